What follows belongs to an exercise in optimizing a design on an open flow for small area and a short achievable clock period; a production flow would make more cautious choices.
Where RTL was checked, it was by simulation tests only, not by an equivalence proof against the original.
The runs stand in the order in which they began. Some may have run side by side, so a run need not build on the results above it, and the first need not be the original design.
The series may have gaps, and a smaller design here may also do less where the tests do not look.
The RTL of runs 11, 14, 20 and 23 was laid out without a check of its function.
Power is estimated from default activity; no workload was simulated.

--- run.sh ---
#!/bin/bash
# synth_recipe.tcl (not shown) runs the flow's synth.tcl, then flattens the netlist and writes it again
# the make line also repeats each setting of config.mk as NAME=value (left out here)
make -C /OpenROAD-flow-scripts/flow DESIGN_CONFIG=/design/flow/config.mk WORK_HOME=/design/flow/orfs CLKGATE_MAP_FILE= SYNTH_SCRIPT=/design/flow/synth_recipe.tcl finish
--- config.mk ---
export PLATFORM = sky130hd
export DESIGN_NAME = acc_convert
export DESIGN_NICKNAME = acc_convert
export VERILOG_FILES = /design/flow/design.v
export SDC_FILE = /design/flow/constraint.sdc
export NUM_CORES = 4
export LEC_CHECK = 0
export CAP_MARGIN = 20
export CORE_MARGIN = 2
export CORE_UTILIZATION = 35
export SLEW_MARGIN = 20
--- constraint.sdc ---
create_clock -name core_clock -period 25.0 [get_ports {clk}]
set_input_delay 5.0000 -clock core_clock [delete_from_list [all_inputs] [get_ports {clk}]]
set_output_delay 5.0000 -clock core_clock [all_outputs]
set_load 0.01 [all_outputs]
--- design.v ---
module acc_convert (
    input             clk,
    input             rst,
    input             in_valid,
    input      [1:0]  op,
    input             sat,
    input      [5:0]  sh,
    input      [71:0] acc_in,
    input      [31:0] d_in,
    output reg        out_valid,
    output reg [31:0] d_out,
    output reg [71:0] acc_out,
    output reg        flag_v,
    output reg        flag_av
);
    localparam OP_MVA  = 2'd0;
    localparam OP_CWPK = 2'd1;
    localparam OP_CWUP = 2'd2;
    wire        acc_neg = acc_in[71];
    wire [71:0] acc_mag = acc_neg ? (~acc_in + 72'd1) : acc_in;
    reg [71:0] mva_q;       
    reg [72:0] mva_r;       
    reg        mva_ovf;
    reg [31:0] mva_d;
    reg        mva_v;
    always @* begin
        mva_q = acc_mag >> sh;
        if (sh != 6'd0)
            mva_q = mva_q + {71'd0, acc_mag[sh - 6'd1]};
        mva_r = acc_neg ? -{1'b0, mva_q} : {1'b0, mva_q};
        if (acc_neg)
            mva_ovf = mva_q > 72'h80000000;
        else
            mva_ovf = mva_q > 72'h7FFFFFFF;
        if (sat && mva_ovf) begin
            mva_d = acc_neg ? 32'h80000000 : 32'h7FFFFFFF;
            mva_v = 1'b1;
        end else begin
            mva_d = mva_r[31:0];
            mva_v = 1'b0;
        end
    end
    reg [6:0]         msb;         
    reg signed [8:0]  pk_e;        
    reg signed [8:0]  pk_k;        
    reg [71:0]        pk_mag;      
    reg [23:0]        pk_m;
    reg [31:0]        pk_d;
    reg               pk_v;
    integer           i;
    always @* begin
        msb = 7'd0;
        for (i = 0; i < 72; i = i + 1)
            if (acc_mag[i])
                msb = i[6:0];
        pk_e   = $signed({2'b00, msb}) - $signed({3'b000, sh}) + 9'sd1;
        pk_k   = 9'sd0;
        pk_mag = 72'd0;
        pk_m   = 24'd0;
        pk_d   = 32'd0;
        pk_v   = 1'b0;
        if (acc_mag == 72'd0) begin
            pk_d = 32'd0;
        end else if (pk_e > 9'sd31) begin
            pk_d = acc_neg ? 32'h1F800001 : 32'h1F7FFFFF;
            pk_v = 1'b1;
        end else begin
            if (pk_e < -9'sd32)
                pk_e = -9'sd32;
            pk_k = 9'sd23 - pk_e - $signed({3'b000, sh});
            if (pk_k >= 0)
                pk_mag = acc_mag << pk_k;
            else begin
                pk_mag = acc_mag >> (-pk_k);
                pk_mag = pk_mag + {71'd0, acc_mag[-pk_k - 9'sd1]};
            end
            if (pk_mag == 72'd0) begin
                pk_d = 32'd0;
            end else begin
                if (!acc_neg && pk_mag == 72'h800000) begin
                    if (pk_e < 9'sd31) begin
                        pk_mag = 72'h400000;
                        pk_e   = pk_e + 9'sd1;
                    end else begin
                        pk_mag = 72'h7FFFFF;
                        pk_v   = 1'b1;
                    end
                end
                pk_m = acc_neg ? (~pk_mag[23:0] + 24'd1) : pk_mag[23:0];
                pk_d = {2'b00, pk_e[5:0], pk_m};
            end
        end
    end
    wire signed [5:0]  up_exp  = d_in[29:24];
    wire               up_neg  = d_in[23];
    wire [23:0]        up_abs  = up_neg ? (~d_in[23:0] + 24'd1) : d_in[23:0];
    wire [71:0]        up_ext  = {48'd0, up_abs};
    reg signed [8:0]   up_t;       
    reg [95:0]         up_wide;
    reg [71:0]         up_q;
    reg [71:0]         up_acc;
    reg                up_av;
    always @* begin
        up_t    = $signed({{3{up_exp[5]}}, up_exp}) - 9'sd23 + $signed({3'b000, sh});
        up_wide = 96'd0;
        up_q    = 72'd0;
        up_acc  = 72'd0;
        up_av   = 1'b0;
        if (up_t >= 0) begin
            up_wide = {72'd0, up_abs} << up_t;
            if (!up_neg && up_wide > 96'h7FFFFFFFFFFFFFFFFF) begin
                up_acc = 72'h7FFFFFFFFFFFFFFFFF;
                up_av  = 1'b1;
            end else if (up_neg && up_wide > 96'h800000000000000000) begin
                up_acc = 72'h800000000000000000;
                up_av  = 1'b1;
            end else begin
                up_q   = up_wide[71:0];
                up_acc = up_neg ? (~up_q + 72'd1) : up_q;
            end
        end else begin
            up_q = {48'd0, up_abs} >> (-up_t);
            up_q = up_q + {71'd0, up_ext[-up_t - 9'sd1]};
            up_acc = up_neg ? (~up_q + 72'd1) : up_q;
        end
    end
    always @(posedge clk) begin
        if (rst) begin
            out_valid <= 1'b0;
            d_out     <= 32'd0;
            acc_out   <= 72'd0;
            flag_v    <= 1'b0;
            flag_av   <= 1'b0;
        end else begin
            out_valid <= in_valid;
            d_out     <= 32'd0;
            acc_out   <= 72'd0;
            flag_v    <= 1'b0;
            flag_av   <= 1'b0;
            case (op)
                OP_MVA: begin
                    d_out  <= mva_d;
                    flag_v <= mva_v;
                end
                OP_CWPK: begin
                    d_out  <= pk_d;
                    flag_v <= pk_v;
                end
                OP_CWUP: begin
                    acc_out <= up_acc;
                    flag_av <= up_av;
                end
                default: ;
            endcase
        end
    end
endmodule
==> flow_summary.toml, run 1 <==
[status]
status = "complete, no violations"

[power]
seq_power_share_pct = 2.0
switching_power_uw = 6099
vdd_drop_max_v = 0.0001403
power.leakage_uw = 0.01975
power_frac_clock_pct = 1.6
cellPowerDensity_mw_per_mm2 = 172.0
pwr-share-comb_pct = 96.3
internal_power_uw = 3399
swShare_pct = 64.22

[placed_design]
hpwl_um = 273200
io_buffer_count = 220
dpl_worst_slack_ns = 1.434
gp_congestion = 1.124

[min_path]
hp-start = "in_valid"
hold_path.class = "in2reg"
whs_path_depth = 2
min_to = "out_valid"

[clocking]
cts_buffers = 9
cts_tree = "done"
clockRootBuffer = "clkbuf_16"
clock-sinks = 107
post_cts_buffers = 0
clk_pin_slew_ns = 0.08
cts-resized-gates = 0
htreeDepth = 3
holdBufCountCts = 0
clk_path_buf_depth = 2

[drt]
firstDrtPassIters = 9
num_vias = 67681
drc = 0
wl_per_cell_um = 37.43
ant_nets = 0
vias_per_cell = 7.311
wirelength_um = 346500
drt_iter0_drc = 11642

[synthesis]
synthDominantCellAreaShare_pct = 6.889
synth_area_sq_mm = 0.04675
yosys.area.top_type = "mux4_2"
synth_area_leaders = "mux4_2, nand2_1, nor2_1"
yosysSeqAreaShare_pct = 4.582
yosys.area_share.simple_pct = 32.81
synth_mux_area_share_pct = 12.82
synth_edf_count = 0
synth_xor_xnor_area_share_pct = 6.560
synth_warnings = 1
avgSynthCellArea_sq_um = 6.563
async_flop_share_pct = 0
ys_ff_latch = 107
synth_ff_type = "dfxtp_1"
syn_nets = 7296
synth_compound_area_share_pct = 35.47
syn_inst = 7123
synth_fa_ha_area_share_pct = 1.590
ys_types = 120
synth_comb_area_leader = "compound AO/OA/AOI/OAI gates"

[timing]
setup_viol = 0
rsz0062_at_grt = "no"
fin_crit_sh_pct = 96.99
worst_pin_slew_ns = 1.340
hold_violations = 0
drv_slew = 0
whs_ns = 5.196
setup_tns_ns = 0
fin_ws_ns = 0.7527
slew_headroom_pct = 9.946
max_clock_freq_ghz = 0.04124
layout_min_cycle_time_ns = 24.25

[critical_path]
critPathMaxFanout = 12
end_kind = "flip-flop"
crit_buf_inv = 10
worstPathRequired_ns = 25.23
critPathMostFrequentCell = "nand3_1"
crit_slowest_cell = "xnor2_2"
critPathTopFamily = "compound AO/OA/AOI/OAI gates"
cp.arrival_ns = 24.47
max_stage_delay_ns = 0.84
setup.worst_path.class = "in2reg"
start_kind = "input port"
crit_start = "acc_in[0]"

[finish]
layout.nets = 7647
multi_input_area_sq_mm = 0.04222
mostFrequentLayoutCell = "nand2_1"
final_util_pct = 41.52
layout-drive-gt1-share_pct = 16.33
syn_to_final_growth_pct = 18.09
seqCellArea_sq_mm = 0.002142
fillers = 14214
mostFrequentLayoutCells = "nand2_1, buf_4, nor2_1, a21oi_1, o21ai_0"

[die]
die_y_um = 369.5
dieWidth_um = 369.5
start_util_pct = 35.16
die-area_sq_mm = 0.1365
core_sq_mm = 0.1330
fp-row-count = 134
io_pins = 223

[global_route]
antenna_found_initial = 20
track_usage_pct = 48.40
first_global_vias = 62163
grt_pass1_wl_um = 481600
grt_max_degree = 113
grt_overflow = 0

[flow_run]
maxCapViolCount = 0
## through the flow
stage               total power [uW]  instances  cell area [sq um]
detailed placement              8835       9231              54820
finish                          9497       9257              55210
CTS                             9025       9247              55140
global placement                8850       9231              54800
floorplan                       4804       7123              46750
global route                    9755       9248              55190
## layout make-up
class / count / share of cell area, %
timing repair buffer: 952 / 14.13
clock buffer: 9 / 0.4079
inverter: 129 / 0.8929
antenna: 10 / 0.04533
multi-input combinational: 6275 / 76.47
sequential: 107 / 3.880
clock inverter: 7 / 0.1722
tap: 1768 / 4.007
## synthesized netlist by cell type (31+ instances only)
master / count
a22oi_1: 61
and4_1: 35
o22ai_1: 88
or3_1: 91
nand4_1: 166
nand2b_1: 60
mux2i_1: 197
o21ai_0: 461
and2_1: 77
a31oi_1: 106
xor2_1: 130
a211o_1: 50
nor4_1: 161
o2111ai_1: 35
buf_1: 97
or2_2: 56
a21o_1: 67
a2111oi_0: 39
nand2_1: 810
nor3_1: 281
o211ai_1: 130
buf_2: 40
a21oi_1: 478
nand3_1: 325
o311ai_0: 31
mux4_2: 143
o31ai_1: 88
a32oi_1: 33
and3_1: 77
clkbuf_1: 465
xnor2_1: 215
inv_1: 119
o21a_1: 50
dfxtp_1: 107
o221ai_1: 37
mux2_2: 70
ha_1: 53
a211oi_1: 171
or4_1: 56
nor2_1: 678
a221oi_1: 41
o41ai_1: 41
## per-layer routing
| metal | share of wire (%) | vias up | global-route usage (%) | routed length (um) |
|---|---|---|---|---|
| met5 | 0.026 | - | 0 | 89 |
| met4 | 9.2 | 14 | 35.65 | 31810 |
| met3 | 13 | 1361 | 14.43 | 43880 |
| met2 | 41 | 5446 | 72.02 | 143800 |
| met1 | 37 | 32456 | 58.79 | 127000 |
| li1 | - | 28404 | - | - |
## sequential cells by signal, summed over array words and instances, names as in the netlist
register,count
acc_out,72
d_out,32
flag_av,1
flag_v,1
out_valid,1
## power groups by stage
stage / logic [uW] / registers [uW] / clock network [uW]
5_1_grt: 9400 / 195 / 161
2_1_floorplan: 4600 / 207 / 0
3_5_place_dp: 8640 / 198 / 0
4_1_cts: 8680 / 194 / 155
6_report: 9150 / 194 / 153
3_3_place_gp: 8650 / 198 / 0
## worst max-delay path by stage
| stage | to | slack, ns | cells after the start |
|---|---|---|---|
| floorplan | d_out[20] | 3.57 | 84 |
| global placement | d_out[20] | 1.51 | 73 |
| detailed placement | d_out[16] | 1.43 | 72 |
| CTS | d_out[16] | 1.70 | 72 |
| global route | d_out[16] | 0.44 | 72 |
| finish | d_out[16] | 0.75 | 73 |
## logic make-up after synthesis
logic type	count (synthesis)
flops	107
compound gates	2407
mux	411
fa+ha+maj	57
other cells	1
simple gates	3052
xor+xnor	347
buf+inv	741
==> run 2: changes to the inputs <==
==> design.v (replaced) <==
module acc_convert (
    input             clk,
    input             rst,
    input             in_valid,
    input      [1:0]  op,
    input             sat,
    input      [5:0]  sh,
    input      [71:0] acc_in,
    input      [31:0] d_in,
    output reg        out_valid,
    output reg [31:0] d_out,
    output     [71:0] acc_out,
    output reg        flag_v,
    output            flag_av
);
    wire        neg = acc_in[71];
    reg  [71:0] low_or;           
    integer     i;
    always @* begin
        low_or[0] = 1'b0;
        for (i = 1; i < 72; i = i + 1)
            low_or[i] = low_or[i-1] | acc_in[i-1];
    end
    wire [71:0] mag = acc_in ^ ({72{neg}} & low_or);
    wire [5:0]   sh_m33 = sh - 6'd33;
    wire [71:0]  sent   = (sh >= 6'd33) ? (72'd1 << sh_m33) : 72'd0;
    wire [127:0] lz_in  = {56'd0, mag | sent};
    wire [63:0] v1;  wire [63:0]  p1;
    wire [31:0] v2;  wire [63:0]  p2;
    wire [15:0] v3;  wire [47:0]  p3;
    wire [7:0]  v4;  wire [31:0]  p4;
    wire [3:0]  v5;  wire [19:0]  p5;
    wire [1:0]  v6;  wire [11:0]  p6;
    wire [6:0]  msb;
    genvar g;
    generate
        for (g = 0; g < 64; g = g + 1) begin : l1
            assign v1[g] = lz_in[2*g+1] | lz_in[2*g];
            assign p1[g] = lz_in[2*g+1];
        end
        for (g = 0; g < 32; g = g + 1) begin : l2
            assign v2[g] = v1[2*g+1] | v1[2*g];
            assign p2[2*g+1:2*g] = v1[2*g+1] ? {1'b1, p1[2*g+1]} : {1'b0, p1[2*g]};
        end
        for (g = 0; g < 16; g = g + 1) begin : l3
            assign v3[g] = v2[2*g+1] | v2[2*g];
            assign p3[3*g+2:3*g] = v2[2*g+1] ? {1'b1, p2[4*g+3:4*g+2]} : {1'b0, p2[4*g+1:4*g]};
        end
        for (g = 0; g < 8; g = g + 1) begin : l4
            assign v4[g] = v3[2*g+1] | v3[2*g];
            assign p4[4*g+3:4*g] = v3[2*g+1] ? {1'b1, p3[6*g+5:6*g+3]} : {1'b0, p3[6*g+2:6*g]};
        end
        for (g = 0; g < 4; g = g + 1) begin : l5
            assign v5[g] = v4[2*g+1] | v4[2*g];
            assign p5[5*g+4:5*g] = v4[2*g+1] ? {1'b1, p4[8*g+7:8*g+4]} : {1'b0, p4[8*g+3:8*g]};
        end
        for (g = 0; g < 2; g = g + 1) begin : l6
            assign v6[g] = v5[2*g+1] | v5[2*g];
            assign p6[6*g+5:6*g] = v5[2*g+1] ? {1'b1, p5[10*g+9:10*g+5]} : {1'b0, p5[10*g+4:10*g]};
        end
    endgenerate
    assign msb = v6[1] ? {1'b1, p6[11:6]} : {1'b0, p6[5:0]};
    wire [6:0]  amt = op[0] ? msb : ({1'b0, sh} + 7'd22);
    wire [94:0] sx  = {mag, 23'd0} >> amt;
    wire [32:0] R   = sx[32:0];
    wire [31:0] rr  = (R[32:1] ^ {32{neg}}) + {31'd0, R[0] ^ neg};
    wire signed [7:0] D = $signed({1'b0, msb}) - $signed({2'b00, sh});
    wire ovf_pos = (D >= 8'sd31) || ((D == 8'sd30) && (&R[30:1]) && R[0]);
    wire ovf_neg = (D >= 8'sd32) || ((D == 8'sd31) && ((|R[31:1]) || R[0]));
    wire mva_v   = sat & (neg ? ovf_neg : ovf_pos);
    wire [31:0] mva_d = mva_v ? {neg, {31{~neg}}} : rr;
    wire signed [7:0] e   = $signed({1'b0, msb}) + 8'sd1 - $signed({2'b00, sh});
    wire        pk_sat    = (e > 8'sd31);
    wire        pk_zero   = ~|R[23:0];
    wire        pk_up     = ~neg & rr[23];
    wire        e31       = (e == 8'sd31);
    wire [5:0]  pk_e      = (pk_up & ~e31) ? (e[5:0] + 6'd1) : e[5:0];
    wire [23:0] pk_m      = pk_up ? {2'b01, {22{e31}}} : rr[23:0];
    wire [31:0] pk_d      = pk_zero ? 32'd0 :
                            pk_sat  ? (neg ? 32'h1F800001 : 32'h1F7FFFFF) :
                                      {2'b00, pk_e, pk_m};
    wire        pk_v      = pk_sat | (pk_up & e31);
    always @(posedge clk) begin
        if (rst)
            out_valid <= 1'b0;
        else
            out_valid <= in_valid;
        case (op)
            2'd0:    begin d_out <= mva_d; flag_v <= mva_v; end
            2'd1:    begin d_out <= pk_d;  flag_v <= pk_v;  end
            default: begin d_out <= 32'd0; flag_v <= 1'b0;  end
        endcase
    end
    wire [23:0] mant   = d_in[23:0];
    wire        mneg   = d_in[23];
    wire signed [7:0] t = $signed({{2{d_in[29]}}, d_in[29:24]}) - 8'sd23 + $signed({2'b00, sh});
    wire [6:0]  k      = t[6:0] + 7'd55;
    wire [22:0] mx     = mant[22:0] ^ {23{mneg}};
    reg         up_ovf;
    integer     j;
    always @* begin
        up_ovf = 1'b0;
        for (j = 0; j < 23; j = j + 1)
            if (mx[j] && (t >= 71 - j))
                up_ovf = 1'b1;
    end
    reg [23:0] mant_q;
    reg [6:0]  k_q;
    reg        rsh_q;
    reg        up_q;
    reg        av_q;
    always @(posedge clk) begin
        mant_q <= mant;
        k_q    <= k;
        rsh_q  <= t[7];
        up_q   <= (op == 2'd2);
        av_q   <= (op == 2'd2) & up_ovf;
    end
    wire         qneg  = mant_q[23];
    wire [24:0]  V     = {qneg, mant_q} - {24'd0, qneg & rsh_q};
    wire [127:0] P     = {{103{V[24]}}, V} << k_q;
    wire [72:0]  win   = P[126:54];
    wire [24:0]  lo    = win[25:1] + {24'd0, win[0]};
    wire         c25   = (&win[25:1]) & win[0];
    wire [71:0]  up_r  = {win[72:26] & {47{~c25}}, lo};
    assign acc_out = up_q ? (av_q ? {qneg, {71{~qneg}}} : up_r) : 72'd0;
    assign flag_av = av_q;
endmodule
==> run 2 against run 1 <==
  * Area after synthesis down 53%
  * Via count down 58%
  * Sequential share of layout area up 1.6 points
  * Count of clock-buffer cells in the layout unchanged
  * Final area down 55%
  * First-iteration DRC count down 66%
  * Maximum frequency up 49%
  * Utilization down 1.7 points
  * Synthesized cell count down 52%
==> flow_summary.toml, run 2 <==
[die]
die_y_um = 255.1
die-area_sq_mm = 0.06506
dieWidth_um = 255.1
core_sq_mm = 0.06274
io_pins = 223
fp-row-count = 92
start_util_pct = 35.17

[critical_path]
crit_slowest_cell = "o21ai_4"
critPathMaxFanout = 52
max_stage_delay_ns = 0.87
crit_buf_inv = 3
critPathTopFamily = "compound AO/OA/AOI/OAI gates"
setup.worst_path.class = "in2reg"
crit_start = "acc_in[0]"
start_kind = "input port"
cp.arrival_ns = 16.44
cp_cell_sequence = "clkdlybuf4s50_1, or4_4, or4_1, buf_4, or2_1, o21ai_1, mux2i_1, o311ai_0, a211oi_1, o31a_1, nand2_1, o21ai_4, buf_4, mux2i_1, a22oi_1, a211oi_1, o2111ai_1, o31a_1, or3_1, or4_1, o31ai_1, or2_1, nor3b_1, o31ai_1"
end_kind = "flip-flop"
worstPathRequired_ns = 25.16

[status]
status = "complete, no violations"

[finish]
regMostFlops = "d_out"
fillers = 6803
reg_top3 = "d_out (32), mant_q (24), k_q (7)"
layout.nets = 3568
mostFrequentLayoutCell = "nand2_1"
largest_register_ffs = 32
fin_area_sq_mm = 0.02499
multi_input_area_sq_mm = 0.01918
mostFrequentLayoutCells = "nand2_1, nor2_1, a21oi_1, clkdlybuf4s50_1, o21ai_0"
layout-drive-gt1-share_pct = 7.214
syn_to_final_growth_pct = 13.28
seqCellArea_sq_mm = 0.001365

[timing]
setup_tns_ns = 0
setup_viol = 0
whs_ns = 5.183
hold_violations = 0
rsz0062_at_grt = "no"
max_clock_freq_ghz = 0.06144
layout_min_cycle_time_ns = 16.28
slew_headroom_pct = 17.28
drv_slew = 0
worst_pin_slew_ns = 1.210
fin_crit_sh_pct = 65.11

[drt]
firstDrtPassIters = 7
wl_per_cell_um = 26.50
vias_per_cell = 6.702
drc = 0
drt_iter0_drc = 3905
num_vias = 28532
ant_nets = 0
wirelength_um = 112800

[power]
cellPowerDensity_mw_per_mm2 = 58.95
vdd_drop_max_v = 0.00004510
power.leakage_uw = 0.008712
power.total_uw = 1473

[synthesis]
ys_types = 115
avgSynthCellArea_sq_um = 6.504
synthTopCellsByCount = "nand2_1, nor2_1, a21oi_1, o21ai_0, clkbuf_1"
synth_edf_count = 0
syn_inst = 3392
synth_warnings = 1
async_flop_share_pct = 0
synth_area_leaders = "a21oi_1, dfxtp_1, nand2_1"
yosysSeqAreaShare_pct = 6.170
yosys.area.top_type = "a21oi_1"
synthDominantCellAreaShare_pct = 7.282
synth_ff_type = "dfxtp_1"
synth_most_common_cell = "nand2_1"
syn_nets = 3554
synth_area_sq_mm = 0.02206
ys_ff_latch = 68

[global_route]
antenna_found_initial = 1
grt_max_degree = 76
first_global_vias = 25858
grt_overflow = 0
track_usage_pct = 33.38
grt_pass1_wl_um = 166500

[clocking]
cts_buffers = 9
holdBufCountCts = 0
clockRootBuffer = "clkbuf_16"
htreeDepth = 3
clock-sinks = 68
cts-resized-gates = 0
clk_pin_slew_ns = 0.06
cts_tree = "done"
post_cts_buffers = 0
clk_path_buf_depth = 2

[placed_design]
gp_congestion = 1.051
dpl-instance-area_sq_mm = 0.02459
io_buffer_count = 220
hpwl_um = 87940

[min_path]
hp-start = "d_in[0]"
whs_path_depth = 1
hold_path.class = "in2reg"
min_to = "mant_q[0]"

[flow_run]
maxCapViolCount = 0
## run 2: how the worst max path moves through the flow
| stage | slack [ns] | cells past startpoint | end |
|---|---|---|---|
| floorplan | 11.97 | 30 | d_out[31] |
| global placement | 8.99 | 25 | d_out[25] |
| detailed placement | 8.98 | 25 | d_out[25] |
| CTS | 9.31 | 25 | d_out[25] |
| global route | 8.29 | 24 | d_out[25] |
| finish | 8.72 | 24 | d_out[25] |
## run 2: final cells by class
cell class / instances / area share [%]
Multi-Input combinational cell: 2959 / 76.73
Tap cell: 846 / 4.235
Sequential cell: 68 / 5.462
Clock inverter: 6 / 0.5507
Timing Repair Buffer: 293 / 10.98
Clock buffer: 9 / 0.9011
Antenna cell: 1 / 0.01001
Inverter: 75 / 1.126
## run 2: metrics by stage
| step | utilization, % | setup WS, ns | std cells |
|---|---|---|---|
| 2_1_floorplan | - | 11.97 | 3392 |
| 3_3_place_gp | 39.19 | 8.985 | 4239 |
| 3_5_place_dp | 39.20 | 8.980 | 4239 |
| 4_1_cts | 39.77 | 9.311 | 4254 |
| 5_1_grt | 39.83 | 8.292 | 4256 |
| 6_report | 39.84 | 8.723 | 4257 |
## run 2: logic make-up (layout without fill, tap and decap cells)
| kind of cell | count (synthesis) | after routing | synth area share, % |
|---|---|---|---|
| muxes | 181 | 181 | 8.609 |
| other | 0 | 1 | 0 |
| xor gates and xnor gates | 203 | 203 | 8.161 |
| DFF | 68 | 68 | 6.170 |
| AOI/OAI and AO/OA | 1298 | 1298 | 39.84 |
| adders and majority gates | 46 | 46 | 2.847 |
| and+or+nand+nor | 1231 | 1231 | 26.98 |
| buffers and inverters | 365 | 383 | 7.395 |
## run 2: metal layers
metal / up-vias / global-route usage [%] / wire, um
met4: 2 / 17.84 / 6946
met1: 13419 / 42.49 / 44330
li1: 12929 / - / -
met3: 344 / 5.197 / 11470
met2: 1838 / 54.09 / 50070
met5: - / 0 / 13
## run 2: power by group
part	internal (uW)	switching, uW	total [uW]
logic	401	782	1180
clock network	107	49.0	156
registers	125	9.27	135
total	633	840	1470
==> run 3: changes to the inputs <==
==> design.v (replaced) <==
module acc_convert (
    input             clk,
    input             rst,
    input             in_valid,
    input      [1:0]  op,
    input             sat,
    input      [5:0]  sh,
    input      [71:0] acc_in,
    input      [31:0] d_in,
    output reg        out_valid,
    output     [31:0] d_out,
    output     [71:0] acc_out,
    output            flag_v,
    output            flag_av
);
    integer i, l;
    wire        neg = acc_in[71];
    reg  [71:0] low_or;
    always @* begin
        low_or = {acc_in[70:0], 1'b0};
        for (l = 0; l < 7; l = l + 1)
            for (i = 0; i < 72; i = i + 1)
                if (((i >> l) & 1) == 1)
                    low_or[i] = low_or[i] | low_or[((i >> l) << l) - 1];
    end
    wire [71:0] mag = acc_in ^ ({72{neg}} & low_or);
    wire [5:0]   sh_m33 = sh - 6'd33;
    wire [71:0]  sent   = sh[5] & (sh != 6'd32) ? (72'd1 << sh_m33) : 72'd0;
    wire [127:0] lz_in  = {56'd0, (acc_in ^ {72{neg}}) | sent};
    wire [63:0] v1;  wire [63:0]  p1;
    wire [31:0] v2;  wire [63:0]  p2;
    wire [15:0] v3;  wire [47:0]  p3;
    wire [7:0]  v4;  wire [31:0]  p4;
    wire [3:0]  v5;  wire [19:0]  p5;
    wire [1:0]  v6;  wire [11:0]  p6;
    wire [6:0]  p;
    genvar g;
    generate
        for (g = 0; g < 64; g = g + 1) begin : l1
            assign v1[g] = lz_in[2*g+1] | lz_in[2*g];
            assign p1[g] = lz_in[2*g+1];
        end
        for (g = 0; g < 32; g = g + 1) begin : l2
            assign v2[g] = v1[2*g+1] | v1[2*g];
            assign p2[2*g+1:2*g] = v1[2*g+1] ? {1'b1, p1[2*g+1]} : {1'b0, p1[2*g]};
        end
        for (g = 0; g < 16; g = g + 1) begin : l3
            assign v3[g] = v2[2*g+1] | v2[2*g];
            assign p3[3*g+2:3*g] = v2[2*g+1] ? {1'b1, p2[4*g+3:4*g+2]} : {1'b0, p2[4*g+1:4*g]};
        end
        for (g = 0; g < 8; g = g + 1) begin : l4
            assign v4[g] = v3[2*g+1] | v3[2*g];
            assign p4[4*g+3:4*g] = v3[2*g+1] ? {1'b1, p3[6*g+5:6*g+3]} : {1'b0, p3[6*g+2:6*g]};
        end
        for (g = 0; g < 4; g = g + 1) begin : l5
            assign v5[g] = v4[2*g+1] | v4[2*g];
            assign p5[5*g+4:5*g] = v4[2*g+1] ? {1'b1, p4[8*g+7:8*g+4]} : {1'b0, p4[8*g+3:8*g]};
        end
        for (g = 0; g < 2; g = g + 1) begin : l6
            assign v6[g] = v5[2*g+1] | v5[2*g];
            assign p6[6*g+5:6*g] = v5[2*g+1] ? {1'b1, p5[10*g+9:10*g+5]} : {1'b0, p5[10*g+4:10*g]};
        end
    endgenerate
    assign p = v6[1] ? {1'b1, p6[11:6]} : {1'b0, p6[5:0]};
    wire [6:0]  amt = op[0] ? p : ({1'b0, sh} + 7'd22);
    wire [94:0] x0 = {mag, 23'd0};
    wire [95:0] x6 = amt[6] ? {65'd0, x0[94:64]} : {1'b0, x0};
    wire [63:0] x5 = amt[5] ? x6[95:32] : x6[63:0];
    wire [47:0] x4 = amt[4] ? x5[63:16] : x5[47:0];
    wire [39:0] x3 = amt[3] ? x4[47:8]  : x4[39:0];
    wire [35:0] x2 = amt[2] ? x3[39:4]  : x3[35:0];
    wire [33:0] x1 = amt[1] ? x2[35:2]  : x2[33:0];
    wire [32:0] R  = amt[0] ? x1[33:1]  : x1[32:0];
    wire [31:0] rr  = (R[32:1] ^ {32{neg}}) + {31'd0, R[0] ^ neg};
    wire signed [7:0] D = $signed({1'b0, p}) - $signed({2'b00, sh});
    wire ovf_pos = (D >= 8'sd31) || ((D == 8'sd30) && (&R[30:1]) && R[0]);
    wire ovf_neg = (D >= 8'sd32) || ((D == 8'sd31) && (~R[32] || (|R[31:1]) || R[0]));
    wire mva_v   = sat & (neg ? ovf_neg : ovf_pos);
    wire [31:0] mva_d = mva_v ? {neg, {31{~neg}}} : rr;
    wire signed [7:0] e  = $signed({1'b0, p}) + 8'sd1 - $signed({2'b00, sh});
    wire signed [7:0] e1 = $signed({1'b0, p}) + 8'sd2 - $signed({2'b00, sh});
    wire        zc       = R[24];                  
    wire        e31      = (e == 8'sd31);
    wire        pk_sat   = (e > 8'sd31) | (zc & e31);
    wire        pk_zero  = ~|R[24:0];
    wire        pk_up    = ~neg & rr[23];          
    wire        inc_e    = zc | (pk_up & ~e31);
    wire [23:0] pk_m     = zc    ? 24'hC00000 :
                           pk_up ? {2'b01, {22{e31}}} : rr[23:0];
    wire [5:0]  pk_e     = inc_e ? e1[5:0] : e[5:0];
    wire [31:0] pk_d     = pk_zero ? 32'd0 :
                           pk_sat  ? (neg ? 32'h1F800001 : 32'h1F7FFFFF) :
                                     {2'b00, pk_e, pk_m};
    wire        pk_v     = pk_sat | (pk_up & e31);
    wire [23:0] mant  = d_in[23:0];
    wire        mneg  = d_in[23];
    wire signed [7:0] t = $signed({{2{d_in[29]}}, d_in[29:24]}) - 8'sd23 + $signed({2'b00, sh});
    wire        tneg  = t[7];
    wire        tlo   = (t < -8'sd25);
    wire [6:0]  k     = tlo ? 7'd0 : t[6:0] + 7'd25;
    wire [4:0]  um1   = tlo ? 5'd24 : ~t[4:0];
    reg  [25:0] therm;                     
    always @*
        for (i = 0; i < 26; i = i + 1)
            therm[i] = tneg && (i < um1);
    wire        cin   = tneg & ~mneg;
    wire [26:0] gsum  = {{2{mneg}}, mant, 1'b1} + {therm, cin};
    wire [25:0] G     = gsum[26:1];
    wire [22:0] mx    = mant[22:0] ^ {23{mneg}};
    reg         up_ovf;
    always @* begin
        up_ovf = 1'b0;
        for (i = 0; i < 23; i = i + 1)
            if (mx[i] && (t >= 71 - i))
                up_ovf = 1'b1;
    end
    reg [33:0] X;
    reg        is_d;
    always @(posedge clk) begin
        if (rst)
            out_valid <= 1'b0;
        else
            out_valid <= in_valid;
        is_d <= ~op[1];
        case (op)
            2'd0:    X <= {1'b0, mva_v, mva_d};
            2'd1:    X <= {1'b0, pk_v,  pk_d};
            2'd2:    X <= {k[6], up_ovf, k[5:0], G};
            default: X <= 34'd0;
        endcase
    end
    assign d_out   = is_d ? X[31:0] : 32'd0;
    assign flag_v  = is_d & X[32];
    assign flag_av = ~is_d & X[32];
    wire [25:0]  qG  = X[25:0];
    wire [6:0]   qk  = {X[33], X[31:26]};
    wire         qn  = qG[25];
    wire [127:0] P   = {{102{qn}}, qG} << qk;
    wire [71:0]  up_r = P[96:25];
    assign acc_out = is_d ? 72'd0 :
                     X[32] ? {qn, {71{~qn}}} : up_r;
endmodule
--- a/config.mk
+++ b/config.mk
@@ -5,6 +5,7 @@
 export SDC_FILE = /design/flow/constraint.sdc
 export NUM_CORES = 4
 export LEC_CHECK = 0
+export ABC_AREA = 1
 export CAP_MARGIN = 20
 export CORE_MARGIN = 2
 export CORE_UTILIZATION = 35
==> run 3 against run 2 <==
  * Critical endpoint is now X[15]
  * Largest cell class unchanged
  * Via count shrank 16%
  * Clock power shrank 61%
  * Sequential power decreased by 31%
  * Utilization is 0.18 points lower
  * Non-clock buffer count is 48 lower
  * Final area down 17%
  * Critical path depth is 12 higher
  * Still clean on timing, DRC and antenna
==> flow_summary.toml, run 3 <==
[critical_path]
start_kind = "input port"
crit_slowest_cell = "clkdlybuf4s50_1"
setup.worst_path.class = "in2reg"
cp.arrival_ns = 12.56
max_stage_delay_ns = 0.85
worstPathRequired_ns = 25.20
end_kind = "flip-flop"
critPathMostFrequentCell = "nand2_1"
critPathMaxFanout = 29

[drt]
wirelength_um = 73250
ant_nets = 0
drc = 0
firstDrtPassIters = 6
num_vias = 23836
drt_iter0_drc = 2856
vias_per_cell = 5.383
wl_per_cell_um = 16.54

[clocking]
holdBufCountCts = 0
clock-sinks = 36
cts_tree = "done"
clk_pin_slew_ns = 0.06
htreeDepth = 2
cts_buffers = 5
post_cts_buffers = 0
cts-resized-gates = 0
clockRootBuffer = "clkbuf_16"
clk_path_buf_depth = 2

[timing]
layout_min_cycle_time_ns = 12.36
setup_viol = 0
slew_headroom_pct = 32.71
fin_crit_sh_pct = 49.44
hold_violations = 0
max_clock_freq_ghz = 0.08090
drv_slew = 0
setup_tns_ns = 0
worst_pin_slew_ns = 1.008
rsz0062_at_grt = "no"

[synthesis]
yosys.area.top_type = "nand2_1"
syn_inst = 3685
synth_area_leaders = "nand2_1, nand3_1, nor2_1"
synth_warnings = 1
synth_edf_count = 0
synthTopCellsByCount = "nand2_1, nand3_1, nor2_1, inv_1, o21ai_0"
yosysSeqAreaShare_pct = 3.889
synth_area_sq_mm = 0.01853
avgSynthCellArea_sq_um = 5.029
ys_ff_latch = 36
synthDominantCellAreaShare_pct = 25.30
synth_most_common_cell = "nand2_1"
syn_nets = 3870
synth_ff_type = "dfxtp_1"
async_flop_share_pct = 0
ys_types = 61

[global_route]
grt_overflow = 0
track_usage_pct = 25.69
first_global_vias = 20629
grt_max_degree = 120
grt_pass1_wl_um = 113500
antenna_found_initial = 1

[finish]
syn_to_final_growth_pct = 12.25
layout.nets = 3924
mostFrequentLayoutCell = "nand2_1"
finalNonFillerCells = 4428
layout-drive-gt1-share_pct = 5.027
fin_area_sq_mm = 0.02080
largest_register_ffs = 34
diodes = 0
regMostFlops = "X"
reg_top3 = "X (34), is_d (1), out_valid (1)"
mostFrequentLayoutCells = "nand2_1, nand3_1, nor2_1, inv_1, clkdlybuf4s50_1"

[die]
die_y_um = 234.1
core_sq_mm = 0.05245
io_pins = 223
die-area_sq_mm = 0.05480
start_util_pct = 35.33
fp-row-count = 84
dieWidth_um = 234.1

[power]
seq_power_share_pct = 8.2
swShare_pct = 60.53
power_frac_clock_pct = 5.4
cellPowerDensity_mw_per_mm2 = 54.13
power.leakage_uw = 0.01032
vdd_drop_max_v = 0.00003510
switching_power_uw = 681.5
internal_power_uw = 444.4
pwr-share-comb_pct = 86.3

[min_path]
hp-start = "rst"
min_to = "out_valid"
hold_path.class = "in2reg"
whs_path_depth = 2

[placed_design]
dp_cells = 4420
io_buffer_count = 220
gp_congestion = 0.9789
dpl-instance-area_sq_mm = 0.02066
hpwl_um = 58440

[status]
status = "complete, no violations"

[flow_run]
maxCapViolCount = 0
[run 3: cell count changes after synthesis, moves of 45 or more]
cell      before   now
a21oi_1      321   205
a211oi_1      71     2
nand2_2        1    52
o22ai_1       69     8
nor3_1        99    36
inv_1         73   326
nand2_1      350  1249
mux2_2        45     0
o211ai_1      70    23
nand3_1      108   557
xnor2_1      116    39
clkbuf_1     175    73
mux2i_1      131    17
[run 3: how the worst max path moves through the flow]
stage	start	endpoint	slack (ns)
finish	sh[1]	X[15]	12.64
global route	sh[1]	X[25]	11.91
CTS	sh[1]	X[15]	12.75
detailed placement	sh[1]	X[15]	12.48
global placement	sh[1]	X[15]	12.50
floorplan	sh[1]	X[25]	14.54
[run 3: cells by family after synthesis]
group                      after synthesis  synth area share (%)
and+or+nand+nor                       2358                 55.33
xor gates and xnor gates               119                 5.625
DFF                                     36                 3.889
muxes                                   17                0.9183
AOI/OAI and AO/OA                      539                 16.06
buffers and inverters                  547                 13.15
adders and majority gates               69                 5.024
[run 3: final cells by class]
class / instances / area (sq um)
multi-input cells: 3102 / 15370
clock inverters: 3 / 18.77
repair buffers: 245 / 2391
clock buffers: 5 / 125.1
flip-flops and latches: 36 / 720.7
fillers: 5994 / 31650
inverters: 349 / 1310
well taps: 688 / 860.8
[run 3: through the flow]
step / setup slack [ns] / total power [uW] / hold slack [ns] / util [%]
2_1_floorplan: 14.54 / 750.4 / 5.071 / -
3_3_place_gp: 12.50 / 1045 / 5.522 / 39.39
3_5_place_dp: 12.48 / 1047 / 5.529 / 39.39
4_1_cts: 12.75 / 1111 / 5.239 / 39.66
5_1_grt: 11.91 / 1242 / 5.260 / 39.66
6_report: 12.64 / 1126 / 5.238 / 39.66
[run 3: power groups by stage]
stage	combinational [uW]	clock [uW]	sequential (uW)
6_report	972	61.3	92.7
2_1_floorplan	668	0	82.8
4_1_cts	957	61.7	92.4
5_1_grt	1080	63.8	94.8
3_3_place_gp	951	0	94.0
3_5_place_dp	953	0	93.5
[run 3: worst max-delay path, delay by kind of cell]
family                   cells  cell delay, ns
adder cells (fa/ha/maj)      4            1.31
XOR/XNOR                     1            0.19
buffers and inverters        8            2.48
AO/OA/AOI/OAI                2            0.32
AND/OR/NAND/NOR             21            3.23
[run 3: routing by layer]
metal / wire [um] / GRT usage, % / vias to the layer above
met3: 4131 / 1.520 / 122
met2: 33130 / 41.64 / 867
li1: - / - / 12079
met4: 2546 / 8.089 / 2
met1: 33430 / 36.25 / 10766
met5: 8 / 0 / -
==> run 4: changes to the inputs <==
==> flow/run.sh (new file) <==
#!/bin/bash
# Standard synthesis, then the standard layout steps with a larger setup
# slack margin, so that timing repair works towards a shorter achieved
# period.  Each step's full output goes to a log file in this folder.
set -euo pipefail
MARGIN=$(cat flow/margin.txt)
bash standard.sh synth > synth.log 2>&1
bash standard.sh SETUP_SLACK_MARGIN=$MARGIN finish > layout.log 2>&1
==> flow/margin.txt (new file) <==
15
==> standard.sh (new file) <==
#!/bin/bash
# synth_recipe.tcl (not shown) runs the flow's synth.tcl, then flattens the netlist and writes it again
# the make line also repeats each setting of config.mk as NAME=value (left out here)
make -C /OpenROAD-flow-scripts/flow DESIGN_CONFIG=/design/flow/config.mk WORK_HOME=/design/flow/orfs CLKGATE_MAP_FILE= SYNTH_SCRIPT=/design/flow/synth_recipe.tcl "${@:-finish}"
removed: run.sh
==> run 4 against run 3 <==
  * Routed wire length grew 13%
  * Still clean on timing, DRC and antenna
  * Largest power group unchanged
  * Sequential share of layout area shrank 0.54 points
  * Critical path type unchanged
  * Combinational power grew 18%
  * Count of clock-buffer cells in the layout is the same
  * Clock power grew 19%
==> flow_summary.toml, run 4 <==
[synthesis]
synth_xor_xnor_area_share_pct = 5.625
avgSynthCellArea_sq_um = 5.029
synth_area_sq_mm = 0.01853
synth_warnings = 1
syn_nets = 3870
synth_edf_count = 0
ys_ff_latch = 36
synthTopCellsByCount = "nand2_1, nand3_1, nor2_1, inv_1, o21ai_0"
syn_inst = 3685
async_flop_share_pct = 0
synth_most_common_cell = "nand2_1"
synthDominantCellAreaShare_pct = 25.30
synth_comb_area_leader = "simple AND/OR/NAND/NOR gates"
synth_fa_ha_area_share_pct = 5.024
synth_mux_area_share_pct = 0.9183
yosys.area_share.simple_pct = 55.33
synth_ff_type = "dfxtp_1"
ys_types = 61
yosys.area.top_type = "nand2_1"
synth_compound_area_share_pct = 16.06
yosysSeqAreaShare_pct = 3.889
synth_area_leaders = "nand2_1, nand3_1, nor2_1"

[global_route]
grt_pass1_wl_um = 117600
antenna_found_initial = 2
track_usage_pct = 26.74
grt_overflow = 0
first_global_vias = 21617
grt_max_degree = 116

[min_path]
whs_path_depth = 3
hold_path.class = "in2reg"
hp-start = "in_valid"
min_to = "out_valid"

[finish]
layout.nets = 4112
mostFrequentLayoutCell = "nand2_1"
syn_to_final_growth_pct = 33.16
layout-drive-gt1-share_pct = 17.06
reg_top3 = "X (34), is_d (1), out_valid (1)"
largest_register_ffs = 34
regMostFlops = "X"
mostFrequentLayoutCells = "nand2_1, nand3_1, inv_1, nor2_1, o21ai_0"

[timing]
setup_viol = 0
worst_pin_slew_ns = 0.9802
rsz0062_at_grt = "yes"
setup_tns_ns = 0
drv_slew = 0
whs_ns = 5.233
max_clock_freq_ghz = 0.09847
fin_ws_ns = 14.84
hold_violations = 0
fin_crit_sh_pct = 40.62
layout_min_cycle_time_ns = 10.16
slew_headroom_pct = 34.57

[drt]
wl_met2_um = 37160
ant_nets = 0
met1_length_um = 33610
wirelength_um = 82800
drt_iter0_drc = 3045
firstDrtPassIters = 9
vias_per_cell = 5.563
num_vias = 25685
wl_per_cell_um = 17.93
drc = 0
met3_length_um = 7545
highest_layer = "met5"

[critical_path]
crit_start = "sh[3]"
setup.worst_path.class = "in2reg"
cp.arrival_ns = 10.38
start_kind = "input port"
crit_slowest_cell = "fa_2"
critPathMaxFanout = 9
worstPathRequired_ns = 25.22
end_kind = "flip-flop"
max_stage_delay_ns = 0.39
critPathMostFrequentCell = "buf_4"

[power]
switching_power_uw = 765.4
internal_power_uw = 549.9
power.total_uw = 1315
swShare_pct = 58.19
vdd_drop_max_v = 0.00004132
seq_power_share_pct = 7.2
power_frac_clock_pct = 5.5
pwr-share-comb_pct = 87.3
power.leakage_uw = 0.01211
cellPowerDensity_mw_per_mm2 = 53.31

[clocking]
cts_buffers = 5
clk_path_buf_depth = 2
cts_tree = "done"
clockRootBuffer = "clkbuf_16"
clock-sinks = 36
holdBufCountCts = 0
htreeDepth = 2
clk_pin_slew_ns = 0.07

[placed_design]
io_buffer_count = 220
dpl_worst_slack_ns = 12.60
hpwl_um = 58120
gp_congestion = 0.9870

[die]
dieWidth_um = 234.1
fp-row-count = 84
die-area_sq_mm = 0.05480
start_util_pct = 35.33
io_pins = 223
die_y_um = 234.1
core_sq_mm = 0.05245

[flow_run]
maxCapViolCount = 0

[status]
status = "complete, no violations"
-- run 4: through the flow --
step	utilization (%)	cells	instance area (sq um)
CTS	42.60	4514	22340
floorplan	-	3685	18620
global route	47.04	4616	24670
detailed placement	39.57	4420	20750
finish	47.05	4617	24670
global placement	39.57	4420	20750
-- run 4: worst max path at each step --
stage | endpoint | slack [ns] | cells after the start
floorplan | X[25] | 15.01 | 45
global placement | X[18] | 12.60 | 36
detailed placement | X[19] | 12.60 | 36
CTS | X[23] | 15.00 | 33
global route | X[25] | 14.62 | 44
finish | X[3] | 14.84 | 42
-- run 4: metal layers --
layer	GRT usage [%]	up-vias
li1	-	12496
met1	36.31	11532
met2	43.54	1392
met3	2.687	263
met4	10.01	2
met5	0	-
-- run 4: final cells by class --
type	count	area [sq um]
antenna	1	2.502
timing repair inverter	4	32.53
fill	5524	27770
sequential	36	720.7
inverter	349	1418
tap	688	860.8
clock inverter	3	42.54
timing repair buffer	416	4349
multi-input combinational	3115	17120
clock buffer	5	125.1
-- run 4: repair_timing --
item | 4_1_cts | 5_1_grt
hold endpoints to repair | 0 | 0
setup endpoints to repair | 33 | 33
resized for setup | 219 | 336
cloned | 10 | 23
setup buffers | 76 | 79
pin swaps | 70 | 147
-- run 4: kinds of logic after synthesis --
group | count (synthesis)
AO/OA/AOI/OAI | 539
XOR/XNOR | 119
adder cells (fa/ha/maj) | 69
buffers and inverters | 547
flip-flops | 36
multiplexers | 17
AND/OR/NAND/NOR | 2358
-- run 4: critical path: cells and delay by family --
family	cells	cell delay (ns)
AO/OA/AOI/OAI	4	0.39
XOR/XNOR	1	0.23
adder cells (fa/ha/maj)	3	0.91
buffers and inverters	21	2.33
AND/OR/NAND/NOR	13	1.48
-- run 4: power groups by stage --
stage | logic [uW] | registers, uW | clock network (uW)
6_report | 1150 | 94.5 | 72.8
5_1_grt | 1250 | 97.1 | 76.2
4_1_cts | 1020 | 94.0 | 73.0
3_5_place_dp | 955 | 95.3 | 0
3_3_place_gp | 954 | 95.7 | 0
2_1_floorplan | 674 | 82.8 | 0
==> run 5: changes to the inputs <==
--- a/design.v
+++ b/design.v
@@ -15,15 +15,6 @@
 );
     integer i, l;
     wire        neg = acc_in[71];
-    reg  [71:0] low_or;
-    always @* begin
-        low_or = {acc_in[70:0], 1'b0};
-        for (l = 0; l < 7; l = l + 1)
-            for (i = 0; i < 72; i = i + 1)
-                if (((i >> l) & 1) == 1)
-                    low_or[i] = low_or[i] | low_or[((i >> l) << l) - 1];
-    end
-    wire [71:0] mag = acc_in ^ ({72{neg}} & low_or);
     wire [5:0]   sh_m33 = sh - 6'd33;
     wire [71:0]  sent   = sh[5] & (sh != 6'd32) ? (72'd1 << sh_m33) : 72'd0;
     wire [127:0] lz_in  = {56'd0, (acc_in ^ {72{neg}}) | sent};
@@ -63,57 +54,69 @@
     endgenerate
     assign p = v6[1] ? {1'b1, p6[11:6]} : {1'b0, p6[5:0]};
     wire [6:0]  amt = op[0] ? p : ({1'b0, sh} + 7'd22);
-    wire [94:0] x0 = {mag, 23'd0};
-    wire [95:0] x6 = amt[6] ? {65'd0, x0[94:64]} : {1'b0, x0};
+    wire [94:0] x0 = {acc_in, 23'd0};
+    wire [95:0] x6 = amt[6] ? {{65{neg}}, x0[94:64]} : {neg, x0};
     wire [63:0] x5 = amt[5] ? x6[95:32] : x6[63:0];
     wire [47:0] x4 = amt[4] ? x5[63:16] : x5[47:0];
     wire [39:0] x3 = amt[3] ? x4[47:8]  : x4[39:0];
     wire [35:0] x2 = amt[2] ? x3[39:4]  : x3[35:0];
     wire [33:0] x1 = amt[1] ? x2[35:2]  : x2[33:0];
     wire [32:0] R  = amt[0] ? x1[33:1]  : x1[32:0];
-    wire [31:0] rr  = (R[32:1] ^ {32{neg}}) + {31'd0, R[0] ^ neg};
-    wire signed [7:0] D = $signed({1'b0, p}) - $signed({2'b00, sh});
-    wire ovf_pos = (D >= 8'sd31) || ((D == 8'sd30) && (&R[30:1]) && R[0]);
-    wire ovf_neg = (D >= 8'sd32) || ((D == 8'sd31) && (~R[32] || (|R[31:1]) || R[0]));
-    wire mva_v   = sat & (neg ? ovf_neg : ovf_pos);
-    wire [31:0] mva_d = mva_v ? {neg, {31{~neg}}} : rr;
-    wire signed [7:0] e  = $signed({1'b0, p}) + 8'sd1 - $signed({2'b00, sh});
-    wire signed [7:0] e1 = $signed({1'b0, p}) + 8'sd2 - $signed({2'b00, sh});
-    wire        zc       = R[24];                  
-    wire        e31      = (e == 8'sd31);
-    wire        pk_sat   = (e > 8'sd31) | (zc & e31);
-    wire        pk_zero  = ~|R[24:0];
+    wire        st = (amt[6] & (|x0[63:0])) | (amt[5] & (|x6[31:0])) |
+                     (amt[4] & (|x5[15:0])) | (amt[3] & (|x4[7:0]))  |
+                     (amt[2] & (|x3[3:0]))  | (amt[1] & (|x2[1:0]))  |
+                     (amt[0] & x1[0]);
+    wire        rnd = R[0] & (~neg | st);
+    wire [31:0] rr  = R[32:1] + {31'd0, rnd};
+    wire [7:0]  D    = {1'b0, p} - {2'b00, sh};
+    wire        dge32 = ~D[7] & (D[6] | D[5]);
+    wire        deq30 = (D == 8'd30);
+    wire        deq31 = (D == 8'd31);
+    wire        dge31 = dge32 | deq31;
+    wire        ovf_pos = dge31 | (deq30 & (&R[31:1]) & rnd);
+    wire        ovf_neg = dge32 | (deq31 & ~(~R[32] & (&R[31:1]) & rnd));
+    wire        mva_v   = sat & (neg ? ovf_neg : ovf_pos);
+    wire [31:0] mva_d   = mva_v ? {neg, {31{~neg}}} : rr;
+    wire [5:0]  e0       = D[5:0] + 6'd1;
+    wire [5:0]  e1       = D[5:0] + 6'd2;
+    wire        exact    = ~R[0] & ~st;
+    wire        zc       = neg & ~|R[23:1] & exact;   
+    wire        e31      = deq30;
+    wire        pk_sat   = dge31 | (zc & e31);
+    wire        pk_zero  = neg ? (&R[24:1] & R[0] & st) : ~|R[24:0];
     wire        pk_up    = ~neg & rr[23];          
     wire        inc_e    = zc | (pk_up & ~e31);
     wire [23:0] pk_m     = zc    ? 24'hC00000 :
                            pk_up ? {2'b01, {22{e31}}} : rr[23:0];
-    wire [5:0]  pk_e     = inc_e ? e1[5:0] : e[5:0];
+    wire [5:0]  pk_e     = inc_e ? e1 : e0;
     wire [31:0] pk_d     = pk_zero ? 32'd0 :
                            pk_sat  ? (neg ? 32'h1F800001 : 32'h1F7FFFFF) :
                                      {2'b00, pk_e, pk_m};
     wire        pk_v     = pk_sat | (pk_up & e31);
     wire [23:0] mant  = d_in[23:0];
     wire        mneg  = d_in[23];
-    wire signed [7:0] t = $signed({{2{d_in[29]}}, d_in[29:24]}) - 8'sd23 + $signed({2'b00, sh});
-    wire        tneg  = t[7];
-    wire        tlo   = (t < -8'sd25);
-    wire [6:0]  k     = tlo ? 7'd0 : t[6:0] + 7'd25;
-    wire [4:0]  um1   = tlo ? 5'd24 : ~t[4:0];
-    reg  [25:0] therm;                     
+    wire [7:0]  S     = {{2{d_in[29]}}, d_in[29:24]} + {2'b00, sh};
+    wire [7:0]  S2    = S + 8'd2;                  
+    wire        tlo   = S2[7];                     
+    wire        tneg  = $signed(S) < 8'sd23;       
+    wire [6:0]  k     = tlo ? 7'd0 : S2[6:0];
+    wire [4:0]  um1   = tlo ? 5'd24 : (5'd22 - S[4:0]);    
+    reg  [25:0] therm;                             
     always @*
         for (i = 0; i < 26; i = i + 1)
             therm[i] = tneg && (i < um1);
-    wire        cin   = tneg & ~mneg;
-    wire [26:0] gsum  = {{2{mneg}}, mant, 1'b1} + {therm, cin};
-    wire [25:0] G     = gsum[26:1];
+    wire [25:0] msx   = {{2{mneg}}, mant};
+    wire        c     = tneg & (~mneg | (|(msx & therm)));
+    wire [25:0] G     = (msx | therm) + {25'd0, c};
     wire [22:0] mx    = mant[22:0] ^ {23{mneg}};
-    reg         up_ovf;
+    reg  [22:0] suf;                               
     always @* begin
-        up_ovf = 1'b0;
-        for (i = 0; i < 23; i = i + 1)
-            if (mx[i] && (t >= 71 - i))
-                up_ovf = 1'b1;
+        suf[22] = mx[22];
+        for (i = 21; i >= 0; i = i - 1)
+            suf[i] = suf[i+1] | mx[i];
     end
+    wire [4:0]  r     = 5'd30 - S[4:0];
+    wire        up_ovf = ($signed(S) >= 8'sd72) & suf[r];
     reg [33:0] X;
     reg        is_d;
     always @(posedge clk) begin
==> run.sh (new file) <==
#!/bin/bash
# synth_recipe.tcl (not shown) runs the flow's synth.tcl, then flattens the netlist and writes it again
# the make line also repeats each setting of config.mk as NAME=value (left out here)
make -C /OpenROAD-flow-scripts/flow DESIGN_CONFIG=/design/flow/config.mk WORK_HOME=/design/flow/orfs CLKGATE_MAP_FILE= SYNTH_SCRIPT=/design/flow/synth_recipe.tcl finish
removed: flow/run.sh
removed: flow/margin.txt
removed: standard.sh
==> run 5 against run 4 <==
  * Still clean on timing, DRC and antenna
  * Sequential power down 12%
  * Die area down 13%
  * First-iteration DRC count down 15%
  * Non-clock buffer count down 171
  * Critical path type unchanged
  * Critical endpoint is now X[8]
  * Largest power group unchanged
==> flow_summary.toml, run 5 <==
[status]
status = "complete, no violations"

[drt]
ant_nets = 0
drt_iter0_drc = 2602
wirelength_um = 67440
vias_per_cell = 5.434
drc = 0
firstDrtPassIters = 6
wl_per_cell_um = 17.12
num_vias = 21410

[clocking]
htreeDepth = 2
holdBufCountCts = 0
post_cts_buffers = 0
cts_buffers = 5
clock-sinks = 36
cts_tree = "done"
cts-resized-gates = 0
clk_pin_slew_ns = 0.05
clk_path_buf_depth = 2
clockRootBuffer = "clkbuf_16"

[timing]
hold_violations = 0
worst_pin_slew_ns = 1.039
rsz0062_at_grt = "no"
setup_viol = 0
setup_tns_ns = 0
slew_headroom_pct = 30.61
drv_slew = 0
max_clock_freq_ghz = 0.07901
fin_crit_sh_pct = 50.62
layout_min_cycle_time_ns = 12.66

[critical_path]
crit_slowest_cell = "buf_4"
critPathMostFrequentCell = "nand2_1"
worstPathRequired_ns = 25.07
start_kind = "input port"
end_kind = "flip-flop"
setup.worst_path.class = "in2reg"
max_stage_delay_ns = 0.81
cp.arrival_ns = 12.73
critPathMaxFanout = 75

[synthesis]
async_flop_share_pct = 0
avgSynthCellArea_sq_um = 4.923
synth_area_leaders = "nand2_1, nand3_1, o21ai_0"
synth_most_common_cell = "nand2_1"
syn_inst = 3269
yosysSeqAreaShare_pct = 4.478
synth_edf_count = 0
synthDominantCellAreaShare_pct = 26.54
synth_warnings = 1
synth_area_sq_mm = 0.01609
synthTopCellsByCount = "nand2_1, nand3_1, inv_1, nor2_1, o21ai_0"
ys_ff_latch = 36
yosys.area.top_type = "nand2_1"
ys_types = 58
synth_ff_type = "dfxtp_1"
syn_nets = 3411

[finish]
reg_top3 = "X (34), is_d (1), out_valid (1)"
final_util_pct = 40.53
mostFrequentLayoutCells = "nand2_1, nand3_1, inv_1, nor2_1, o21ai_0"
layout.nets = 3479
syn_to_final_growth_pct = 14.30
regMostFlops = "X"
fin_area_sq_mm = 0.01840
mostFrequentLayoutCell = "nand2_1"
finalNonFillerCells = 3940
layout-drive-gt1-share_pct = 4.014
largest_register_ffs = 34

[global_route]
grt_max_degree = 76
first_global_vias = 18844
grt_overflow = 0
grt_pass1_wl_um = 104700
antenna_found_initial = 3
track_usage_pct = 27.20

[power]
power.leakage_uw = 0.008945
cellPowerDensity_mw_per_mm2 = 50.86
vdd_drop_max_v = 0.00003028

[min_path]
min_to = "out_valid"
whs_path_depth = 3
hp-start = "in_valid"
hold_path.class = "in2reg"

[die]
die-area_sq_mm = 0.04771
start_util_pct = 35.46
die_y_um = 218.4
io_pins = 223
fp-row-count = 78
dieWidth_um = 218.4
core_sq_mm = 0.04538

[placed_design]
hpwl_um = 53820
io_buffer_count = 220
gp_congestion = 1.009
dp_cells = 3930
dpl-instance-area_sq_mm = 0.01824

[flow_run]
maxCapViolCount = 0
==> run 5: changes by cell type after synthesis, sizes merged, moves of 23 or more <==
cell,before,now
ha,60,24
o21ai,232,259
buf,124,101
nand3,578,530
a21oi,207,157
xor2,80,46
inv,341,309
nor2,371,286
nand2,1305,1170
==> run 5: how the worst max path moves through the flow <==
stage	from	to	slack, ns
CTS	acc_in[71]	X[6]	12.62
finish	acc_in[71]	X[8]	12.34
global placement	acc_in[71]	X[6]	12.33
global route	acc_in[71]	X[3]	11.68
floorplan	sh[0]	X[21]	15.53
detailed placement	acc_in[71]	X[6]	12.34
==> run 5: worst max-delay path, delay by kind of cell <==
family,cells,cell delay (ns)
buf+inv,6,2.15
simple gates,25,4.33
fa+ha+maj,1,0.18
compound gates,3,0.93
==> run 5: cell type report <==
| class | count | area (sq um) |
|---|---|---|
| diodes | 2 | 5.005 |
| clock inverters | 1 | 7.507 |
| well taps | 600 | 750.7 |
| multi-input cells | 2737 | 13210 |
| clock buffers | 7 | 142.6 |
| fillers | 5269 | 26990 |
| repair buffers | 245 | 2387 |
| inverters | 312 | 1175 |
| flip-flops and latches | 36 | 720.7 |
==> run 5: stage by stage <==
stage / total power, uW / setup slack, ns / hold WS, ns
floorplan: 610.8 / 15.53 / 5.071
global placement: 859.5 / 12.33 / 5.519
detailed placement: 858.6 / 12.34 / 5.531
CTS: 923.2 / 12.62 / 5.241
global route: 1026 / 11.68 / 5.248
finish: 935.5 / 12.34 / 5.237
==> run 5: kinds of logic after synthesis <==
logic type | share of synthesized area, %
DFF | 4.478
buffers and inverters | 13.57
and+or+nand+nor | 56.66
adders and majority gates | 2.115
AOI/OAI and AO/OA | 16.47
muxes | 1.057
xor gates and xnor gates | 5.652
==> run 5: per-layer routing <==
metal / GRT usage [%] / share of wire [%] / up-vias
li1: - / - / 10795
met1: 36.60 / 44 / 9627
met2: 45.28 / 45 / 870
met3: 3.521 / 8.5 / 114
met4: 7.438 / 2.8 / 4
met5: 0 / 0.046 / -
==> run 5: report_power, final <==
part,switching [uW],total [uW],internal (uW)
Sequential,13.3,82.7,69.4
Clock,22.7,62.3,39.6
Combinational,524,790,267
Total,560,935,376
==> run 6: changes to the inputs <==
==> flow/run.sh (new file) <==
#!/bin/bash
# Standard synthesis, then the standard layout steps with a larger setup
# slack margin, so that timing repair works towards a shorter achieved
# period.  Each step's full output goes to a log file in this folder.
set -euo pipefail
MARGIN=$(cat flow/margin.txt)
bash standard.sh synth > synth.log 2>&1
bash standard.sh SETUP_SLACK_MARGIN=$MARGIN finish > layout.log 2>&1
==> flow/margin.txt (new file) <==
13
==> standard.sh (new file) <==
#!/bin/bash
# synth_recipe.tcl (not shown) runs the flow's synth.tcl, then flattens the netlist and writes it again
# the make line also repeats each setting of config.mk as NAME=value (left out here)
make -C /OpenROAD-flow-scripts/flow DESIGN_CONFIG=/design/flow/config.mk WORK_HOME=/design/flow/orfs CLKGATE_MAP_FILE= SYNTH_SCRIPT=/design/flow/synth_recipe.tcl "${@:-finish}"
removed: run.sh
==> run 6 against run 5 <==
  * Final cell count up 0.13%
  * Routed wire length increased by 1.6%
  * Die area is the same
  * Hold slack is essentially flat
  * Critical path type unchanged
  * Critical endpoint unchanged
==> flow_summary.toml, run 6 <==
[critical_path]
critPathMostFrequentCell = "nand2_1"
crit_start = "sh[2]"
crit_end = "X[8]"
crit_slowest_cell = "clkdlybuf4s50_1"
max_stage_delay_ns = 0.65
critPathMaxFanout = 35
end_kind = "flip-flop"
worstPathRequired_ns = 25.07
setup.worst_path.class = "in2reg"
cp.arrival_ns = 11.41
start_kind = "input port"

[die]
io_pins = 223
die-area_sq_mm = 0.04771
dieWidth_um = 218.4
start_util_pct = 35.46
die_y_um = 218.4
fp-row-count = 78
core_sq_mm = 0.04538

[drt]
ant_nets = 0
drc = 0
num_vias = 21665
vias_per_cell = 5.492
drt_iter0_drc = 2676
wirelength_um = 68520
wl_per_cell_um = 17.37
firstDrtPassIters = 8

[synthesis]
synthTopCellsByCount = "nand2_1, nand3_1, inv_1, nor2_1, o21ai_0"
synthDominantCellAreaShare_pct = 26.54
synth_edf_count = 0
ys_types = 58
syn_inst = 3269
synth_warnings = 1
synth_most_common_cell = "nand2_1"
async_flop_share_pct = 0
syn_nets = 3411
synth_area_sq_mm = 0.01609
yosysSeqAreaShare_pct = 4.478
synth_area_leaders = "nand2_1, nand3_1, o21ai_0"
yosys.area.top_type = "nand2_1"
synth_ff_type = "dfxtp_1"
avgSynthCellArea_sq_um = 4.923
ys_ff_latch = 36

[timing]
rsz0062_at_grt = "yes"
hold_violations = 0
setup_viol = 0
fin_crit_sh_pct = 45.34
slew_headroom_pct = 31.00
setup_tns_ns = 0
fin_ws_ns = 13.66
worst_pin_slew_ns = 1.034
layout_min_cycle_time_ns = 11.34
max_clock_freq_ghz = 0.08822
drv_slew = 0

[finish]
mostFrequentLayoutCell = "nand2_1"
regMostFlops = "X"
largest_register_ffs = 34
mostFrequentLayoutCells = "nand2_1, nand3_1, inv_1, nor2_1, o21ai_0"
finalNonFillerCells = 3945
fillers = 5260
syn_to_final_growth_pct = 15.06
layout.nets = 3485
layout-drive-gt1-share_pct = 4.336
reg_top3 = "X (34), is_d (1), out_valid (1)"

[global_route]
track_usage_pct = 27.22
grt_max_degree = 76
grt_overflow = 0
antenna_found_initial = 3
grt_pass1_wl_um = 104800
first_global_vias = 18856

[clocking]
clk_pin_slew_ns = 0.05
clk_path_buf_depth = 2
clock-sinks = 36
clockRootBuffer = "clkbuf_16"
htreeDepth = 2
cts_buffers = 5
holdBufCountCts = 0
cts_tree = "done"

[power]
power.leakage_uw = 0.008984
power.total_uw = 939.3
cellPowerDensity_mw_per_mm2 = 50.73
vdd_drop_max_v = 0.00002989

[placed_design]
dpl_worst_slack_ns = 12.34
gp_congestion = 1.009
io_buffer_count = 220
hpwl_um = 53820
dp_cells = 3930

[min_path]
hold_path.class = "in2reg"

[flow_run]
maxCapViolCount = 0

[status]
status = "complete, no violations"
run 6: cell types whose count changed in the layout (fill, tap and decap cells not counted), sizes merged:
| cell | previous run | this run |
|---|---|---|
| nor2 | 286 | 287 |
| dlymetal6s2s | 0 | 1 |
| nand2 | 1170 | 1171 |
| clkinvlp | 1 | 2 |
| buf | 26 | 28 |
| clkdlybuf4s50 | 219 | 218 |
| nand3 | 530 | 532 |
| inv | 309 | 308 |
| diode | 2 | 1 |
run 6: final cells by class:
class,instances,area (sq um),share of cell area (%)
clock inverters,1,7.507,0.04054
well taps,600,750.7,4.054
inverters,312,1184,6.392
clock buffers,7,142.6,0.7703
flip-flops and latches,36,720.7,3.892
diodes,1,2.502,0.01351
multi-input cells,2741,13280,71.70
repair buffers,247,2432,13.14
run 6: what timing repair did:
action | 4_1_cts | 5_1_grt
setup buffers | 0 | 2
pin swaps | 0 | 2
endpoints found under the setup margin | 30 | 32
gates resized for setup | 3 | 17
endpoints found under the hold margin | 0 | 0
cloned | 0 | 4
run 6: how the worst min path moves through the flow:
stage,end,cells after the start,start,slack (ns)
floorplan,out_valid,1,rst,5.07
global placement,out_valid,2,rst,5.52
detailed placement,out_valid,2,rst,5.53
CTS,out_valid,3,in_valid,5.24
global route,out_valid,3,in_valid,5.25
finish,out_valid,3,in_valid,5.24
run 6: logic make-up (layout without fill, tap and decap cells):
kind of cell,Yosys count,after routing,share of synthesized area [%]
xor gates and xnor gates,103,103,5.652
muxes,17,17,1.057
AOI/OAI and AO/OA,491,491,16.47
buffers and inverters,496,567,13.57
other,0,1,0
DFF,36,36,4.478
and+or+nand+nor,2100,2104,56.66
adders and majority gates,26,26,2.115
run 6: through the flow:
step | cell area (sq um) | util, % | hold slack (ns)
after floorplan | 16090 | - | 5.071
after global placement | 18240 | 40.19 | 5.519
after detailed placement | 18240 | 40.19 | 5.531
after CTS | 18410 | 40.57 | 5.241
after global routing | 18520 | 40.80 | 5.248
final | 18520 | 40.81 | 5.236
run 6: power breakdown:
part           total, uW  internal (uW)  switching (uW)
sequential          82.8           69.4            13.4
clock               62.1           39.6            22.5
combinational        794            268             527
run 6: routing by layer:
metal  up-vias  wire (um)  share of wire (%)  track usage (%)
li1      10813          -                  -                -
met1      9645      29210                 43            36.62
met2      1054      30620                 45            45.24
met3       149       6449                9.4            3.549
met4         4       2204                3.2            7.596
met5         -         31              0.045                0
run 6: worst max-delay path, delay by kind of cell:
| kind | cells | cell delay (ns) |
|---|---|---|
| buffers and inverters | 5 | 1.30 |
| and+or+nand+nor | 30 | 4.40 |
| adders and majority gates | 2 | 0.42 |
| AOI/OAI and AO/OA | 1 | 0.26 |
==> run 7: changes to the inputs <==
==> design.v (replaced) <==
module acc_convert (
    input             clk,
    input             rst,
    input             in_valid,
    input      [1:0]  op,
    input             sat,
    input      [5:0]  sh,
    input      [71:0] acc_in,
    input      [31:0] d_in,
    output reg        out_valid,
    output     [31:0] d_out,
    output     [71:0] acc_out,
    output            flag_v,
    output            flag_av
);
    integer i, l;
    genvar  g;
    wire neg = acc_in[71];
    wire [5:0]   sh_m33 = sh - 6'd33;
    wire [71:0]  sent   = sh[5] & (sh != 6'd32) ? (72'd1 << sh_m33) : 72'd0;
    wire [127:0] lz_in  = {56'd0, (acc_in ^ {72{neg}}) | sent};
    wire [63:0] v1;  wire [63:0]  p1;
    wire [31:0] v2;  wire [63:0]  p2;
    wire [15:0] v3;  wire [47:0]  p3;
    wire [7:0]  v4;  wire [31:0]  p4;
    wire [3:0]  v5;  wire [19:0]  p5;
    wire [1:0]  v6;  wire [11:0]  p6;
    wire [6:0]  p;
    generate
        for (g = 0; g < 64; g = g + 1) begin : l1
            assign v1[g] = lz_in[2*g+1] | lz_in[2*g];
            assign p1[g] = lz_in[2*g+1];
        end
        for (g = 0; g < 32; g = g + 1) begin : l2
            assign v2[g] = v1[2*g+1] | v1[2*g];
            assign p2[2*g+1:2*g] = v1[2*g+1] ? {1'b1, p1[2*g+1]} : {1'b0, p1[2*g]};
        end
        for (g = 0; g < 16; g = g + 1) begin : l3
            assign v3[g] = v2[2*g+1] | v2[2*g];
            assign p3[3*g+2:3*g] = v2[2*g+1] ? {1'b1, p2[4*g+3:4*g+2]} : {1'b0, p2[4*g+1:4*g]};
        end
        for (g = 0; g < 8; g = g + 1) begin : l4
            assign v4[g] = v3[2*g+1] | v3[2*g];
            assign p4[4*g+3:4*g] = v3[2*g+1] ? {1'b1, p3[6*g+5:6*g+3]} : {1'b0, p3[6*g+2:6*g]};
        end
        for (g = 0; g < 4; g = g + 1) begin : l5
            assign v5[g] = v4[2*g+1] | v4[2*g];
            assign p5[5*g+4:5*g] = v4[2*g+1] ? {1'b1, p4[8*g+7:8*g+4]} : {1'b0, p4[8*g+3:8*g]};
        end
        for (g = 0; g < 2; g = g + 1) begin : l6
            assign v6[g] = v5[2*g+1] | v5[2*g];
            assign p6[6*g+5:6*g] = v5[2*g+1] ? {1'b1, p5[10*g+9:10*g+5]} : {1'b0, p5[10*g+4:10*g]};
        end
    endgenerate
    assign p = v6[1] ? {1'b1, p6[11:6]} : {1'b0, p6[5:0]};
    wire [7:0] D = {1'b0, p} - {2'b00, sh};
    wire [6:0]  amt = op[0] ? p : ({1'b0, sh} + 7'd22);
    wire [94:0] x0 = {acc_in, 23'd0};
    wire [95:0] x6 = amt[6] ? {{65{neg}}, x0[94:64]} : {neg, x0};
    wire [63:0] x5 = amt[5] ? x6[95:32] : x6[63:0];
    wire [47:0] x4 = amt[4] ? x5[63:16] : x5[47:0];
    wire [39:0] x3 = amt[3] ? x4[47:8]  : x4[39:0];
    wire [35:0] x2 = amt[2] ? x3[39:4]  : x3[35:0];
    wire [33:0] x1 = amt[1] ? x2[35:2]  : x2[33:0];
    wire [32:0] R  = amt[0] ? x1[33:1]  : x1[32:0];
    wire        st = (amt[6] & (|x0[63:0])) | (amt[5] & (|x6[31:0])) |
                     (amt[4] & (|x5[15:0])) | (amt[3] & (|x4[7:0]))  |
                     (amt[2] & (|x3[3:0]))  | (amt[1] & (|x2[1:0]))  |
                     (amt[0] & x1[0]);
    wire [23:0] mant  = d_in[23:0];
    wire        mneg  = d_in[23];
    wire [7:0]  S     = {{2{d_in[29]}}, d_in[29:24]} + {2'b00, sh};
    wire [7:0]  S2    = S + 8'd2;                  
    wire [6:0]  k     = S2[7] ? 7'd0 : S2[6:0];
    reg  [23:0] therm;                             
    always @*
        for (i = 0; i < 24; i = i + 1)
            therm[i] = ($signed(S) <= 21 - i);
    wire        c     = (S[7] | (S[6:0] < 7'd23)) & (~mneg | (|(mant & therm)));
    wire [25:0] ga    = {{2{mneg}}, mant | therm};
    reg  [25:0] pa;                                
    always @* begin
        pa = {ga[24:0], 1'b1};
        for (l = 0; l < 5; l = l + 1)
            for (i = 0; i < 26; i = i + 1)
                if (((i >> l) & 1) == 1)
                    pa[i] = pa[i] & pa[((i >> l) << l) - 1];
    end
    wire [25:0] gc    = pa & {26{c}};
    wire [25:0] G     = ga ^ gc;
    wire [22:0] mx    = mant[22:0] ^ {23{mneg}};
    reg  [22:0] suf;                               
    always @* begin
        suf[22] = mx[22];
        for (i = 21; i >= 0; i = i - 1)
            suf[i] = suf[i+1] | mx[i];
    end
    wire [4:0]  r      = 5'd30 - S[4:0];
    wire        up_ovf = ($signed(S) >= 8'sd72) & suf[r];
    reg [44:0] X;
    reg        is_d;
    always @(posedge clk) begin
        if (rst)
            out_valid <= 1'b0;
        else
            out_valid <= in_valid;
        is_d <= ~op[1];
        case (op)
            2'd2:    X <= {11'd0, up_ovf, k, G};
            2'd3:    X <= 45'd0;
            default: X <= {sat, op[0], neg, D, st, R};
        endcase
    end
    wire [32:0] qR    = X[32:0];
    wire        qst   = X[33];
    wire [7:0]  qD    = X[41:34];
    wire        qneg  = X[42];
    wire        qpk   = X[43];
    wire        qsat  = X[44];
    wire        rnd   = qR[0] & (~qneg | qst);
    wire [31:0] rr    = qR[32:1] + {31'd0, rnd};
    wire        dge32 = ~qD[7] & (qD[6] | qD[5]);
    wire        deq30 = (qD == 8'd30);
    wire        deq31 = (qD == 8'd31);
    wire        dge31 = dge32 | deq31;
    wire        ovf_pos = dge31 | (deq30 & (&qR[31:1]) & rnd);
    wire        ovf_neg = dge32 | (deq31 & ~(~qR[32] & (&qR[31:1]) & rnd));
    wire        mva_v   = qsat & (qneg ? ovf_neg : ovf_pos);
    wire [31:0] mva_d   = mva_v ? {qneg, {31{~qneg}}} : rr;
    wire [5:0]  e0       = qD[5:0] + 6'd1;
    wire [5:0]  e1       = qD[5:0] + 6'd2;
    wire        exact    = ~qR[0] & ~qst;
    wire        zc       = qneg & ~|qR[23:1] & exact;   
    wire        e31      = deq30;
    wire        pk_sat   = dge31 | (zc & e31);
    wire        pk_zero  = qneg ? (&qR[24:1] & qR[0] & qst) : ~|qR[24:0];
    wire        pk_up    = ~qneg & rr[23];            
    wire        inc_e    = zc | (pk_up & ~e31);
    wire [23:0] pk_m     = zc    ? 24'hC00000 :
                           pk_up ? {2'b01, {22{e31}}} : rr[23:0];
    wire [5:0]  pk_e     = inc_e ? e1 : e0;
    wire [31:0] pk_d     = pk_zero ? 32'd0 :
                           pk_sat  ? (qneg ? 32'h1F800001 : 32'h1F7FFFFF) :
                                     {2'b00, pk_e, pk_m};
    wire        pk_v     = pk_sat | (pk_up & e31);
    assign d_out   = ~is_d ? 32'd0 : qpk ? pk_d : mva_d;
    assign flag_v  = is_d & (qpk ? pk_v : mva_v);
    wire [25:0]  qG  = X[25:0];
    wire [6:0]   qk  = X[32:26];
    wire         qav = X[33];
    wire         qn  = qG[25];
    wire [127:0] P   = {{102{qn}}, qG} << qk;
    wire [71:0]  up_r = P[96:25];
    assign flag_av = ~is_d & qav;
    assign acc_out = is_d ? 72'd0 :
                     qav ? {qn, {71{~qn}}} : up_r;
endmodule
==> flow/run.sh (replaced) <==
#!/bin/bash
# Standard synthesis, then the standard layout steps with two changes:
# the port buffers are a plain buffer cell (flow/bufcell.txt) instead of
# the delay cell buffer_ports picks by default, and timing repair works
# to a setup slack margin (flow/margin.txt) so that it shortens the
# achieved period.  Each step's full output goes to a log file here.
set -euo pipefail
MARGIN=$(cat flow/margin.txt)
BUFCELL=$(cat flow/bufcell.txt)
bash standard.sh synth > synth.log 2>&1
bash standard.sh SETUP_SLACK_MARGIN=$MARGIN "BUFFER_PORTS_ARGS=-buffer_cell $BUFCELL" finish > layout.log 2>&1
==> flow/bufcell.txt (new file) <==
sky130_fd_sc_hd__buf_1
==> flow/margin.txt (replaced) <==
16
==> run 7 against run 6 <==
  * Highest routed layer unchanged
  * Critical endpoint is now X[40]
  * Sequential share of layout area is 1.6 points higher
  * Hold slack worse by 0.38 ns
  * Final cell count decreased by 5.0%
  * First-iteration DRC count rose by 8.1%
  * Non-clock buffer count grew 28
  * Count of clock-buffer cells in the layout decreased by 2
  * Largest power group unchanged
  * Via count is 4.5% lower
  * Total power down 13%
  * Now fails the layout checks on max-capacitance violations, max-slew violations
==> flow_summary.toml, run 7 <==
[critical_path]
worstPathRequired_ns = 25.17
end_kind = "flip-flop"
cp.arrival_ns = 9.03
start_kind = "input port"
crit_slowest_cell = "fa_1"
setup.worst_path.class = "in2reg"
max_stage_delay_ns = 0.42
critPathMostFrequentCell = "nor2_1"
crit_start = "sh[1]"
critPathMaxFanout = 12

[die]
die_y_um = 213.9
die-area_sq_mm = 0.04574
core_sq_mm = 0.04327
fp-row-count = 76
start_util_pct = 35.63
dieWidth_um = 213.9
io_pins = 223

[synthesis]
synth_edf_count = 0
ys_types = 60
synth_most_common_cell = "nand2_1"
ys_ff_latch = 47
synthTopCellsByCount = "nand2_1, nand3_1, inv_1, o21ai_0, nor2_1"
yosys.area.top_type = "nand2_1"
synth_area_leaders = "nand2_1, nand3_1, o21ai_0"
async_flop_share_pct = 0
syn_inst = 3051
synth_warnings = 1
synth_area_sq_mm = 0.01541
yosysSeqAreaShare_pct = 6.104
synthDominantCellAreaShare_pct = 22.67
avgSynthCellArea_sq_um = 5.052
synth_ff_type = "dfxtp_1"
syn_nets = 3199

[drt]
ant_nets = 0
vias_per_cell = 5.519
drc = 0
firstDrtPassIters = 7
wl_per_cell_um = 16.56
drt_iter0_drc = 2894
num_vias = 20690
wirelength_um = 62070

[global_route]
grt_max_degree = 65
grt_overflow = 0
antenna_found_initial = 5
first_global_vias = 17553
grt_pass1_wl_um = 95330
track_usage_pct = 25.82

[power]
power.leakage_uw = 0.008001
vdd_drop_max_v = 0.00002500
cellPowerDensity_mw_per_mm2 = 48.03

[finish]
layout.nets = 3311
mostFrequentLayoutCells = "nand2_1, nand3_1, inv_1, o21ai_0, nor2_1"
largest_register_ffs = 45
mostFrequentLayoutCell = "nand2_1"
reg_top3 = "X (45), is_d (1), out_valid (1)"
layout-drive-gt1-share_pct = 5.563
fin_area_sq_mm = 0.01709
regMostFlops = "X"
diodes = 0
syn_to_final_growth_pct = 10.89

[placed_design]
io_buffer_count = 220
gp_congestion = 1.018
dpl-instance-area_sq_mm = 0.01636
hpwl_um = 48060

[status]
status = "finished with violations"
check.faults = "max-capacitance violations, max-slew violations"

[clocking]
cts_buffers = 5
clockRootBuffer = "clkbuf_16"
htreeDepth = 2
clock-sinks = 47
cts_tree = "done"
clk_path_buf_depth = 2
holdBufCountCts = 0
clk_pin_slew_ns = 0.07

[timing]
whs_ns = 4.855
hold_violations = 0
setup_tns_ns = 0
rsz0062_at_grt = "yes"
fin_crit_sh_pct = 35.47
layout_min_cycle_time_ns = 8.867
worst_pin_slew_ns = 1.635
slew_headroom_pct = -10.18
drv_slew = 5
max_clock_freq_ghz = 0.1128
setup_viol = 0

[min_path]
hold_path.class = "in2reg"
hp-start = "rst"

[flow_run]
maxCapViolCount = 1
run 7: layout make-up:
cell class / count / area, sq um
inverter: 295 / 1130
fill: 4977 / 26170
multi-input combinational: 2537 / 12790
sequential: 47 / 947.2
clock buffer: 5 / 125.1
tap: 585 / 732.0
timing repair buffer: 275 / 1331
clock inverter: 3 / 27.53
timing repair inverter: 2 / 15.01
run 7: through the flow:
stage,utilization [%],power [uW],setup WS [ns],cells
6_report,39.51,821.1,16.13,3749
5_1_grt,39.51,904.8,15.85,3749
4_1_cts,38.48,797.0,15.98,3720
3_5_place_dp,37.82,723.7,14.81,3708
3_3_place_gp,37.82,723.9,14.78,3708
2_1_floorplan,-,557.8,16.78,3051
run 7: cells by family (layout without fill, tap and decap cells):
family                     Yosys count  in the layout  synth area share [%]
and+or+nand+nor                   1789           1797                 50.24
buffers and inverters              475            580                 12.80
adders and majority gates           32             32                 2.695
muxes                               33             33                 2.143
DFF                                 47             47                 6.104
AOI/OAI and AO/OA                  585            585                 20.91
xor gates and xnor gates            90             90                 5.114
run 7: timing repair:
item,in CTS,in global routing
endpoints found under the setup margin,69,69
resized for setup,31,58
setup buffers,2,21
cloned,2,8
pin swaps,3,10
run 7: metal layers:
metal	up-vias	global-route usage, %	routed length, um
li1	10355	-	-
met1	9146	36.40	27300
met2	1027	40.76	27000
met5	-	0	55
met3	152	2.783	5360
met4	10	8.740	2351
run 7: worst max-delay path: cells and delay by family:
kind,cells,cell delay (ns)
buffers and inverters,5,0.54
and+or+nand+nor,16,1.94
adders and majority gates,3,0.92
AOI/OAI and AO/OA,4,0.64
run 7: path summary, 6_finish.rpt:
| check | end | slack, ns | cells after the start |
|---|---|---|---|
| worst max-delay path | X[40] | 16.13 | 28 |
| worst min-delay path | out_valid | 4.85 | 2 |
run 7: report_power, final:
group | total [uW] | leakage [uW] | switching (uW) | internal, uW
combinational | 643 | 0.00753 | 447 | 196
sequential | 111 | 0.000395 | 23.1 | 87.7
clock | 67.2 | 0.0000723 | 29.2 | 38.1
total | 821 | 0.00800 | 499 | 322
==> run 8: changes to the inputs <==
==> flow/bufcell.txt (replaced) <==
sky130_fd_sc_hd__buf_2
==> run 8 against run 7 <==
  * Still fails the layout checks on max-capacitance violations, max-slew violations
  * Synthesized cell count unchanged
  * Via count is 0.61% lower
  * Setup slack better by 0.12 ns
  * Final area is 1.7% higher
  * Routed wire length grew 0.99%
  * Sequential power is essentially flat
  * Maximum frequency up 1.4%
  * Count of clock-buffer cells in the layout up 1
  * Hold slack improved by 0.0020 ns
  * Combinational power grew 2%
  * Die area did not move
  * Critical path depth shrank 13
  * Highest routed layer unchanged
==> flow_summary.toml, run 8 <==
[synthesis]
async_flop_share_pct = 0
syn_nets = 3199
synthTopCellsByCount = "nand2_1, nand3_1, inv_1, o21ai_0, nor2_1"
yosys.area.top_type = "nand2_1"
synth_edf_count = 0
avgSynthCellArea_sq_um = 5.052
synth_area_leaders = "nand2_1, nand3_1, o21ai_0"
ys_types = 60
synthDominantCellAreaShare_pct = 22.67
synth_area_sq_mm = 0.01541
synth_most_common_cell = "nand2_1"
synth_ff_type = "dfxtp_1"
yosysSeqAreaShare_pct = 6.104
syn_inst = 3051
synth_warnings = 1
ys_ff_latch = 47

[global_route]
gr-max-usage-layer = "met2"
grt_pass1_wl_um = 95140
antenna_found_initial = 5
grt_use_met3_pct = 2.050
track_usage_pct = 25.92
grt_overflow = 0
grt_max_degree = 65
grtUsageMet2_pct = 42.06
met1_usage_pct = 36.38
first_global_vias = 17500

[timing]
max_clock_freq_ghz = 0.1144
drv_slew = 5
worst_pin_slew_ns = 1.711
setup_tns_ns = 0
fin_crit_sh_pct = 34.98
hold_violations = 0
setup_viol = 0
whs_ns = 4.857
layout_min_cycle_time_ns = 8.744
slew_headroom_pct = -15.25
rsz0062_at_grt = "yes"

[die]
core_sq_mm = 0.04327
die_y_um = 213.9
start_util_pct = 35.63
fp-row-count = 76
dieWidth_um = 213.9
io_pins = 223
die-area_sq_mm = 0.04574

[clocking]
cts_tree = "done"
clock-sinks = 47
cts_buffers = 5
clockRootBuffer = "clkbuf_16"
htreeDepth = 2
holdBufCountCts = 0
clk_pin_slew_ns = 0.06
clk_path_buf_depth = 2

[placed_design]
io_buffer_count = 220
hpwl_um = 48840
dp_cells = 3704
gp_congestion = 1.007

[power]
power.leakage_uw = 0.008640
vdd_drop_max_v = 0.00002750
cellPowerDensity_mw_per_mm2 = 47.91
power.total_uw = 833.0

[status]
status = "finished with violations"
check.faults = "max-capacitance violations, max-slew violations"

[finish]
mostFrequentLayoutCells = "nand2_1, nand3_1, inv_1, o21ai_0, nor2_1"
mostFrequentLayoutCell = "nand2_1"
final_util_pct = 40.19
layout-drive-gt1-share_pct = 12.65
reg_top3 = "X (45), is_d (1), out_valid (1)"
finalNonFillerCells = 3739
syn_to_final_growth_pct = 12.79
regMostFlops = "X"
layout.nets = 3300
largest_register_ffs = 45

[drt]
wl_per_cell_um = 16.77
num_vias = 20563
vias_per_cell = 5.500
drt_iter0_drc = 2803
wirelength_um = 62690
drc = 0
firstDrtPassIters = 6
ant_nets = 0

[flow_run]
maxCapViolCount = 1

[critical_path]
start_kind = "flip-flop"
cp.arrival_ns = 3.74
worstPathRequired_ns = 20.00
critPathMaxFanout = 29
setup.worst_path.class = "reg2out"
end_kind = "output pin"

[min_path]
hold_path.class = "in2reg"
run 8: report_power, final:
part           switching (uW)  total (uW)  internal (uW)
Sequential               22.4         110           87.8
Combinational             450         658            208
Clock                    27.7        65.1           37.4
Total                     500         833            333
run 8: final cells by class:
| type | instances | area, sq um |
|---|---|---|
| diodes | 1 | 2.502 |
| clock buffers | 6 | 128.9 |
| clock inverters | 2 | 16.27 |
| fillers | 4974 | 25880 |
| inverters | 295 | 1137 |
| multi-input cells | 2536 | 12890 |
| flip-flops and latches | 47 | 948.4 |
| well taps | 585 | 732.0 |
| repair buffers | 263 | 1505 |
| repair inverters | 4 | 30.03 |
run 8: what timing repair did:
item / 4_1_cts / 5_1_grt
pin swaps: 2 / 9
setup buffers: 1 / 14
resized for setup: 33 / 84
cloned: 1 / 10
setup endpoints to repair: 68 / 68
run 8: worst paths after layout:
kind                   from  cells after the start         to  slack [ns]
worst min-delay path    rst                      2  out_valid        4.86
worst max-delay path  X[25]                     15  d_out[15]       16.26
run 8: routing by layer:
metal	part of all wire (%)	wire [um]	up-vias
li1	-	-	10331
met3	8.5	5303	130
met2	44	27660	905
met1	44	27570	9189
met5	0.069	43	-
met4	3.4	2107	8
run 8: kinds of logic (layout without fill, tap and decap cells):
| family | count (synthesis) | in the layout | share of synthesized area, % |
|---|---|---|---|
| AND/OR/NAND/NOR | 1789 | 1796 | 50.24 |
| AO/OA/AOI/OAI | 585 | 585 | 20.91 |
| buffers and inverters | 475 | 570 | 12.80 |
| XOR/XNOR | 90 | 90 | 5.114 |
| flip-flops | 47 | 47 | 6.104 |
| multiplexers | 33 | 33 | 2.143 |
| adder cells (fa/ha/maj) | 32 | 32 | 2.695 |
| other | 0 | 1 | 0 |
run 8: worst max-delay path, stage by stage, from the launching register on:
cell and delay [ns]:
dfxtp_1 0.59, clkinv_2 0.29, nor3_1 0.30, nand4_1 0.17
inv_1 0.16, nand4_1 0.10, nand3_1 0.15, nand3_4 0.29
nor2_2 0.28, inv_1 0.13, nand2_1 0.27, clkinvlp_4 0.18
buf_4 0.19, nand2_1 0.06, a21oi_1 0.08, buf_2 0.20
run 8: stage by stage:
step                instance area, sq um  setup WS [ns]
detailed placement                 16610          14.91
global route                       17380          15.96
finish                             17390          16.26
global placement                   16610          14.90
floorplan                          15410          16.78
CTS                                16890          16.01
==> run 9: changes to the inputs <==
==> flow/run.sh (replaced) <==
#!/bin/bash
# Standard synthesis, then the standard layout steps with these changes:
# the port buffers are a plain buffer cell (flow/bufcell.txt) instead of
# the delay cell buffer_ports picks by default; timing repair works to a
# setup slack margin (flow/margin.txt) so that it shortens the achieved
# period; and after global route's timing repair, max slew and capacitance
# are repaired once more (flow/grt_post.tcl).  Each step's full output goes
# to a log file here.
set -euo pipefail
MARGIN=$(cat flow/margin.txt)
BUFCELL=$(cat flow/bufcell.txt)
bash standard.sh synth > synth.log 2>&1
bash standard.sh SETUP_SLACK_MARGIN=$MARGIN "BUFFER_PORTS_ARGS=-buffer_cell $BUFCELL" \
  POST_GLOBAL_ROUTE_TCL=$(pwd)/flow/grt_post.tcl finish > layout.log 2>&1
==> flow/bufcell.txt (replaced) <==
sky130_fd_sc_hd__buf_1
==> flow/grt_post.tcl (new file) <==
# Runs at the end of ORFS's global route step (POST_GLOBAL_ROUTE_TCL).
# Timing repair can leave a driver over its max slew or capacitance (a
# cloned gate's loads, say); repair those once more on the global-route
# parasitics, then legalize and reroute the changed nets, as the global
# route step itself does after its own repairs.
estimate_parasitics -global_routing
repair_design_helper
global_route -start_incremental
detailed_placement
global_route -end_incremental
estimate_parasitics -global_routing
write_guides $::env(RESULTS_DIR)/route.guide
==> flow/margin.txt (replaced) <==
17
==> run 9 against run 8 <==
  * Now clean on timing, DRC and antenna
  * Die area stayed put
  * Combinational power is 16% higher
  * Routed wire length is 14% higher
  * Critical path depth is 6 higher
  * Sequential power is 4% higher
  * Sequential share of layout area is 0.69 points lower
  * Critical path type is now in2reg
==> flow_summary.toml, run 9 <==
[status]
status = "complete, no violations"

[drt]
vias_per_cell = 5.835
ant_nets = 0
firstDrtPassIters = 10
num_vias = 22627
drc = 0
wl_per_cell_um = 18.35
wirelength_um = 71180
drt_iter0_drc = 3513

[timing]
fin_crit_sh_pct = 34.42
hold_violations = 0
drv_slew = 0
setup_viol = 0
worst_pin_slew_ns = 1.095
layout_min_cycle_time_ns = 8.604
max_clock_freq_ghz = 0.1162
setup_tns_ns = 0
slew_headroom_pct = 26.85

[clocking]
clockRootBuffer = "clkbuf_16"
cts-resized-gates = 316
cts_tree = "done"
clk_pin_slew_ns = 0.06
post_cts_buffers = 85
cts_buffers = 5
clk_path_buf_depth = 2
clock-sinks = 47
holdBufCountCts = 0
htreeDepth = 2

[finish]
diodes = 0
layout.nets = 3440
regMostFlops = "X"
final_util_pct = 47.69
mostFrequentLayoutCell = "nand2_1"
mostFrequentLayoutCells = "nand2_1, nand3_1, inv_1, o21ai_0, nor2_1"
layout-drive-gt1-share_pct = 22.14
syn_to_final_growth_pct = 33.86
fillers = 4511
reg_top3 = "X (45), is_d (1), out_valid (1)"
largest_register_ffs = 45

[synthesis]
synth_most_common_cell = "nand2_1"
ys_types = 60
ys_ff_latch = 47
syn_nets = 3199
syn_inst = 3051
synth_ff_type = "dfxtp_1"
synthTopCellsByCount = "nand2_1, nand3_1, inv_1, o21ai_0, nor2_1"
synth_area_leaders = "nand2_1, nand3_1, o21ai_0"
synthDominantCellAreaShare_pct = 22.67
yosys.area.top_type = "nand2_1"
synth_edf_count = 0
synth_warnings = 1
async_flop_share_pct = 0
avgSynthCellArea_sq_um = 5.052
synth_area_sq_mm = 0.01541
yosysSeqAreaShare_pct = 6.104

[critical_path]
end_kind = "flip-flop"
critPathMaxFanout = 58
worstPathRequired_ns = 25.18
start_kind = "input port"
cp.arrival_ns = 8.78
setup.worst_path.class = "in2reg"

[die]
die-area_sq_mm = 0.04574
dieWidth_um = 213.9
core_sq_mm = 0.04327
die_y_um = 213.9
io_pins = 223
start_util_pct = 35.63
fp-row-count = 76

[min_path]
hold_path.class = "in2reg"

[global_route]
grt_max_degree = 65
track_usage_pct = 27.93
first_global_vias = 18978
antenna_found_initial = 5
grt_pass1_wl_um = 102600
grt_overflow = 0

[placed_design]
io_buffer_count = 220
gp_congestion = 1.045
hpwl_um = 47710

[power]
cellPowerDensity_mw_per_mm2 = 45.97
vdd_drop_max_v = 0.00002609
power.leakage_uw = 0.009423

[flow_run]
maxCapViolCount = 0
[run 9: critical path: stages]
cell and delay (ns):
clkbuf_8 0.26, clkinv_2 0.34, nand2_1 0.18, nand2_1 0.08, nand2_1 0.15, nor3_4 0.08
a21boi_4 0.14, buf_6 0.37, inv_8 0.21, o21ai_0 0.44, nand4_1 0.17, nor4_2 0.31
nand3_1 0.12, nand2_1 0.08, nand2_1 0.11, a21oi_2 0.15, nand2_1 0.08, nor2_2 0.14
nand3_2 0.11, nand2_2 0.11, nand2_2 0.08
[run 9: through the flow]
step                      setup slack (ns)  hold WS [ns]  cell area, sq um  std cells  total power (uW)
final                                16.40         4.851             20630       3878             948.6
after CTS                            16.68         4.844             18670       3826             849.6
after detailed placement             14.73         5.153             16380       3703             722.7
after global placement               14.73         5.152             16380       3703             721.8
after floorplan                      16.90         5.071             15470       3051             559.5
[run 9: kinds of logic after synthesis]
family	synth area share [%]
adder cells (fa/ha/maj)	2.695
flip-flops	6.104
multiplexers	2.143
AO/OA/AOI/OAI	20.91
buffers and inverters	12.80
XOR/XNOR	5.114
AND/OR/NAND/NOR	50.24
[run 9: report_power, final]
group          internal (uW)  switching, uW  total, uW
Clock                   38.1           30.4       68.5
Combinational            253            513        766
Sequential              89.1           25.1        114
Total                    380            568        949
[run 9: final timing paths]
kind                       start         to  slack (ns)  cells after the start
worst min-delay path         rst  out_valid        4.85                      2
worst max-delay path  acc_in[71]      X[33]       16.40                     21
[run 9: area by class of cell]
| type | count | area (sq um) | share of cell area, % |
|---|---|---|---|
| Timing Repair Buffer | 388 | 2659 | 12.89 |
| Inverter | 295 | 1191 | 5.773 |
| Clock inverter | 3 | 27.53 | 0.1334 |
| Timing Repair inverter | 8 | 53.80 | 0.2607 |
| Clock buffer | 5 | 125.1 | 0.6064 |
| Multi-Input combinational cell | 2547 | 14860 | 72.03 |
| Sequential cell | 47 | 982.2 | 4.760 |
| Tap cell | 585 | 732.0 | 3.547 |
[run 9: routing by layer]
metal	GRT usage (%)	up-vias	routed length, um
met2	44.00	1523	30280
met3	4.159	393	7938
met1	37.03	10039	27850
met5	0	-	46
met4	14.06	8	5067
li1	-	10664	-
==> run 10: changes to the inputs <==
==> flow/margin.txt (replaced) <==
16
==> run 10 against run 9 <==
  * Maximum frequency fell by 3.0%
  * Die area did not move
  * Sequential share of layout area rose by 0.78 points
  * Clock power fell by 2%
  * Utilization fell by 8.2 points
  * Non-clock buffer count fell by 112
  * Sequential power barely moved
  * Area after synthesis did not move
  * Via count fell by 8.4%
  * First-iteration DRC count fell by 18%
  * Critical path type unchanged
==> flow_summary.toml, run 10 <==
[flow_run]
maxCapViolCount = 0

[status]
status = "complete, no violations"

[synthesis]
synth_ff_type = "dfxtp_1"
synthTopCellsByCount = "nand2_1, nand3_1, inv_1, o21ai_0, nor2_1"
ys_types = 60
synth_area_leaders = "nand2_1, nand3_1, o21ai_0"
syn_nets = 3199
avgSynthCellArea_sq_um = 5.052
synth_area_sq_mm = 0.01541
async_flop_share_pct = 0
yosysSeqAreaShare_pct = 6.104
syn_inst = 3051
synth_most_common_cell = "nand2_1"
synthDominantCellAreaShare_pct = 22.67
synth_edf_count = 0
ys_ff_latch = 47
yosys.area.top_type = "nand2_1"
synth_warnings = 1

[drt]
highest_layer = "met5"
drt_iter0_drc = 2878
ant_nets = 0
wl_per_cell_um = 16.61
wl_met2_um = 27170
met1_length_um = 27440
vias_per_cell = 5.529
met3_length_um = 5357
wirelength_um = 62270
num_vias = 20732
drc = 0
firstDrtPassIters = 7

[clocking]
clk_path_buf_depth = 2
clk_pin_slew_ns = 0.07
cts-resized-gates = 31
post_cts_buffers = 2
clockRootBuffer = "clkbuf_16"
htreeDepth = 2
cts_tree = "done"
clock-sinks = 47
cts_buffers = 5
holdBufCountCts = 0

[finish]
multi_input_area_sq_mm = 0.01279
seqCellArea_sq_um = 947.2
mostFrequentLayoutCell = "nand2_1"
mostFrequentLayoutCells = "nand2_1, nand3_1, inv_1, o21ai_0, nor2_1"
reg_top3 = "X (45), is_d (1), out_valid (1)"
regMostFlops = "X"
fillers = 4978
fin_area_sq_mm = 0.01710
diodes = 0
layout-drive-gt1-share_pct = 5.592
largest_register_ffs = 45
syn_to_final_growth_pct = 10.94
layout.nets = 3312

[power]
power.leakage_uw = 0.008006
cellPowerDensity_mw_per_mm2 = 48.09
vdd_drop_max_v = 0.00002518
power.total_uw = 822.4

[min_path]
hold_path.class = "in2reg"

[timing]
setup_tns_ns = 0
slew_headroom_pct = 33.80
hold_violations = 0
worst_pin_slew_ns = 0.9919
fin_crit_sh_pct = 35.47
max_clock_freq_ghz = 0.1128
whs_ns = 4.855
drv_slew = 0
setup_viol = 0
layout_min_cycle_time_ns = 8.867

[die]
die-area_sq_mm = 0.04574
core_sq_mm = 0.04327
start_util_pct = 35.63
fp-row-count = 76
die_y_um = 213.9
io_pins = 223
dieWidth_um = 213.9

[critical_path]
cp.arrival_ns = 9.03
setup.worst_path.class = "in2reg"
end_kind = "flip-flop"
critPathMaxFanout = 12
worstPathRequired_ns = 25.17
start_kind = "input port"

[global_route]
track_usage_pct = 25.82
first_global_vias = 17553
antenna_found_initial = 5
grt_max_degree = 65
grt_overflow = 0
grt_pass1_wl_um = 95330

[placed_design]
dpl-instance-area_sq_mm = 0.01636
gp_congestion = 1.018
hpwl_um = 48060
io_buffer_count = 220
## run 10: power breakdown
part,internal [uW],switching (uW),total [uW]
clock,38.1,29.3,67.3
sequential,87.7,23.2,111
combinational,197,448,644
total,322,500,822
## run 10: metal layers
layer  global-route usage [%]  vias up
met1                    36.40     9227
met2                    40.76      993
met5                        0        -
met4                    8.740       10
li1                         -    10361
met3                    2.783      141
## run 10: per-stage QoR
stage	worst slack [ns]	util, %	instances
after floorplan	16.78	-	3051
final	16.13	39.53	3750
after global placement	14.78	37.82	3708
after detailed placement	14.81	37.82	3708
after CTS	15.98	38.48	3720
## run 10: worst max-delay path, stage by stage
cell	delay, ns
buf_1	0.09
buf_6	0.19
inv_1	0.14
ha_1	0.23
nand2_2	0.09
nand3_1	0.11
nand2_4	0.19
nor2_1	0.10
nand3_1	0.18
nand2_1	0.09
nor2_2	0.21
nand2_4	0.10
nor2_8	0.16
inv_1	0.05
o221ai_1	0.16
nand2_1	0.15
nand4_1	0.13
nand3_1	0.18
ha_1	0.27
fa_1	0.42
o31ai_2	0.28
nand2_1	0.07
inv_1	0.07
nor2_1	0.04
nor2_1	0.08
nor2_1	0.05
o21ai_0	0.14
a21oi_1	0.06
## run 10: logic make-up after synthesis
logic type                 share of synthesized area (%)
DFF                                                6.104
buffers and inverters                              12.80
and+or+nand+nor                                    50.24
adders and majority gates                          2.695
AOI/OAI and AO/OA                                  20.91
muxes                                              2.143
xor gates and xnor gates                           5.114
## run 10: cell type report
class	count	area share, %
clock inverters	3	0.1610
repair buffers	276	7.828
multi-input cells	2537	74.77
inverters	295	6.607
well taps	585	4.280
clock buffers	5	0.7316
repair inverters	2	0.08780
flip-flops and latches	47	5.538
## run 10: worst paths after layout
kind  start  cells after the start        end
min     rst                      2  out_valid
max   sh[1]                     28      X[40]
==> run 11: changes to the inputs <==
--- a/design.v
+++ b/design.v
@@ -53,7 +53,6 @@
         end
     endgenerate
     assign p = v6[1] ? {1'b1, p6[11:6]} : {1'b0, p6[5:0]};
-    wire [7:0] D = {1'b0, p} - {2'b00, sh};
     wire [6:0]  amt = op[0] ? p : ({1'b0, sh} + 7'd22);
     wire [94:0] x0 = {acc_in, 23'd0};
     wire [95:0] x6 = amt[6] ? {{65{neg}}, x0[94:64]} : {neg, x0};
@@ -97,7 +96,7 @@
     end
     wire [4:0]  r      = 5'd30 - S[4:0];
     wire        up_ovf = ($signed(S) >= 8'sd72) & suf[r];
-    reg [44:0] X;
+    reg [49:0] X;
     reg        is_d;
     always @(posedge clk) begin
         if (rst)
@@ -106,19 +105,30 @@
             out_valid <= in_valid;
         is_d <= ~op[1];
         case (op)
-            2'd2:    X <= {11'd0, up_ovf, k, G};
-            2'd3:    X <= 45'd0;
-            default: X <= {sat, op[0], neg, D, st, R};
+            2'd2:    X <= {16'd0, up_ovf, k, G};
+            2'd3:    X <= 50'd0;
+            default: X <= {sat, op[0], neg, sh, p, st, R};
         endcase
     end
     wire [32:0] qR    = X[32:0];
     wire        qst   = X[33];
-    wire [7:0]  qD    = X[41:34];
-    wire        qneg  = X[42];
-    wire        qpk   = X[43];
-    wire        qsat  = X[44];
+    wire [6:0]  qp    = X[40:34];
+    wire [5:0]  qs    = X[46:41];
+    wire        qneg  = X[47];
+    wire        qpk   = X[48];
+    wire        qsat  = X[49];
+    wire [7:0]  qD    = {1'b0, qp} - {2'b00, qs};
     wire        rnd   = qR[0] & (~qneg | qst);
-    wire [31:0] rr    = qR[32:1] + {31'd0, rnd};
+    wire [31:0] qW    = qR[32:1];
+    reg  [31:0] wa;                                
+    always @* begin
+        wa = {qW[30:0], 1'b1};
+        for (l = 0; l < 5; l = l + 1)
+            for (i = 0; i < 32; i = i + 1)
+                if (((i >> l) & 1) == 1)
+                    wa[i] = wa[i] & wa[((i >> l) << l) - 1];
+    end
+    wire [31:0] rr    = qW ^ (wa & {32{rnd}});
     wire        dge32 = ~qD[7] & (qD[6] | qD[5]);
     wire        deq30 = (qD == 8'd30);
     wire        deq31 = (qD == 8'd31);
==> run 11 against run 10 <==
  * Sequential power up 6%
  * Routed wire length is 2.1% higher
  * Synthesized cell count decreased by 0.95%
  * Combinational power increased by 3%
  * Critical path depth decreased by 5
  * Critical endpoint is now d_out[24]
==> flow_summary.toml, run 11 <==
[status]
status = "complete, no violations"

[die]
start_util_pct = 35.26
core_sq_mm = 0.04393
die-area_sq_mm = 0.04596
fp-row-count = 77
dieWidth_um = 214.4
die_y_um = 214.4
io_pins = 223

[clocking]
htreeDepth = 2
post_cts_buffers = 11
cts_buffers = 5
clk_pin_slew_ns = 0.07
clockRootBuffer = "clkbuf_16"
cts-resized-gates = 53
cts_tree = "done"
holdBufCountCts = 0
clk_path_buf_depth = 2
clock-sinks = 52

[synthesis]
synth_area_leaders = "nand2_1, nand3_1, o21ai_0"
yosys.area.top_type = "nand2_1"
yosysSeqAreaShare_pct = 6.719
syn_inst = 3022
synth_comb_area_leader = "simple AND/OR/NAND/NOR gates"
synth_fa_ha_area_share_pct = 2.681
synth_mux_area_share_pct = 2.197
synth_warnings = 1
ys_ff_latch = 52
synth_most_common_cell = "nand2_1"
synthDominantCellAreaShare_pct = 21.03
synth_edf_count = 0
yosys.area_share.simple_pct = 50.94
ys_types = 63
synth_area_sq_mm = 0.01549
synthTopCellsByCount = "nand2_1, nand3_1, inv_1, o21ai_0, nor2_1"
async_flop_share_pct = 0
synth_xor_xnor_area_share_pct = 4.240
synth_compound_area_share_pct = 19.54
synth_ff_type = "dfxtp_1"
syn_nets = 3170
avgSynthCellArea_sq_um = 5.127

[critical_path]
crit_buf_inv = 3
cp.arrival_ns = 3.96
worstPathRequired_ns = 20.00
critPathMostFrequentCell = "nand2_2"
critPathTopFamily = "simple AND/OR/NAND/NOR gates"
setup.worst_path.class = "reg2out"
start_kind = "flip-flop"
end_kind = "output pin"
crit_slowest_cell = "dfxtp_1"
max_stage_delay_ns = 0.49
critPathMaxFanout = 6
cp_cell_sequence = "nand2_2, nand2_2, inv_4, nand2_2, nor2_4, nand2_2, nor2_4, nand2_2, nor2_1, nand3_2, nor2_4, nand3_4, nor3_4, nand2_2, nor2_4, nand3_2, nand4_1, buf_6, nand4_4, nand2_2, a21oi_1, or2_2, clkbuf_2"

[power]
vdd_drop_max_v = 0.00002731
power.total_uw = 850.3
cellPowerDensity_mw_per_mm2 = 48.85
power.leakage_uw = 0.008097

[drt]
drc = 0
vias_per_cell = 5.601
wl_per_cell_um = 17.02
num_vias = 20937
firstDrtPassIters = 9
ant_nets = 0
drt_iter0_drc = 2721
wirelength_um = 63610

[placed_design]
io_buffer_count = 220
gp_congestion = 1.070
hpwl_um = 48550
dp_cells = 3680

[finish]
diodes = 0
fillers = 5087
layout-drive-gt1-share_pct = 7.565
syn_to_final_growth_pct = 12.35
seqCellArea_sq_mm = 0.001052
largest_register_ffs = 50
layout.nets = 3293
finalNonFillerCells = 3738
mostFrequentLayoutCells = "nand2_1, nand3_1, inv_1, o21ai_0, nor2_1"
reg_top3 = "X (50), is_d (1), out_valid (1)"
regMostFlops = "X"
mostFrequentLayoutCell = "nand2_1"
multi_input_area_sq_mm = 0.01279

[global_route]
grt_pass1_wl_um = 97370
grt_use_met3_pct = 3.135
met1_usage_pct = 34.93
gr-max-usage-layer = "met2"
track_usage_pct = 25.75
grtUsageMet2_pct = 41.30
grt_max_degree = 68
antenna_found_initial = 2
grt_overflow = 0
first_global_vias = 18053

[timing]
layout_min_cycle_time_ns = 8.955
whs_ns = 4.849
drv_slew = 0
max_clock_freq_ghz = 0.1117
worst_pin_slew_ns = 0.8766
setup_tns_ns = 0
slew_headroom_pct = 41.48
fin_crit_sh_pct = 35.82
hold_violations = 0
setup_viol = 0

[flow_run]
maxCapViolCount = 0

[min_path]
hold_path.class = "in2reg"
run 11: cell types whose count changed after synthesis, moves of 11 or more:
cell | before | now
nand2_1 | 931 | 868
nand3_1 | 458 | 507
a21oi_1 | 187 | 161
xor2_1 | 46 | 22
buf_2 | 55 | 38
nor3_1 | 40 | 24
o21ai_0 | 255 | 271
clkbuf_1 | 89 | 78
nor2_1 | 237 | 248
run 11: final cells by class:
type                    instances  area share [%]
repair buffers                289           8.368
inverters                     304           6.887
clock inverters                 3          0.1438
multi-input cells            2491           73.51
repair inverters                2         0.07189
clock buffers                   5          0.7189
flip-flops and latches         52           6.046
well taps                     592           4.256
run 11: path summary, 6_finish.rpt:
kind | start | end | slack [ns] | cells after the start
max | X[47] | d_out[24] | 16.04 | 23
min | rst | out_valid | 4.85 | 2
run 11: power by group:
group / total [uW] / internal (uW) / switching (uW)
Sequential: 118 / 95.6 / 22.0
Combinational: 664 / 203 / 460
Clock: 68.9 / 37.8 / 31.1
Total: 850 / 337 / 513
run 11: per-stage QoR:
step                      utilization (%)  setup WS [ns]  area [sq um]
after floorplan                         -          16.93         15490
after global placement              37.18          14.92         16330
after detailed placement            37.18          14.93         16330
after CTS                           38.33          16.01         16840
final                               39.62          16.04         17410
run 11: logic make-up (layout without fill, tap and decap cells):
logic type,Yosys count,count (layout)
AOI/OAI and AO/OA,551,551
xor gates and xnor gates,75,75
adders and majority gates,32,32
buffers and inverters,487,603
DFF,52,52
muxes,34,34
and+or+nand+nor,1791,1799
run 11: metal layers:
metal | wire [um] | part of all wire [%]
met1 | 26950 | 42
met2 | 28080 | 44
met3 | 5706 | 9.0
met4 | 2848 | 4.5
met5 | 22 | 0.035
==> run 12: changes to the inputs <==
--- a/design.v
+++ b/design.v
@@ -53,6 +53,7 @@
         end
     endgenerate
     assign p = v6[1] ? {1'b1, p6[11:6]} : {1'b0, p6[5:0]};
+    wire [7:0] D = {1'b0, p} - {2'b00, sh};
     wire [6:0]  amt = op[0] ? p : ({1'b0, sh} + 7'd22);
     wire [94:0] x0 = {acc_in, 23'd0};
     wire [95:0] x6 = amt[6] ? {{65{neg}}, x0[94:64]} : {neg, x0};
@@ -96,7 +97,7 @@
     end
     wire [4:0]  r      = 5'd30 - S[4:0];
     wire        up_ovf = ($signed(S) >= 8'sd72) & suf[r];
-    reg [49:0] X;
+    reg [44:0] X;
     reg        is_d;
     always @(posedge clk) begin
         if (rst)
@@ -105,30 +106,19 @@
             out_valid <= in_valid;
         is_d <= ~op[1];
         case (op)
-            2'd2:    X <= {16'd0, up_ovf, k, G};
-            2'd3:    X <= 50'd0;
-            default: X <= {sat, op[0], neg, sh, p, st, R};
+            2'd2:    X <= {11'd0, up_ovf, k, G};
+            2'd3:    X <= 45'd0;
+            default: X <= {sat, op[0], neg, D, st, R};
         endcase
     end
     wire [32:0] qR    = X[32:0];
     wire        qst   = X[33];
-    wire [6:0]  qp    = X[40:34];
-    wire [5:0]  qs    = X[46:41];
-    wire        qneg  = X[47];
-    wire        qpk   = X[48];
-    wire        qsat  = X[49];
-    wire [7:0]  qD    = {1'b0, qp} - {2'b00, qs};
+    wire [7:0]  qD    = X[41:34];
+    wire        qneg  = X[42];
+    wire        qpk   = X[43];
+    wire        qsat  = X[44];
     wire        rnd   = qR[0] & (~qneg | qst);
-    wire [31:0] qW    = qR[32:1];
-    reg  [31:0] wa;                                
-    always @* begin
-        wa = {qW[30:0], 1'b1};
-        for (l = 0; l < 5; l = l + 1)
-            for (i = 0; i < 32; i = i + 1)
-                if (((i >> l) & 1) == 1)
-                    wa[i] = wa[i] & wa[((i >> l) << l) - 1];
-    end
-    wire [31:0] rr    = qW ^ (wa & {32{rnd}});
+    wire [31:0] rr    = qR[32:1] + {31'd0, rnd};
     wire        dge32 = ~qD[7] & (qD[6] | qD[5]);
     wire        deq30 = (qD == 8'd30);
     wire        deq31 = (qD == 8'd31);
--- a/config.mk
+++ b/config.mk
@@ -8,5 +8,5 @@
 export ABC_AREA = 1
 export CAP_MARGIN = 20
 export CORE_MARGIN = 2
-export CORE_UTILIZATION = 35
+export CORE_UTILIZATION = 55
 export SLEW_MARGIN = 20
==> run 12 against run 11 <==
  * Die area decreased by 36%
  * Critical path depth decreased by 1
  * Clock power decreased by 4.5%
  * Hold slack gained 0.0086 ns
  * Routed wire length rose by 0.85%
  * Combinational power fell by 0.6%
  * Still clean
  * Largest power group unchanged
==> flow_summary.toml, run 12 <==
[placed_design]
dpl-instance-area_sq_mm = 0.01611
gp_congestion = 1.058
dp_cells = 3494
hpwl_um = 48640
io_buffer_count = 220

[finish]
syn_to_final_growth_pct = 9.180
regMostFlops = "X"
multi_input_area_sq_mm = 0.01282
fin_area_sq_mm = 0.01683
reg_top3 = "X (45), is_d (1), out_valid (1)"
layout-drive-gt1-share_pct = 5.772
seqCellArea_sq_um = 948.4
mostFrequentLayoutCell = "nand2_1"
finalNonFillerCells = 3533
largest_register_ffs = 45
layout.nets = 3300
final_util_pct = 60.75
fillers = 3071
mostFrequentLayoutCells = "nand2_1, nand3_1, inv_1, o21ai_0, nor2_1"

[critical_path]
crit_buf_inv = 6
crit_start = "sh[1]"
critPathTopFamily = "simple AND/OR/NAND/NOR gates"
end_kind = "flip-flop"
max_stage_delay_ns = 0.36
cp.arrival_ns = 9.12
critPathMaxFanout = 35
crit_slowest_cell = "o21ai_1"
cp_cell_sequence = "buf_6, clkinvlp_4, ha_1, nand2_2, nand4_1, inv_2, nor2_4, a21boi_1, nand2_1, nor2_1, nand2_1, nor2_4, buf_4, nand3_1, nand3_1, nand4_1, nand2_1, buf_4, inv_2, nand3_1, a21oi_1, o21ai_1"
start_kind = "input port"
setup.worst_path.class = "in2reg"
worstPathRequired_ns = 25.15

[timing]
worst_pin_slew_ns = 1.024
max_clock_freq_ghz = 0.1115
hold_violations = 0
slew_headroom_pct = 31.58
setup_tns_ns = 0
setup_viol = 0
fin_crit_sh_pct = 35.89
layout_min_cycle_time_ns = 8.972
drv_slew = 0

[drt]
wl_per_cell_um = 18.16
wirelength_um = 64150
firstDrtPassIters = 7
drc = 0
drt_iter0_drc = 3159
vias_per_cell = 6.165
ant_nets = 0
num_vias = 21780

[power]
vdd_drop_max_v = 0.00003442
cellPowerDensity_mw_per_mm2 = 49.82
power.total_uw = 838.5
power.leakage_uw = 0.007960

[synthesis]
synth_most_common_cell = "nand2_1"
synth_area_sq_mm = 0.01541
yosys.area.top_type = "nand2_1"
ys_types = 60
synth_area_leaders = "nand2_1, nand3_1, o21ai_0"
async_flop_share_pct = 0
syn_inst = 3051
synth_edf_count = 0
yosysSeqAreaShare_pct = 6.104
avgSynthCellArea_sq_um = 5.052
synth_ff_type = "dfxtp_1"
synthDominantCellAreaShare_pct = 22.67
synth_warnings = 1
ys_ff_latch = 47
syn_nets = 3199
synthTopCellsByCount = "nand2_1, nand3_1, inv_1, o21ai_0, nor2_1"

[status]
status = "complete, no violations"

[global_route]
antenna_found_initial = 3
grt_overflow = 0
first_global_vias = 18807
track_usage_pct = 41.41
grt_max_degree = 65
grt_pass1_wl_um = 97680

[die]
die_y_um = 171.4
io_pins = 223
die-area_sq_mm = 0.02938
start_util_pct = 55.64
fp-row-count = 61
dieWidth_um = 171.4
core_sq_mm = 0.02771

[clocking]
holdBufCountCts = 0
clockRootBuffer = "clkbuf_16"
cts-resized-gates = 27
htreeDepth = 2
cts_tree = "done"
clock-sinks = 47
clk_path_buf_depth = 2
clk_pin_slew_ns = 0.06
post_cts_buffers = 2
cts_buffers = 5

[min_path]
hp-start = "rst"
hold_path.class = "in2reg"

[flow_run]
maxCapViolCount = 0
## run 12: cell count changes after synthesis, sizes merged, moves of 9 or more
cell	delta
xnor2	-9
nor2	-12
nor3	+14
nand3	-56
clkbuf	+10
a21oi	+28
inv	-11
xor2	+24
nand2	+59
buf	-13
## run 12: worst paths after layout
check | endpoint | slack [ns] | cells after the start
worst min-delay path | out_valid | 4.86 | 2
worst max-delay path | X[0] | 16.03 | 22
## run 12: routing by layer
| layer | wire (um) | global-route usage (%) | vias to the layer above | part of all wire, % |
|---|---|---|---|---|
| met5 | 13 | 0 | - | 0.020 |
| met4 | 2976 | 18.61 | 2 | 4.6 |
| met3 | 7624 | 7.892 | 225 | 12 |
| met2 | 28620 | 65.87 | 1430 | 45 |
| met1 | 24910 | 54.24 | 9787 | 39 |
| li1 | - | - | 10336 | - |
## run 12: logic make-up (layout without fill, tap and decap cells)
logic type	Yosys count	after routing	synth area share [%]
flip-flops	47	47	6.104
adder cells (fa/ha/maj)	32	32	2.695
AND/OR/NAND/NOR	1789	1796	50.24
buffers and inverters	475	569	12.80
other	0	2	0
XOR/XNOR	90	90	5.114
AO/OA/AOI/OAI	585	586	20.91
multiplexers	33	33	2.143
## run 12: area by class of cell
cell class              count  area share, %
multi-input cells        2537          76.20
repair buffers            263          7.598
inverters                 295          6.721
flip-flops and latches     47          5.635
well taps                 378          2.810
clock buffers               5         0.7434
clock inverters             3         0.1413
repair inverters            3         0.1190
diodes                      2        0.02974
## run 12: power by group
group / switching, uW / internal (uW)
Clock: 28.5 / 37.3
Sequential: 24.7 / 87.8
Combinational: 462 / 198
## run 12: through the flow
step                hold WS [ns]  worst slack, ns
CTS                        4.848            16.00
finish                     4.858            16.03
detailed placement         5.156            14.72
floorplan                  5.071            16.78
global placement           5.156            14.73
==> run 13: changes to the inputs <==
--- a/design.v
+++ b/design.v
@@ -53,7 +53,6 @@
         end
     endgenerate
     assign p = v6[1] ? {1'b1, p6[11:6]} : {1'b0, p6[5:0]};
-    wire [7:0] D = {1'b0, p} - {2'b00, sh};
     wire [6:0]  amt = op[0] ? p : ({1'b0, sh} + 7'd22);
     wire [94:0] x0 = {acc_in, 23'd0};
     wire [95:0] x6 = amt[6] ? {{65{neg}}, x0[94:64]} : {neg, x0};
@@ -97,7 +96,7 @@
     end
     wire [4:0]  r      = 5'd30 - S[4:0];
     wire        up_ovf = ($signed(S) >= 8'sd72) & suf[r];
-    reg [44:0] X;
+    reg [49:0] X;
     reg        is_d;
     always @(posedge clk) begin
         if (rst)
@@ -106,19 +105,30 @@
             out_valid <= in_valid;
         is_d <= ~op[1];
         case (op)
-            2'd2:    X <= {11'd0, up_ovf, k, G};
-            2'd3:    X <= 45'd0;
-            default: X <= {sat, op[0], neg, D, st, R};
+            2'd2:    X <= {16'd0, up_ovf, k, G};
+            2'd3:    X <= 50'd0;
+            default: X <= {sat, op[0], neg, sh, p, st, R};
         endcase
     end
     wire [32:0] qR    = X[32:0];
     wire        qst   = X[33];
-    wire [7:0]  qD    = X[41:34];
-    wire        qneg  = X[42];
-    wire        qpk   = X[43];
-    wire        qsat  = X[44];
+    wire [6:0]  qp    = X[40:34];
+    wire [5:0]  qs    = X[46:41];
+    wire        qneg  = X[47];
+    wire        qpk   = X[48];
+    wire        qsat  = X[49];
+    wire [7:0]  qD    = {1'b0, qp} - {2'b00, qs};
     wire        rnd   = qR[0] & (~qneg | qst);
-    wire [31:0] rr    = qR[32:1] + {31'd0, rnd};
+    wire [31:0] qW    = qR[32:1];
+    reg  [31:0] wa;                                
+    always @* begin
+        wa = {qW[30:0], 1'b1};
+        for (l = 0; l < 5; l = l + 1)
+            for (i = 0; i < 32; i = i + 1)
+                if (((i >> l) & 1) == 1)
+                    wa[i] = wa[i] & wa[((i >> l) << l) - 1];
+    end
+    wire [31:0] rr    = qW ^ (wa & {32{rnd}});
     wire        dge32 = ~qD[7] & (qD[6] | qD[5]);
     wire        deq30 = (qD == 8'd30);
     wire        deq31 = (qD == 8'd31);
@@ -145,13 +155,12 @@
     wire        pk_v     = pk_sat | (pk_up & e31);
     assign d_out   = ~is_d ? 32'd0 : qpk ? pk_d : mva_d;
     assign flag_v  = is_d & (qpk ? pk_v : mva_v);
-    wire [25:0]  qG  = X[25:0];
+    wire [25:0]  qG  = X[25:0] & {26{~is_d}};
     wire [6:0]   qk  = X[32:26];
-    wire         qav = X[33];
+    wire         qav = X[33] & ~is_d;
     wire         qn  = qG[25];
     wire [127:0] P   = {{102{qn}}, qG} << qk;
     wire [71:0]  up_r = P[96:25];
-    assign flag_av = ~is_d & qav;
-    assign acc_out = is_d ? 72'd0 :
-                     qav ? {qn, {71{~qn}}} : up_r;
+    assign flag_av = qav;
+    assign acc_out = qav ? {qn, {71{~qn}}} : up_r;
 endmodule
--- a/config.mk
+++ b/config.mk
@@ -8,5 +8,5 @@
 export ABC_AREA = 1
 export CAP_MARGIN = 20
 export CORE_MARGIN = 2
-export CORE_UTILIZATION = 55
+export CORE_UTILIZATION = 35
 export SLEW_MARGIN = 20
==> run 13 against run 12 <==
  * Utilization is 21 points lower
  * Die area increased by 53%
  * Highest routed layer is now met4
  * Final area is 1.0% higher
  * Setup slack improved by 0.18 ns
  * Still clean on timing, DRC and antenna
  * Critical endpoint is now X[33]
  * Maximum frequency is 2.1% higher
  * Via count down 6.0%
  * Flip-flop and latch count grew 5
==> flow_summary.toml, run 13 <==
[power]
internal_power_uw = 335.7
cellPowerDensity_mw_per_mm2 = 48.68
switching_power_uw = 492.1
pwr-share-comb_pct = 77.7
vdd_drop_max_v = 0.00002624
swShare_pct = 59.45
power_frac_clock_pct = 8.3
power.leakage_uw = 0.008073
seq_power_share_pct = 14.0

[timing]
whs_ns = 4.861
max_clock_freq_ghz = 0.1138
setup_viol = 0
layout_min_cycle_time_ns = 8.791
worst_pin_slew_ns = 0.8842
slew_headroom_pct = 40.91
drv_slew = 0
fin_ws_ns = 16.21
fin_crit_sh_pct = 35.16
setup_tns_ns = 0
hold_violations = 0

[finish]
mostFrequentLayoutCell = "nand2_1"
reg_top3 = "X (50), is_d (1), out_valid (1)"
layout-drive-gt1-share_pct = 5.918
mostFrequentLayoutCells = "nand2_1, nand3_1, inv_1, nor2_1, o21ai_0"
regMostFlops = "X"
diodes = 0
layout.nets = 3256
final_util_pct = 39.65
syn_to_final_growth_pct = 12.12
largest_register_ffs = 50
fillers = 4937
finalNonFillerCells = 3694

[placed_design]
gp_congestion = 1.000
dpl_worst_slack_ns = 14.12
dp_cells = 3648
hpwl_um = 47630
io_buffer_count = 220

[clocking]
holdBufCountCts = 0
cts-resized-gates = 38
clk_pin_slew_ns = 0.06
post_cts_buffers = 8
cts_tree = "done"
htreeDepth = 2
clk_path_buf_depth = 2
clockRootBuffer = "clkbuf_16"
clock-sinks = 52
cts_buffers = 5

[drt]
met3_length_um = 5018
wl_per_cell_um = 16.61
firstDrtPassIters = 6
drc = 0
wl_met2_um = 27830
drt_iter0_drc = 2603
highest_layer = "met4"
vias_per_cell = 5.540
num_vias = 20466
met1_length_um = 26400
wirelength_um = 61370
ant_nets = 0

[min_path]
hp-start = "rst"
min_to = "out_valid"
hold_path.class = "in2reg"
whs_path_depth = 2

[synthesis]
ys_types = 65
synth_ff_type = "dfxtp_1"
synth_most_common_cell = "nand2_1"
synth_warnings = 1
yosys.area.top_type = "nand2_1"
syn_inst = 2992
synth_area_leaders = "nand2_1, nand3_1, o21ai_0"
avgSynthCellArea_sq_um = 5.070
synthTopCellsByCount = "nand2_1, nand3_1, inv_1, nor2_1, o21ai_0"
synth_area_sq_mm = 0.01517
ys_ff_latch = 52
syn_nets = 3140
yosysSeqAreaShare_pct = 6.863
async_flop_share_pct = 0
synth_edf_count = 0
synthDominantCellAreaShare_pct = 22.72

[critical_path]
start_kind = "input port"
end_kind = "flip-flop"
crit_buf_inv = 5
critPathTopFamily = "simple AND/OR/NAND/NOR gates"
crit_slowest_cell = "ha_1"
cp.arrival_ns = 8.94
critPathMostFrequentCell = "nand2_1"
worstPathRequired_ns = 25.15
max_stage_delay_ns = 0.20
critPathMaxFanout = 22
setup.worst_path.class = "in2reg"

[die]
die_y_um = 212.2
die-area_sq_mm = 0.04502
fp-row-count = 76
dieWidth_um = 212.2
io_pins = 223
start_util_pct = 35.37
core_sq_mm = 0.04289

[global_route]
antenna_found_initial = 0
first_global_vias = 17749
grt_pass1_wl_um = 94420
track_usage_pct = 25.88
grt_max_degree = 73
grt_overflow = 0

[flow_run]
maxCapViolCount = 0

[status]
status = "complete, no violations"
## run 13: cell count changes after synthesis, moves of 13 or more
cell | before | now
o221ai_1 | 1 | 32
o21ai_0 | 255 | 240
xor2_1 | 46 | 30
nor2_1 | 237 | 265
inv_1 | 278 | 308
buf_2 | 55 | 40
a21oi_1 | 187 | 87
nand2_1 | 931 | 918
o21ai_1 | 39 | 52
## run 13: layer usage
metal	global-route usage (%)	vias to the layer above
met3	1.979	125
met4	9.179	0
met5	0	-
met2	41.92	952
met1	35.93	9278
li1	-	10111
## run 13: area by class of cell
class / instances / area (sq um) / area share (%)
clock inverters: 2 / 15.01 / 0.08829
inverters: 322 / 1240 / 7.291
clock buffers: 6 / 138.9 / 0.8167
multi-input cells: 2454 / 12470 / 73.31
flip-flops and latches: 52 / 1054 / 6.195
repair buffers: 271 / 1345 / 7.909
well taps: 585 / 732.0 / 4.304
repair inverters: 2 / 15.01 / 0.08829
## run 13: cell families after synthesis
| family | after synthesis | synth area share, % |
|---|---|---|
| xor+xnor | 81 | 4.727 |
| simple gates | 1802 | 50.99 |
| buf+inv | 492 | 13.57 |
| fa+ha+maj | 32 | 2.739 |
| flops | 52 | 6.863 |
| mux | 28 | 1.848 |
| compound gates | 505 | 19.27 |
## run 13: power by group through the flow
stage                     logic, uW  registers, uW  clock network (uW)
after floorplan                 449            104                   0
after global placement          599            116                   0
after detailed placement        600            116                   0
after CTS                       612            114                69.7
final                           644            116                68.5
## run 13: through the flow
step                      area (sq um)  total power, uW
after detailed placement         16040            715.5
after global placement           16040            714.9
after floorplan                  15170            553.6
after CTS                        16490            795.0
final                            17010            827.8
## run 13: worst max path at each step
stage | startpoint | to | cells after the start
after global placement | acc_in[71] | X[2] | 22
final | sh[2] | X[33] | 32
after detailed placement | acc_in[71] | X[2] | 22
after CTS | X[2] | d_out[29] | 23
after floorplan | sh[0] | X[1] | 22
==> run 14: changes to the inputs <==
--- a/design.v
+++ b/design.v
@@ -66,6 +66,8 @@
                      (amt[4] & (|x5[15:0])) | (amt[3] & (|x4[7:0]))  |
                      (amt[2] & (|x3[3:0]))  | (amt[1] & (|x2[1:0]))  |
                      (amt[0] & x1[0]);
+    wire        rnd_d = R[0] & (~neg | st);
+    wire        ex_d  = ~R[0] & ~st;
     wire [23:0] mant  = d_in[23:0];
     wire        mneg  = d_in[23];
     wire [7:0]  S     = {{2{d_in[29]}}, d_in[29:24]} + {2'b00, sh};
@@ -96,7 +98,7 @@
     end
     wire [4:0]  r      = 5'd30 - S[4:0];
     wire        up_ovf = ($signed(S) >= 8'sd72) & suf[r];
-    reg [49:0] X;
+    reg [50:0] X;
     reg        is_d;
     always @(posedge clk) begin
         if (rst)
@@ -105,20 +107,20 @@
             out_valid <= in_valid;
         is_d <= ~op[1];
         case (op)
-            2'd2:    X <= {16'd0, up_ovf, k, G};
-            2'd3:    X <= 50'd0;
-            default: X <= {sat, op[0], neg, sh, p, st, R};
+            2'd2:    X <= {17'd0, up_ovf, k, G};
+            2'd3:    X <= 51'd0;
+            default: X <= {sat, op[0], neg, sh, p, ex_d, rnd_d, R};
         endcase
     end
     wire [32:0] qR    = X[32:0];
-    wire        qst   = X[33];
-    wire [6:0]  qp    = X[40:34];
-    wire [5:0]  qs    = X[46:41];
-    wire        qneg  = X[47];
-    wire        qpk   = X[48];
-    wire        qsat  = X[49];
+    wire        rnd   = X[33];
+    wire        exact = X[34];
+    wire [6:0]  qp    = X[41:35];
+    wire [5:0]  qs    = X[47:42];
+    wire        qneg  = X[48];
+    wire        qpk   = X[49];
+    wire        qsat  = X[50];
     wire [7:0]  qD    = {1'b0, qp} - {2'b00, qs};
-    wire        rnd   = qR[0] & (~qneg | qst);
     wire [31:0] qW    = qR[32:1];
     reg  [31:0] wa;                                
     always @* begin
@@ -139,12 +141,11 @@
     wire [31:0] mva_d   = mva_v ? {qneg, {31{~qneg}}} : rr;
     wire [5:0]  e0       = qD[5:0] + 6'd1;
     wire [5:0]  e1       = qD[5:0] + 6'd2;
-    wire        exact    = ~qR[0] & ~qst;
     wire        zc       = qneg & ~|qR[23:1] & exact;   
     wire        e31      = deq30;
     wire        pk_sat   = dge31 | (zc & e31);
-    wire        pk_zero  = qneg ? (&qR[24:1] & qR[0] & qst) : ~|qR[24:0];
-    wire        pk_up    = ~qneg & rr[23];            
+    wire        pk_zero  = qneg ? (&qR[24:1] & rnd) : ~|qR[24:0];
+    wire        pk_up    = ~qneg & rnd & (&qR[23:1]);  
     wire        inc_e    = zc | (pk_up & ~e31);
     wire [23:0] pk_m     = zc    ? 24'hC00000 :
                            pk_up ? {2'b01, {22{e31}}} : rr[23:0];
==> run 14 against run 13 <==
  * Still clean
  * Clock power grew 13%
  * Via count grew 0.13%
  * Final area shrank 0.37%
  * Setup slack gained 0.038 ns
  * Utilization shrank 1.2 points
  * Non-clock buffer count shrank 14
  * Combinational power grew 2%
  * Maximum frequency grew 0.43%
  * Highest routed layer unchanged
==> flow_summary.toml, run 14 <==
[clocking]
clk_path_buf_depth = 2
htreeDepth = 2
cts_buffers = 5
holdBufCountCts = 0
clock-sinks = 53
clockRootBuffer = "clkbuf_16"
clk_pin_slew_ns = 0.07
cts_tree = "done"
post_cts_buffers = 0
cts-resized-gates = 26

[critical_path]
cp.arrival_ns = 3.75
end_kind = "output pin"
cp_cell_sequence = "inv_1, ha_1, inv_1, fa_1, nand3_1, nand2_1, nand2_1, nand2_1, a21oi_1, xor2_1, nand2_1, nor2_2, nand3_1, inv_1, nand2_1, a31oi_1, nand2_2, nor2_1, clkinv_2, a21oi_1, buf_1"
worstPathRequired_ns = 20.00
setup.worst_path.class = "reg2out"
start_kind = "flip-flop"
critPathMostFrequentCell = "nand2_1"
max_stage_delay_ns = 0.41
critPathMaxFanout = 10
crit_slowest_cell = "fa_1"

[synthesis]
yosys.area.top_type = "nand2_1"
synth_ff_type = "dfxtp_1"
synth_warnings = 1
avgSynthCellArea_sq_um = 5.141
syn_inst = 3020
ys_ff_latch = 53
ys_types = 69
synth_most_common_cell = "nand2_1"
yosysSeqAreaShare_pct = 6.834
async_flop_share_pct = 0
synth_edf_count = 0
synth_area_leaders = "nand2_1, nand3_1, o21ai_0"
synthTopCellsByCount = "nand2_1, nand3_1, inv_1, o21ai_0, nor2_1"
synth_area_sq_mm = 0.01553
syn_nets = 3165
synthDominantCellAreaShare_pct = 23.02

[placed_design]
io_buffer_count = 220
gp_congestion = 1.003
hpwl_um = 48860

[drt]
vias_per_cell = 5.525
firstDrtPassIters = 6
wirelength_um = 62520
drc = 0
ant_nets = 0
num_vias = 20492
drt_iter0_drc = 2269
wl_per_cell_um = 16.86

[timing]
setup_tns_ns = 0
drv_slew = 0
worst_pin_slew_ns = 1.018
slew_headroom_pct = 31.73
hold_violations = 0
layout_min_cycle_time_ns = 8.753
max_clock_freq_ghz = 0.1142
setup_viol = 0
fin_crit_sh_pct = 35.01

[power]
seq_power_share_pct = 13.8
pwr-share-comb_pct = 77.1
power_frac_clock_pct = 9.1
switching_power_uw = 507.7
cellPowerDensity_mw_per_mm2 = 50.15
internal_power_uw = 342.0
swShare_pct = 59.75
power.total_uw = 849.7
vdd_drop_max_v = 0.00002702
power.leakage_uw = 0.007997

[global_route]
grtUsageMet2_pct = 40.92
met1_usage_pct = 34.66
antenna_found_initial = 0
grt_max_degree = 65
grt_use_met3_pct = 3.645
gr-max-usage-layer = "met2"
grt_overflow = 0
first_global_vias = 18060
grt_pass1_wl_um = 96820
track_usage_pct = 25.77

[die]
dieWidth_um = 214.6
io_pins = 223
core_sq_mm = 0.04403
start_util_pct = 35.26
die_y_um = 214.6
die-area_sq_mm = 0.04606
fp-row-count = 77

[min_path]
hold_path.class = "in2reg"

[finish]
diodes = 0
reg_top3 = "X (51), is_d (1), out_valid (1)"
regMostFlops = "X"
final_util_pct = 38.48
mostFrequentLayoutCell = "nand2_1"
layout.nets = 3262
largest_register_ffs = 51
syn_to_final_growth_pct = 9.131
mostFrequentLayoutCells = "nand2_1, nand3_1, inv_1, o21ai_0, nor2_1"
layout-drive-gt1-share_pct = 5.582

[status]
status = "complete, no violations"

[flow_run]
maxCapViolCount = 0
[run 14: cell types whose count changed in the layout (fill, tap and decap cells not counted), moves of 17 or more]
cell / change
inv_1: -17
o22ai_1: +21
o221ai_1: -21
a21oi_1: +37
nand3_1: -56
nand2_1: +37
[run 14: power by group through the flow]
stage | sequential (uW) | clock [uW] | combinational, uW
after floorplan | 107 | 0 | 461
after global placement | 118 | 0 | 625
after detailed placement | 118 | 0 | 627
after CTS | 116 | 79.0 | 633
final | 117 | 77.1 | 655
[run 14: worst paths after layout]
| check | startpoint | end | cells past startpoint |
|---|---|---|---|
| setup / recovery | X[35] | d_out[31] | 21 |
| hold / removal | rst | out_valid | 2 |
[run 14: worst max-delay path, delay by kind of cell (launching register included)]
family,cells,cell delay (ns)
buffers and inverters,5,0.61
DFF,1,0.30
AOI/OAI and AO/OA,3,0.72
xor gates and xnor gates,1,0.15
adders and majority gates,2,0.54
and+or+nand+nor,10,1.12
[run 14: kinds of logic after synthesis]
family                   synth area share, %
flip-flops                             6.834
adder cells (fa/ha/maj)                2.434
AO/OA/AOI/OAI                          20.82
XOR/XNOR                               4.996
buffers and inverters                  13.36
AND/OR/NAND/NOR                        49.68
multiplexers                           1.870
[run 14: metrics by stage]
stage / hold WS, ns / instance area (sq um) / setup WS [ns] / std cells
3_3_place_gp: 5.152 / 16340 / 14.56 / 3681
6_report: 4.848 / 16940 / 16.25 / 3709
2_1_floorplan: 5.071 / 15530 / 17.05 / 3020
3_5_place_dp: 5.151 / 16340 / 14.51 / 3681
4_1_cts: 4.839 / 16660 / 16.01 / 3693
[run 14: area by class of cell]
cell class	count	area, sq um
Tap cell	592	740.7
Multi-Input combinational cell	2492	12610
Timing Repair inverter	1	5.005
Sequential cell	53	1065
Clock buffer	5	125.1
Fill cell	5082	27080
Clock inverter	2	35.03
Timing Repair Buffer	257	1156
Inverter	307	1204
[run 14: routing by layer]
metal	vias up	wire, um
li1	10185	-
met4	0	2769
met1	9053	26470
met3	164	5828
met5	-	0
met2	1090	27450
==> run 15: changes to the inputs <==
--- a/design.v
+++ b/design.v
@@ -99,18 +99,18 @@
     wire [4:0]  r      = 5'd30 - S[4:0];
     wire        up_ovf = ($signed(S) >= 8'sd72) & suf[r];
     reg [50:0] X;
-    reg        is_d;
+    reg        is_d, is_up;
     always @(posedge clk) begin
         if (rst)
             out_valid <= 1'b0;
         else
             out_valid <= in_valid;
-        is_d <= ~op[1];
-        case (op)
-            2'd2:    X <= {17'd0, up_ovf, k, G};
-            2'd3:    X <= 51'd0;
-            default: X <= {sat, op[0], neg, sh, p, ex_d, rnd_d, R};
-        endcase
+        is_d  <= ~op[1];
+        is_up <= op[1] & ~op[0];
+        if (op[1])
+            X <= {17'd0, up_ovf, k, G};
+        else
+            X <= {sat, op[0], neg, sh, p, ex_d, rnd_d, R};
     end
     wire [32:0] qR    = X[32:0];
     wire        rnd   = X[33];
@@ -156,9 +156,9 @@
     wire        pk_v     = pk_sat | (pk_up & e31);
     assign d_out   = ~is_d ? 32'd0 : qpk ? pk_d : mva_d;
     assign flag_v  = is_d & (qpk ? pk_v : mva_v);
-    wire [25:0]  qG  = X[25:0] & {26{~is_d}};
+    wire [25:0]  qG  = X[25:0] & {26{is_up}};
     wire [6:0]   qk  = X[32:26];
-    wire         qav = X[33] & ~is_d;
+    wire         qav = X[33] & is_up;
     wire         qn  = qG[25];
     wire [127:0] P   = {{102{qn}}, qG} << qk;
     wire [71:0]  up_r = P[96:25];
==> run 15 against run 14 <==
  * Via count is 1.1% lower
  * Critical path depth grew 8
  * Non-clock buffer count is 10 higher
  * Clock power shrank 2%
  * Flip-flop and latch count grew 1
  * Sequential power rose by 9%
  * Synthesized cell count down 2.8%
  * Setup slack improved by 0.0025 ns
  * Count of clock-buffer cells in the layout is the same
  * Area after synthesis down 3.4%
  * Routed wire length decreased by 2.5%
  * Final cell count decreased by 3.3%
  * Critical endpoint is now X[30]
  * Largest cell class unchanged
  * Highest routed layer unchanged
==> flow_summary.toml, run 15 <==
[synthesis]
syn_inst = 2934
syn_nets = 3081
ys_ff_latch = 54
synthDominantCellAreaShare_pct = 21.37
synth_fa_ha_area_share_pct = 2.686
synth_edf_count = 0
async_flop_share_pct = 0
synth_ff_type = "dfxtp_1"
synth_xor_xnor_area_share_pct = 5.121
ys_types = 58
synth_warnings = 1
yosys.area_share.simple_pct = 52.18
synthTopCellsByCount = "nand2_1, nand3_1, inv_1, nor2_1, o21ai_0"
yosys.area.top_type = "nand2_1"
yosysSeqAreaShare_pct = 7.206
synth_area_leaders = "nand2_1, nand3_1, o21ai_0"
synth_most_common_cell = "nand2_1"
synth_comb_area_leader = "simple AND/OR/NAND/NOR gates"
synth_compound_area_share_pct = 20.00
synth_area_sq_mm = 0.01500
synth_mux_area_share_pct = 0.3336
avgSynthCellArea_sq_um = 5.113

[placed_design]
gp_congestion = 0.9940
io_buffer_count = 220
hpwl_um = 47070

[power]
power_frac_clock_pct = 9.1
cellPowerDensity_mw_per_mm2 = 49.89
power.leakage_uw = 0.007493
pwr-share-comb_pct = 75.6
swShare_pct = 60.07
vdd_drop_max_v = 0.00002679
internal_power_uw = 331.7
switching_power_uw = 499.0
seq_power_share_pct = 15.3

[drt]
drt_iter0_drc = 2483
vias_per_cell = 5.649
wl_per_cell_um = 17.00
drc = 0
ant_nets = 0
firstDrtPassIters = 6
wirelength_um = 60950
num_vias = 20259

[critical_path]
crit_slowest_cell = "ha_1"
end_kind = "flip-flop"
setup.worst_path.class = "in2reg"
start_kind = "input port"
crit_end = "X[30]"
worstPathRequired_ns = 25.17
cp.arrival_ns = 8.92
crit_start = "sh[1]"
critPathMostFrequentCell = "nand2_1"
critPathMaxFanout = 20
max_stage_delay_ns = 0.20

[die]
die-area_sq_mm = 0.04453
io_pins = 223
dieWidth_um = 211.0
die_y_um = 211.0
core_sq_mm = 0.04213
fp-row-count = 75
start_util_pct = 35.61

[global_route]
antenna_found_initial = 0
grt_max_degree = 63
grt_pass1_wl_um = 93010
grt_overflow = 0
track_usage_pct = 25.78
first_global_vias = 17468

[timing]
setup_tns_ns = 0
whs_ns = 4.838
setup_viol = 0
max_clock_freq_ghz = 0.1143
worst_pin_slew_ns = 0.9648
hold_violations = 0
layout_min_cycle_time_ns = 8.750
slew_headroom_pct = 35.68
drv_slew = 0
fin_crit_sh_pct = 35.00

[clocking]
clock-sinks = 54
cts_buffers = 5
post_cts_buffers = 8
cts-resized-gates = 24
cts_tree = "done"
clockRootBuffer = "clkbuf_16"
clk_path_buf_depth = 2
holdBufCountCts = 0
htreeDepth = 2
clk_pin_slew_ns = 0.07

[finish]
largest_register_ffs = 51
mostFrequentLayoutCells = "nand2_1, nand3_1, inv_1, nor2_1, o21ai_0"
mostFrequentLayoutCell = "nand2_1"
layout.nets = 3193
syn_to_final_growth_pct = 10.98
regMostFlops = "X"
layout-drive-gt1-share_pct = 5.711
diodes = 0

[min_path]
hold_path.class = "in2reg"

[flow_run]
maxCapViolCount = 0

[status]
status = "complete, no violations"
run 15: cell types whose count changed in the layout (fill, tap and decap cells not counted), sizes merged, moves of 16 or more:
cell	change
nand2	-91
nand3	+73
o21ai	-33
inv	-29
o22ai	-25
mux2i	-24
o21bai	+20
o221ai	+18
nand3b	+16
o211ai	-16
run 15: worst min path at each step:
stage,cells after the start,end,startpoint,slack (ns)
after CTS,2,out_valid,rst,4.83
final,2,out_valid,rst,4.84
after global placement,2,out_valid,rst,5.15
after floorplan,1,out_valid,rst,5.07
after detailed placement,2,out_valid,rst,5.16
run 15: final cells by class:
type / instances / area (sq um)
Fill cell: 4874 / 25480
Multi-Input combinational cell: 2440 / 12430
Timing Repair Buffer: 267 / 1217
Sequential cell: 54 / 1089
Inverter: 275 / 1070
Tap cell: 539 / 674.4
Clock buffer: 5 / 125.1
Clock inverter: 3 / 28.78
Timing Repair inverter: 3 / 20.02
run 15: critical path: cells and delay by family:
family | cells | cell delay (ns)
fa+ha+maj | 1 | 0.20
compound gates | 2 | 0.30
buf+inv | 4 | 0.60
simple gates | 22 | 2.80
run 15: metal layers:
metal,wire length [um],up-vias,GRT usage [%]
li1,-,10022,-
met2,25910,1026,39.81
met5,0,-,0
met1,27180,9076,36.95
met3,5894,135,3.167
met4,1968,0,8.402
run 15: kinds of logic (layout without fill, tap and decap cells):
kind of cell | after synthesis | count (layout)
buf+inv | 448 | 553
flops | 54 | 54
compound gates | 524 | 524
simple gates | 1786 | 1794
fa+ha+maj | 31 | 31
mux | 5 | 5
xor+xnor | 86 | 86
run 15: per-stage QoR:
step / instance area [sq um] / utilization (%) / setup WS, ns / power [uW] / instances
floorplan: 15000 / - / 16.94 / 554.2 / 2934
global placement: 15840 / 37.59 / 14.45 / 718.2 / 3543
detailed placement: 15840 / 37.59 / 14.46 / 719.3 / 3543
CTS: 16170 / 38.37 / 15.99 / 800.3 / 3562
finish: 16650 / 39.52 / 16.25 / 830.7 / 3586
run 15: power by group through the flow:
stage,Sequential [uW],Clock [uW],Combinational [uW]
detailed placement,127,0,592
global placement,127,0,591
finish,127,75.3,628
floorplan,112,0,443
CTS,125,76.2,599
==> run 16: changes to the inputs <==
==> flow/run.sh (replaced) <==
#!/bin/bash
# Standard synthesis, then:
#  1. the combinational logic of the standard netlist is mapped again by ABC
#     with an area-oriented script (flow/remap.abc); the flip-flops are kept
#     as they are, with their names and cell types;
#  2. the standard layout steps, with the port buffers a plain buffer cell
#     (flow/bufcell.txt) instead of the delay cell buffer_ports picks by
#     default, timing repair working to a setup slack margin
#     (flow/margin.txt), and max slew / capacitance repaired once more after
#     global route's timing repair (flow/grt_post.tcl).
# Each tool's full output goes to a log file in this folder.
set -euo pipefail
MARGIN=$(cat flow/margin.txt)
BUFCELL=$(cat flow/bufcell.txt)
HERE=$(pwd)

bash standard.sh synth > synth.log 2>&1

R=$HERE/orfs/results/$FLOW_PLATFORM/acc_convert/base
L=$HERE/orfs/logs/$FLOW_PLATFORM/acc_convert/base
LIB=$FLOW_HOME/platforms/$FLOW_PLATFORM/lib/sky130_fd_sc_hd__tt_025C_1v80.lib
DONT=$(grep -o -- "-dont_use [A-Za-z0-9_]*" $L/1_2_yosys.log | sort -u | tr '\n' ' ')
cp $R/1_2_yosys.v $R/1_2_yosys_standard.v
KEEP=""
for c in $(grep -o "sky130_fd_sc_hd__\(df\|dl\|sdf\|edf\)[a-z0-9_]*" $R/1_2_yosys_standard.v | sort -u); do
  KEEP="$KEEP
setattr -mod -set keep_hierarchy 1 $c"
done
cat > remap.ys <<EOT
read_liberty -ignore_miss_func $LIB
read_verilog $R/1_2_yosys_standard.v
hierarchy -top $FLOW_TOP
$KEEP
flatten
opt_clean
abc -script $HERE/flow/remap.abc -liberty $LIB $DONT -D 4000
opt_clean -purge
hilomap -singleton -hicell sky130_fd_sc_hd__conb_1 HI -locell sky130_fd_sc_hd__conb_1 LO
insbuf -buf sky130_fd_sc_hd__buf_4 A X
select $FLOW_TOP
tee -o $HERE/remap_stat.txt stat -liberty $LIB
write_verilog -noattr -nohex -nodec -selected $R/1_2_yosys.v
EOT
YOSYS=$(command -v yosys || echo $FLOW_HOME/../tools/install/yosys/bin/yosys)
$YOSYS -s remap.ys > remap.log 2>&1
rm -f $R/1_synth.odb $R/1_synth.sdc

bash standard.sh SETUP_SLACK_MARGIN=$MARGIN "BUFFER_PORTS_ARGS=-buffer_cell $BUFCELL" \
  POST_GLOBAL_ROUTE_TCL=$HERE/flow/grt_post.tcl finish > layout.log 2>&1
==> flow/remap.abc (new file) <==
strash
&get -n
&synch2
&put
dch -f
map -a
topo
stime -c
buffer -c
upsize -c
dnsize -c
==> run 16 against run 15 <==
  * First-iteration DRC count decreased by 18%
  * Flip-flop and latch count is the same
  * Via count is 10% lower
  * Critical path depth is 4 higher
  * Count of clock-buffer cells in the layout unchanged
  * Clock power decreased by 6.0%
  * Setup slack worse by 0.32 ns
  * Utilization rose by 2.7 points
  * Die area is 15% lower
  * Non-clock buffer count grew 6
  * Synthesized cell count shrank 17%
  * Maximum frequency decreased by 3.5%
==> flow_summary.toml, run 16 <==
[status]
status = "complete, no violations"

[die]
core_sq_mm = 0.03566
die_y_um = 194.6
fp-row-count = 69
die-area_sq_mm = 0.03787
start_util_pct = 35.66
io_pins = 223
dieWidth_um = 194.6

[timing]
worst_pin_slew_ns = 1.149
layout_min_cycle_time_ns = 9.066
setup_viol = 0
setup_tns_ns = 0
drv_slew = 0
hold_violations = 0
max_clock_freq_ghz = 0.1103
fin_crit_sh_pct = 36.26
slew_headroom_pct = 22.80

[min_path]
whs_path_depth = 2
min_to = "out_valid"
hp-start = "rst"
hold_path.class = "in2reg"

[power]
cellPowerDensity_mw_per_mm2 = 46.83
vdd_drop_max_v = 0.00002664
power.leakage_uw = 0.006437

[drt]
vias_per_cell = 5.853
drc = 0
num_vias = 18186
drt_iter0_drc = 2040
ant_nets = 0
wirelength_um = 64170
firstDrtPassIters = 6
wl_per_cell_um = 20.65

[global_route]
first_global_vias = 16178
antenna_found_initial = 6
grt_pass1_wl_um = 94050
track_usage_pct = 31.38
grt_max_degree = 79
grt_overflow = 0

[clocking]
cts_tree = "done"
clockRootBuffer = "clkbuf_16"
clk_pin_slew_ns = 0.07
htreeDepth = 2
cts_buffers = 5
clock-sinks = 54
clk_path_buf_depth = 2
post_cts_buffers = 3
holdBufCountCts = 0
cts-resized-gates = 70

[finish]
finalNonFillerCells = 3107
seqCellArea_sq_mm = 0.001090
syn_to_final_growth_pct = 18.47
regMostFlops = "X"
mostFrequentLayoutCell = "nand2_1"
largest_register_ffs = 51
mostFrequentLayoutCells = "nand2_1, o21ai_0, nor2_1, inv_1, a21oi_1"
layout.nets = 2755
layout-drive-gt1-share_pct = 13.14
fillers = 4101
multi_input_area_sq_mm = 0.01050

[critical_path]
crit_slowest_cell = "nor4_4"
cp.depth = 33
worstPathRequired_ns = 20.00
critPathMaxFanout = 7
setup.worst_path.class = "reg2out"
start_kind = "flip-flop"
cp.arrival_ns = 4.07
max_stage_delay_ns = 0.35
end_kind = "output pin"
critPathTopFamily = "simple AND/OR/NAND/NOR gates"
crit_buf_inv = 13

[placed_design]
hpwl_um = 50490
gp_congestion = 1.082
io_buffer_count = 220
dp_cells = 3046

[flow_run]
maxCapViolCount = 0

[synthesis]
syn_inst = 2444
synth_area_sq_mm = 0.01271
syn_nets = 2560
synth_warnings = 1
avgSynthCellArea_sq_um = 5.202
run 16: changes by cell type in the layout (fill, tap and decap cells not counted), moves of 26 or more:
cell / change
nand3_1: -418
a21oi_1: +102
o21ai_0: +128
inv_2: +40
buf_1: -29
nor2_1: +81
nand2_1: -353
xnor2_1: -45
o22ai_1: +26
nand4_1: -31
ha_1: -28
run 16: power breakdown:
group	switching (uW)	internal, uW
Clock	32.6	38.2
Combinational	360	154
Sequential	22.3	98.2
run 16: final cells by class:
type	instances	area share (%)
antenna	6	0.09968
timing repair buffer	273	9.378
timing repair inverter	7	0.2824
clock buffer	5	0.8306
multi-input combinational	1977	69.67
inverter	321	8.497
sequential	54	7.235
clock inverter	3	0.1744
tap	461	3.829
run 16: worst max-delay path by stage:
stage / end / start
after CTS: d_out[12] / X[42]
after detailed placement: X[34] / acc_in[71]
after global placement: X[29] / acc_in[71]
after floorplan: d_out[11] / X[42]
final: d_out[12] / X[42]
run 16: layer usage:
| layer | global-route usage [%] | share of wire, % | vias up |
|---|---|---|---|
| li1 | - | - | 8721 |
| met2 | 51.57 | 45 | 941 |
| met4 | 10.26 | 3.4 | 0 |
| met1 | 43.08 | 43 | 8391 |
| met3 | 2.863 | 8.6 | 133 |
| met5 | 0 | 0 | - |
run 16: per-stage QoR:
stage	total power (uW)	hold slack [ns]	worst slack (ns)	cell area, sq um	utilization [%]
floorplan	425.6	5.069	16.83	12710	-
finish	705.4	4.847	15.93	15060	42.25
global placement	584.8	5.154	14.48	13790	38.67
CTS	668.1	4.841	15.98	14240	39.94
detailed placement	587.0	5.158	14.59	13790	38.67
==> run 17: changes to the inputs <==
==> flow/remap.abc (replaced) <==
strash
&get -n
&synch2
&put
dch -f
map -a
strash
dch -f
amap
topo
stime -c
buffer -c
upsize -c
dnsize -c
==> run 17 against run 16 <==
  * Still clean
  * Non-clock buffer count is 81 higher
  * Critical path depth is 9 lower
  * Synthesized cell count is 18% lower
  * Total power is 3.8% higher
  * First-iteration DRC count is 4.8% higher
  * Largest cell class unchanged
==> flow_summary.toml, run 17 <==
[status]
status = "complete, no violations"

[power]
internal_power_uw = 329.5
power_frac_clock_pct = 10.7
pwr-share-comb_pct = 72.0
seq_power_share_pct = 17.3
power.leakage_uw = 0.005719
switching_power_uw = 402.4
cellPowerDensity_mw_per_mm2 = 47.82
vdd_drop_max_v = 0.00003320
swShare_pct = 54.98

[timing]
hold_violations = 0
slew_headroom_pct = 32.52
whs_ns = 4.849
layout_min_cycle_time_ns = 9.083
worst_pin_slew_ns = 1.010
drv_slew = 0
max_clock_freq_ghz = 0.1101
setup_viol = 0
setup_tns_ns = 0
fin_crit_sh_pct = 36.33

[min_path]
min_to = "out_valid"
hp-start = "rst"
hold_path.class = "in2reg"
whs_path_depth = 2

[drt]
drt_iter0_drc = 2138
firstDrtPassIters = 6
ant_nets = 0
num_vias = 17492
drc = 0
wirelength_um = 59880
vias_per_cell = 6.561
wl_per_cell_um = 22.46

[critical_path]
crit_slowest_cell = "a2111oi_2"
critPathMostFrequentCell = "buf_6"
critPathMaxFanout = 7
worstPathRequired_ns = 25.16
cp.arrival_ns = 9.24
setup.worst_path.class = "in2reg"
cp_cell_sequence = "buf_1, inv_1, nor2_1, nand2_1, o32ai_2, nand3_1, nor2_4, clkinvlp_4, buf_6, buf_6, nor3_4, nor2_2, o21ai_4, o32ai_4, buf_12, clkinvlp_4, buf_6, a41oi_2, a2111oi_2, o21a_1, o21ai_1, o21bai_4, nor2_1, o21bai_1"
start_kind = "input port"
max_stage_delay_ns = 0.39
end_kind = "flip-flop"

[synthesis]
avgSynthCellArea_sq_um = 5.658
syn_nets = 2108
syn_inst = 1992
synth_warnings = 1
synth_area_sq_mm = 0.01127

[finish]
diodes = 0
final_util_pct = 48.37
fin_area_sq_mm = 0.01530
fillers = 3299
layout.nets = 2379
mostFrequentLayoutCell = "nor2_1"
regMostFlops = "X"
multi_input_area_sq_mm = 0.01012
seqCellArea_sq_mm = 0.001100
layout-drive-gt1-share_pct = 19.92
largest_register_ffs = 51
syn_to_final_growth_pct = 35.78
mostFrequentLayoutCells = "nor2_1, buf_1, inv_1, nand2_1, o22ai_1"

[placed_design]
io_buffer_count = 220
gp_congestion = 1.025
hpwl_um = 43830
dpl-instance-area_sq_mm = 0.01238

[die]
core_sq_mm = 0.03164
fp-row-count = 65
dieWidth_um = 183.5
io_pins = 223
start_util_pct = 35.63
die_y_um = 183.5
die-area_sq_mm = 0.03365

[clocking]
htreeDepth = 2
cts-resized-gates = 181
holdBufCountCts = 0
clk_path_buf_depth = 2
cts_buffers = 5
clock-sinks = 54
clockRootBuffer = "clkbuf_16"
cts_tree = "done"
clk_pin_slew_ns = 0.07
post_cts_buffers = 53

[global_route]
first_global_vias = 15066
grt_max_degree = 58
track_usage_pct = 32.64
antenna_found_initial = 2
grt_pass1_wl_um = 86980
grt_overflow = 0

[flow_run]
maxCapViolCount = 0
[run 17: how the worst max path moves through the flow]
| stage | from | to | slack (ns) | depth (start not counted) |
|---|---|---|---|---|
| 2_1_floorplan | X[35] | d_out[2] | 16.42 | 21 |
| 3_3_place_gp | acc_in[71] | X[33] | 13.48 | 26 |
| 3_5_place_dp | acc_in[71] | X[33] | 13.56 | 26 |
| 4_1_cts | acc_in[71] | X[33] | 15.95 | 23 |
| 6_report | acc_in[47] | X[33] | 15.92 | 24 |
[run 17: critical path: cells and delay by family]
family                 cells  cell delay (ns)
AOI/OAI and AO/OA          9             1.63
buffers and inverters      8             1.35
and+or+nand+nor            7             1.23
[run 17: per-stage QoR]
stage          setup slack (ns)  std cells  total power (uW)
2_1_floorplan             16.42       1992             413.2
3_3_place_gp              13.48       2531             554.5
3_5_place_dp              13.56       2531             556.9
4_1_cts                   15.95       2610             671.1
6_report                  15.92       2666             731.9
[run 17: layer usage]
layer / share of wire (%) / GRT usage (%) / wire length [um]
met4: 4.3 / 12.22 / 2593
met1: 41 / 44.74 / 24480
met3: 12 / 6.359 / 6986
met5: 0.038 / 0 / 23
met2: 43 / 50.49 / 25800
[run 17: final cells by class]
class	instances	area share (%)
clock buffer	5	0.8176
sequential	54	7.187
inverter	236	6.369
multi-input combinational	1603	66.16
timing repair buffer	354	15.49
clock inverter	3	0.3107
tap	402	3.287
timing repair inverter	9	0.3843
[run 17: power by group through the flow]
| stage | clock, uW | combinational (uW) | sequential (uW) |
|---|---|---|---|
| after floorplan | 0 | 297 | 116 |
| after global placement | 0 | 430 | 124 |
| after detailed placement | 0 | 432 | 125 |
| after CTS | 79.7 | 467 | 124 |
| final | 78.5 | 527 | 127 |
==> run 18: changes to the inputs <==
==> flow/margin.txt (replaced) <==
15
==> flow/remap.abc (replaced) <==
strash
&get -n
&synch2
&put
dch -f
map -a
topo
stime -c
buffer -c
upsize -c
dnsize -c
==> run 18 against run 17 <==
  * Sequential share of layout area is 0.49 points higher
  * Final cell count rose by 15%
  * Routed wire length is 3.5% higher
  * Utilization decreased by 8.8 points
  * First-iteration DRC count shrank 15%
  * Via count up 1.3%
  * Hold slack worse by 0.0055 ns
  * Clock power shrank 9.4%
  * Global-route usage down 1.6 points
  * Area after synthesis is 13% higher
  * Largest cell class unchanged
==> flow_summary.toml, run 18 <==
[clocking]
cts_tree = "done"
holdBufCountCts = 0
clock-sinks = 54
htreeDepth = 2
cts_buffers = 5
clockRootBuffer = "clkbuf_16"
post_cts_buffers = 0
clk_pin_slew_ns = 0.07
clk_path_buf_depth = 2
cts-resized-gates = 6

[global_route]
first_global_vias = 16070
grt_pass1_wl_um = 92690
grt_overflow = 0
grt_max_degree = 78
track_usage_pct = 31.01
antenna_found_initial = 4

[die]
start_util_pct = 35.66
die_y_um = 194.6
die-area_sq_mm = 0.03787
io_pins = 223
core_sq_mm = 0.03566
fp-row-count = 69
dieWidth_um = 194.6

[timing]
max_clock_freq_ghz = 0.1035
setup_tns_ns = 0
worst_pin_slew_ns = 1.181
hold_violations = 0
slew_headroom_pct = 20.67
setup_viol = 0
drv_slew = 0
fin_ws_ns = 15.34
layout_min_cycle_time_ns = 9.662
fin_crit_sh_pct = 38.65

[finish]
regMostFlops = "X"
mostFrequentLayoutCells = "nand2_1, o21ai_0, nor2_1, inv_1, a21oi_1"
fillers = 4193
syn_to_final_growth_pct = 11.10
layout-drive-gt1-share_pct = 8.432
largest_register_ffs = 51
mostFrequentLayoutCell = "nand2_1"
layout.nets = 2724

[placed_design]
hpwl_um = 50490
gp_congestion = 1.082
dpl_worst_slack_ns = 14.59
io_buffer_count = 220

[drt]
drc = 0
wl_per_cell_um = 20.17
vias_per_cell = 5.763
ant_nets = 0
wirelength_um = 62000
num_vias = 17714
firstDrtPassIters = 6
drt_iter0_drc = 1810

[min_path]
hp-start = "rst"
hold_path.class = "in2reg"
whs_path_depth = 2
min_to = "out_valid"

[flow_run]
maxCapViolCount = 0

[critical_path]
critPathMaxFanout = 68
end_kind = "flip-flop"
critPathTopFamily = "simple AND/OR/NAND/NOR gates"
crit_start = "acc_in[71]"
setup.worst_path.class = "in2reg"
max_stage_delay_ns = 0.57
worstPathRequired_ns = 25.17
critPathMostFrequentCell = "nand2_1"
crit_buf_inv = 8
cp.arrival_ns = 9.83
start_kind = "input port"
crit_slowest_cell = "or4_4"

[synthesis]
syn_inst = 2444
synth_area_sq_mm = 0.01271
syn_nets = 2560
avgSynthCellArea_sq_um = 5.202
synth_warnings = 1

[power]
vdd_drop_max_v = 0.00002641
cellPowerDensity_mw_per_mm2 = 47.76
power.leakage_uw = 0.005988

[status]
status = "complete, no violations"
-- run 18: routing by layer --
| metal | global-route usage, % | routed length (um) |
|---|---|---|
| met1 | 41.50 | 26600 |
| met2 | 50.64 | 27610 |
| met3 | 4.564 | 5684 |
| met4 | 10.88 | 2100 |
| met5 | 0 | 0 |
-- run 18: where the power goes --
group,internal [uW],switching [uW],total [uW]
Clock,38.2,32.9,71.1
Sequential,98.0,21.5,120
Combinational,139,345,484
Total,275,400,675
-- run 18: layout make-up --
cell class | count | area, sq um | area share (%)
tap | 461 | 576.8 | 4.083
sequential | 54 | 1085 | 7.679
timing repair buffer | 245 | 1025 | 7.254
timing repair inverter | 7 | 37.54 | 0.2657
antenna | 4 | 10.01 | 0.07086
clock buffer | 5 | 125.1 | 0.8857
inverter | 321 | 1252 | 8.866
multi-input combinational | 1974 | 9988 | 70.71
clock inverter | 3 | 26.28 | 0.1860
-- run 18: per-stage QoR --
stage | std cells | area [sq um] | utilization, % | hold slack (ns) | power, uW
after detailed placement | 3046 | 13790 | 38.67 | 5.158 | 587.0
after CTS | 3056 | 13970 | 39.18 | 4.841 | 659.7
final | 3074 | 14130 | 39.62 | 4.843 | 674.6
after global placement | 3046 | 13790 | 38.67 | 5.154 | 584.8
after floorplan | 2444 | 12710 | - | 5.069 | 425.6
-- run 18: worst max path at each step --
stage	to	slack (ns)	depth (start not counted)
detailed placement	X[34]	14.59	21
finish	X[34]	15.34	28
global placement	X[29]	14.48	21
floorplan	d_out[11]	16.83	31
CTS	d_out[12]	15.02	15
==> run 19: changes to the inputs <==
==> flow/margin.txt (replaced) <==
16
==> flow/remap.abc (replaced) <==
strash
&get -n
&synch2
&put
dch -f
map -a
strash
dch -f
map -a
topo
stime -c
buffer -c
upsize -c
dnsize -c
==> run 19 against run 18 <==
  * Maximum frequency is 8.3% higher
  * First-iteration DRC count is 25% higher
  * Global-route usage is 3.1 points higher
  * Non-clock buffer count is 60 higher
  * Routed wire length is 7.5% higher
  * Final area is 6.4% higher
  * Final cell count is 1.4% lower
  * Clock power is about 10% higher
  * Critical endpoint is now X[33]
==> flow_summary.toml, run 19 <==
[clocking]
post_cts_buffers = 12
holdBufCountCts = 0
cts_buffers = 5
cts-resized-gates = 77
clock-sinks = 54
clk_path_buf_depth = 2
clockRootBuffer = "clkbuf_16"
clk_pin_slew_ns = 0.07
cts_tree = "done"
htreeDepth = 2

[die]
core_sq_mm = 0.03437
dieWidth_um = 190.5
die_y_um = 190.5
die-area_sq_mm = 0.03627
io_pins = 223
fp-row-count = 68
start_util_pct = 35.40

[finish]
mostFrequentLayoutCells = "nand2_1, o21ai_0, nor2_1, inv_1, buf_1"
fin_area_sq_mm = 0.01502
seqCellArea_sq_mm = 0.001089
layout.nets = 2690
largest_register_ffs = 51
regMostFlops = "X"
syn_to_final_growth_pct = 23.48
finalNonFillerCells = 3032
layout-drive-gt1-share_pct = 12.62
mostFrequentLayoutCell = "nand2_1"
fillers = 3886
multi_input_area_sq_mm = 0.01012

[critical_path]
critPathMaxFanout = 15
crit_buf_inv = 11
critPathTopFamily = "compound AO/OA/AOI/OAI gates"
max_stage_delay_ns = 0.39
crit_end = "X[33]"
end_kind = "flip-flop"
cp.depth = 26
start_kind = "input port"
critPathMostFrequentCell = "buf_12"
worstPathRequired_ns = 25.12
cp.arrival_ns = 9.05
setup.worst_path.class = "in2reg"
crit_start = "acc_in[71]"
crit_slowest_cell = "o41ai_4"

[synthesis]
avgSynthCellArea_sq_um = 5.191
synth_area_sq_mm = 0.01217
syn_inst = 2344
synth_warnings = 1
syn_nets = 2460

[placed_design]
dpl-instance-area_sq_mm = 0.01328
gp_congestion = 1.033
dp_cells = 2946
dpl_worst_slack_ns = 14.15
hpwl_um = 51410
io_buffer_count = 220

[min_path]
hold_path.class = "in2reg"
whs_path_depth = 2

[drt]
firstDrtPassIters = 6
drc = 0
num_vias = 18166
wl_per_cell_um = 21.98
ant_nets = 0
drt_iter0_drc = 2268
wirelength_um = 66660
vias_per_cell = 5.991

[global_route]
first_global_vias = 15906
track_usage_pct = 34.12
antenna_found_initial = 4
grt_pass1_wl_um = 96060
grt_max_degree = 71
grt_overflow = 0

[timing]
slew_headroom_pct = 25.10
setup_tns_ns = 0
max_clock_freq_ghz = 0.1120
fin_crit_sh_pct = 35.70
fin_ws_ns = 16.08
drv_slew = 0
layout_min_cycle_time_ns = 8.925
worst_pin_slew_ns = 1.121
setup_viol = 0
hold_violations = 0

[power]
power.leakage_uw = 0.006372
vdd_drop_max_v = 0.00002585
cellPowerDensity_mw_per_mm2 = 47.17
power.total_uw = 708.7

[flow_run]
maxCapViolCount = 0

[status]
status = "complete, no violations"
==> run 19: cell types whose count changed in the layout (fill, tap and decap cells not counted), moves of 18 or more <==
| cell | before | now |
|---|---|---|
| o21ai_0 | 383 | 343 |
| buf_4 | 21 | 55 |
| buf_1 | 218 | 200 |
| nand3_1 | 70 | 49 |
| a22oi_1 | 17 | 53 |
| a21oi_1 | 223 | 198 |
| nand2_1 | 508 | 460 |
| a221o_1 | 19 | 1 |
==> run 19: worst min path at each step <==
stage,start,slack (ns),endpoint
after floorplan,op[1],5.07,X[50]
after global placement,rst,5.15,out_valid
after detailed placement,rst,5.15,out_valid
after CTS,rst,4.84,out_valid
final,rst,4.84,out_valid
==> run 19: power by group <==
part	switching, uW	total [uW]	internal, uW
combinational	353	510	156
clock	31.2	78.5	47.3
sequential	22.4	121	98.2
==> run 19: stage by stage <==
stage	hold WS, ns	util, %
2_1_floorplan	5.071	-
3_3_place_gp	5.154	38.62
3_5_place_dp	5.152	38.63
4_1_cts	4.839	40.51
6_report	4.841	43.71
==> run 19: final cells by class <==
type / count / area share (%)
clock inverters: 2 / 0.2498
clock buffers: 6 / 0.8578
well taps: 455 / 3.789
multi-input cells: 1903 / 67.35
repair inverters: 5 / 0.1999
flip-flops and latches: 54 / 7.245
repair buffers: 305 / 12.43
inverters: 300 / 7.853
diodes: 2 / 0.03331
==> run 19: layer usage <==
layer / GRT usage [%] / wire length [um] / vias up
li1: - / - / 8529
met1: 48.57 / 28830 / 8391
met2: 54.56 / 28890 / 1106
met3: 4.288 / 6989 / 140
met4: 7.662 / 1951 / 0
met5: 0 / 0 / -
==> run 20: changes to the inputs <==
--- a/design.v
+++ b/design.v
@@ -99,18 +99,18 @@
     wire [4:0]  r      = 5'd30 - S[4:0];
     wire        up_ovf = ($signed(S) >= 8'sd72) & suf[r];
     reg [50:0] X;
-    reg        is_d, is_up;
+    reg        is_d;
     always @(posedge clk) begin
         if (rst)
             out_valid <= 1'b0;
         else
             out_valid <= in_valid;
-        is_d  <= ~op[1];
-        is_up <= op[1] & ~op[0];
-        if (op[1])
-            X <= {17'd0, up_ovf, k, G};
-        else
-            X <= {sat, op[0], neg, sh, p, ex_d, rnd_d, R};
+        is_d <= ~op[1];
+        case (op)
+            2'd2:    X <= {17'd0, up_ovf, k, G};
+            2'd3:    X <= 51'd0;
+            default: X <= {sat, op[0], neg, sh, p, ex_d, rnd_d, R};
+        endcase
     end
     wire [32:0] qR    = X[32:0];
     wire        rnd   = X[33];
@@ -156,9 +156,9 @@
     wire        pk_v     = pk_sat | (pk_up & e31);
     assign d_out   = ~is_d ? 32'd0 : qpk ? pk_d : mva_d;
     assign flag_v  = is_d & (qpk ? pk_v : mva_v);
-    wire [25:0]  qG  = X[25:0] & {26{is_up}};
+    wire [25:0]  qG  = X[25:0] & {26{~is_d}};
     wire [6:0]   qk  = X[32:26];
-    wire         qav = X[33] & is_up;
+    wire         qav = X[33] & ~is_d;
     wire         qn  = qG[25];
     wire [127:0] P   = {{102{qn}}, qG} << qk;
     wire [71:0]  up_r = P[96:25];
==> run 20 against run 19 <==
  * Die area is 2.8% higher
  * Flip-flop and latch count is 1 lower
  * Synthesized cell count is 4.7% higher
  * Total power is 6.4% higher
  * Via count is 5.7% higher
  * Routed wire length is 4.1% higher
  * First-iteration DRC count is 12% lower
  * Area after synthesis is 2.8% higher
  * Utilization is 1.1 points higher
  * Hold slack better by 0.014 ns
  * Sequential share of layout area is 0.52 points lower
  * Largest cell class unchanged
  * Largest power group unchanged
==> flow_summary.toml, run 20 <==
[finish]
reg_top3 = "X (51), is_d (1), out_valid (1)"
mostFrequentLayoutCells = "nand2_1, o21ai_0, nor2_1, inv_1, a21oi_1"
mostFrequentLayoutCell = "nand2_1"
layout.nets = 2829
fillers = 4084
largest_register_ffs = 51
fin_area_sq_mm = 0.01585
layout-drive-gt1-share_pct = 13.82
syn_to_final_growth_pct = 26.69
multi_input_area_sq_mm = 0.01059
seqCellArea_sq_mm = 0.001066
diodes = 0
regMostFlops = "X"

[drt]
ant_nets = 0
drc = 0
wl_per_cell_um = 21.86
drt_iter0_drc = 1990
wl_met2_um = 31060
met1_length_um = 28430
highest_layer = "met5"
wirelength_um = 69410
met3_length_um = 6856
vias_per_cell = 6.047
firstDrtPassIters = 6
num_vias = 19200

[timing]
hold_violations = 0
whs_ns = 4.855
setup_tns_ns = 0
max_clock_freq_ghz = 0.1025
fin_ws_ns = 15.24
fin_crit_sh_pct = 39.03
drv_slew = 0
worst_pin_slew_ns = 1.042
layout_min_cycle_time_ns = 9.759
slew_headroom_pct = 30.09
setup_viol = 0

[global_route]
grt_pass1_wl_um = 98950
grt_max_degree = 62
antenna_found_initial = 2
first_global_vias = 16725
track_usage_pct = 34.41
grt_overflow = 0

[power]
power.leakage_uw = 0.006666
power.total_uw = 753.9
cellPowerDensity_mw_per_mm2 = 47.56
vdd_drop_max_v = 0.00003301

[critical_path]
end_kind = "flip-flop"
cp.arrival_ns = 9.93
setup.worst_path.class = "in2reg"
start_kind = "input port"
max_stage_delay_ns = 0.32
crit_slowest_cell = "a32o_2"
critPathMostFrequentCell = "nand2_2"
worstPathRequired_ns = 25.17
critPathMaxFanout = 8

[die]
core_sq_mm = 0.03540
io_pins = 223
fp-row-count = 69
dieWidth_um = 193.1
start_util_pct = 35.35
die_y_um = 193.1
die-area_sq_mm = 0.03728

[clocking]
holdBufCountCts = 0
cts_buffers = 5
clockRootBuffer = "clkbuf_16"
cts_tree = "done"
clk_pin_slew_ns = 0.07
clk_path_buf_depth = 2
cts-resized-gates = 135
clock-sinks = 53
htreeDepth = 2
post_cts_buffers = 47

[synthesis]
avgSynthCellArea_sq_um = 5.097
syn_inst = 2455
synth_warnings = 1
synth_area_sq_mm = 0.01251
syn_nets = 2571

[min_path]
hold_path.class = "in2reg"
whs_path_depth = 2
hp-start = "rst"
min_to = "out_valid"

[placed_design]
io_buffer_count = 220
dpl-instance-area_sq_mm = 0.01378
gp_congestion = 0.9933
hpwl_um = 53650
dpl_worst_slack_ns = 13.83

[status]
status = "complete, no violations"

[flow_run]
maxCapViolCount = 0
run 20: routing by layer:
| metal | vias up | track usage [%] |
|---|---|---|
| met5 | - | 0 |
| met4 | 2 | 13.14 |
| met3 | 177 | 4.271 |
| met2 | 1155 | 57.03 |
| li1 | 8900 | - |
| met1 | 8966 | 45.47 |
run 20: worst max-delay path by stage:
stage	cells past startpoint	end	from	slack (ns)
2_1_floorplan	39	X[23]	d_in[25]	15.71
3_3_place_gp	36	X[23]	sh[3]	13.76
3_5_place_dp	37	X[24]	sh[3]	13.83
4_1_cts	40	X[23]	sh[1]	14.99
6_report	37	X[23]	sh[3]	15.24
run 20: area by class of cell:
class	instances	area share [%]
clock buffers	5	0.7893
clock inverters	3	0.1815
inverters	337	8.690
multi-input cells	1974	66.79
flip-flops and latches	53	6.725
well taps	461	3.639
repair buffers	334	12.84
repair inverters	8	0.3473
run 20: metrics by stage:
stage          std cells  util, %
4_1_cts             3130    41.87
2_1_floorplan       2455        -
6_report            3175    44.79
3_5_place_dp        3068    38.94
3_3_place_gp        3068    38.93
run 20: critical path, delay by kind of cell:
family,cells,cell delay (ns)
simple gates,19,2.25
compound gates,10,1.62
buf+inv,8,1.06
run 20: power breakdown:
group | switching [uW] | total (uW) | internal (uW)
logic | 397 | 569 | 172
registers | 19.3 | 115 | 96.1
clock network | 31.3 | 69.7 | 38.3
total | 448 | 754 | 306
==> run 21: changes to the inputs <==
--- a/design.v
+++ b/design.v
@@ -99,18 +99,18 @@
     wire [4:0]  r      = 5'd30 - S[4:0];
     wire        up_ovf = ($signed(S) >= 8'sd72) & suf[r];
     reg [50:0] X;
-    reg        is_d;
+    reg        is_d, is_up;
     always @(posedge clk) begin
         if (rst)
             out_valid <= 1'b0;
         else
             out_valid <= in_valid;
-        is_d <= ~op[1];
-        case (op)
-            2'd2:    X <= {17'd0, up_ovf, k, G};
-            2'd3:    X <= 51'd0;
-            default: X <= {sat, op[0], neg, sh, p, ex_d, rnd_d, R};
-        endcase
+        is_d  <= ~op[1];
+        is_up <= op[1] & ~op[0];
+        if (op[1])
+            X <= {17'd0, up_ovf, k, G};
+        else
+            X <= {sat, op[0], neg, sh, p, ex_d, rnd_d, R};
     end
     wire [32:0] qR    = X[32:0];
     wire        rnd   = X[33];
@@ -156,9 +156,9 @@
     wire        pk_v     = pk_sat | (pk_up & e31);
     assign d_out   = ~is_d ? 32'd0 : qpk ? pk_d : mva_d;
     assign flag_v  = is_d & (qpk ? pk_v : mva_v);
-    wire [25:0]  qG  = X[25:0] & {26{~is_d}};
+    wire [25:0]  qG  = X[25:0] & {26{is_up}};
     wire [6:0]   qk  = X[32:26];
-    wire         qav = X[33] & ~is_d;
+    wire         qav = X[33] & is_up;
     wire         qn  = qG[25];
     wire [127:0] P   = {{102{qn}}, qG} << qk;
     wire [71:0]  up_r = P[96:25];
--- a/flow/run.sh
+++ b/flow/run.sh
@@ -7,7 +7,8 @@
 #     (flow/bufcell.txt) instead of the delay cell buffer_ports picks by
 #     default, timing repair working to a setup slack margin
 #     (flow/margin.txt), and max slew / capacitance repaired once more after
-#     global route's timing repair (flow/grt_post.tcl).
+#     global route's timing repair (flow/grt_post.tcl); timing is repaired
+#     only after global route, not already after CTS.
 # Each tool's full output goes to a log file in this folder.
 set -euo pipefail
 MARGIN=$(cat flow/margin.txt)
@@ -46,4 +47,4 @@
 rm -f $R/1_synth.odb $R/1_synth.sdc
 
 bash standard.sh SETUP_SLACK_MARGIN=$MARGIN "BUFFER_PORTS_ARGS=-buffer_cell $BUFCELL" \
-  POST_GLOBAL_ROUTE_TCL=$HERE/flow/grt_post.tcl finish > layout.log 2>&1
+  POST_GLOBAL_ROUTE_TCL=$HERE/flow/grt_post.tcl SKIP_CTS_REPAIR_TIMING=1 finish > layout.log 2>&1
==> run 21 against run 20 <==
  * Total power down 6.5%
  * Largest power group unchanged
  * Area after synthesis down 2.8%
  * Largest cell class unchanged
  * Still clean on timing, DRC and antenna
  * Via count down 5.3%
  * Die area fell by 2.7%
==> flow_summary.toml, run 21 <==
[critical_path]
worstPathRequired_ns = 25.12
cp.arrival_ns = 9.10
setup.worst_path.class = "in2reg"
start_kind = "input port"
critPathMostFrequentCell = "buf_12"
critPathTopFamily = "simple AND/OR/NAND/NOR gates"
crit_slowest_cell = "o41ai_2"
crit_buf_inv = 10
max_stage_delay_ns = 0.45
end_kind = "flip-flop"
critPathMaxFanout = 18

[timing]
max_clock_freq_ghz = 0.1114
hold_violations = 0
setup_tns_ns = 0
setup_viol = 0
fin_crit_sh_pct = 35.90
worst_pin_slew_ns = 1.073
drv_slew = 0
slew_headroom_pct = 27.79
layout_min_cycle_time_ns = 8.976

[die]
die_y_um = 190.5
io_pins = 223
die-area_sq_mm = 0.03627
fp-row-count = 68
core_sq_mm = 0.03437
dieWidth_um = 190.5
start_util_pct = 35.40

[finish]
mostFrequentLayoutCell = "nand2_1"
mostFrequentLayoutCells = "nand2_1, o21ai_0, nor2_1, inv_1, buf_1"
fin_area_sq_mm = 0.01490
regMostFlops = "X"
fillers = 3901
layout-drive-gt1-share_pct = 12.12
largest_register_ffs = 51
layout.nets = 2682
syn_to_final_growth_pct = 22.49

[global_route]
track_usage_pct = 33.34
antenna_found_initial = 5
grt_max_degree = 70
grt_overflow = 0
grt_pass1_wl_um = 93960
first_global_vias = 15645

[drt]
drc = 0
vias_per_cell = 6.009
num_vias = 18177
wirelength_um = 66760
firstDrtPassIters = 6
ant_nets = 0
drt_iter0_drc = 2285
wl_per_cell_um = 22.07

[placed_design]
gp_congestion = 1.033
dpl-instance-area_sq_mm = 0.01328
io_buffer_count = 220
hpwl_um = 51410

[status]
status = "complete, no violations"

[clocking]
clk_path_buf_depth = 2
cts_buffers = 5
clock-sinks = 54
htreeDepth = 2
clockRootBuffer = "clkbuf_16"
clk_pin_slew_ns = 0.07
cts_tree = "done"

[min_path]
whs_path_depth = 2
hp-start = "rst"
min_to = "out_valid"
hold_path.class = "in2reg"

[power]
vdd_drop_max_v = 0.00002654
cellPowerDensity_mw_per_mm2 = 47.27
power.total_uw = 704.5
power.leakage_uw = 0.006287

[synthesis]
syn_nets = 2460
synth_warnings = 1
synth_area_sq_mm = 0.01217
syn_inst = 2344
avgSynthCellArea_sq_um = 5.191

[flow_run]
maxCapViolCount = 0
## run 21: worst max-delay path by stage
stage          slack, ns  cells past startpoint   endpoint  startpoint
3_3_place_gp       14.01                     24      X[34]  acc_in[71]
2_1_floorplan      16.80                     24  d_out[10]       X[42]
4_1_cts            14.43                     24      X[34]  acc_in[71]
3_5_place_dp       14.15                     24      X[34]  acc_in[71]
6_report           16.02                     26      X[33]  acc_in[71]
## run 21: per-stage QoR
stage	utilization (%)	cells	hold slack, ns	setup WS (ns)
global placement	38.62	2946	5.154	14.01
finish	43.36	3025	4.841	16.02
detailed placement	38.63	2946	5.152	14.15
CTS	39.11	2954	4.839	14.43
floorplan	-	2344	5.071	16.80
## run 21: cell type report
cell class	instances	area, sq um	area share [%]
multi-input cells	1903	10120	67.92
repair inverters	5	30.03	0.2015
inverters	300	1177	7.900
clock inverters	2	37.54	0.2518
well taps	455	569.3	3.820
flip-flops and latches	54	1089	7.304
repair buffers	297	1742	11.69
diodes	3	7.507	0.05037
clock buffers	6	128.9	0.8647
## run 21: routing by layer
layer,routed length [um],track usage [%],vias to the layer above
met4,1878,8.140,0
met1,29110,47.70,8463
li1,-,-,8512
met3,6580,3.791,131
met2,29190,53.02,1071
met5,0,0,-
## run 21: power breakdown
group	total [uW]	internal [uW]	switching (uW)
Sequential	121	98.2	22.6
Clock	78.8	47.3	31.4
Combinational	505	152	353
==> run 22: changes to the inputs <==
==> design.v: back to that of run 13 <==
--- a/flow/run.sh
+++ b/flow/run.sh
@@ -7,8 +7,7 @@
 #     (flow/bufcell.txt) instead of the delay cell buffer_ports picks by
 #     default, timing repair working to a setup slack margin
 #     (flow/margin.txt), and max slew / capacitance repaired once more after
-#     global route's timing repair (flow/grt_post.tcl); timing is repaired
-#     only after global route, not already after CTS.
+#     global route's timing repair (flow/grt_post.tcl).
 # Each tool's full output goes to a log file in this folder.
 set -euo pipefail
 MARGIN=$(cat flow/margin.txt)
@@ -47,4 +46,4 @@
 rm -f $R/1_synth.odb $R/1_synth.sdc
 
 bash standard.sh SETUP_SLACK_MARGIN=$MARGIN "BUFFER_PORTS_ARGS=-buffer_cell $BUFCELL" \
-  POST_GLOBAL_ROUTE_TCL=$HERE/flow/grt_post.tcl SKIP_CTS_REPAIR_TIMING=1 finish > layout.log 2>&1
+  POST_GLOBAL_ROUTE_TCL=$HERE/flow/grt_post.tcl finish > layout.log 2>&1
==> run 22 against run 21 <==
  * Global-route usage about the same
  * Highest routed layer is now met5
  * Synthesized cell count decreased by 1.2%
  * Utilization increased by 3.7 points
==> flow_summary.toml, run 22 <==
[timing]
drv_slew = 0
max_clock_freq_ghz = 0.1114
slew_headroom_pct = 30.16
worst_pin_slew_ns = 1.041
setup_tns_ns = 0
layout_min_cycle_time_ns = 8.979
setup_viol = 0
hold_violations = 0
fin_crit_sh_pct = 35.91

[power]
power.leakage_uw = 0.006762
vdd_drop_max_v = 0.00002816
cellPowerDensity_mw_per_mm2 = 47.23

[synthesis]
synth_warnings = 1
avgSynthCellArea_sq_um = 5.209
syn_nets = 2431
syn_inst = 2315
synth_area_sq_mm = 0.01206

[global_route]
met1_usage_pct = 44.85
first_global_vias = 16306
grt_pass1_wl_um = 94380
grt_use_met3_pct = 5.737
track_usage_pct = 33.37
grt_max_degree = 58
grt_overflow = 0
antenna_found_initial = 1
gr-max-usage-layer = "met2"
grtUsageMet2_pct = 54.27

[die]
start_util_pct = 35.78
die_y_um = 189.6
fp-row-count = 67
io_pins = 223
dieWidth_um = 189.6
die-area_sq_mm = 0.03596
core_sq_mm = 0.03370

[finish]
largest_register_ffs = 50
regMostFlops = "X"
reg_top3 = "X (50), is_d (1), out_valid (1)"
mostFrequentLayoutCells = "nand2_1, nor2_1, o21ai_0, inv_1, buf_1"
layout-drive-gt1-share_pct = 17.78
final_util_pct = 47.06
mostFrequentLayoutCell = "nand2_1"
layout.nets = 2731
fillers = 3745
diodes = 0
syn_to_final_growth_pct = 31.52

[critical_path]
end_kind = "flip-flop"
cp.arrival_ns = 9.15
setup.worst_path.class = "in2reg"
critPathMostFrequentCell = "inv_2"
worstPathRequired_ns = 25.17
start_kind = "input port"
critPathMaxFanout = 8
max_stage_delay_ns = 0.26
crit_slowest_cell = "nor2_2"

[drt]
vias_per_cell = 6.053
ant_nets = 0
firstDrtPassIters = 8
wirelength_um = 65580
wl_per_cell_um = 21.40
num_vias = 18547
drc = 0
drt_iter0_drc = 2552

[placed_design]
io_buffer_count = 220
hpwl_um = 50040
gp_congestion = 1.059

[clocking]
holdBufCountCts = 0
clock-sinks = 52
clk_pin_slew_ns = 0.07
post_cts_buffers = 38
cts-resized-gates = 144
htreeDepth = 2
cts_tree = "done"
clk_path_buf_depth = 2
cts_buffers = 5
clockRootBuffer = "clkbuf_16"

[min_path]
hp-start = "rst"
hold_path.class = "in2reg"
whs_path_depth = 2
min_to = "out_valid"

[flow_run]
maxCapViolCount = 0

[status]
status = "complete, no violations"
==> run 22: power breakdown <==
| part | switching, uW | leakage, uW | internal (uW) |
|---|---|---|---|
| Combinational | 385 | 0.00625 | 182 |
| Sequential | 18.3 | 0.000437 | 94.6 |
| Clock | 32.3 | 0.0000744 | 37.8 |
==> run 22: worst max-delay path: cells and delay by family <==
kind | cells | cell delay, ns
simple gates | 15 | 2.04
compound gates | 6 | 0.98
buf+inv | 11 | 1.13
==> run 22: worst max-delay path by stage <==
stage / start / to
finish: sh[1] / X[24]
CTS: X[29] / d_out[5]
detailed placement: acc_in[71] / X[5]
global placement: acc_in[71] / X[10]
floorplan: X[29] / d_out[15]
==> run 22: metal layers <==
metal	vias to the layer above	part of all wire, %
met5	-	0.020
li1	8602	-
met4	2	3.7
met3	184	12
met1	8524	40
met2	1235	44
==> run 22: cell type report <==
cell class	instances	area [sq um]	share of cell area, %
repair inverters	3	17.52	0.1104
clock inverters	3	26.28	0.1657
clock buffers	5	125.1	0.7889
inverters	348	1420	8.954
repair buffers	376	2377	14.99
multi-input cells	1829	10280	64.83
flip-flops and latches	52	1051	6.627
well taps	448	560.5	3.534
==> run 22: through the flow <==
step | setup WS, ns | instances | hold slack (ns) | total power [uW] | cell area (sq um)
floorplan | 16.50 | 2315 | 5.069 | 416.3 | 12060
global placement | 13.90 | 2920 | 5.156 | 582.6 | 13300
detailed placement | 13.95 | 2920 | 5.155 | 585.3 | 13300
CTS | 16.00 | 2971 | 4.840 | 679.9 | 14250
finish | 16.02 | 3064 | 4.843 | 749.1 | 15860
==> run 23: changes to the inputs <==
--- a/design.v
+++ b/design.v
@@ -53,6 +53,21 @@
         end
     endgenerate
     assign p = v6[1] ? {1'b1, p6[11:6]} : {1'b0, p6[5:0]};
+    wire [7:0] da = {1'b0, p};
+    wire [7:0] db = ~{2'b00, sh};
+    reg  [7:0] dg, dp;                             
+    always @* begin
+        dg = da & db;
+        dp = da ^ db;
+        dg[0] = dg[0] | dp[0];                     
+        for (l = 0; l < 3; l = l + 1)
+            for (i = 0; i < 8; i = i + 1)
+                if (((i >> l) & 1) == 1) begin
+                    dg[i] = dg[i] | (dp[i] & dg[((i >> l) << l) - 1]);
+                    dp[i] = dp[i] & dp[((i >> l) << l) - 1];
+                end
+    end
+    wire [7:0] D = (da ^ db) ^ {dg[6:0], 1'b1};
     wire [6:0]  amt = op[0] ? p : ({1'b0, sh} + 7'd22);
     wire [94:0] x0 = {acc_in, 23'd0};
     wire [95:0] x6 = amt[6] ? {{65{neg}}, x0[94:64]} : {neg, x0};
@@ -96,7 +111,7 @@
     end
     wire [4:0]  r      = 5'd30 - S[4:0];
     wire        up_ovf = ($signed(S) >= 8'sd72) & suf[r];
-    reg [49:0] X;
+    reg [44:0] X;
     reg        is_d;
     always @(posedge clk) begin
         if (rst)
@@ -105,19 +120,17 @@
             out_valid <= in_valid;
         is_d <= ~op[1];
         case (op)
-            2'd2:    X <= {16'd0, up_ovf, k, G};
-            2'd3:    X <= 50'd0;
-            default: X <= {sat, op[0], neg, sh, p, st, R};
+            2'd2:    X <= {11'd0, up_ovf, k, G};
+            2'd3:    X <= 45'd0;
+            default: X <= {sat, op[0], neg, D, st, R};
         endcase
     end
     wire [32:0] qR    = X[32:0];
     wire        qst   = X[33];
-    wire [6:0]  qp    = X[40:34];
-    wire [5:0]  qs    = X[46:41];
-    wire        qneg  = X[47];
-    wire        qpk   = X[48];
-    wire        qsat  = X[49];
-    wire [7:0]  qD    = {1'b0, qp} - {2'b00, qs};
+    wire [7:0]  qD    = X[41:34];
+    wire        qneg  = X[42];
+    wire        qpk   = X[43];
+    wire        qsat  = X[44];
     wire        rnd   = qR[0] & (~qneg | qst);
     wire [31:0] qW    = qR[32:1];
     reg  [31:0] wa;                                
@@ -155,12 +168,13 @@
     wire        pk_v     = pk_sat | (pk_up & e31);
     assign d_out   = ~is_d ? 32'd0 : qpk ? pk_d : mva_d;
     assign flag_v  = is_d & (qpk ? pk_v : mva_v);
-    wire [25:0]  qG  = X[25:0] & {26{~is_d}};
+    wire [25:0]  qG  = X[25:0];
     wire [6:0]   qk  = X[32:26];
-    wire         qav = X[33] & ~is_d;
+    wire         qav = X[33];
     wire         qn  = qG[25];
     wire [127:0] P   = {{102{qn}}, qG} << qk;
     wire [71:0]  up_r = P[96:25];
-    assign flag_av = qav;
-    assign acc_out = qav ? {qn, {71{~qn}}} : up_r;
+    assign flag_av = ~is_d & qav;
+    assign acc_out = is_d ? 72'd0 :
+                     qav ? {qn, {71{~qn}}} : up_r;
 endmodule
==> run 23 against run 22 <==
  * Still clean on timing, DRC and antenna
  * Combinational power about the same
  * Final cell count is 1.5% higher
  * First-iteration DRC count fell by 11%
  * Global-route usage grew 1.0 points
  * Total power is 0.60% lower
  * Count of clock-buffer cells in the layout grew 1
  * Utilization shrank 1.3 points
  * Maximum frequency down 0.19%
  * Area after synthesis about the same
  * Critical endpoint is now X[20]
==> flow_summary.toml, run 23 <==
[drt]
vias_per_cell = 6.015
drc = 0
wl_met2_um = 30450
met3_length_um = 6986
drt_iter0_drc = 2270
num_vias = 18708
wirelength_um = 68200
highest_layer = "met5"
met1_length_um = 27950
ant_nets = 0
wl_per_cell_um = 21.93
firstDrtPassIters = 7

[clocking]
cts_buffers = 5
post_cts_buffers = 15
holdBufCountCts = 0
clockRootBuffer = "clkbuf_16"
clk_pin_slew_ns = 0.06
clock-sinks = 47
clk_path_buf_depth = 2
cts_tree = "done"
cts-resized-gates = 126
htreeDepth = 2

[power]
cellPowerDensity_mw_per_mm2 = 48.23
power.leakage_uw = 0.006469
switching_power_uw = 438.4
power_frac_clock_pct = 10.2
internal_power_uw = 306.2
pwr-share-comb_pct = 76.0
swShare_pct = 58.88
seq_power_share_pct = 13.8
vdd_drop_max_v = 0.00002896

[global_route]
grt_max_degree = 58
first_global_vias = 16240
grt_pass1_wl_um = 96240
track_usage_pct = 34.38
antenna_found_initial = 3
grt_overflow = 0

[placed_design]
gp_congestion = 1.014
hpwl_um = 53210
io_buffer_count = 220
dpl_worst_slack_ns = 14.43

[synthesis]
synth_warnings = 1
avgSynthCellArea_sq_um = 5.017
syn_nets = 2519
synth_area_sq_mm = 0.01206
syn_inst = 2403

[die]
core_sq_mm = 0.03370
die-area_sq_mm = 0.03594
io_pins = 223
fp-row-count = 67
die_y_um = 189.6
start_util_pct = 35.77
dieWidth_um = 189.6

[critical_path]
start_kind = "input port"
crit_buf_inv = 12
critPathTopFamily = "compound AO/OA/AOI/OAI gates"
critPathMostFrequentCell = "inv_2"
critPathMaxFanout = 8
max_stage_delay_ns = 0.28
crit_slowest_cell = "a221oi_4"
cp.depth = 33
end_kind = "flip-flop"
worstPathRequired_ns = 25.16
setup.worst_path.class = "in2reg"
cp.arrival_ns = 9.15

[timing]
layout_min_cycle_time_ns = 8.996
hold_violations = 0
fin_crit_sh_pct = 35.98
max_clock_freq_ghz = 0.1112
setup_viol = 0
slew_headroom_pct = 30.22
whs_ns = 4.857
worst_pin_slew_ns = 1.047
drv_slew = 0
setup_tns_ns = 0
fin_ws_ns = 16.00

[finish]
layout.nets = 2775
reg_top3 = "X (45), is_d (1), out_valid (1)"
syn_to_final_growth_pct = 28.05
regMostFlops = "X"
mostFrequentLayoutCell = "nand2_1"
layout-drive-gt1-share_pct = 13.95
largest_register_ffs = 45
mostFrequentLayoutCells = "nand2_1, o21ai_0, nor2_1, inv_1, buf_1"
fillers = 3815

[flow_run]
maxCapViolCount = 0

[min_path]
whs_path_depth = 2
hold_path.class = "in2reg"

[status]
status = "complete, no violations"
==> run 23: layout make-up <==
| cell class | count | area (sq um) | share of cell area, % |
|---|---|---|---|
| antenna | 2 | 5.005 | 0.03242 |
| sequential | 47 | 950.9 | 6.160 |
| timing repair inverter | 3 | 20.02 | 0.1297 |
| timing repair buffer | 325 | 1994 | 12.92 |
| inverter | 340 | 1365 | 8.843 |
| clock buffer | 6 | 138.9 | 0.8997 |
| tap | 448 | 560.5 | 3.631 |
| multi-input combinational | 1937 | 10360 | 67.13 |
| clock inverter | 2 | 38.79 | 0.2513 |
==> run 23: through the flow <==
| stage | area (sq um) | std cells | total power (uW) | utilization, % |
|---|---|---|---|---|
| 6_report | 15440 | 3110 | 744.6 | 45.81 |
| 4_1_cts | 14080 | 3040 | 685.0 | 41.79 |
| 3_5_place_dp | 13320 | 3015 | 590.4 | 39.53 |
| 3_3_place_gp | 13320 | 3015 | 590.9 | 39.53 |
| 2_1_floorplan | 12060 | 2403 | 412.5 | - |
==> run 23: path summary, 6_finish.rpt <==
path                  slack, ns  start   endpoint
worst max-delay path      16.00  sh[0]      X[20]
worst min-delay path       4.86    rst  out_valid
==> run 23: power groups by stage <==
stage	Clock, uW	Combinational [uW]	Sequential (uW)
floorplan	0	308	105
global placement	0	488	103
detailed placement	0	487	103
CTS	77.9	505	102
finish	76.0	566	103
==> run 23: routing by layer <==
| layer | up-vias | global-route usage, % |
|---|---|---|
| met5 | - | 0 |
| met4 | 2 | 11.78 |
| met3 | 182 | 3.062 |
| met2 | 1162 | 56.93 |
| met1 | 8651 | 46.77 |
| li1 | 8711 | - |
==> run 24: changes to the inputs <==
==> design.v: back to that of run 15 <==
==> flow/margin.txt (replaced) <==
15.5
==> run 24 against run 23 <==
  * Still clean on timing, DRC and antenna
  * Total power decreased by 9.8%
  * Hold slack lost 0.016 ns
  * Count of clock-buffer cells in the layout stayed put
  * Routed wire length decreased by 7.0%
  * Sequential power rose by 17%
  * Critical path type unchanged
  * Largest power group unchanged
==> flow_summary.toml, run 24 <==
[status]
status = "complete, no violations"

[drt]
ant_nets = 0
wl_met2_um = 27820
firstDrtPassIters = 6
wl_per_cell_um = 21.34
drt_iter0_drc = 2064
drc = 0
num_vias = 17576
highest_layer = "met5"
wirelength_um = 63460
vias_per_cell = 5.912
met1_length_um = 28630
met3_length_um = 5496

[clocking]
htreeDepth = 2
post_cts_buffers = 5
holdBufCountCts = 0
cts-resized-gates = 27
cts_buffers = 5
clockRootBuffer = "clkbuf_16"
clk_pin_slew_ns = 0.07
cts_tree = "done"
clock-sinks = 54
clk_path_buf_depth = 2

[critical_path]
setup.worst_path.class = "in2reg"
cp.arrival_ns = 9.49
start_kind = "input port"
end_kind = "flip-flop"
worstPathRequired_ns = 25.12
critPathMaxFanout = 71

[min_path]
hold_path.class = "in2reg"

[synthesis]
synth_warnings = 1
synth_area_sq_mm = 0.01217
avgSynthCellArea_sq_um = 5.191
syn_inst = 2344
syn_nets = 2460

[timing]
fin_ws_ns = 15.63
worst_pin_slew_ns = 1.063
fin_crit_sh_pct = 37.46
drv_slew = 0
hold_violations = 0
whs_ns = 4.841
slew_headroom_pct = 28.84
layout_min_cycle_time_ns = 9.366
max_clock_freq_ghz = 0.1068
setup_tns_ns = 0
setup_viol = 0

[global_route]
track_usage_pct = 33.71
grt_max_degree = 71
grt_pass1_wl_um = 95020
grt_overflow = 0
first_global_vias = 15782
antenna_found_initial = 6

[die]
fp-row-count = 68
die_y_um = 190.5
core_sq_mm = 0.03437
dieWidth_um = 190.5
io_pins = 223
start_util_pct = 35.40
die-area_sq_mm = 0.03627

[placed_design]
dpl_worst_slack_ns = 14.15
gp_congestion = 1.033
io_buffer_count = 220
hpwl_um = 51410

[flow_run]
maxCapViolCount = 0

[finish]
largest_register_ffs = 51
syn_to_final_growth_pct = 13.43
regMostFlops = "X"
layout-drive-gt1-share_pct = 7.078
mostFrequentLayoutCell = "nand2_1"
mostFrequentLayoutCells = "nand2_1, o21ai_0, nor2_1, inv_1, buf_1"
layout.nets = 2630

[power]
cellPowerDensity_mw_per_mm2 = 48.63
vdd_drop_max_v = 0.00002575
power.leakage_uw = 0.005816
[run 24: metrics by stage]
step | instances | total power, uW | instance area, sq um | util, %
after floorplan | 2344 | 412.4 | 12170 | -
after global placement | 2946 | 566.3 | 13280 | 38.62
after detailed placement | 2946 | 568.7 | 13280 | 38.63
after CTS | 2963 | 652.9 | 13590 | 39.53
final | 2973 | 671.3 | 13800 | 40.15
[run 24: path summary, 6_finish.rpt]
path,slack [ns],depth (start not counted),from,endpoint
worst max-delay path,15.63,26,acc_in[71],X[33]
worst min-delay path,4.84,2,rst,out_valid
[run 24: report_power, final]
part / total, uW / switching (uW) / internal, uW / leakage (uW)
sequential: 120 / 22.2 / 98.0 / 0.000453
clock: 78.6 / 31.3 / 47.3 / 0.0000771
combinational: 472 / 337 / 136 / 0.00529
total: 671 / 390 / 281 / 0.00582
[run 24: worst max-delay path: stages]
cell and delay (ns):
buf_1 0.12, buf_12 0.25, inv_2 0.05, buf_6 0.21, nor2_1 0.18, nand2_1 0.07, inv_1 0.08, a32oi_2 0.24
nor2_4 0.25, nand2_1 0.15, nor2_2 0.23, inv_1 0.11, nand2_1 0.09, nand2_2 0.06, buf_12 0.20, clkinvlp_4 0.11
buf_4 0.19, o22ai_1 0.12, nor3b_1 0.27, nand4_1 0.14, o41ai_1 0.44, o2111ai_1 0.26, nor2_1 0.16, o211ai_1 0.14
nor2_1 0.17, o22ai_2 0.11
[run 24: metal layers]
metal / up-vias / GRT usage [%]
li1: 8406 / -
met1: 8138 / 47.86
met2: 924 / 53.38
met3: 106 / 4.693
met4: 2 / 8.289
met5: - / 0
[run 24: area by class of cell]
class | instances | area [sq um]
diodes | 3 | 7.507
clock buffers | 6 | 128.9
clock inverters | 2 | 37.54
fillers | 4005 | 20570
inverters | 300 | 1167
multi-input cells | 1902 | 9677
flip-flops and latches | 54 | 1085
well taps | 455 | 569.3
repair buffers | 246 | 1102
repair inverters | 5 | 27.53
==> run 25: changes to the inputs <==
==> flow/margin.txt (replaced) <==
15
==> run 25 against run 24 <==
  * Die area is the same
  * Sequential power about the same
  * First-iteration DRC count is 1.8% higher
  * Setup slack worse by 0.35 ns
  * Highest routed layer unchanged
==> flow_summary.toml, run 25 <==
[clocking]
cts_buffers = 5
clk_path_buf_depth = 2
clockRootBuffer = "clkbuf_16"
cts_tree = "done"
cts-resized-gates = 8
clk_pin_slew_ns = 0.07
htreeDepth = 2
post_cts_buffers = 3
clock-sinks = 54
holdBufCountCts = 0

[finish]
multi_input_area_sq_mm = 0.009604
layout.nets = 2622
seqCellArea_sq_mm = 0.001085
fillers = 4020
mostFrequentLayoutCells = "nand2_1, o21ai_0, nor2_1, inv_1, buf_1"
layout-drive-gt1-share_pct = 5.983
regMostFlops = "X"
syn_to_final_growth_pct = 11.79
largest_register_ffs = 51
mostFrequentLayoutCell = "nand2_1"

[die]
dieWidth_um = 190.5
core_sq_mm = 0.03437
fp-row-count = 68
io_pins = 223
die_y_um = 190.5
start_util_pct = 35.40
die-area_sq_mm = 0.03627

[placed_design]
gp_congestion = 1.033
io_buffer_count = 220
hpwl_um = 51410

[power]
vdd_drop_max_v = 0.00002588
internal_power_uw = 278.0
power.total_uw = 666.1
switching_power_uw = 388.1
pwr-share-comb_pct = 70.1
power_frac_clock_pct = 11.8
seq_power_share_pct = 18.1
cellPowerDensity_mw_per_mm2 = 48.97
power.leakage_uw = 0.005745
swShare_pct = 58.26

[drt]
highest_layer = "met5"
wl_met2_um = 27700
wl_per_cell_um = 21.35
firstDrtPassIters = 6
num_vias = 17549
drc = 0
met3_length_um = 5408
drt_iter0_drc = 2102
met1_length_um = 28710
ant_nets = 0
wirelength_um = 63300
vias_per_cell = 5.919

[timing]
worst_pin_slew_ns = 1.065
slew_headroom_pct = 28.85
setup_tns_ns = 0
layout_min_cycle_time_ns = 9.715
max_clock_freq_ghz = 0.1029
fin_crit_sh_pct = 38.86
whs_ns = 4.842
setup_viol = 0
drv_slew = 0
hold_violations = 0

[status]
status = "complete, no violations"

[critical_path]
start_kind = "input port"
end_kind = "flip-flop"
critPathTopFamily = "simple AND/OR/NAND/NOR gates"
worstPathRequired_ns = 25.20
setup.worst_path.class = "in2reg"
critPathMaxFanout = 68
cp.arrival_ns = 9.91
critPathMostFrequentCell = "o21ai_0"
max_stage_delay_ns = 0.42
crit_buf_inv = 7
crit_slowest_cell = "mux2i_1"

[global_route]
track_usage_pct = 33.43
grt_max_degree = 71
antenna_found_initial = 6
grt_pass1_wl_um = 94240
grt_overflow = 0
first_global_vias = 15691

[min_path]
hp-start = "rst"
whs_path_depth = 2
hold_path.class = "in2reg"
min_to = "out_valid"

[synthesis]
avgSynthCellArea_sq_um = 5.191
synth_area_sq_mm = 0.01217
syn_inst = 2344
synth_warnings = 1
syn_nets = 2460

[flow_run]
maxCapViolCount = 0
run 25: worst max-delay path by stage:
stage	from	end	cells after the start
after floorplan	X[42]	d_out[10]	24
after global placement	acc_in[71]	X[34]	24
after detailed placement	acc_in[71]	X[34]	24
after CTS	acc_in[71]	X[34]	26
final	acc_in[71]	X[25]	25
run 25: area by class of cell:
cell class | instances | area share, %
multi-input combinational | 1902 | 70.60
inverter | 300 | 8.536
sequential | 54 | 7.975
timing repair buffer | 239 | 7.257
tap | 455 | 4.185
clock buffer | 6 | 0.9474
clock inverter | 2 | 0.2759
timing repair inverter | 4 | 0.1656
antenna | 3 | 0.05519
run 25: layer usage:
layer / vias up / global-route usage [%]
met2: 882 / 53.16
li1: 8388 / -
met1: 8183 / 47.63
met5: - / 0
met4: 2 / 8.080
met3: 94 / 4.141
run 25: per-stage QoR:
step | util, % | instance area (sq um) | worst slack, ns | instances
after floorplan | - | 12170 | 16.80 | 2344
after global placement | 38.62 | 13280 | 14.01 | 2946
after detailed placement | 38.63 | 13280 | 14.15 | 2946
after CTS | 39.26 | 13490 | 15.01 | 2958
final | 39.57 | 13600 | 15.28 | 2965
run 25: power groups by stage:
stage                     clock network (uW)  logic [uW]  registers [uW]
after CTS                               79.8         452             118
after floorplan                            0         297             115
after global placement                     0         447             119
after detailed placement                   0         449             120
final                                   78.5         467             120
==> run 26: changes to the inputs <==
==> flow/margin.txt (replaced) <==
15.75
==> run 26 against run 25 <==
  * Largest power group unchanged
  * Largest cell class unchanged
  * Routed wire length up 2.1%
  * Synthesized cell count unchanged
  * Critical path depth down 5
  * Hold slack got worse by 0.0015 ns
  * Area after synthesis unchanged
  * Setup slack gained 0.46 ns
==> flow_summary.toml, run 26 <==
[drt]
wl_per_cell_um = 21.66
ant_nets = 0
firstDrtPassIters = 6
drc = 0
vias_per_cell = 5.915
num_vias = 17638
wirelength_um = 64600
drt_iter0_drc = 2063

[power]
power.leakage_uw = 0.005948
vdd_drop_max_v = 0.00002583
swShare_pct = 58.05
pwr-share-comb_pct = 70.8
power_frac_clock_pct = 11.6
seq_power_share_pct = 17.6
switching_power_uw = 395.7
internal_power_uw = 286.0
cellPowerDensity_mw_per_mm2 = 48.18

[critical_path]
cp.arrival_ns = 9.42
worstPathRequired_ns = 25.17
setup.worst_path.class = "in2reg"
end_kind = "flip-flop"
crit_buf_inv = 9
max_stage_delay_ns = 0.67
cp.depth = 20
critPathMaxFanout = 39
critPathTopFamily = "buffers and inverters"
cp_cell_sequence = "buf_2, buf_12, inv_2, buf_12, nand4_1, nand2_1, inv_1, a21oi_2, nand2_1, inv_1, o311ai_0, nand3_1, o21ai_0, nand2_1, inv_1, o21ai_2, buf_4, clkinvlp_2, nor2_1, o22ai_2"
start_kind = "input port"
crit_slowest_cell = "clkinvlp_2"

[clocking]
cts_buffers = 5
cts-resized-gates = 46
htreeDepth = 2
holdBufCountCts = 0
clock-sinks = 54
clk_path_buf_depth = 2
post_cts_buffers = 6
clk_pin_slew_ns = 0.07
cts_tree = "done"
clockRootBuffer = "clkbuf_16"

[global_route]
track_usage_pct = 33.88
grt_max_degree = 71
gr-max-usage-layer = "met2"
grtUsageMet2_pct = 53.68
antenna_found_initial = 6
grt_overflow = 0
grt_pass1_wl_um = 95450
met1_usage_pct = 48.21
first_global_vias = 15847
grt_use_met3_pct = 4.472

[die]
start_util_pct = 35.40
die-area_sq_mm = 0.03627
io_pins = 223
fp-row-count = 68
die_y_um = 190.5
core_sq_mm = 0.03437
dieWidth_um = 190.5

[finish]
mostFrequentLayoutCell = "nand2_1"
layout.nets = 2639
layout-drive-gt1-share_pct = 8.518
regMostFlops = "X"
mostFrequentLayoutCells = "nand2_1, o21ai_0, nor2_1, inv_1, buf_1"
final_util_pct = 41.17
largest_register_ffs = 51
syn_to_final_growth_pct = 16.30

[min_path]
whs_path_depth = 2
hold_path.class = "in2reg"

[status]
status = "complete, no violations"

[placed_design]
gp_congestion = 1.033
dpl_worst_slack_ns = 14.15
hpwl_um = 51410
io_buffer_count = 220

[timing]
fin_ws_ns = 15.75
setup_tns_ns = 0
fin_crit_sh_pct = 37.02
drv_slew = 0
layout_min_cycle_time_ns = 9.255
slew_headroom_pct = 25.36
worst_pin_slew_ns = 1.117
max_clock_freq_ghz = 0.1081
setup_viol = 0
hold_violations = 0

[synthesis]
syn_nets = 2460
synth_warnings = 1
syn_inst = 2344
synth_area_sq_mm = 0.01217
avgSynthCellArea_sq_um = 5.191

[flow_run]
maxCapViolCount = 0
==> run 26: power by group through the flow <==
stage	clock (uW)	combinational (uW)	sequential, uW
final	78.8	483	120
after CTS	79.8	457	119
after detailed placement	0	449	120
after global placement	0	447	119
after floorplan	0	297	115
==> run 26: path summary, 6_finish.rpt <==
path,slack [ns],end,startpoint
worst max-delay path,15.75,X[30],acc_in[71]
worst min-delay path,4.84,out_valid,rst
==> run 26: stage by stage <==
step	cells	hold WS, ns	total power, uW	area, sq um
after floorplan	2344	5.071	412.4	12170
after global placement	2946	5.154	566.3	13280
after detailed placement	2946	5.152	568.7	13280
after CTS	2965	4.839	656.0	13710
final	2982	4.840	681.7	14150
==> run 26: layer usage <==
metal  up-vias  wire [um]
li1       8417          -
met4         2       1669
met5         -         10
met3       100       5878
met1      8217      28810
met2       902      28230
==> run 26: area by class of cell <==
| class | count | area [sq um] |
|---|---|---|
| Antenna cell | 3 | 7.507 |
| Clock buffer | 6 | 128.9 |
| Clock inverter | 2 | 37.54 |
| Fill cell | 3992 | 20220 |
| Inverter | 300 | 1172 |
| Multi-Input combinational cell | 1902 | 9842 |
| Sequential cell | 54 | 1086 |
| Tap cell | 455 | 569.3 |
| Timing Repair Buffer | 254 | 1272 |
| Timing Repair inverter | 6 | 35.03 |

==> what the ideal ports hide <==
The flow's constraints put no driver on any port. The routed layouts listed below were extracted and timed again, unchanged, in two steps.
Step 1: set_driving_cell puts a clkbuf_16 on clk and a buf_2 on each other input, an assumption about the parent block.
Step 2, shift: input delay + t, output delay - t, t = (earliest + latest rising clock arrival at the registers) / 2. This alone moves slack from input paths to output paths.
Slacks: ideal ports / drivers / drivers and shift; pairs: ideal ports / drivers.
| run | t (ns) | slack for setup (ns) | worst setup path after step 2 |
|---|---|---|---|
| run 1 | 0.391 | 0.753 / 0.767 / 0.376 | input to register |
| run 2 | 0.388 | 8.723 / 8.749 / 8.361 | input to register |
| run 3 | 0.325 | 12.639 / 12.662 / 12.337 | input to register |
| run 4 | 0.325 | 14.844 / 14.820 / 14.496 | input to register |
| run 5 | 0.318 | 12.344 / 12.356 / 12.038 | input to register |
| run 6 | 0.318 | 13.664 / 13.628 / 13.310 | input to register |
| run 7 | 0.324 | 16.133 / 16.144 / 15.820 | input to register |
| run 8 | 0.328 | 16.256 / 16.216 / 15.943 | input to register |
| run 9 | 0.326 | 16.396 / 16.398 / 16.072 | input to register |
| run 10 | 0.323 | 16.133 / 16.144 / 15.821 | input to register |
| run 11 | 0.330 | 16.045 / 16.006 / 15.919 | input to register |
| run 12 | 0.333 | 16.028 / 16.037 / 15.704 | input to register |
| run 13 | 0.324 | 16.209 / 16.222 / 15.898 | input to register |
| run 14 | 0.337 | 16.247 / 16.205 / 15.948 | input to register |
| run 15 | 0.352 | 16.250 / 16.251 / 15.925 | input to register |
| run 16 | 0.330 | 15.934 / 15.897 / 15.861 | input to register |
| run 17 | 0.331 | 15.917 / 15.927 / 15.596 | input to register |
| run 18 | 0.332 | 15.338 / 15.352 / 15.020 | input to register |
| run 19 | 0.335 | 16.075 / 16.079 / 15.744 | input to register |
| run 20 | 0.326 | 15.241 / 15.219 / 14.894 | input to register |
| run 21 | 0.333 | 16.024 / 16.018 / 15.686 | input to register |
| run 22 | 0.332 | 16.021 / 16.002 / 15.670 | input to register |
| run 23 | 0.312 | 16.004 / 15.967 / 15.655 | input to register |
| run 24 | 0.332 | 15.634 / 15.645 / 15.313 | input to register |
| run 25 | 0.335 | 15.285 / 15.301 / 14.966 | input to register |
| run 26 | 0.332 | 15.745 / 15.760 / 15.428 | input to register |
For run 1, which loses most, drivers alone change the setup slack by +0.014 ns; drivers and shift together by -0.377 ns.
